What follows belongs to an exercise in optimizing a design on an open flow for small area; a production flow would make more cautious choices.
RTL that was checked went through simulation tests only; none was proved equivalent to the original.
The runs stand in the order in which they began. Some may have run side by side, so a run need not build on the results above it, and the first need not be the original design.
The series may have gaps, and a smaller design here may also do less where the tests do not look.
No functional check of the RTL was part of runs 3 to 5.
No activity file was given, so power comes from the tool's default toggle rates.

==> design/flow/run.sh <==
#!/bin/bash
# synth_recipe.tcl (not shown) runs the flow's synth.tcl, then flattens the netlist and writes it again
# the make line also repeats each setting of config.mk as NAME=value (left out here)
make -C /OpenROAD-flow-scripts/flow DESIGN_CONFIG=/design/flow/config.mk WORK_HOME=/design/flow/orfs CLKGATE_MAP_FILE= SYNTH_SCRIPT=/design/flow/synth_recipe.tcl finish
==> design/flow/config.mk <==
export PLATFORM = sky130hd
export DESIGN_NAME = dc_accel
export DESIGN_NICKNAME = dc_accel
export VERILOG_FILES = /design/flow/design.v
export SDC_FILE = /design/flow/constraint.sdc
export NUM_CORES = 4
export LEC_CHECK = 0
export CAP_MARGIN = 20
export CORE_MARGIN = 2
export CORE_UTILIZATION = 40
export SLEW_MARGIN = 20
==> design/flow/constraint.sdc <==
create_clock -name core_clock -period 40.0 [get_ports {clk}]
set_input_delay 8.0000 -clock core_clock [delete_from_list [all_inputs] [get_ports {clk}]]
set_output_delay 8.0000 -clock core_clock [all_outputs]
set_load 0.01 [all_outputs]
==> design/flow/design.v <==
module dc_lane (
    input  wire        clk,
    input  wire        rst,           
    input  wire [16:0] tstamp,        
    input  wire        mod_bit,       
    input  wire        demod_neg,     
    input  wire        restart_req,   
    input  wire        ts_slow,       
    output reg         sw_valid,      
    output reg  [11:0] coarse,
    output reg         coarse_sat,
    output reg         coarse_first,
    output reg  [34:0] hb,
    output reg         ts_valid,      
    output reg  [15:0] ts_sample,
    output reg         ts_sat,
    output reg         ts_first
);
    reg  [16:0] age;         
    reg         pend;        
    reg         m_slow;      
    wire cic_inst  = (tstamp[5:0] == 6'd0);
    wire swap_inst = (tstamp[6:0] == 7'd0);
    wire ts_inst   = m_slow ? (tstamp == 17'd0)
                            : (tstamp == 17'd0 || tstamp == 17'd61440);
    wire do_restart = pend && swap_inst;
    wire [16:0] ts_ready_age = m_slow ? 17'd123136 : 17'd61696;    
    always @(posedge clk) begin
        if (rst) begin
            age    <= 17'd0;
            pend   <= 1'b0;
            m_slow <= ts_slow;
        end else begin
            if (do_restart) begin
                age    <= 17'd1;
                m_slow <= ts_slow;
            end else if (age != 17'h1FFFF) begin
                age <= age + 17'd1;
            end
            if (restart_req)
                pend <= 1'b1;
            else if (do_restart)
                pend <= 1'b0;
        end
    end
    wire signed [27:0] d = (mod_bit ^ demod_neg) ? 28'sd1 : -28'sd1;
    reg  signed [27:0] i1, i2, i3, i4;
    reg  signed [27:0] p1, p2, p3, p4;
    wire signed [27:0] i1n = i1 + d;
    wire signed [27:0] i2n = i2 + i1n;
    wire signed [27:0] i3n = i3 + i2n;
    wire signed [27:0] i4n = i4 + i3n;
    wire signed [27:0] c1 = i4 - p1;
    wire signed [27:0] c2 = c1 - p2;
    wire signed [27:0] c3 = c2 - p3;
    wire signed [27:0] y  = c3 - p4;
    always @(posedge clk) begin
        if (rst) begin
            i1 <= 28'sd0; i2 <= 28'sd0; i3 <= 28'sd0; i4 <= 28'sd0;
            p1 <= 28'sd0; p2 <= 28'sd0; p3 <= 28'sd0; p4 <= 28'sd0;
        end else if (do_restart) begin
            i1 <= d; i2 <= d; i3 <= d; i4 <= d;
            p1 <= 28'sd0; p2 <= 28'sd0; p3 <= 28'sd0; p4 <= 28'sd0;
        end else begin
            i1 <= i1n; i2 <= i2n; i3 <= i3n; i4 <= i4n;
            if (cic_inst) begin
                p1 <= i4; p2 <= c1; p3 <= c2; p4 <= c3;
            end
        end
    end
    wire               accept = (age >= 17'd320);
    wire signed [27:0] ya     = accept ? y : 28'sd0;
    reg signed [27:0] hist [0:9];
    integer k;
    always @(posedge clk) begin
        if (rst || do_restart) begin
            for (k = 0; k < 10; k = k + 1)
                hist[k] <= 28'sd0;
        end else if (cic_inst) begin
            hist[0] <= ya;
            for (k = 1; k < 10; k = k + 1)
                hist[k] <= hist[k-1];
        end
    end
    wire signed [29:0] csum = ya + hist[0] + hist[1] + hist[2];
    wire        [29:0] cmag = csum[29] ? -csum : csum;
    wire        [15:0] cq   = (cmag + 30'd8192) >> 14;
    reg  signed [11:0] cval;
    reg                csat;
    always @(*) begin
        csat = 1'b0;
        if (!csum[29] && cq > 16'd2047) begin
            cval = 12'sd2047;  csat = 1'b1;
        end else if (csum[29] && cq > 16'd2048) begin
            cval = -12'sd2048; csat = 1'b1;
        end else if (csum[29]) begin
            cval = -cq[11:0];
        end else begin
            cval = cq[11:0];
        end
    end
    wire signed [34:0] hval =  35'sd3   * ya
                             - 35'sd25  * hist[1]
                             + 35'sd150 * hist[3]
                             + 35'sd256 * hist[4]
                             + 35'sd150 * hist[5]
                             - 35'sd25  * hist[7]
                             + 35'sd3   * hist[9];
    reg  signed [35:0] acc;
    reg                ts_done_first;    
    wire signed [35:0] tsum = acc + ya;
    wire        [35:0] tmag = tsum[35] ? -tsum : tsum;
    wire        [35:0] tnum = tmag + (m_slow ? 36'd245760 : 36'd122880);
    wire        [20:0] tsh  = m_slow ? tnum[35:15] : tnum[34:14];
    wire        [20:0] tq   = tsh / 21'd15;
    reg  signed [15:0] tval;
    reg                tsat;
    always @(*) begin
        tsat = 1'b0;
        if (!tsum[35] && tq > 21'd32767) begin
            tval = 16'sd32767;  tsat = 1'b1;
        end else if (tsum[35] && tq > 21'd32768) begin
            tval = -16'sd32768; tsat = 1'b1;
        end else if (tsum[35]) begin
            tval = -tq[15:0];
        end else begin
            tval = tq[15:0];
        end
    end
    always @(posedge clk) begin
        if (rst || do_restart) begin
            acc <= 36'sd0;
        end else if (cic_inst) begin
            if (ts_inst)
                acc <= 36'sd0;
            else
                acc <= tsum;
        end
    end
    always @(posedge clk) begin
        if (rst) begin
            sw_valid      <= 1'b0;
            ts_valid      <= 1'b0;
            ts_done_first <= 1'b0;
            coarse        <= 12'd0;
            coarse_sat    <= 1'b0;
            coarse_first  <= 1'b0;
            hb            <= 35'd0;
            ts_sample     <= 16'd0;
            ts_sat        <= 1'b0;
            ts_first      <= 1'b0;
        end else begin
            sw_valid <= swap_inst && (age >= 17'd512);
            if (swap_inst && age >= 17'd512) begin
                coarse       <= cval;
                coarse_sat   <= csat;
                coarse_first <= (age == 17'd512);
                hb           <= hval;
            end
            ts_valid <= cic_inst && ts_inst && (age >= ts_ready_age);
            if (cic_inst && ts_inst && age >= ts_ready_age) begin
                ts_sample <= tval;
                ts_sat    <= tsat;
                ts_first  <= !ts_done_first;
            end
            if (do_restart)
                ts_done_first <= 1'b0;
            else if (cic_inst && ts_inst && age >= ts_ready_age)
                ts_done_first <= 1'b1;
        end
    end
endmodule
module dc_accel (
    input  wire         clk,
    input  wire         rst,            
    input  wire [2:0]   mod_bit,        
    input  wire [2:0]   demod_neg,      
    input  wire [2:0]   restart_req,    
    input  wire [2:0]   ts_slow,        
    output wire [2:0]   sw_valid,
    output wire [35:0]  coarse,         
    output wire [2:0]   coarse_sat,
    output wire [2:0]   coarse_first,
    output wire [104:0] hb,             
    output wire [2:0]   ts_valid,
    output wire [47:0]  ts_sample,      
    output wire [2:0]   ts_sat,
    output wire [2:0]   ts_first
);
    reg [16:0] tstamp;      
    always @(posedge clk) begin
        if (rst)
            tstamp <= 17'd0;
        else
            tstamp <= (tstamp == 17'd122879) ? 17'd0 : tstamp + 17'd1;
    end
    genvar g;
    generate
        for (g = 0; g < 3; g = g + 1) begin : lane
            dc_lane u_lane (
                .clk          (clk),
                .rst          (rst),
                .tstamp       (tstamp),
                .mod_bit      (mod_bit[g]),
                .demod_neg    (demod_neg[g]),
                .restart_req  (restart_req[g]),
                .ts_slow      (ts_slow[g]),
                .sw_valid     (sw_valid[g]),
                .coarse       (coarse[12*g +: 12]),
                .coarse_sat   (coarse_sat[g]),
                .coarse_first (coarse_first[g]),
                .hb           (hb[35*g +: 35]),
                .ts_valid     (ts_valid[g]),
                .ts_sample    (ts_sample[16*g +: 16]),
                .ts_sat       (ts_sat[g]),
                .ts_first     (ts_first[g])
            );
        end
    endgenerate
endmodule
==> summary.txt, run 1 <==
Status
  – Outcome: no timing/DRC/antenna violations

Logic synthesis
  – Syn avg cell area: a little under 8 sq um
  – Distinct cells, synth: between 100 and 150
  – Synthesized cell area: between 150000 and 200000 sq um
  – Post-synth EDFFs: 3
  – Ys async rst share: 0%
  – Primary FF master, synth: dfxtp_1
  – Cell taking the most area after synthesis: dfxtp_1
  – Ys Warns: 3
  – Seq/Total Area, Yosys: 20.7%
  – Top area cells in the synthesized netlist: dfxtp_1 21%, ha_1 17%, fa_1 12%
  – Mapped Cells: 23195
  – #FFs+latches synth: 1904
  – Top cell type's share of synthesized area: a little over 20%

Die
  – Initial Utilization: approximately 40%
  – Die H: between 600 and 700 um
  – Row count: 249
  – Die X: ~700 um
  – I/O pin total: roughly 220
  – Die ar.: 465000 sq um
  – Core area: roughly 460000 sq um

Min path
  – Class of the worst hold path: flop to flop

Routing
  – DR vias/cell: a little over 5
  – Drt total wl: between 400 and 500 mm
  – Routed wire per std cell: about 16 um
  – Drt pass-1 iters: 6
  – Initial drt markers: around 8400
  – DRC: 0
  – Via count of the routed design: about 150k
  – ANT nets after route: 0

Clocking
  – Clk buf depth: 4
  – Htree depth: 4
  – Sink Count: between 1500 and 2000
  – Inserted Clock Buffers: about 240
  – Root Driver: clkbuf_16
  – Resized Gates After CTS: 0
  – CTS tree: done
  – Post-CTS setup buffers: 0
  – Clock transition at path regs: 0.07 ns
  – Clock latency (worst-skew pair): 0.99 ns
  – CTS Hold Buffers Added: 0

Place
  – Detailed placement HPWL: 363 mm
  – Setup WS pre-CTS: around 14 ns
  – Number of port buffers: 220
  – Gpl congestion: 0.866

Worst setup path
  – Crit. End Element: flop
  – Worst Path Max Fanout: 18
  – CP max-delay cell: a21oi_1
  – WP data required: around 41 ns
  – CP peak stage delay: roughly 0.72 ns
  – Startpoint Class: flop
  – CP Buf/Inv Count: 5
  – Crit path max-delay family: compound AO/OA/AOI/OAI gates
  – Critical Path AT: approximately 28 ns
  – Setup CP Type: flop to flop
  – Most frequent cell on the critical path: a21o_1

Final layout
  – Fin nets: around 27000
  – Layout area overhead: 9.16%
  – Share of cells above drive strength 1: 3.52%

GRT
  – Largest net degree at the start of global routing: around 220
  – Initial antenna violation count: 18
  – Vias in the first global route: between 100k and 150k
  – Gr usage total: 20.1%
  – Total gr overflow: 0
  – First-pass GRT wire length: 772 mm

Timing
  – Fin crit share: between 60% and 70%
  – Fmax: ~37 MHz
  – Worst Skew: 0.0911 ns
  – Minimum clock period: about 27 ns
  – Hold slack: ~0.43 ns
  – Sum Neg Setup Slack: 0 ns
  – RSZ-0062 raised after global routing: no
  – Pins over their slew limit: 0
  – Worst slew pin tran: 1.19 ns
  – Final setup viols: 0
  – Slew margin rel.: a little under a fifth
  – Worst setup margin: around 13 ns
  – Final hold viol count: 0

Job
  – Max Cap Viol: 0
## worst reg2reg max path, delay by kind of cell (launching register included)
kind | cells | cell delay (ns)
flip-flops | 1 | 0.33
AO/OA/AOI/OAI | 56 | 13.84
multiplexers | 1 | 0.30
buffers and inverters | 5 | 0.77
AND/OR/NAND/NOR | 27 | 6.60
adder cells (fa/ha/maj) | 10 | 3.06
XOR/XNOR | 9 | 1.77
## stage by stage
step / instance area (sq um) / std cells / utilization, %
2_1_floorplan: 184000 / 23195 / -
3_3_place_gp: 192000 / 28932 / 41.9
3_5_place_dp: 192000 / 28932 / 41.9
4_1_cts: 201000 / 29379 / 43.7
5_1_grt: 201000 / 29383 / 43.8
6_report: 201000 / 29387 / 43.8
## flip-flops by register name, indices dropped and copies added, names as in the netlist
signal	cells
lane.u_lane.p2	84
lane.u_lane.ts_sat	3
lane.u_lane.coarse	36
lane.u_lane.ts_first	3
lane.u_lane.ts_done_first	3
lane.u_lane.i2	84
lane.u_lane.hb	105
lane.u_lane.pend	3
lane.u_lane.p1	84
lane.u_lane.i1	84
lane.u_lane.ts_valid	3
lane.u_lane.coarse_first	3
lane.u_lane.coarse_sat	3
lane.u_lane.age	51
lane.u_lane.m_slow	3
lane.u_lane.i4	84
lane.u_lane.p4	84
lane.u_lane.i3	84
lane.u_lane.ts_sample	48
lane.u_lane.acc	108
lane.u_lane.p3	84
tstamp	17
lane.u_lane.hist	840
lane.u_lane.sw_valid	3
## Yosys cell counts, types with 32 or more instances
master / count
a211oi_1: 171
a21boi_0: 46
a21o_1: 372
a21oi_1: 2696
a22oi_1: 91
a31oi_1: 81
and2_1: 97
and3_1: 75
buf_1: 49
clkbuf_1: 643
dfxtp_1: 1901
fa_1: 1068
ha_1: 2463
inv_1: 3601
mux2i_1: 72
nand2_1: 3443
nand2b_1: 145
nand3_1: 250
nand4_1: 100
nor2_1: 966
nor2b_1: 127
nor3_1: 225
nor4_1: 68
o211ai_1: 73
o21a_1: 134
o21ai_0: 766
o21ai_1: 55
o21bai_1: 654
o22ai_1: 32
o31ai_1: 61
or2_2: 46
or3_1: 80
xnor2_1: 1183
xor2_1: 522
## worst paths after layout
| path | slack (ns) | end | start | depth (start not counted) |
|---|---|---|---|---|
| worst max register to register | 13.28 | lane[2].u_lane.ts_sample[12] | lane[2].u_lane.i4[0] | 108 |
| worst min-delay path | 0.43 | lane[2].u_lane.ts_first | lane[2].u_lane.ts_done_first | 1 |
| worst max-delay path | 13.28 | lane[2].u_lane.ts_sample[12] | lane[2].u_lane.i4[0] | 108 |
| worst min register to register | 0.43 | lane[2].u_lane.ts_first | lane[2].u_lane.ts_done_first | 1 |
## kinds of logic after synthesis
family,Yosys count,share of synthesized area (%)
adders and majority gates,3545,28.4
DFF,1904,20.7
AOI/OAI and AO/OA,5731,19.2
muxes,101,0.583
and+or+nand+nor,5838,13.9
buffers and inverters,4363,8.99
xor gates and xnor gates,1713,8.21
## per-layer routing
metal | GRT usage (%) | routed length, um
met1 | 27.8 | 229000
met2 | 33.5 | 216000
met3 | 2.02 | 17400
met4 | 4.59 | 11100
met5 | 0 | 0
## layout make-up
cell class,instances,area [sq um]
antenna,7,17.5
clock buffer,328,6950
clock inverter,119,1680
fill,45769,258000
inverter,3609,13600
multi-input combinational,16928,129000
sequential,1904,38100
tap,6149,7690
timing repair buffer,343,3270
## placed cells by master, fill, tap and decap left out, drive strengths merged, types with 61 or more instances in the layout
cell type	Yosys	final
nor2b	127	127
o21ai	824	824
a31oi	87	87
xor2	523	523
o21bai	654	654
fa	1068	1068
or3	84	84
or2	61	61
o21a	135	135
buf	110	124
a22oi	91	91
dfxtp	1901	1901
a21o	373	373
clkdlybuf4s50	0	219
nand2b	147	147
mux2i	75	75
clkbuf	644	328
and3	77	77
nor2	968	968
clkinv	3	62
and2	104	104
a211oi	182	182
inv	3606	3613
nand3	251	251
o31ai	64	64
ha	2463	2463
nand2	3446	3446
a21oi	2707	2707
nor3	233	233
nor4	83	83
a21boi	63	63
o211ai	76	76
nand4	101	101
xnor2	1184	1184
Power of run 1 is not shown: the default activity estimate is doubtful for this run.
==> inputs of run 2 (changes only) <==
==> design/flow/design.v (replaced) <==
module dc_lane (
    input  wire        clk,
    input  wire        rst,
    input  wire [16:0] tstamp,
    input  wire        mod_bit,
    input  wire        demod_neg,
    input  wire        restart_req,
    input  wire        ts_slow,
    input  wire [15:0] h0,
    input  wire [17:0] h1,
    input  wire [17:0] h2,
    input  wire [15:0] h3,
    output wire        sw_valid,
    output wire [11:0] coarse,
    output wire        coarse_sat,
    output wire        coarse_first,
    output wire [34:0] hb,
    output wire        ts_valid,
    output wire [15:0] ts_sample,
    output wire        ts_sat,
    output wire        ts_first
);
    wire [5:0] r  = tstamp[5:0];
    wire       r0 = (r == 6'd0);
    wire       swap_inst = r0 && !tstamp[6];
    reg        pend, m_slow, tsarm, tsdone, fresh;
    reg  [3:0] k;             
    wire do_restart = pend && swap_inst;
    wire ts_inst = r0 && ((tstamp[16:6] == 11'd0) ||
                          (!m_slow && tstamp[16:6] == 11'd960));
    reg ev_l, clrE_l, clrO_l, swp_l, swf_l, tsi_l, tsp_l, tsf_l, fresh_l, s_l;
    always @(posedge clk) begin
        if (rst) begin
            pend <= 1'b0; m_slow <= ts_slow; tsarm <= 1'b0; tsdone <= 1'b0;
            fresh <= 1'b1; k <= 4'd0;
            swp_l <= 1'b0; tsp_l <= 1'b0;
        end else begin
            pend <= restart_req | (pend & ~do_restart);
            if (r0) begin
                ev_l    <= !tstamp[6];
                clrE_l  <= !tstamp[6] && (do_restart || k == 4'd0);
                clrO_l  <= tstamp[6] && (k == 4'd1);
                swp_l   <= !tstamp[6] && (k >= 4'd8);
                swf_l   <= (k == 4'd8);
                tsi_l   <= ts_inst;
                tsp_l   <= ts_inst && tsarm;
                tsf_l   <= !tsdone;
                fresh_l <= fresh;
                s_l     <= !m_slow;
                fresh   <= ts_inst || do_restart;
                if (do_restart) begin
                    k      <= 4'd1;
                    m_slow <= ts_slow;
                    tsarm  <= 1'b0;
                    tsdone <= 1'b0;
                end else begin
                    if (k != 4'd9) k <= k + 4'd1;
                    if (ts_inst && k >= 4'd4) tsarm <= 1'b1;
                    if (ts_inst && tsarm) tsdone <= 1'b1;
                end
            end
        end
    end
    wire b = mod_bit ^ demod_neg;
    reg [24:0] A;
    reg [23:0] B;
    reg [22:0] C;
    reg [19:0] D;
    wire [24:0] a_base = r0 ? (do_restart ? 25'd0 : {1'b0, B}) : A;
    wire [23:0] b_base = r0 ? (do_restart ? 24'd0 : {1'b0, C}) : B;
    wire [22:0] c_base = r0 ? (do_restart ? 23'd0 : {3'b0, D}) : C;
    wire [19:0] d_base = r0 ? 20'd0 : D;
    always @(posedge clk) begin
        if (rst) begin
            A <= 25'd0; B <= 24'd0; C <= 23'd0; D <= 20'd0;
        end else begin
            A <= a_base + (b ? {9'd0, h0} : 25'd0);
            B <= b_base + (b ? {6'd0, h1} : 24'd0);
            C <= c_base + (b ? {5'd0, h2} : 23'd0);
            D <= d_base + (b ? {4'd0, h3} : 20'd0);
        end
    end
    wire        accept = (k >= 4'd5);
    wire [24:0] u = accept ? {A[24] | A[23], ~A[23], A[22:0]} : 25'h1000000;
    reg [24:0] Y;             
    always @(posedge clk)
        Y <= r0 ? u : {1'b0, Y[24:1]};
    wire zs = Y[0];
    reg [63:0] R1, R2, R3, RH, RT;
    wire g25 = (r >= 6'd1) && (r <= 6'd25);
    wire e1 = R1[0]  & g25;
    wire e2 = R1[25] & g25;
    wire e3 = R2[0]  & g25;
    wire e4 = R2[25] & g25;
    wire e5 = R3[0]  & g25;
    wire o1 = R3[25] & g25;
    wire o3 = RT[35] & g25;
    wire o5 = RH[34] & g25;
    wire o8 = RH[26] & (r >= 6'd9) & (r <= 6'd33);    
    wire zp = (r == 6'd25);                           
    wire c_init = (r == 6'd63);
    reg ca, cb, cc, cx1, cx2, cx3, cx, cy3, ch2, ch, cs1, cs2, cs3, ccr, cn;
    reg bd1, bd2, bd3, cd1, cd2, cd3, cd4, cd5, xd1, zsd;
    wire sa  = zs ^ e5 ^ ca;   wire na  = (zs & e5) | (ca & (zs ^ e5));
    wire sb  = e1 ^ e4 ^ cb;   wire nb  = (e1 & e4) | (cb & (e1 ^ e4));
    wire sc  = e2 ^ e3 ^ cc;   wire nc  = (e2 & e3) | (cc & (e2 ^ e3));
    wire nbd3 = ~bd3;
    wire sx1 = sa ^ nbd3 ^ cx1; wire nx1 = (sa & nbd3) | (cx1 & (sa ^ nbd3));
    wire sx2 = sx1 ^ cd5 ^ cx2; wire nx2 = (sx1 & cd5) | (cx2 & (sx1 ^ cd5));
    wire sx3 = sx2 ^ cd4 ^ cx3; wire nx3 = (sx2 & cd4) | (cx3 & (sx2 ^ cd4));
    wire sx  = sx3 ^ cd1 ^ cx;  wire nx  = (sx3 & cd1) | (cx & (sx3 ^ cd1));
    wire sy3 = sx ^ xd1 ^ cy3;  wire ny3 = (sx & xd1) | (cy3 & (sx ^ xd1));
    wire nsb = ~sb;
    wire sh2 = sy3 ^ nsb ^ ch2; wire nh2 = (sy3 & nsb) | (ch2 & (sy3 ^ nsb));
    wire sh  = sh2 ^ o8 ^ ch;   wire nh  = (sh2 & o8) | (ch & (sh2 ^ o8));
    wire ss1 = zs ^ o1 ^ cs1;   wire ns1 = (zs & o1) | (cs1 & (zs ^ o1));
    wire ss2 = e1 ^ o3 ^ cs2;   wire ns2 = (e1 & o3) | (cs2 & (e1 ^ o3));
    wire ss3 = ss1 ^ ss2 ^ cs3; wire ns3 = (ss1 & ss2) | (cs3 & (ss1 ^ ss2));
    wire k12 = (r == 6'd13);
    wire scr = ss3 ^ k12 ^ ccr; wire ncr = (ss3 & k12) | (ccr & (ss3 ^ k12));
    localparam [34:0] KTS = 35'h08001E000;
    wire g35  = (r >= 6'd1) && (r <= 6'd35);
    wire [5:0] ri = r - 6'd1;
    wire kbit = KTS[ri];
    wire accb = (fresh_l ? kbit : RT[0]) & g35;
    wire su   = s_l ? zsd : zs;
    wire sn   = accb ^ su ^ cn;  wire nn = (accb & su) | (cn & (accb ^ su));
    always @(posedge clk) begin
        zsd <= zs;
        bd1 <= sb;  bd2 <= bd1; bd3 <= bd2;
        cd1 <= sc;  cd2 <= cd1; cd3 <= cd2; cd4 <= cd3; cd5 <= cd4;
        xd1 <= sx;
        if (c_init) begin
            ca <= 1'b0; cb <= 1'b0; cc <= 1'b0; cx1 <= 1'b1; cx2 <= 1'b0;
            cx3 <= 1'b0; cx <= 1'b0; cy3 <= 1'b0; ch2 <= 1'b1; ch <= 1'b0;
            cs1 <= 1'b0; cs2 <= 1'b0; cs3 <= 1'b0; ccr <= 1'b0; cn <= 1'b0;
        end else begin
            ca <= na; cb <= nb; cc <= nc; cx1 <= nx1; cx2 <= nx2;
            cx3 <= nx3; cx <= nx; cy3 <= ny3; ch2 <= nh2; ch <= nh;
            cs1 <= ns1; cs2 <= ns2; cs3 <= ns3; ccr <= ncr; cn <= nn;
        end
    end
    reg zt, q12, qs;
    always @(posedge clk) begin
        if (r == 6'd1) zt <= ~scr;
        else if (r <= 6'd13) zt <= zt & ~scr;
        if (r == 6'd26) q12 <= scr;
        if (r == 6'd27) qs  <= ~scr;
    end
    reg z14, zhi, sgn, bx, bq;
    reg [3:0] rem;
    wire [1:0] jm = r[1:0] + 2'd1;                      
    wire [3:0] w  = (r == 6'd35) ? 4'd14 : (4'd1 << jm);
    wire [4:0] rs = {1'b0, (r == 6'd15) ? 4'd0 : rem} + (sn ? {1'b0, w} : 5'd0);
    wire [4:0] rm = (rs >= 5'd15) ? rs - 5'd15 : rs;
    wire tie = z14 && (rem == 4'd0) && (sgn || zhi);
    wire [3:0] cdiv = tie ? 4'd15 : rem;
    wire [5:0] jj = r - 6'd36;
    wire p2  = tsi_l && (r >= 6'd36) && (r <= 6'd56);
    wire nj  = RT[43];
    wire cj  = (jj < 6'd4) ? cdiv[jj[1:0]] : 1'b0;
    wire xj  = nj ^ cj ^ bx;     wire nbx = (~nj & (cj | bx)) | (cj & bx);
    wire q4  = RT[39] & (r >= 6'd40);
    wire qj  = q4 ^ xj ^ bq;     wire nbq = (~q4 & (xj | bq)) | (xj & bq);
    always @(posedge clk) begin
        if (r == 6'd1) z14 <= ~sn;
        else if (r <= 6'd14) z14 <= z14 & ~sn;
        if (r >= 6'd15 && r <= 6'd35) rem <= rm[3:0];
        if (r == 6'd15) zhi <= ~sn;
        else if (r <= 6'd35) zhi <= zhi & ~sn;
        if (r == 6'd35) sgn <= sn;
        if (r == 6'd35) begin
            bx <= 1'b0; bq <= 1'b0;
        end else begin
            bx <= nbx; bq <= nbq;
        end
    end
    wire agE = ev_l && g25;
    wire agO = !ev_l && g25;
    always @(posedge clk) begin
        R1 <= {R1[0], R1[63:1]};
        R2 <= {R2[0], R2[63:1]};
        R3 <= {R3[0], R3[63:1]};
        RH <= {RH[0], RH[63:1]};
        RT <= {RT[0], RT[63:1]};
        if (agE) begin
            R1[63] <= clrE_l ? zp : zs;
            R1[24] <= clrE_l ? zp : e1;
            R2[63] <= clrE_l ? zp : e2;
            R2[24] <= clrE_l ? zp : e3;
            R3[63] <= clrE_l ? zp : e4;
        end
        if (agO) begin
            R3[24] <= clrO_l ? zp : zs;
            RT[34] <= clrO_l ? zp : o1;
            RH[33] <= clrO_l ? zp : o3;
        end
        if (r >= 6'd14 && r <= 6'd25)
            R1[37] <= scr;
        if (r >= 6'd1 && r <= 6'd34)
            RH[63] <= sh;
        if (g35)
            RT[63] <= sn;
        if (p2)
            RT[42] <= qj;
    end
    assign sw_valid     = swp_l && (r == 6'd35);
    assign coarse_first = swf_l;
    assign hb = {~RH[63], RH[62:30], 1'b0};
    wire [11:0] qc = R1[28:17];
    wire qz  = (qc == 12'd0) && !q12 && !qs;
    wire tc  = zt && (qs || qz);
    wire shi = !qs && (q12 || qc[11]);
    wire slo = qs && (!(q12 && qc[11]) || (tc && qc[10:0] == 11'd0));
    assign coarse     = shi ? 12'h7FF : slo ? 12'h800 : (qc - {11'd0, tc});
    assign coarse_sat = shi || slo;
    wire [5:0] qhi = RT[42:37];
    wire tsat = !((qhi == 6'h00) || (qhi == 6'h3F));
    assign ts_valid  = tsp_l && (r == 6'd57);
    assign ts_sample = tsat ? (RT[42] ? 16'h8000 : 16'h7FFF) : RT[37:22];
    assign ts_sat    = tsat;
    assign ts_first  = tsf_l;
endmodule
module dc_accel (
    input  wire         clk,
    input  wire         rst,
    input  wire [2:0]   mod_bit,
    input  wire [2:0]   demod_neg,
    input  wire [2:0]   restart_req,
    input  wire [2:0]   ts_slow,
    output wire [2:0]   sw_valid,
    output wire [35:0]  coarse,
    output wire [2:0]   coarse_sat,
    output wire [2:0]   coarse_first,
    output wire [104:0] hb,
    output wire [2:0]   ts_valid,
    output wire [47:0]  ts_sample,
    output wire [2:0]   ts_sat,
    output wire [2:0]   ts_first
);
    reg [16:0] tstamp;      
    always @(posedge clk) begin
        if (rst)
            tstamp <= 17'd0;
        else
            tstamp <= (tstamp == 17'd122879) ? 17'd0 : tstamp + 17'd1;
    end
    function [15:0] coef0;
        input [5:0] r;
        case (r)
            6'd0: coef0 = 16'd45760;
            6'd1: coef0 = 16'd43680;
            6'd2: coef0 = 16'd41664;
            6'd3: coef0 = 16'd39711;
            6'd4: coef0 = 16'd37820;
            6'd5: coef0 = 16'd35990;
            6'd6: coef0 = 16'd34220;
            6'd7: coef0 = 16'd32509;
            6'd8: coef0 = 16'd30856;
            6'd9: coef0 = 16'd29260;
            6'd10: coef0 = 16'd27720;
            6'd11: coef0 = 16'd26235;
            6'd12: coef0 = 16'd24804;
            6'd13: coef0 = 16'd23426;
            6'd14: coef0 = 16'd22100;
            6'd15: coef0 = 16'd20825;
            6'd16: coef0 = 16'd19600;
            6'd17: coef0 = 16'd18424;
            6'd18: coef0 = 16'd17296;
            6'd19: coef0 = 16'd16215;
            6'd20: coef0 = 16'd15180;
            6'd21: coef0 = 16'd14190;
            6'd22: coef0 = 16'd13244;
            6'd23: coef0 = 16'd12341;
            6'd24: coef0 = 16'd11480;
            6'd25: coef0 = 16'd10660;
            6'd26: coef0 = 16'd9880;
            6'd27: coef0 = 16'd9139;
            6'd28: coef0 = 16'd8436;
            6'd29: coef0 = 16'd7770;
            6'd30: coef0 = 16'd7140;
            6'd31: coef0 = 16'd6545;
            6'd32: coef0 = 16'd5984;
            6'd33: coef0 = 16'd5456;
            6'd34: coef0 = 16'd4960;
            6'd35: coef0 = 16'd4495;
            6'd36: coef0 = 16'd4060;
            6'd37: coef0 = 16'd3654;
            6'd38: coef0 = 16'd3276;
            6'd39: coef0 = 16'd2925;
            6'd40: coef0 = 16'd2600;
            6'd41: coef0 = 16'd2300;
            6'd42: coef0 = 16'd2024;
            6'd43: coef0 = 16'd1771;
            6'd44: coef0 = 16'd1540;
            6'd45: coef0 = 16'd1330;
            6'd46: coef0 = 16'd1140;
            6'd47: coef0 = 16'd969;
            6'd48: coef0 = 16'd816;
            6'd49: coef0 = 16'd680;
            6'd50: coef0 = 16'd560;
            6'd51: coef0 = 16'd455;
            6'd52: coef0 = 16'd364;
            6'd53: coef0 = 16'd286;
            6'd54: coef0 = 16'd220;
            6'd55: coef0 = 16'd165;
            6'd56: coef0 = 16'd120;
            6'd57: coef0 = 16'd84;
            6'd58: coef0 = 16'd56;
            6'd59: coef0 = 16'd35;
            6'd60: coef0 = 16'd20;
            6'd61: coef0 = 16'd10;
            6'd62: coef0 = 16'd4;
            6'd63: coef0 = 16'd1;
            default: coef0 = 16'd0;
        endcase
    endfunction
    function [17:0] coef1;
        input [5:0] r;
        case (r)
            6'd0: coef1 = 18'd174720;
            6'd1: coef1 = 18'd174784;
            6'd2: coef1 = 18'd174720;
            6'd3: coef1 = 18'd174531;
            6'd4: coef1 = 18'd174220;
            6'd5: coef1 = 18'd173790;
            6'd6: coef1 = 18'd173244;
            6'd7: coef1 = 18'd172585;
            6'd8: coef1 = 18'd171816;
            6'd9: coef1 = 18'd170940;
            6'd10: coef1 = 18'd169960;
            6'd11: coef1 = 18'd168879;
            6'd12: coef1 = 18'd167700;
            6'd13: coef1 = 18'd166426;
            6'd14: coef1 = 18'd165060;
            6'd15: coef1 = 18'd163605;
            6'd16: coef1 = 18'd162064;
            6'd17: coef1 = 18'd160440;
            6'd18: coef1 = 18'd158736;
            6'd19: coef1 = 18'd156955;
            6'd20: coef1 = 18'd155100;
            6'd21: coef1 = 18'd153174;
            6'd22: coef1 = 18'd151180;
            6'd23: coef1 = 18'd149121;
            6'd24: coef1 = 18'd147000;
            6'd25: coef1 = 18'd144820;
            6'd26: coef1 = 18'd142584;
            6'd27: coef1 = 18'd140295;
            6'd28: coef1 = 18'd137956;
            6'd29: coef1 = 18'd135570;
            6'd30: coef1 = 18'd133140;
            6'd31: coef1 = 18'd130669;
            6'd32: coef1 = 18'd128160;
            6'd33: coef1 = 18'd125616;
            6'd34: coef1 = 18'd123040;
            6'd35: coef1 = 18'd120435;
            6'd36: coef1 = 18'd117804;
            6'd37: coef1 = 18'd115150;
            6'd38: coef1 = 18'd112476;
            6'd39: coef1 = 18'd109785;
            6'd40: coef1 = 18'd107080;
            6'd41: coef1 = 18'd104364;
            6'd42: coef1 = 18'd101640;
            6'd43: coef1 = 18'd98911;
            6'd44: coef1 = 18'd96180;
            6'd45: coef1 = 18'd93450;
            6'd46: coef1 = 18'd90724;
            6'd47: coef1 = 18'd88005;
            6'd48: coef1 = 18'd85296;
            6'd49: coef1 = 18'd82600;
            6'd50: coef1 = 18'd79920;
            6'd51: coef1 = 18'd77259;
            6'd52: coef1 = 18'd74620;
            6'd53: coef1 = 18'd72006;
            6'd54: coef1 = 18'd69420;
            6'd55: coef1 = 18'd66865;
            6'd56: coef1 = 18'd64344;
            6'd57: coef1 = 18'd61860;
            6'd58: coef1 = 18'd59416;
            6'd59: coef1 = 18'd57015;
            6'd60: coef1 = 18'd54660;
            6'd61: coef1 = 18'd52354;
            6'd62: coef1 = 18'd50100;
            6'd63: coef1 = 18'd47901;
            default: coef1 = 18'd0;
        endcase
    endfunction
    function [17:0] coef2;
        input [5:0] r;
        case (r)
            6'd0: coef2 = 18'd41664;
            6'd1: coef2 = 18'd43680;
            6'd2: coef2 = 18'd45760;
            6'd3: coef2 = 18'd47901;
            6'd4: coef2 = 18'd50100;
            6'd5: coef2 = 18'd52354;
            6'd6: coef2 = 18'd54660;
            6'd7: coef2 = 18'd57015;
            6'd8: coef2 = 18'd59416;
            6'd9: coef2 = 18'd61860;
            6'd10: coef2 = 18'd64344;
            6'd11: coef2 = 18'd66865;
            6'd12: coef2 = 18'd69420;
            6'd13: coef2 = 18'd72006;
            6'd14: coef2 = 18'd74620;
            6'd15: coef2 = 18'd77259;
            6'd16: coef2 = 18'd79920;
            6'd17: coef2 = 18'd82600;
            6'd18: coef2 = 18'd85296;
            6'd19: coef2 = 18'd88005;
            6'd20: coef2 = 18'd90724;
            6'd21: coef2 = 18'd93450;
            6'd22: coef2 = 18'd96180;
            6'd23: coef2 = 18'd98911;
            6'd24: coef2 = 18'd101640;
            6'd25: coef2 = 18'd104364;
            6'd26: coef2 = 18'd107080;
            6'd27: coef2 = 18'd109785;
            6'd28: coef2 = 18'd112476;
            6'd29: coef2 = 18'd115150;
            6'd30: coef2 = 18'd117804;
            6'd31: coef2 = 18'd120435;
            6'd32: coef2 = 18'd123040;
            6'd33: coef2 = 18'd125616;
            6'd34: coef2 = 18'd128160;
            6'd35: coef2 = 18'd130669;
            6'd36: coef2 = 18'd133140;
            6'd37: coef2 = 18'd135570;
            6'd38: coef2 = 18'd137956;
            6'd39: coef2 = 18'd140295;
            6'd40: coef2 = 18'd142584;
            6'd41: coef2 = 18'd144820;
            6'd42: coef2 = 18'd147000;
            6'd43: coef2 = 18'd149121;
            6'd44: coef2 = 18'd151180;
            6'd45: coef2 = 18'd153174;
            6'd46: coef2 = 18'd155100;
            6'd47: coef2 = 18'd156955;
            6'd48: coef2 = 18'd158736;
            6'd49: coef2 = 18'd160440;
            6'd50: coef2 = 18'd162064;
            6'd51: coef2 = 18'd163605;
            6'd52: coef2 = 18'd165060;
            6'd53: coef2 = 18'd166426;
            6'd54: coef2 = 18'd167700;
            6'd55: coef2 = 18'd168879;
            6'd56: coef2 = 18'd169960;
            6'd57: coef2 = 18'd170940;
            6'd58: coef2 = 18'd171816;
            6'd59: coef2 = 18'd172585;
            6'd60: coef2 = 18'd173244;
            6'd61: coef2 = 18'd173790;
            6'd62: coef2 = 18'd174220;
            6'd63: coef2 = 18'd174531;
            default: coef2 = 18'd0;
        endcase
    endfunction
    function [15:0] coef3;
        input [5:0] r;
        case (r)
            6'd0: coef3 = 16'd0;
            6'd1: coef3 = 16'd0;
            6'd2: coef3 = 16'd0;
            6'd3: coef3 = 16'd1;
            6'd4: coef3 = 16'd4;
            6'd5: coef3 = 16'd10;
            6'd6: coef3 = 16'd20;
            6'd7: coef3 = 16'd35;
            6'd8: coef3 = 16'd56;
            6'd9: coef3 = 16'd84;
            6'd10: coef3 = 16'd120;
            6'd11: coef3 = 16'd165;
            6'd12: coef3 = 16'd220;
            6'd13: coef3 = 16'd286;
            6'd14: coef3 = 16'd364;
            6'd15: coef3 = 16'd455;
            6'd16: coef3 = 16'd560;
            6'd17: coef3 = 16'd680;
            6'd18: coef3 = 16'd816;
            6'd19: coef3 = 16'd969;
            6'd20: coef3 = 16'd1140;
            6'd21: coef3 = 16'd1330;
            6'd22: coef3 = 16'd1540;
            6'd23: coef3 = 16'd1771;
            6'd24: coef3 = 16'd2024;
            6'd25: coef3 = 16'd2300;
            6'd26: coef3 = 16'd2600;
            6'd27: coef3 = 16'd2925;
            6'd28: coef3 = 16'd3276;
            6'd29: coef3 = 16'd3654;
            6'd30: coef3 = 16'd4060;
            6'd31: coef3 = 16'd4495;
            6'd32: coef3 = 16'd4960;
            6'd33: coef3 = 16'd5456;
            6'd34: coef3 = 16'd5984;
            6'd35: coef3 = 16'd6545;
            6'd36: coef3 = 16'd7140;
            6'd37: coef3 = 16'd7770;
            6'd38: coef3 = 16'd8436;
            6'd39: coef3 = 16'd9139;
            6'd40: coef3 = 16'd9880;
            6'd41: coef3 = 16'd10660;
            6'd42: coef3 = 16'd11480;
            6'd43: coef3 = 16'd12341;
            6'd44: coef3 = 16'd13244;
            6'd45: coef3 = 16'd14190;
            6'd46: coef3 = 16'd15180;
            6'd47: coef3 = 16'd16215;
            6'd48: coef3 = 16'd17296;
            6'd49: coef3 = 16'd18424;
            6'd50: coef3 = 16'd19600;
            6'd51: coef3 = 16'd20825;
            6'd52: coef3 = 16'd22100;
            6'd53: coef3 = 16'd23426;
            6'd54: coef3 = 16'd24804;
            6'd55: coef3 = 16'd26235;
            6'd56: coef3 = 16'd27720;
            6'd57: coef3 = 16'd29260;
            6'd58: coef3 = 16'd30856;
            6'd59: coef3 = 16'd32509;
            6'd60: coef3 = 16'd34220;
            6'd61: coef3 = 16'd35990;
            6'd62: coef3 = 16'd37820;
            6'd63: coef3 = 16'd39711;
            default: coef3 = 16'd0;
        endcase
    endfunction
    wire [15:0] h0 = coef0(tstamp[5:0]);
    wire [17:0] h1 = coef1(tstamp[5:0]);
    wire [17:0] h2 = coef2(tstamp[5:0]);
    wire [15:0] h3 = coef3(tstamp[5:0]);
    genvar g;
    generate
        for (g = 0; g < 3; g = g + 1) begin : lane
            dc_lane u_lane (
                .clk          (clk),
                .rst          (rst),
                .tstamp       (tstamp),
                .mod_bit      (mod_bit[g]),
                .demod_neg    (demod_neg[g]),
                .restart_req  (restart_req[g]),
                .ts_slow      (ts_slow[g]),
                .h0           (h0),
                .h1           (h1),
                .h2           (h2),
                .h3           (h3),
                .sw_valid     (sw_valid[g]),
                .coarse       (coarse[12*g +: 12]),
                .coarse_sat   (coarse_sat[g]),
                .coarse_first (coarse_first[g]),
                .hb           (hb[35*g +: 35]),
                .ts_valid     (ts_valid[g]),
                .ts_sample    (ts_sample[16*g +: 16]),
                .ts_sat       (ts_sat[g]),
                .ts_first     (ts_first[g])
            );
        end
    endgenerate
endmodule
==> summary.txt, run 2 <==
Place
  – Detailed placement HPWL: 107 mm (-71%)
  – Gpl congestion: 0.939 (+8.5%)
  – Number of port buffers: 217 (-1.4%)

GRT
  – Total gr overflow: 0 (unchanged)
  – Vias in the first global route: 40126 (-72%)
  – Initial antenna violation count: 5 (-13)
  – Met3 Track Usage GR: 3.84% (+1.8 points)
  – GR met1 Demand/Resource: 27.1% (-0.77 points)
  – Met2 Track Usage GR: 31.1% (-2.4 points)
  – Largest net degree at the start of global routing: 194 (-9.8%)
  – First-pass GRT wire length: 238 mm (-69%)
  – Gr usage total: 20.0% (-0.027 points)
  – Grt peak-use layer: met2

Routing
  – Drt pass-1 iters: 5 (-1)
  – DRC: 0 (unchanged)
  – Routed wire per std cell: 19.0 um (+18%)
  – Initial drt markers: 3148 (-63%)
  – ANT nets after route: 0 (unchanged)
  – DR vias/cell: 5.13 (+0.70%)
  – Drt total wl: 154 mm (-67%)
  – Via count of the routed design: 41708 (-72%)

Worst setup path
  – Crit. End Element: primary output
  – Critical Path AT: 4.19 ns (-23.44 ns)
  – Setup CP Type: flop to primary output
  – Worst Path Max Fanout: 4 (-14)
  – Startpoint Class: flop
  – WP data required: 32.00 ns (-8.91 ns)

Power and ir drop
  – Peak supply drop: 0.0434 mV
  – Sw frac: 25.7%
  – Switching power: 0.000925 W
  – P_int: around 0.0027 W
  – Sequential share of power: a little under half
  – LEAKAGE: around 29 nW
  – Power Dens Cells: approximately 53 nW/um^2
  – Logic pwr share: 11.5%
  – Final Power: approximately 0.0036 W
  – Clock share of power: a little over two fifths

Clocking
  – CTS tree: done
  – Htree depth: 4 (unchanged)
  – Root Driver: clkbuf_16
  – Clock latency (worst-skew pair): 0.81 ns (-0.18 ns)
  – Resized Gates After CTS: 0 (unchanged)
  – Clock transition at path regs: 0.06 ns (about the same)
  – Post-CTS setup buffers: 0 (unchanged)
  – Clk buf depth: 3 (-1)
  – CTS Hold Buffers Added: 0 (unchanged)
  – Sink Count: 1557 (-18%)
  – Inserted Clock Buffers: 159 (-34%)

Timing
  – Final hold viol count: 0 (unchanged)
  – Slew margin rel.: 25.0% (+6.9 points)
  – Sum Neg Setup Slack: 0 ns (unchanged)
  – Pins over their slew limit: 0 (unchanged)
  – Fin crit share: 30.5% (-36 points)
  – Minimum clock period: 12.19 ns (-14.53 ns)
  – Fmax: 82.0 MHz (+120%)
  – Final setup viols: 0 (unchanged)
  – Worst slew pin tran: 1.12 ns (-0.0778 ns)
  – Worst Skew: 0.0771 ns (-0.0140 ns)
  – RSZ-0062 raised after global routing: no

Status
  – Outcome: no timing/DRC/antenna violations

Final layout
  – Commonest non-fill, non-tap cell in the layout: dfxtp_1
  – Fin nets: 6408 (-76%)
  – Most frequent cells in the layout: 1502 x dfxtp_1, 658 x nand2_1, 523 x nor2_1, 394 x a21oi_1, 307 x and2_1
  – Number of fill cells: 13855 (-70%)
  – Share of cells above drive strength 1: 6.20% (+2.7 points)
  – Layout area overhead: 14.6%

Die
  – Row count: 141 (-43%)
  – Die H: 390 um (-43%)
  – Die ar.: 152000 sq um (-67%)
  – Core area: 148000 sq um (-68%)
  – Initial Utilization: 40.3% (+0.20 points)
  – Die X: 390 um (-43%)
  – I/O pin total: 221 (unchanged)

Logic synthesis
  – Ys Warns: 2 (-1)
  – Primary FF master, synth: dfxtp_1
  – Post-synth top cells: 1502 x dfxtp_1, 659 x nand2_1, 524 x nor2_1, 394 x a21oi_1, 307 x and2_1
  – Distinct cells, synth: 91 (-39%)
  – Synthesized cell area: 59500 sq um (-68%)
  – Ys async rst share: 0% (unchanged)
  – Top area cells in the synthesized netlist: dfxtp_1 51%, ha_1 5.6%, nand2_1 4.2%
  – Cell taking the most area after synthesis: dfxtp_1
  – Mapped Cells: 6025 (-74%)
  – Seq/Total Area, Yosys: 53.3% (+33 points)
  – #FFs+latches synth: 1557 (-18%)
  – Top cell type's share of synthesized area: 50.5% (+30 points)
  – Syn avg cell area: 9.87 sq um (+24%)
  – Post-synth EDFFs: 55 (+52)
  – Top-count cell post-synth: dfxtp_1

Job
  – Max Cap Viol: 0 (unchanged)

Min path
  – Class of the worst hold path: flop to flop
==> run 2: cell count changes after synthesis, moves of 637 or more <==
| cell | previous run | this run |
|---|---|---|
| fa_1 | 1068 | 66 |
| a21oi_1 | 2696 | 394 |
| nand2_1 | 3443 | 659 |
| o21bai_1 | 654 | 17 |
| ha_1 | 2463 | 266 |
| xnor2_1 | 1183 | 141 |
| inv_1 | 3601 | 133 |
==> run 2: layout make-up <==
cell class | instances | area, sq um | area share (%)
clock inverter | 63 | 958 | 1.41
tap | 1930 | 2410 | 3.54
timing repair buffer | 276 | 2630 | 3.86
sequential | 1557 | 31700 | 46.5
multi-input combinational | 3930 | 25400 | 37.2
clock buffer | 229 | 4560 | 6.69
antenna | 1 | 2.50 | 0.00367
inverter | 138 | 518 | 0.760
==> run 2: worst max-delay path, cell delays in order, from the launching register on <==
cell,delay (ns)
dfxtp_1,0.35
or4_1,0.60
nor4_1,0.31
nand4_1,0.17
nand2_1,0.10
ha_1,0.20
ha_1,0.19
nor3b_1,0.46
nand2_1,0.13
xor2_1,0.15
o21ai_0,0.17
clkdlybuf4s50_1,0.57
==> run 2: final timing paths <==
path,start,end,slack [ns],cells past startpoint
max,lane[0].u_lane.R1[24],coarse[10],27.81,11
min,lane[0].u_lane.R2[24],lane[0].u_lane.R2[23],0.27,0
max reg2reg,tstamp[0],lane[2].u_lane.RH[63],32.72,19
min reg2reg,lane[0].u_lane.R2[24],lane[0].u_lane.R2[23],0.27,0
==> run 2: per-stage QoR <==
step / worst slack [ns] / std cells / cell area (sq um) / util [%] / hold slack, ns
global route: 27.36 / 8123 / 68200 / 46.2 / 0.269
detailed placement: 27.66 / 7831 / 62600 / 42.4 / 0.312
CTS: 27.53 / 8123 / 68100 / 46.2 / 0.264
finish: 27.81 / 8124 / 68200 / 46.2 / 0.273
floorplan: 28.91 / 6027 / 59500 / - / 0.310
global placement: 27.68 / 7830 / 62600 / 42.4 / 0.310
==> run 2: logic make-up (layout without fill, tap and decap cells) <==
family / Yosys count / after routing / synth area share, %
and+or+nand+nor: 2017 / 2017 / 16.0
adders and majority gates: 332 / 332 / 7.82
buffers and inverters: 540 / 706 / 4.35
AOI/OAI and AO/OA: 1248 / 1248 / 13.4
muxes: 54 / 54 / 1.01
DFF: 1557 / 1557 / 53.3
other: 1 / 4 / 0.00630
xor gates and xnor gates: 276 / 276 / 4.09
==> run 2: power by group through the flow <==
stage               combinational [W]  sequential (W)  clock [W]
global placement             0.000410         0.00170          0
global route                 0.000454         0.00167    0.00162
CTS                          0.000413         0.00167    0.00155
floorplan                    0.000288         0.00168          0
detailed placement           0.000411         0.00170          0
finish                       0.000415         0.00167    0.00151
==> run 2: per-layer routing <==
metal,routed length (um),up-vias
met2,67500,1345
met4,6600,4
met3,9740,350
met5,29,-
li1,-,20500
met1,70100,19509
==> inputs of run 3 (changes only) <==
==> design/flow/design.v (replaced) <==
module dc_lane (
    input  wire        clk,
    input  wire        rst,
    input  wire [16:0] tstamp,
    input  wire        mod_bit,
    input  wire        demod_neg,
    input  wire        restart_req,
    input  wire        ts_slow,
    input  wire [15:0] h0,
    input  wire [17:0] h1,
    input  wire [17:0] h2,
    input  wire [15:0] h3,
    output wire        sw_valid,
    output wire [11:0] coarse,
    output wire        coarse_sat,
    output wire        coarse_first,
    output wire [34:0] hb,
    output wire        ts_valid,
    output wire [15:0] ts_sample,
    output wire        ts_sat,
    output wire        ts_first
);
    wire [5:0] r  = tstamp[5:0];
    wire       r0 = (r == 6'd0);
    wire       swap_inst = r0 && !tstamp[6];
    reg        pend, m_slow, tsarm, tsdone, fresh;
    reg  [3:0] k;             
    wire do_restart = pend && swap_inst;
    wire ts_inst = r0 && ((tstamp[16:6] == 11'd0) ||
                          (!m_slow && tstamp[16:6] == 11'd960));
    reg ev_l, clrE_l, clrO_l, swp_l, swf_l, tsi_l, tsp_l, tsf_l, fresh_l, s_l;
    always @(posedge clk) begin
        if (rst) begin
            pend <= 1'b0; m_slow <= ts_slow; tsarm <= 1'b0; tsdone <= 1'b0;
            fresh <= 1'b1; k <= 4'd0;
            swp_l <= 1'b0; tsp_l <= 1'b0;
        end else begin
            pend <= restart_req | (pend & ~do_restart);
            if (r0) begin
                ev_l    <= !tstamp[6];
                clrE_l  <= !tstamp[6] && (do_restart || k == 4'd0);
                clrO_l  <= tstamp[6] && (k == 4'd1);
                swp_l   <= !tstamp[6] && (k >= 4'd8);
                swf_l   <= (k == 4'd8);
                tsi_l   <= ts_inst;
                tsp_l   <= ts_inst && tsarm;
                tsf_l   <= !tsdone;
                fresh_l <= fresh;
                s_l     <= !m_slow;
                fresh   <= ts_inst || do_restart;
                if (do_restart) begin
                    k      <= 4'd1;
                    m_slow <= ts_slow;
                    tsarm  <= 1'b0;
                    tsdone <= 1'b0;
                end else begin
                    if (k != 4'd9) k <= k + 4'd1;
                    if (ts_inst && k >= 4'd4) tsarm <= 1'b1;
                    if (ts_inst && tsarm) tsdone <= 1'b1;
                end
            end
        end
    end
    wire b = mod_bit ^ demod_neg;
    reg [24:0] A;
    reg [23:0] B;
    reg [22:0] C;
    reg [19:0] D;
    wire [24:0] a_base = r0 ? (do_restart ? 25'd0 : {1'b0, B}) : A;
    wire [23:0] b_base = r0 ? (do_restart ? 24'd0 : {1'b0, C}) : B;
    wire [22:0] c_base = r0 ? (do_restart ? 23'd0 : {3'b0, D}) : C;
    wire [19:0] d_base = r0 ? 20'd0 : D;
    function [24:0] radd;
        input [24:0] x;
        input [24:0] y;
        integer i;
        reg c;
        begin
            c = 1'b0;
            for (i = 0; i < 25; i = i + 1) begin
                radd[i] = x[i] ^ y[i] ^ c;
                c = (x[i] & y[i]) | (c & (x[i] ^ y[i]));
            end
        end
    endfunction
    wire [24:0] a_sum = radd(a_base, {9'd0, h0 & {16{b}}});
    wire [24:0] b_sum = radd({1'b0, b_base}, {7'd0, h1 & {18{b}}});
    wire [24:0] c_sum = radd({2'b0, c_base}, {7'd0, h2 & {18{b}}});
    wire [24:0] d_sum = radd({5'b0, d_base}, {9'd0, h3 & {16{b}}});
    always @(posedge clk) begin
        if (rst) begin
            A <= 25'd0; B <= 24'd0; C <= 23'd0; D <= 20'd0;
        end else begin
            A <= a_sum;
            B <= b_sum[23:0];
            C <= c_sum[22:0];
            D <= d_sum[19:0];
        end
    end
    wire        accept = (k >= 4'd5);
    wire [24:0] u = accept ? {A[24] | A[23], ~A[23], A[22:0]} : 25'h1000000;
    reg [24:0] Y;             
    always @(posedge clk)
        Y <= r0 ? u : {1'b0, Y[24:1]};
    wire zs = Y[0];
    reg [63:0] R1, R2, R3, RH, RT;
    wire g25 = (r >= 6'd1) && (r <= 6'd25);
    wire e1 = R1[0]  & g25;
    wire e2 = R1[25] & g25;
    wire e3 = R2[0]  & g25;
    wire e4 = R2[25] & g25;
    wire e5 = R3[0]  & g25;
    wire o1 = R3[25] & g25;
    wire o3 = RT[35] & g25;
    wire o5 = RH[34] & g25;
    wire o8 = RH[26] & (r >= 6'd9) & (r <= 6'd33);    
    wire zp = (r == 6'd25);                           
    wire c_init = (r == 6'd63);
    reg ca, cb, cc, cx1, cx2, cx3, cx, cy3, ch2, ch, cs1, cs2, cs3, ccr, cn;
    reg bd1, bd2, bd3, cd1, cd2, cd3, cd4, cd5, xd1, zsd;
    wire sa  = zs ^ e5 ^ ca;   wire na  = (zs & e5) | (ca & (zs ^ e5));
    wire sb  = e1 ^ e4 ^ cb;   wire nb  = (e1 & e4) | (cb & (e1 ^ e4));
    wire sc  = e2 ^ e3 ^ cc;   wire nc  = (e2 & e3) | (cc & (e2 ^ e3));
    wire nbd3 = ~bd3;
    wire sx1 = sa ^ nbd3 ^ cx1; wire nx1 = (sa & nbd3) | (cx1 & (sa ^ nbd3));
    wire sx2 = sx1 ^ cd5 ^ cx2; wire nx2 = (sx1 & cd5) | (cx2 & (sx1 ^ cd5));
    wire sx3 = sx2 ^ cd4 ^ cx3; wire nx3 = (sx2 & cd4) | (cx3 & (sx2 ^ cd4));
    wire sx  = sx3 ^ cd1 ^ cx;  wire nx  = (sx3 & cd1) | (cx & (sx3 ^ cd1));
    wire sy3 = sx ^ xd1 ^ cy3;  wire ny3 = (sx & xd1) | (cy3 & (sx ^ xd1));
    wire nsb = ~sb;
    wire sh2 = sy3 ^ nsb ^ ch2; wire nh2 = (sy3 & nsb) | (ch2 & (sy3 ^ nsb));
    wire sh  = sh2 ^ o8 ^ ch;   wire nh  = (sh2 & o8) | (ch & (sh2 ^ o8));
    wire ss1 = zs ^ o1 ^ cs1;   wire ns1 = (zs & o1) | (cs1 & (zs ^ o1));
    wire ss2 = e1 ^ o3 ^ cs2;   wire ns2 = (e1 & o3) | (cs2 & (e1 ^ o3));
    wire ss3 = ss1 ^ ss2 ^ cs3; wire ns3 = (ss1 & ss2) | (cs3 & (ss1 ^ ss2));
    wire k12 = (r == 6'd13);
    wire scr = ss3 ^ k12 ^ ccr; wire ncr = (ss3 & k12) | (ccr & (ss3 ^ k12));
    localparam [34:0] KTS = 35'h08001E000;
    wire g35  = (r >= 6'd1) && (r <= 6'd35);
    wire [5:0] ri = r - 6'd1;
    wire kbit = KTS[ri];
    wire accb = (fresh_l ? kbit : RT[0]) & g35;
    wire su   = s_l ? zsd : zs;
    wire sn   = accb ^ su ^ cn;  wire nn = (accb & su) | (cn & (accb ^ su));
    always @(posedge clk) begin
        zsd <= zs;
        bd1 <= sb;  bd2 <= bd1; bd3 <= bd2;
        cd1 <= sc;  cd2 <= cd1; cd3 <= cd2; cd4 <= cd3; cd5 <= cd4;
        xd1 <= sx;
        if (c_init) begin
            ca <= 1'b0; cb <= 1'b0; cc <= 1'b0; cx1 <= 1'b1; cx2 <= 1'b0;
            cx3 <= 1'b0; cx <= 1'b0; cy3 <= 1'b0; ch2 <= 1'b1; ch <= 1'b0;
            cs1 <= 1'b0; cs2 <= 1'b0; cs3 <= 1'b0; ccr <= 1'b0; cn <= 1'b0;
        end else begin
            ca <= na; cb <= nb; cc <= nc; cx1 <= nx1; cx2 <= nx2;
            cx3 <= nx3; cx <= nx; cy3 <= ny3; ch2 <= nh2; ch <= nh;
            cs1 <= ns1; cs2 <= ns2; cs3 <= ns3; ccr <= ncr; cn <= nn;
        end
    end
    reg zt, q12, qs;
    always @(posedge clk) begin
        if (r == 6'd1) zt <= ~scr;
        else if (r <= 6'd13) zt <= zt & ~scr;
        if (r == 6'd26) q12 <= scr;
        if (r == 6'd27) qs  <= ~scr;
    end
    reg z14, zhi, sgn, bx, bq;
    reg [3:0] rem;
    wire [1:0] jm = r[1:0] + 2'd1;                      
    wire [3:0] w  = (r == 6'd35) ? 4'd14 : (4'd1 << jm);
    wire [4:0] rs = {1'b0, (r == 6'd15) ? 4'd0 : rem} + (sn ? {1'b0, w} : 5'd0);
    wire [4:0] rm = (rs >= 5'd15) ? rs - 5'd15 : rs;
    wire tie = z14 && (rem == 4'd0) && (sgn || zhi);
    wire [3:0] cdiv = tie ? 4'd15 : rem;
    wire [5:0] jj = r - 6'd36;
    wire p2  = tsi_l && (r >= 6'd36) && (r <= 6'd56);
    wire nj  = RT[43];
    wire cj  = (jj < 6'd4) ? cdiv[jj[1:0]] : 1'b0;
    wire xj  = nj ^ cj ^ bx;     wire nbx = (~nj & (cj | bx)) | (cj & bx);
    wire q4  = RT[39] & (r >= 6'd40);
    wire qj  = q4 ^ xj ^ bq;     wire nbq = (~q4 & (xj | bq)) | (xj & bq);
    always @(posedge clk) begin
        if (r == 6'd1) z14 <= ~sn;
        else if (r <= 6'd14) z14 <= z14 & ~sn;
        if (r >= 6'd15 && r <= 6'd35) rem <= rm[3:0];
        if (r == 6'd15) zhi <= ~sn;
        else if (r <= 6'd35) zhi <= zhi & ~sn;
        if (r == 6'd35) sgn <= sn;
        if (r == 6'd35) begin
            bx <= 1'b0; bq <= 1'b0;
        end else begin
            bx <= nbx; bq <= nbq;
        end
    end
    wire agE = ev_l && g25;
    wire agO = !ev_l && g25;
    always @(posedge clk) begin
        R1 <= {R1[0], R1[63:1]};
        R2 <= {R2[0], R2[63:1]};
        R3 <= {R3[0], R3[63:1]};
        RH <= {RH[0], RH[63:1]};
        RT <= {RT[0], RT[63:1]};
        if (agE) begin
            R1[63] <= clrE_l ? zp : zs;
            R1[24] <= clrE_l ? zp : e1;
            R2[63] <= clrE_l ? zp : e2;
            R2[24] <= clrE_l ? zp : e3;
            R3[63] <= clrE_l ? zp : e4;
        end
        if (agO) begin
            R3[24] <= clrO_l ? zp : zs;
            RT[34] <= clrO_l ? zp : o1;
            RH[33] <= clrO_l ? zp : o3;
        end
        if (r >= 6'd14 && r <= 6'd25)
            R1[37] <= scr;
        if (r >= 6'd1 && r <= 6'd34)
            RH[63] <= sh;
        if (g35)
            RT[63] <= sn;
        if (p2)
            RT[42] <= qj;
    end
    assign sw_valid     = swp_l && (r == 6'd35);
    assign coarse_first = swf_l;
    assign hb = {~RH[63], RH[62:30], 1'b0};
    wire [11:0] qc = R1[28:17];
    wire qz  = (qc == 12'd0) && !q12 && !qs;
    wire tc  = zt && (qs || qz);
    wire shi = !qs && (q12 || qc[11]);
    wire slo = qs && (!(q12 && qc[11]) || (tc && qc[10:0] == 11'd0));
    assign coarse     = shi ? 12'h7FF : slo ? 12'h800 : (qc - {11'd0, tc});
    assign coarse_sat = shi || slo;
    wire [5:0] qhi = RT[42:37];
    wire tsat = !((qhi == 6'h00) || (qhi == 6'h3F));
    assign ts_valid  = tsp_l && (r == 6'd57);
    assign ts_sample = tsat ? (RT[42] ? 16'h8000 : 16'h7FFF) : RT[37:22];
    assign ts_sat    = tsat;
    assign ts_first  = tsf_l;
endmodule
module dc_accel (
    input  wire         clk,
    input  wire         rst,
    input  wire [2:0]   mod_bit,
    input  wire [2:0]   demod_neg,
    input  wire [2:0]   restart_req,
    input  wire [2:0]   ts_slow,
    output wire [2:0]   sw_valid,
    output wire [35:0]  coarse,
    output wire [2:0]   coarse_sat,
    output wire [2:0]   coarse_first,
    output wire [104:0] hb,
    output wire [2:0]   ts_valid,
    output wire [47:0]  ts_sample,
    output wire [2:0]   ts_sat,
    output wire [2:0]   ts_first
);
    reg [16:0] tstamp;      
    always @(posedge clk) begin
        if (rst)
            tstamp <= 17'd0;
        else
            tstamp <= (tstamp == 17'd122879) ? 17'd0 : tstamp + 17'd1;
    end
    wire [5:0] r = tstamp[5:0];
    localparam [63:0] H0_0 = 64'h8888888888888888;
    localparam [63:0] H0_1 = 64'h2828282828282828;
    localparam [63:0] H0_2 = 64'h52f852f852f852f8;
    localparam [63:0] H0_3 = 64'h25728fd825728fd8;
    localparam [63:0] H0_4 = 64'h17656212bdcfc8b8;
    localparam [63:0] H0_5 = 64'h0d976f855ae218d2;
    localparam [63:0] H0_6 = 64'h0358cef7713ade85;
    localparam [63:0] H0_7 = 64'h00ca8e58df4731f7;
    localparam [63:0] H0_8 = 64'h0039a49fca7ea058;
    localparam [63:0] H0_9 = 64'h00079db56c7e6a9f;
    localparam [63:0] H0_10 = 64'h00007c73252b4ce0;
    localparam [63:0] H0_11 = 64'h000003f0e31925aa;
    localparam [63:0] H0_12 = 64'h0000000fe0f8e399;
    localparam [63:0] H0_13 = 64'h000000001ff81f87;
    localparam [63:0] H0_14 = 64'h000000000007ff80;
    localparam [63:0] H0_15 = 64'h000000000000007f;
    localparam [63:0] H1_0 = 64'h8888888888888888;
    localparam [63:0] H1_1 = 64'h2828282828282828;
    localparam [63:0] H1_2 = 64'hda70da70da70da70;
    localparam [63:0] H1_3 = 64'h855a2ff0855a2ff0;
    localparam [63:0] H1_4 = 64'hcd9518ca673fb260;
    localparam [63:0] H1_5 = 64'h4ad7521f97020fc0;
    localparam [63:0] H1_6 = 64'h0138c9e89430442a;
    localparam [63:0] H1_7 = 64'h7a0a92a736d24e7f;
    localparam [63:0] H1_8 = 64'hd3f9b66022199f08;
    localparam [63:0] H1_9 = 64'hc952db4a91e2bfa7;
    localparam [63:0] H1_10 = 64'h38c9b6d98ffcd560;
    localparam [63:0] H1_11 = 64'had6d2492d555b31f;
    localparam [63:0] H1_12 = 64'h9b249249b3338f00;
    localparam [63:0] H1_13 = 64'h871c71c78f0f80ff;
    localparam [63:0] H1_14 = 64'h7f03f03f80ff8000;
    localparam [63:0] H1_15 = 64'hff000fff80007fff;
    localparam [63:0] H1_16 = 64'h00ffffff80000000;
    localparam [63:0] H1_17 = 64'h000000007fffffff;
    localparam [63:0] H2_0 = 64'h8888888888888888;
    localparam [63:0] H2_1 = 64'ha0a0a0a0a0a0a0a0;
    localparam [63:0] H2_2 = 64'h72d872d872d872d8;
    localparam [63:0] H2_3 = 64'h7fa2d5087fa2d508;
    localparam [63:0] H2_4 = 64'h326fe73298c54d98;
    localparam [63:0] H2_5 = 64'h1f82074fc2575a92;
    localparam [63:0] H2_6 = 64'ha1106148bc98e405;
    localparam [63:0] H2_7 = 64'hf3925b672a4a82f7;
    localparam [63:0] H2_8 = 64'h87ccc220336cfe58;
    localparam [63:0] H2_9 = 64'h2fea3c4a96da549f;
    localparam [63:0] H2_10 = 64'h3559ff8cdb6c98e0;
    localparam [63:0] H2_11 = 64'hc66d555a4925b5aa;
    localparam [63:0] H2_12 = 64'h078e666c924926cc;
    localparam [63:0] H2_13 = 64'hf80f878f1c71c70f;
    localparam [63:0] H2_14 = 64'h000ff80fe07e07f0;
    localparam [63:0] H2_15 = 64'hfff0000fff8007ff;
    localparam [63:0] H2_16 = 64'h0000000ffffff800;
    localparam [63:0] H2_17 = 64'hfffffff000000000;
    localparam [63:0] H3_0 = 64'h8888888888888888;
    localparam [63:0] H3_1 = 64'ha0a0a0a0a0a0a0a0;
    localparam [63:0] H3_2 = 64'hfa50fa50fa50fa50;
    localparam [63:0] H3_3 = 64'hdf8a7520df8a7520;
    localparam [63:0] H3_4 = 64'he89f9dea42353740;
    localparam [63:0] H3_5 = 64'h58c23ad50fb74d80;
    localparam [63:0] H3_6 = 64'h0bdae4777b98d600;
    localparam [63:0] H3_7 = 64'h7c6717d8d38a9800;
    localparam [63:0] H3_8 = 64'hd02bf29fc92ce000;
    localparam [63:0] H3_9 = 64'hcab3f1b56dcf0000;
    localparam [63:0] H3_10 = 64'h3996a52671f00000;
    localparam [63:0] H3_11 = 64'had24c6387e000000;
    localparam [63:0] H3_12 = 64'hce38f83f80000000;
    localparam [63:0] H3_13 = 64'h0fc0ffc000000000;
    localparam [63:0] H3_14 = 64'h0fff000000000000;
    localparam [63:0] H3_15 = 64'hf000000000000000;
    wire [15:0] h0 = {H0_15[r], H0_14[r], H0_13[r], H0_12[r], H0_11[r], H0_10[r], H0_9[r], H0_8[r], H0_7[r], H0_6[r], H0_5[r], H0_4[r], H0_3[r], H0_2[r], H0_1[r], H0_0[r]};
    wire [17:0] h1 = {H1_17[r], H1_16[r], H1_15[r], H1_14[r], H1_13[r], H1_12[r], H1_11[r], H1_10[r], H1_9[r], H1_8[r], H1_7[r], H1_6[r], H1_5[r], H1_4[r], H1_3[r], H1_2[r], H1_1[r], H1_0[r]};
    wire [17:0] h2 = {H2_17[r], H2_16[r], H2_15[r], H2_14[r], H2_13[r], H2_12[r], H2_11[r], H2_10[r], H2_9[r], H2_8[r], H2_7[r], H2_6[r], H2_5[r], H2_4[r], H2_3[r], H2_2[r], H2_1[r], H2_0[r]};
    wire [15:0] h3 = {H3_15[r], H3_14[r], H3_13[r], H3_12[r], H3_11[r], H3_10[r], H3_9[r], H3_8[r], H3_7[r], H3_6[r], H3_5[r], H3_4[r], H3_3[r], H3_2[r], H3_1[r], H3_0[r]};
    genvar g;
    generate
        for (g = 0; g < 3; g = g + 1) begin : lane
            dc_lane u_lane (
                .clk          (clk),
                .rst          (rst),
                .tstamp       (tstamp),
                .mod_bit      (mod_bit[g]),
                .demod_neg    (demod_neg[g]),
                .restart_req  (restart_req[g]),
                .ts_slow      (ts_slow[g]),
                .h0           (h0),
                .h1           (h1),
                .h2           (h2),
                .h3           (h3),
                .sw_valid     (sw_valid[g]),
                .coarse       (coarse[12*g +: 12]),
                .coarse_sat   (coarse_sat[g]),
                .coarse_first (coarse_first[g]),
                .hb           (hb[35*g +: 35]),
                .ts_valid     (ts_valid[g]),
                .ts_sample    (ts_sample[16*g +: 16]),
                .ts_sat       (ts_sat[g]),
                .ts_first     (ts_first[g])
            );
        end
    endgenerate
endmodule
--- a/design/flow/config.mk
+++ b/design/flow/config.mk
@@ -5,7 +5,10 @@
 export SDC_FILE = /design/flow/constraint.sdc
 export NUM_CORES = 4
 export LEC_CHECK = 0
+export ABC_AREA = 1
 export CAP_MARGIN = 20
 export CORE_MARGIN = 2
-export CORE_UTILIZATION = 40
+export CORE_UTILIZATION = 70
+export CTS_BUF_LIST = sky130_fd_sc_hd__clkbuf_8
+export CTS_CLUSTER_SIZE = 30
 export SLEW_MARGIN = 20
==> summary.txt, run 3 <==
Timing
  – Pins over their slew limit: 0 (unchanged)
  – Minimum clock period: 15.29 ns (+3.10 ns)
  – Final setup viols: 0 (unchanged)
  – RSZ-0062 raised after global routing: no
  – Hold slack: 0.282 ns (+0.00892 ns)
  – Worst slew pin tran: 1.09 ns (-0.0219 ns)
  – Sum Neg Setup Slack: 0 ns (unchanged)
  – Slew margin rel.: 26.3% (+1.3 points)
  – Fin crit share: 38.2% (+7.8 points)
  – Worst setup margin: 24.71 ns (-3.10 ns)
  – Final hold viol count: 0 (unchanged)
  – Fmax: 65.4 MHz (-20%)
  – Worst Skew: 0.0877 ns (+0.0107 ns)

Routing
  – ANT nets after route: 0 (unchanged)
  – Initial drt markers: 4305 (+37%)
  – DRC: 0 (unchanged)
  – Routed wire per std cell: 22.8 um (+20%)
  – Drt total wl: 156 mm (+1.5%)
  – Via count of the routed design: 39239 (-5.9%)
  – Drt pass-1 iters: 8 (+3)
  – DR vias/cell: 5.73 (+12%)

Final layout
  – Layout area overhead: 12.8%
  – Multi-input gate area: 18500 sq um (-27%)
  – Number of fill cells: 4363 (-69%)
  – Register area: 30500 sq um (-4.0%)
  – Share of cells above drive strength 1: 7.54% (+1.3 points)
  – Most frequent cells in the layout: 1438 x dfxtp_1, 969 x nand2_1, 764 x inv_1, 577 x nor2_1, 308 x o21ai_0
  – Fin util: 79.5% (+33 points)
  – Fin nets: 6092 (-4.9%)
  – Commonest non-fill, non-tap cell in the layout: dfxtp_1

Clocking
  – Clock latency (worst-skew pair): 0.93 ns (+0.12 ns)
  – Htree depth: 4 (unchanged)
  – CTS Hold Buffers Added: 0 (unchanged)
  – Clk buf depth: 3 (unchanged)
  – Sink Count: 1494 (-4.0%)
  – Clock transition at path regs: 0.07 ns (about the same)
  – Inserted Clock Buffers: 212 (+33%)
  – CTS tree: done
  – Resized Gates After CTS: 0 (unchanged)
  – Post-CTS setup buffers: 0 (unchanged)
  – Root Driver: clkbuf_8

Power and ir drop
  – Logic pwr share: 18.5% (+7.0 points)
  – Sequential share of power: 48.0% (+1.6 points)
  – Sw frac: 30.4% (+4.7 points)
  – Peak supply drop: 0.0530 mV (+22%)
  – Power Dens Cells: 64.7 nW/um^2 (+23%)
  – LEAKAGE: 26.2 nW (-8.1%)
  – Switching power: 0.00119 W (+28%)
  – P_int: 0.00271 W (+1.6%)
  – Clock share of power: 33.5% (-8.6 points)

Place
  – Detailed placement HPWL: 98.9 mm (-7.5%)
  – Gpl congestion: 1.03 (+9.8%)
  – Setup WS pre-CTS: 23.76 ns (-3.90 ns)
  – Number of port buffers: 217 (unchanged)

Worst setup path
  – Critical Path AT: 16.04 ns (+11.85 ns)
  – CP max-delay cell: clkdlybuf4s50_1
  – Path depth of the worst reg2reg path: 39 (+20)
  – Worst R2R Start: tstamp[0]
  – R2r setup slk: 29.37 ns (-3.35 ns)
  – CP peak stage delay: 0.45 ns (-0.15 ns)
  – Startpoint Class: input pin
  – Most frequent cell on the critical path: fa_1
  – Worst Path Max Fanout: 25 (+21)
  – Crit. End Element: flop
  – WP data required: 40.75 ns (+8.75 ns)
  – FF-to-FF End: lane[0].u_lane.A[24]
  – Worst setup path start: mod_bit[2]
  – Setup CP Type: input pin to flop

Logic synthesis
  – Seq/Total Area, Yosys: 57.0% (+3.7 points)
  – Ys async rst share: 0% (unchanged)
  – Syn avg cell area: 9.64 sq um (-2.4%)
  – Top area cells in the synthesized netlist: dfxtp_1 54%, fa_1 9.2%, nand2_1 6.8%
  – Post-synth top cells: 1439 x dfxtp_1, 969 x nand2_1, 700 x inv_1, 579 x nor2_1, 308 x o21ai_0
  – Cell taking the most area after synthesis: dfxtp_1
  – Top-count cell post-synth: dfxtp_1
  – #FFs+latches synth: 1494 (-4.0%)
  – Synthesized cell area: 53400 sq um (-10%)
  – Post-synth EDFFs: 55 (unchanged)
  – Ys Warns: 2 (unchanged)
  – Top cell type's share of synthesized area: 53.9% (+3.4 points)
  – Distinct cells, synth: 50 (-45%)
  – Mapped Cells: 5545 (-8.0%)
  – Primary FF master, synth: dfxtp_1

Job
  – Max Cap Viol: 0 (unchanged)

Die
  – Die ar.: 78600 sq um (-48%)
  – Die X: 280 um (-28%)
  – I/O pin total: 221 (unchanged)
  – Die H: 280 um (-28%)
  – Core area: 75800 sq um (-49%)
  – Initial Utilization: 70.5% (+30 points)
  – Row count: 101 (-28%)

GRT
  – Total gr overflow: 0 (unchanged)
  – First-pass GRT wire length: 236 mm (-1.0%)
  – Initial antenna violation count: 12 (+7)
  – Largest net degree at the start of global routing: 165 (-15%)
  – Gr usage total: 40.0% (+20 points)
  – Vias in the first global route: 40028 (-0.24%)

Min path
  – HP Start: lane[0].u_lane.RH[25]
  – Hold Path Stages: 0 (unchanged)
  – Worst Hold Path EP: lane[0].u_lane.RH[24]
  – Class of the worst hold path: flop to flop

Status
  – Outcome: no timing/DRC/antenna violations
-- run 3: worst max path at each step --
stage / slack (ns) / cells past startpoint / to
after floorplan: 24.81 / 36 / lane[2].u_lane.A[24]
after global placement: 23.97 / 37 / lane[0].u_lane.A[24]
after detailed placement: 23.76 / 37 / lane[0].u_lane.A[24]
after CTS: 24.74 / 37 / lane[1].u_lane.A[24]
after global routing: 24.25 / 37 / lane[1].u_lane.A[24]
final: 24.71 / 37 / lane[2].u_lane.A[24]
-- run 3: metrics by stage --
stage                     std cells  power [W]  instance area [sq um]
final                          6853    0.00390                  60300
after global routing           6853    0.00403                  60300
after CTS                      6850    0.00389                  60200
after detailed placement       6464    0.00256                  55500
after global placement         6464    0.00251                  55500
after floorplan                5547    0.00227                  53500
-- run 3: worst max-delay path: cells and delay by family --
| family | cells | cell delay, ns |
|---|---|---|
| fa+ha+maj | 24 | 6.22 |
| buf+inv | 9 | 1.09 |
| xor+xnor | 1 | 0.14 |
| simple gates | 1 | 0.34 |
| compound gates | 2 | 0.23 |
-- run 3: logic make-up after synthesis --
group	count (synthesis)	share of synthesized area, %
buffers and inverters	1046	8.54
XOR/XNOR	30	0.492
flip-flops	1494	57.0
AND/OR/NAND/NOR	1942	15.0
adder cells (fa/ha/maj)	377	12.3
other	1	0.00702
AO/OA/AOI/OAI	655	6.70
-- run 3: power by group through the flow --
stage,sequential (W),clock (W),combinational [W]
after floorplan,0.00182,0,0.000441
after global placement,0.00186,0,0.000649
after detailed placement,0.00188,0,0.000678
after CTS,0.00186,0.00131,0.000713
after global routing,0.00188,0.00138,0.000774
final,0.00187,0.00131,0.000722
-- run 3: metal layers --
metal	wire length (um)	GRT usage, %
met5	88	0
met2	73600	64.5
met1	58000	48.4
met4	10100	24.1
met3	14500	10.5
-- run 3: final cells by class --
type	instances	share of cell area, %
well taps	978	2.03
diodes	2	0.00831
multi-input cells	3007	30.7
clock buffers	277	6.33
clock inverters	109	1.59
inverters	712	4.45
repair buffers	274	4.37
flip-flops and latches	1494	50.6
==> inputs of run 4 (changes only) <==
--- a/design/flow/design.v
+++ b/design/flow/design.v
@@ -99,12 +99,9 @@
     end
     wire        accept = (k >= 4'd5);
     wire [24:0] u = accept ? {A[24] | A[23], ~A[23], A[22:0]} : 25'h1000000;
-    reg [24:0] Y;             
-    always @(posedge clk)
-        Y <= r0 ? u : {1'b0, Y[24:1]};
-    wire zs = Y[0];
     reg [63:0] R1, R2, R3, RH, RT;
     wire g25 = (r >= 6'd1) && (r <= 6'd25);
+    wire zs  = ((r <= 6'd14) ? R2[50] : R3[36]) & g25;
     wire e1 = R1[0]  & g25;
     wire e2 = R1[25] & g25;
     wire e3 = R2[0]  & g25;
@@ -200,6 +197,10 @@
         R3 <= {R3[0], R3[63:1]};
         RH <= {RH[0], RH[63:1]};
         RT <= {RT[0], RT[63:1]};
+        if (r0) begin
+            R2[63:50] <= u[13:0];
+            R3[60:50] <= u[24:14];
+        end
         if (agE) begin
             R1[63] <= clrE_l ? zp : zs;
             R1[24] <= clrE_l ? zp : e1;
--- a/design/flow/config.mk
+++ b/design/flow/config.mk
@@ -9,6 +9,6 @@
 export CAP_MARGIN = 20
 export CORE_MARGIN = 2
 export CORE_UTILIZATION = 70
-export CTS_BUF_LIST = sky130_fd_sc_hd__clkbuf_8
+export CTS_CLUSTER_DIAMETER = 100
 export CTS_CLUSTER_SIZE = 30
 export SLEW_MARGIN = 20
==> summary.txt, run 4 <==
Clocking
  – Clk buf depth: 3 (unchanged)
  – CTS tree: done
  – Clock latency (worst-skew pair): 0.71 ns (-0.22 ns)
  – Resized Gates After CTS: 0 (unchanged)
  – Htree depth: 2 (-2)
  – Root Driver: clkbuf_16
  – Inserted Clock Buffers: 54 (-75%)
  – CTS Hold Buffers Added: 0 (unchanged)
  – Sink Count: 1419 (-5.0%)
  – Clock transition at path regs: 0.12 ns (+0.05 ns)
  – Post-CTS setup buffers: 0 (unchanged)

Die
  – Die X: 276 um (-1.5%)
  – Row count: 99 (-2.0%)
  – Die H: 276 um (-1.5%)
  – Die ar.: 76300 sq um (-2.9%)
  – I/O pin total: 221 (unchanged)
  – Initial Utilization: 70.9% (+0.38 points)
  – Core area: 73200 sq um (-3.5%)

Job
  – Max Cap Viol: 0 (unchanged)

Routing
  – Initial drt markers: 4072 (-5.4%)
  – DR vias/cell: 5.73 (+0.10%)
  – Routed wire per std cell: 22.6 um (-0.75%)
  – DRC: 0 (unchanged)
  – ANT nets after route: 0 (unchanged)
  – Drt pass-1 iters: 8 (unchanged)
  – Drt total wl: 145 mm (-7.2%)
  – Via count of the routed design: 36711 (-6.4%)

Timing
  – Worst slew pin tran: 1.20 ns (+0.109 ns)
  – Slew margin rel.: 18.9% (-7.4 points)
  – Minimum clock period: 15.63 ns (+0.338 ns)
  – Hold slack: 0.328 ns (+0.0463 ns)
  – RSZ-0062 raised after global routing: no
  – Fmax: 64.0 MHz (-2.2%)
  – Sum Neg Setup Slack: 0 ns (unchanged)
  – Final setup viols: 0 (unchanged)
  – Final hold viol count: 0 (unchanged)
  – Worst Skew: 0.0557 ns (-0.0320 ns)
  – Fin crit share: 39.1% (+0.85 points)
  – Pins over their slew limit: 0 (unchanged)

Logic synthesis
  – Mapped Cells: 5443 (-1.8%)
  – Distinct cells, synth: 59 (+18%)
  – Top-count cell post-synth: dfxtp_1
  – Top cell type's share of synthesized area: 52.6% (-1.3 points)
  – Post-synth top cells: 1364 x dfxtp_1, 1025 x nand2_1, 638 x inv_1, 592 x nor2_1, 315 x o21ai_0
  – Synthesized cell area: 51900 sq um (-2.9%)
  – Seq/Total Area, Yosys: 55.8% (-1.2 points)
  – Cell taking the most area after synthesis: dfxtp_1
  – #FFs+latches synth: 1419 (-5.0%)
  – Post-synth EDFFs: 55 (unchanged)
  – Primary FF master, synth: dfxtp_1
  – Ys Warns: 2 (unchanged)
  – Syn avg cell area: 9.53 sq um (-1.1%)
  – Ys async rst share: 0% (unchanged)
  – Top area cells in the synthesized netlist: dfxtp_1 53%, fa_1 9.5%, nand2_1 7.4%

Worst setup path
  – Crit. End Element: flop
  – Worst Path Max Fanout: 21 (-16%)
  – Startpoint Class: input pin
  – Setup CP Type: input pin to flop
  – CP peak stage delay: 0.44 ns (about the same)
  – WP data required: 40.59 ns (-0.16 ns)
  – CP max-delay cell: clkdlybuf4s50_1
  – Most frequent cell on the critical path: fa_1
  – Critical Path AT: 16.22 ns (+0.18 ns)

Power and ir drop
  – LEAKAGE: 23.6 nW (-10%)
  – Final Power: 0.00317 W (-19%)
  – Peak supply drop: 0.0569 mV (+7.3%)
  – Power Dens Cells: 57.4 nW/um^2 (-11%)

Status
  – Outcome: no timing/DRC/antenna violations

Final layout
  – Share of cells above drive strength 1: 3.20% (-4.3 points)
  – Fin nets: 5816 (-4.5%)
  – Layout area overhead: 6.60%
  – Most frequent cells in the layout: 1363 x dfxtp_1, 1025 x nand2_1, 638 x inv_1, 590 x nor2_1, 314 x o21ai_0
  – Fin util: 75.5% (-3.9 points)
  – Post-Layout Cell Count: 6405 (-6.5%)
  – Commonest non-fill, non-tap cell in the layout: dfxtp_1

Place
  – Dpl cells: 6330 (-2.1%)
  – Number of port buffers: 217 (unchanged)
  – Detailed placement HPWL: 98.8 mm (about the same)
  – Gpl congestion: 1.06 (+2.6%)

GRT
  – Gr usage total: 37.7% (-2.3 points)
  – Largest net degree at the start of global routing: 220 (+33%)
  – First-pass GRT wire length: 220 mm (-6.8%)
  – Vias in the first global route: 36856 (-7.9%)
  – Total gr overflow: 0 (unchanged)
  – Initial antenna violation count: 5 (-7)

Min path
  – Class of the worst hold path: flop to flop
## run 4: changes by cell type after synthesis, moves of 12 or more
| cell | change |
|---|---|
| nand2_1 | +56 |
| o21ai_1 | -32 |
| xor2_1 | -13 |
| inv_1 | -62 |
| nor2_1 | +13 |
| o31ai_1 | -12 |
| a21oi_1 | -27 |
| dfxtp_1 | -75 |
## run 4: cell type report
| class | instances | area [sq um] |
|---|---|---|
| Fill cell | 4555 | 17900 |
| Inverter | 658 | 2470 |
| Clock inverter | 4 | 100 |
| Tap cell | 959 | 1200 |
| Multi-Input combinational cell | 3033 | 18600 |
| Clock buffer | 67 | 1440 |
| Timing Repair Buffer | 262 | 2530 |
| Sequential cell | 1419 | 29000 |
| Antenna cell | 3 | 7.51 |
## run 4: stage by stage
stage,setup slack (ns),instance area (sq um)
after floorplan,24.72,51900
after global placement,23.81,53700
after detailed placement,23.60,53700
after CTS,24.36,55300
after global routing,23.94,55300
final,24.37,55300
## run 4: path summary, 6_finish.rpt
path / from / to / slack (ns) / depth (start not counted)
setup / recovery: demod_neg[0] / lane[0].u_lane.A[24] / 24.37 / 35
hold / removal: lane[1].u_lane.R3[41] / lane[1].u_lane.R3[40] / 0.33 / 0
setup reg to reg: tstamp[0] / lane[1].u_lane.A[24] / 28.24 / 39
hold reg to reg: lane[1].u_lane.R3[41] / lane[1].u_lane.R3[40] / 0.33 / 0
## run 4: cell families after synthesis
logic type,share of synthesized area [%]
xor gates and xnor gates,0.388
and+or+nand+nor,15.8
AOI/OAI and AO/OA,6.94
adders and majority gates,12.6
buffers and inverters,8.43
DFF,55.8
other,0.00723
muxes,0.0651
## run 4: worst max-delay path: cells and delay by family
kind          cells  cell delay (ns)
xor+xnor          1             0.14
fa+ha+maj        24             6.63
buf+inv           6             0.92
simple gates      4             0.50
## run 4: power by group
| part | switching, W | internal (W) | total (W) |
|---|---|---|---|
| combinational | 0.000441 | 0.000301 | 0.000742 |
| clock | 0.000430 | 0.000261 | 0.000691 |
| sequential | 0.000106 | 0.00163 | 0.00174 |
## run 4: per-layer routing
layer / part of all wire (%) / vias to the layer above / GRT usage (%)
met2: 47 / 1795 / 62.1
met4: 5.9 / 4 / 19.9
met5: 0.019 / - / 0
li1: - / 16782 / -
met3: 8.3 / 443 / 6.74
met1: 38 / 17687 / 47.9
==> inputs of run 5 (changes only) <==
--- a/design/flow/config.mk
+++ b/design/flow/config.mk
@@ -10,5 +10,5 @@
 export CORE_MARGIN = 2
 export CORE_UTILIZATION = 70
 export CTS_CLUSTER_DIAMETER = 100
-export CTS_CLUSTER_SIZE = 30
+export CTS_CLUSTER_SIZE = 24
 export SLEW_MARGIN = 20
==> summary.txt, run 5 <==
Worst setup path
  – WP data required: 40.56 ns (-0.03 ns)
  – Crit. End Element: flop
  – Setup CP Type: input pin to flop
  – Most frequent cell on the critical path: fa_1
  – Critical Path AT: 16.26 ns (+0.04 ns)
  – Worst setup path start: demod_neg[0]
  – Startpoint Class: input pin
  – CP peak stage delay: 0.44 ns (about the same)
  – CP max-delay cell: clkdlybuf4s50_1
  – Worst Path Max Fanout: 21 (unchanged)
  – Worst R2R Start: tstamp[0]

GRT
  – Largest net degree at the start of global routing: 220 (unchanged)
  – Total gr overflow: 0 (unchanged)
  – Initial antenna violation count: 5 (unchanged)
  – Gr usage total: 38.0% (+0.30 points)
  – Vias in the first global route: 37096 (+0.65%)
  – First-pass GRT wire length: 221 mm (+0.64%)

Die
  – I/O pin total: 221 (unchanged)
  – Core area: 73200 sq um (unchanged)
  – Die X: 276 um (unchanged)
  – Die ar.: 76300 sq um (unchanged)
  – Die H: 276 um (unchanged)
  – Row count: 99 (unchanged)
  – Initial Utilization: 70.9% (unchanged)

Final layout
  – Commonest non-fill, non-tap cell in the layout: dfxtp_1
  – Most frequent cells in the layout: 1363 x dfxtp_1, 1025 x nand2_1, 638 x inv_1, 590 x nor2_1, 314 x o21ai_0
  – Share of cells above drive strength 1: 3.50% (+0.30 points)
  – Fin nets: 5831 (+0.26%)
  – Layout area overhead: 7.34%
  – Number of fill cells: 4492 (-1.4%)
  – Fin area: 55700 sq um (+0.69%)

Status
  – Outcome: no timing/DRC/antenna violations

Power and ir drop
  – Peak supply drop: 0.0542 mV (-4.8%)
  – Logic pwr share: 22.7% (-0.7 points)
  – Power Dens Cells: 58.4 nW/um^2 (+1.9%)
  – Sw frac: 30.5% (-0.28 points)
  – Sequential share of power: 53.5% (-1.3 points)
  – P_int: 0.00226 W (+3.0%)
  – Clock share of power: 23.7% (+1.9 points)
  – Final Power: 0.00325 W (+2.6%)
  – LEAKAGE: 23.8 nW (+0.80%)
  – Switching power: 0.000993 W (+1.6%)

Clocking
  – Resized Gates After CTS: 0 (unchanged)
  – Clock transition at path regs: 0.09 ns (-0.03 ns)
  – CTS Hold Buffers Added: 0 (unchanged)
  – CTS tree: done
  – Clk buf depth: 3 (unchanged)
  – Htree depth: 3 (+1)
  – Clock latency (worst-skew pair): 0.67 ns (-0.04 ns)
  – Inserted Clock Buffers: 69 (+28%)
  – Sink Count: 1419 (unchanged)
  – Root Driver: clkbuf_16
  – Post-CTS setup buffers: 0 (unchanged)

Timing
  – Worst setup margin: 24.30 ns (-0.0693 ns)
  – Minimum clock period: 15.70 ns (+0.0693 ns)
  – RSZ-0062 raised after global routing: no
  – Worst Skew: 0.0293 ns (-0.0265 ns)
  – Worst slew pin tran: 1.30 ns (+0.0974 ns)
  – Hold slack: 0.308 ns (-0.0197 ns)
  – Final setup viols: 0 (unchanged)
  – Final hold viol count: 0 (unchanged)
  – Slew margin rel.: 13.3% (-5.6 points)
  – Pins over their slew limit: 0 (unchanged)
  – Fmax: 63.7 MHz (-0.44%)
  – Sum Neg Setup Slack: 0 ns (unchanged)
  – Fin crit share: 39.2% (+0.17 points)

Logic synthesis
  – Post-synth EDFFs: 55 (unchanged)
  – Ys async rst share: 0% (unchanged)
  – Top-count cell post-synth: dfxtp_1
  – Xor/xnor cell area share of the yosys netlist: 0.388% (unchanged)
  – Top cell type's share of synthesized area: 52.6% (unchanged)
  – Seq/Total Area, Yosys: 55.8% (unchanged)
  – Compound-Gate Fraction of Synth Area: 6.94% (unchanged)
  – Synthesized cell area: 51900 sq um (unchanged)
  – Mux contribution to synthesized area: 0.0651% (unchanged)
  – Cell taking the most area after synthesis: dfxtp_1
  – Primary FF master, synth: dfxtp_1
  – Simple-gate share of the synthesized area: 15.8% (unchanged)
  – Post-synth top cells: 1364 x dfxtp_1, 1025 x nand2_1, 638 x inv_1, 592 x nor2_1, 315 x o21ai_0
  – #FFs+latches synth: 1419 (unchanged)
  – Distinct cells, synth: 59 (unchanged)
  – Mapped Cells: 5443 (unchanged)
  – Ys Warns: 2 (unchanged)
  – Largest family of logic cells by synthesized area: simple AND/OR/NAND/NOR gates
  – Syn avg cell area: 9.53 sq um (unchanged)
  – Top area cells in the synthesized netlist: dfxtp_1 53%, fa_1 9.5%, nand2_1 7.4%
  – Adder-Cell Fraction of Synth Area: 12.6% (unchanged)

Routing
  – Routed wire per std cell: 22.7 um (+0.29%)
  – Via count of the routed design: 36945 (+0.64%)
  – Initial drt markers: 3950 (-3.0%)
  – ANT nets after route: 0 (unchanged)
  – Highest routed layer: met5
  – DRC: 0 (unchanged)
  – Drt total wl: 146 mm (+0.57%)
  – DR vias/cell: 5.75 (+0.36%)
  – M1 WL: 56.0 mm (+0.70%)
  – Met2 routed WL: 68.0 mm (-0.76%)
  – Metal3 WL: 12.1 mm (+0.41%)
  – Drt pass-1 iters: 6 (-2)

Job
  – Max Cap Viol: 0 (unchanged)

Place
  – Number of port buffers: 217 (unchanged)
  – Setup WS pre-CTS: 23.60 ns (unchanged)
  – Gpl congestion: 1.06 (unchanged)
  – Detailed placement HPWL: 98.8 mm (unchanged)
  – Dpl cell area: 53700 sq um (unchanged)

Min path
  – HP Start: lane[2].u_lane.R1[51]
  – Class of the worst hold path: flop to flop
[run 5: cell count changes in the layout (fill, tap and decap cells not counted), moves of 2 or more]
cell,delta
clkbuf_1,+2
clkbuf_16,+15
clkinv_8,+2
inv_6,+2
[run 5: area by class of cell]
type,count,area [sq um],area share [%]
timing repair buffer,262,2530,4.54
clock buffer,83,1810,3.25
inverter,658,2470,4.44
tap,959,1200,2.15
sequential,1419,29000,52.0
multi-input combinational,3033,18600,33.4
clock inverter,7,116,0.209
antenna,2,5.00,0.00899
[run 5: through the flow]
| step | util, % | instances |
|---|---|---|
| finish | 76.1 | 6423 |
| detailed placement | 73.4 | 6330 |
| global placement | 73.4 | 6330 |
| floorplan | - | 5445 |
| global route | 76.1 | 6421 |
| CTS | 76.0 | 6420 |
[run 5: cell families after synthesis]
| logic type | count (synthesis) |
|---|---|
| other | 1 |
| AND/OR/NAND/NOR | 1993 |
| XOR/XNOR | 23 |
| flip-flops | 1419 |
| multiplexers | 3 |
| buffers and inverters | 993 |
| adder cells (fa/ha/maj) | 374 |
| AO/OA/AOI/OAI | 637 |
[run 5: power by group through the flow]
stage	combinational, W	sequential, W	clock, W
2_1_floorplan	0.000466	0.00172	0
3_3_place_gp	0.000663	0.00175	0
3_5_place_dp	0.000700	0.00176	0
4_1_cts	0.000739	0.00174	0.000774
5_1_grt	0.000803	0.00176	0.000820
6_report	0.000740	0.00174	0.000773
[run 5: path summary, 6_finish.rpt]
kind                                               to  slack [ns]  depth (start not counted)
worst max register to register   lane[1].u_lane.A[24]       28.34                         39
worst max-delay path             lane[0].u_lane.A[24]       24.30                         35
worst min-delay path            lane[2].u_lane.R1[50]        0.31                          0
worst min register to register  lane[2].u_lane.R1[50]        0.31                          0
[run 5: layer usage]
metal	up-vias	track usage, %
li1	16808	-
met1	17808	47.9
met2	1834	61.8
met3	487	7.72
met4	8	21.1
met5	-	0
[run 5: critical path: cells and delay by family]
| kind | cells | cell delay [ns] |
|---|---|---|
| and+or+nand+nor | 4 | 0.50 |
| buffers and inverters | 6 | 0.92 |
| xor gates and xnor gates | 1 | 0.14 |
| adders and majority gates | 24 | 6.66 |
==> inputs of run 6 (changes only) <==
--- a/design/flow/design.v
+++ b/design/flow/design.v
@@ -10,6 +10,7 @@
     input  wire [17:0] h1,
     input  wire [17:0] h2,
     input  wire [15:0] h3,
+    input  wire        ev_l,          
     output wire        sw_valid,
     output wire [11:0] coarse,
     output wire        coarse_sat,
@@ -28,7 +29,7 @@
     wire do_restart = pend && swap_inst;
     wire ts_inst = r0 && ((tstamp[16:6] == 11'd0) ||
                           (!m_slow && tstamp[16:6] == 11'd960));
-    reg ev_l, clrE_l, clrO_l, swp_l, swf_l, tsi_l, tsp_l, tsf_l, fresh_l, s_l;
+    reg clrE_l, clrO_l, swp_l, swf_l, tsi_l, tsp_l, tsf_l, fresh_l, s_l;
     always @(posedge clk) begin
         if (rst) begin
             pend <= 1'b0; m_slow <= ts_slow; tsarm <= 1'b0; tsdone <= 1'b0;
@@ -37,7 +38,6 @@
         end else begin
             pend <= restart_req | (pend & ~do_restart);
             if (r0) begin
-                ev_l    <= !tstamp[6];
                 clrE_l  <= !tstamp[6] && (do_restart || k == 4'd0);
                 clrO_l  <= tstamp[6] && (k == 4'd1);
                 swp_l   <= !tstamp[6] && (k >= 4'd8);
@@ -66,9 +66,10 @@
     reg [23:0] B;
     reg [22:0] C;
     reg [19:0] D;
-    wire [24:0] a_base = r0 ? (do_restart ? 25'd0 : {1'b0, B}) : A;
-    wire [23:0] b_base = r0 ? (do_restart ? 24'd0 : {1'b0, C}) : B;
-    wire [22:0] c_base = r0 ? (do_restart ? 23'd0 : {3'b0, D}) : C;
+    wire        cic_clr = do_restart || (k == 4'd0);
+    wire [24:0] a_base = r0 ? (cic_clr ? 25'd0 : {1'b0, B}) : A;
+    wire [23:0] b_base = r0 ? (cic_clr ? 24'd0 : {1'b0, C}) : B;
+    wire [22:0] c_base = r0 ? (cic_clr ? 23'd0 : {3'b0, D}) : C;
     wire [19:0] d_base = r0 ? 20'd0 : D;
     function [24:0] radd;
         input [24:0] x;
@@ -88,14 +89,10 @@
     wire [24:0] c_sum = radd({2'b0, c_base}, {7'd0, h2 & {18{b}}});
     wire [24:0] d_sum = radd({5'b0, d_base}, {9'd0, h3 & {16{b}}});
     always @(posedge clk) begin
-        if (rst) begin
-            A <= 25'd0; B <= 24'd0; C <= 23'd0; D <= 20'd0;
-        end else begin
-            A <= a_sum;
-            B <= b_sum[23:0];
-            C <= c_sum[22:0];
-            D <= d_sum[19:0];
-        end
+        A <= a_sum;
+        B <= b_sum[23:0];
+        C <= c_sum[22:0];
+        D <= d_sum[19:0];
     end
     wire        accept = (k >= 4'd5);
     wire [24:0] u = accept ? {A[24] | A[23], ~A[23], A[22:0]} : 25'h1000000;
@@ -336,6 +333,9 @@
     wire [17:0] h1 = {H1_17[r], H1_16[r], H1_15[r], H1_14[r], H1_13[r], H1_12[r], H1_11[r], H1_10[r], H1_9[r], H1_8[r], H1_7[r], H1_6[r], H1_5[r], H1_4[r], H1_3[r], H1_2[r], H1_1[r], H1_0[r]};
     wire [17:0] h2 = {H2_17[r], H2_16[r], H2_15[r], H2_14[r], H2_13[r], H2_12[r], H2_11[r], H2_10[r], H2_9[r], H2_8[r], H2_7[r], H2_6[r], H2_5[r], H2_4[r], H2_3[r], H2_2[r], H2_1[r], H2_0[r]};
     wire [15:0] h3 = {H3_15[r], H3_14[r], H3_13[r], H3_12[r], H3_11[r], H3_10[r], H3_9[r], H3_8[r], H3_7[r], H3_6[r], H3_5[r], H3_4[r], H3_3[r], H3_2[r], H3_1[r], H3_0[r]};
+    reg ev_l;
+    always @(posedge clk)
+        if (tstamp[5:0] == 6'd0) ev_l <= !tstamp[6];
     genvar g;
     generate
         for (g = 0; g < 3; g = g + 1) begin : lane
@@ -351,6 +351,7 @@
                 .h1           (h1),
                 .h2           (h2),
                 .h3           (h3),
+                .ev_l         (ev_l),
                 .sw_valid     (sw_valid[g]),
                 .coarse       (coarse[12*g +: 12]),
                 .coarse_sat   (coarse_sat[g]),
--- a/design/flow/config.mk
+++ b/design/flow/config.mk
@@ -10,5 +10,5 @@
 export CORE_MARGIN = 2
 export CORE_UTILIZATION = 70
 export CTS_CLUSTER_DIAMETER = 100
-export CTS_CLUSTER_SIZE = 24
+export CTS_CLUSTER_SIZE = 28
 export SLEW_MARGIN = 20
==> summary.txt, run 6 <==
Status
  – Outcome: no timing/DRC/antenna violations

Timing
  – Pins over their slew limit: 0 (unchanged)
  – RSZ-0062 raised after global routing: no
  – Worst setup margin: 24.68 ns (+0.376 ns)
  – Minimum clock period: 15.32 ns (-0.376 ns)
  – Final setup viols: 0 (unchanged)
  – Final hold viol count: 0 (unchanged)
  – Sum Neg Setup Slack: 0 ns (unchanged)
  – Slew margin rel.: 16.1% (+2.8 points)
  – Fin crit share: 38.3% (-0.94 points)
  – Worst slew pin tran: 1.25 ns (-0.0512 ns)
  – Worst Skew: 0.0350 ns (+0.00576 ns)
  – Fmax: 65.3 MHz (+2.5%)

Worst setup path
  – Critical Path AT: 15.95 ns (-0.31 ns)
  – CP peak stage delay: 0.44 ns (about the same)
  – Crit. End Element: flop
  – Setup CP Type: input pin to flop
  – Worst Path Max Fanout: 21 (unchanged)
  – CP max-delay cell: clkdlybuf4s50_1
  – Most frequent cell on the critical path: fa_1
  – R2r setup slk: 30.00 ns (+1.66 ns)
  – WP data required: 40.62 ns (+0.06 ns)
  – Startpoint Class: input pin

Clocking
  – Root Driver: clkbuf_16
  – Inserted Clock Buffers: 57 (-17%)
  – CTS tree: done
  – CTS Hold Buffers Added: 0 (unchanged)
  – Sink Count: 1419 (unchanged)
  – Clk buf depth: 3 (unchanged)
  – Clock latency (worst-skew pair): 0.70 ns (+0.03 ns)
  – Htree depth: 2 (-1)
  – Resized Gates After CTS: 0 (unchanged)
  – Post-CTS setup buffers: 0 (unchanged)
  – Clock transition at path regs: 0.11 ns (+0.02 ns)

Job
  – Max Cap Viol: 0 (unchanged)

Die
  – Initial Utilization: 70.4% (-0.50 points)
  – Die H: 274 um (-0.76%)
  – Die ar.: 75100 sq um (-1.5%)
  – Row count: 99 (unchanged)
  – Core area: 72600 sq um (-0.85%)
  – Die X: 274 um (-0.76%)
  – I/O pin total: 221 (unchanged)

Routing
  – Initial drt markers: 3915 (-0.89%)
  – DRC: 0 (unchanged)
  – Drt pass-1 iters: 7 (+1)
  – Via count of the routed design: 35399 (-4.2%)
  – ANT nets after route: 0 (unchanged)
  – Routed wire per std cell: 22.4 um (-1.1%)
  – DR vias/cell: 5.70 (-0.88%)
  – Drt total wl: 139 mm (-4.4%)

Logic synthesis
  – #FFs+latches synth: 1419 (unchanged)
  – Distinct cells, synth: 60 (+1.7%)
  – Syn avg cell area: 9.77 sq um (+2.5%)
  – Primary FF master, synth: dfxtp_1
  – Top area cells in the synthesized netlist: dfxtp_1 53%, fa_1 9.6%, nand2_1 7.4%
  – Post-synth top cells: 1364 x dfxtp_1, 1002 x nand2_1, 716 x inv_1, 315 x nor2_1, 295 x o21ai_0
  – Top cell type's share of synthesized area: 53.5% (+0.83 points)
  – Synthesized cell area: 51100 sq um (-1.5%)
  – Ys async rst share: 0% (unchanged)
  – Mapped Cells: 5226 (-4.0%)
  – Cell taking the most area after synthesis: dfxtp_1
  – Ys Warns: 2 (unchanged)
  – Post-synth EDFFs: 55 (unchanged)
  – Top-count cell post-synth: dfxtp_1
  – Seq/Total Area, Yosys: 56.7% (+0.88 points)

Power and ir drop
  – Peak supply drop: 0.0703 mV (+30%)
  – LEAKAGE: 23.8 nW (+0.23%)
  – Power Dens Cells: 59.7 nW/um^2 (+2.1%)

GRT
  – Largest net degree at the start of global routing: 208 (-5.5%)
  – Vias in the first global route: 35012 (-5.6%)
  – Gr usage total: 37.1% (-0.91 points)
  – Total gr overflow: 0 (unchanged)
  – First-pass GRT wire length: 209 mm (-5.5%)
  – Initial antenna violation count: 4 (-1)

Place
  – Detailed placement HPWL: 94.5 mm (-4.4%)
  – Setup WS pre-CTS: 23.97 ns (+0.373 ns)
  – Gpl congestion: 1.07 (+1.6%)
  – Number of port buffers: 217 (unchanged)

Final layout
  – Share of cells above drive strength 1: 3.45% (-0.049 points)
  – Fin nets: 5620 (-3.6%)
  – Most frequent cells in the layout: 1363 x dfxtp_1, 1002 x nand2_1, 716 x inv_1, 313 x nor2_1, 290 x o21ai_0
  – Commonest non-fill, non-tap cell in the layout: dfxtp_1
  – Layout area overhead: 6.96%

Min path
  – Class of the worst hold path: flop to flop
[run 6: changes by cell type after synthesis, sizes merged, moves of 8 or more]
| cell | change |
|---|---|
| a21oi | -34 |
| buf | +8 |
| clkbuf | -37 |
| inv | +89 |
| nand2 | -19 |
| nand3 | +15 |
| nand4 | +8 |
| nor2 | -274 |
| o211ai | -35 |
| o21ai | +37 |
| o31ai | +15 |
| xor2 | +8 |
[run 6: power by group]
part	switching, W	internal, W
registers	0.000124	0.00167
clock network	0.000427	0.000272
logic	0.000462	0.000308
total	0.00101	0.00225
[run 6: worst max-delay path: cells and delay by family]
kind / cells / cell delay [ns]
buffers and inverters: 6 / 0.94
adder cells (fa/ha/maj): 24 / 6.45
XOR/XNOR: 2 / 0.25
AND/OR/NAND/NOR: 1 / 0.30
[run 6: stage by stage]
step	util (%)	power [W]	instances	instance area (sq um)	hold slack, ns
global placement	73.0	0.00249	6132	53000	0.310
CTS	75.2	0.00326	6208	54600	0.325
detailed placement	73.0	0.00255	6134	53000	0.312
floorplan	-	0.00226	5228	51100	0.310
finish	75.3	0.00326	6209	54600	0.318
global route	75.3	0.00341	6208	54600	0.334
[run 6: cells by family (layout without fill, tap and decap cells)]
group                    after synthesis  count (layout)  share of synthesized area, %
AO/OA/AOI/OAI                        610             610                          6.62
XOR/XNOR                              38              38                         0.652
adder cells (fa/ha/maj)              372             372                          12.7
buffers and inverters               1051            1072                          8.98
flip-flops                          1419            1419                          56.7
other                                  1               4                       0.00734
AND/OR/NAND/NOR                     1735            1735                          14.3
[run 6: path summary, 6_finish.rpt]
kind / start / depth (start not counted) / to
setup / recovery: demod_neg[0] / 33 / lane[0].u_lane.A[24]
setup reg to reg: tstamp[0] / 39 / lane[2].u_lane.A[24]
hold / removal: lane[1].u_lane.RT[47] / 0 / lane[1].u_lane.RT[46]
hold reg to reg: lane[1].u_lane.RT[47] / 0 / lane[1].u_lane.RT[46]
[run 6: cell type report]
cell class              instances  area, sq um
fillers                      4797        18000
multi-input cells            2758        17600
clock inverters                 4          106
flip-flops and latches       1419        29000
repair buffers                253         2460
inverters                     745         2800
well taps                     959         1200
clock buffers                  70         1510
diodes                          1         2.50
[run 6: per-layer routing]
metal  part of all wire [%]  vias up  GRT usage, %
li1                       -    16092             -
met2                     46     1871          59.1
met4                    6.8        4          21.5
met1                     38    16952          47.9
met3                    9.0      480          6.75
met5                  0.017        -             0
==> inputs of run 7 (changes only) <==
--- a/design/flow/config.mk
+++ b/design/flow/config.mk
@@ -8,7 +8,8 @@
 export ABC_AREA = 1
 export CAP_MARGIN = 20
 export CORE_MARGIN = 2
-export CORE_UTILIZATION = 70
+export CORE_UTILIZATION = 85
 export CTS_CLUSTER_DIAMETER = 100
 export CTS_CLUSTER_SIZE = 28
+export PLACE_DENSITY = 0.9
 export SLEW_MARGIN = 20
==> summary.txt, run 7 <==
Die
  – Row count: 89 (-10%)
  – I/O pin total: 221 (unchanged)
  – Initial Utilization: 86.2% (+16 points)
  – Die X: 249 um (-9.1%)
  – Die H: 249 um (-9.1%)

Place
  – Gpl congestion: 1.18 (+9.5%)
  – Detailed placement HPWL: 113 mm (+20%)
  – Number of port buffers: 217 (unchanged)

Logic synthesis
  – Post-synth top cells: 1364 x dfxtp_1, 1002 x nand2_1, 716 x inv_1, 315 x nor2_1, 295 x o21ai_0
  – Primary FF master, synth: dfxtp_1
  – Synthesized cell area: 51100 sq um (unchanged)
  – Top-count cell post-synth: dfxtp_1
  – Top cell type's share of synthesized area: 53.5% (unchanged)
  – #FFs+latches synth: 1419 (unchanged)
  – Post-synth EDFFs: 55 (unchanged)
  – Cell taking the most area after synthesis: dfxtp_1
  – Ys async rst share: 0% (unchanged)
  – Seq/Total Area, Yosys: 56.7% (unchanged)
  – Distinct cells, synth: 60 (unchanged)
  – Syn avg cell area: 9.77 sq um (unchanged)
  – Top area cells in the synthesized netlist: dfxtp_1 53%, fa_1 9.6%, nand2_1 7.4%
  – Mapped Cells: 5226 (unchanged)
  – Ys Warns: 2 (unchanged)

GRT
  – Largest net degree at the start of global routing: 218
  – Gr usage total: 82.2%
  – Total gr overflow: 491

Clocking
  – Inserted Clock Buffers: 57 (unchanged)
  – Htree depth: 2 (unchanged)
  – Resized Gates After CTS: 0 (unchanged)
  – Clk buf depth: 3 (unchanged)
  – Post-CTS setup buffers: 0 (unchanged)
  – Sink Count: 1419 (unchanged)
  – CTS Hold Buffers Added: 0 (unchanged)
  – Root Driver: clkbuf_16

Status
  – Error: [ERROR GRT-0232] Routing congestion too high. Check the congestion heatmap in the GUI.
  – Stop stage: global routing
  – Outcome: stopped before the end
-- run 7: cell counts after synthesis --
No cell type changed its count.
-- run 7: worst min-delay path by stage --
stage / end / slack [ns]
after floorplan: lane[0].u_lane.R1[0] / 0.31
after detailed placement: lane[0].u_lane.RT[53] / 0.31
after CTS: lane[2].u_lane.R3[33] / 0.32
after global placement: lane[1].u_lane.RT[46] / 0.31
-- run 7: metrics by stage --
step	cells	area (sq um)	util [%]	worst slack [ns]	hold WS [ns]
after floorplan	5228	51100	-	25.07	0.310
after global placement	5944	52700	89.0	24.14	0.309
after detailed placement	5944	52700	89.0	23.80	0.312
after CTS	6025	54300	91.7	23.89	0.320
-- run 7: kinds of logic after synthesis --
group,after synthesis,synth area share [%]
xor gates and xnor gates,38,0.652
adders and majority gates,372,12.7
AOI/OAI and AO/OA,610,6.62
buffers and inverters,1051,8.98
DFF,1419,56.7
and+or+nand+nor,1735,14.3
other,1,0.00734
-- run 7: per-layer routing --
metal	GRT overflow	GRT usage [%]
met4	168	85.2
met3	37	69.0
met1	23	80.7
met2	256	96.8
met5	7	40.4
==> inputs of run 8 (changes only) <==
--- a/design/flow/design.v
+++ b/design/flow/design.v
@@ -29,7 +29,7 @@
     wire do_restart = pend && swap_inst;
     wire ts_inst = r0 && ((tstamp[16:6] == 11'd0) ||
                           (!m_slow && tstamp[16:6] == 11'd960));
-    reg clrE_l, clrO_l, swp_l, swf_l, tsi_l, tsp_l, tsf_l, fresh_l, s_l;
+    reg clrE_l, swp_l, swf_l, tsi_l, tsp_l, tsf_l, fresh_l, s_l;
     always @(posedge clk) begin
         if (rst) begin
             pend <= 1'b0; m_slow <= ts_slow; tsarm <= 1'b0; tsdone <= 1'b0;
@@ -39,7 +39,6 @@
             pend <= restart_req | (pend & ~do_restart);
             if (r0) begin
                 clrE_l  <= !tstamp[6] && (do_restart || k == 4'd0);
-                clrO_l  <= tstamp[6] && (k == 4'd1);
                 swp_l   <= !tstamp[6] && (k >= 4'd8);
                 swf_l   <= (k == 4'd8);
                 tsi_l   <= ts_inst;
@@ -96,36 +95,37 @@
     end
     wire        accept = (k >= 4'd5);
     wire [24:0] u = accept ? {A[24] | A[23], ~A[23], A[22:0]} : 25'h1000000;
-    reg [63:0] R1, R2, R3, RH, RT;
+    reg [63:0] RA, RB, RC, RD;
     wire g25 = (r >= 6'd1) && (r <= 6'd25);
-    wire zs  = ((r <= 6'd14) ? R2[50] : R3[36]) & g25;
-    wire e1 = R1[0]  & g25;
-    wire e2 = R1[25] & g25;
-    wire e3 = R2[0]  & g25;
-    wire e4 = R2[25] & g25;
-    wire e5 = R3[0]  & g25;
-    wire o1 = R3[25] & g25;
-    wire o3 = RT[35] & g25;
-    wire o5 = RH[34] & g25;
-    wire o8 = RH[26] & (r >= 6'd9) & (r <= 6'd33);    
-    wire zp = (r == 6'd25);                           
+    wire x7  = ((r <= 6'd14) ? RD[50] : RC[36]) & g25;
+    wire x7d = ((r <= 6'd15) ? RD[49] : RC[35]) & (r >= 6'd2) & (r <= 6'd26);
+    wire x1  = RC[0]  & g25;
+    wire x2  = RC[25] & g25;
+    wire x3  = RD[0]  & g25;
+    wire x4  = RD[25] & g25;
+    wire x5  = RA[35] & g25;
+    wire x6  = RB[34] & g25;
+    wire zs  = ev_l ? x7 : (RB[0] & g25);             
+    wire zp  = (r == 6'd25);                          
     wire c_init = (r == 6'd63);
-    reg ca, cb, cc, cx1, cx2, cx3, cx, cy3, ch2, ch, cs1, cs2, cs3, ccr, cn;
-    reg bd1, bd2, bd3, cd1, cd2, cd3, cd4, cd5, xd1, zsd;
-    wire sa  = zs ^ e5 ^ ca;   wire na  = (zs & e5) | (ca & (zs ^ e5));
-    wire sb  = e1 ^ e4 ^ cb;   wire nb  = (e1 & e4) | (cb & (e1 ^ e4));
-    wire sc  = e2 ^ e3 ^ cc;   wire nc  = (e2 & e3) | (cc & (e2 ^ e3));
-    wire nbd3 = ~bd3;
-    wire sx1 = sa ^ nbd3 ^ cx1; wire nx1 = (sa & nbd3) | (cx1 & (sa ^ nbd3));
-    wire sx2 = sx1 ^ cd5 ^ cx2; wire nx2 = (sx1 & cd5) | (cx2 & (sx1 ^ cd5));
-    wire sx3 = sx2 ^ cd4 ^ cx3; wire nx3 = (sx2 & cd4) | (cx3 & (sx2 ^ cd4));
-    wire sx  = sx3 ^ cd1 ^ cx;  wire nx  = (sx3 & cd1) | (cx & (sx3 ^ cd1));
-    wire sy3 = sx ^ xd1 ^ cy3;  wire ny3 = (sx & xd1) | (cy3 & (sx ^ xd1));
+    reg cb, cc, ct1, cd, ce1, ce2, cp1, cp2, cp3, ch1, ch2, cs1, cs2, cs3, ccr, cn;
+    reg c1d, c2d, dd1, dd2, dd3, dd4, zsd;
+    reg [7:0] x4d;
+    wire sb  = x1 ^ x6 ^ cb;    wire nb  = (x1 & x6) | (cb & (x1 ^ x6));
+    wire sc  = x3 ^ x5 ^ cc;    wire nc  = (x3 & x5) | (cc & (x3 ^ x5));
+    wire st1 = c2d ^ c1d ^ ct1; wire nt1 = (c2d & c1d) | (ct1 & (c2d ^ c1d));
     wire nsb = ~sb;
-    wire sh2 = sy3 ^ nsb ^ ch2; wire nh2 = (sy3 & nsb) | (ch2 & (sy3 ^ nsb));
-    wire sh  = sh2 ^ o8 ^ ch;   wire nh  = (sh2 & o8) | (ch & (sh2 ^ o8));
-    wire ss1 = zs ^ o1 ^ cs1;   wire ns1 = (zs & o1) | (cs1 & (zs ^ o1));
-    wire ss2 = e1 ^ o3 ^ cs2;   wire ns2 = (e1 & o3) | (cs2 & (e1 ^ o3));
+    wire sd  = st1 ^ nsb ^ cd;  wire nd  = (st1 & nsb) | (cd & (st1 ^ nsb));
+    wire se1 = sd ^ dd3 ^ ce1;  wire ne1 = (sd & dd3) | (ce1 & (sd ^ dd3));
+    wire se2 = se1 ^ dd4 ^ ce2; wire ne2 = (se1 & dd4) | (ce2 & (se1 ^ dd4));
+    wire sp1 = se2 ^ x7 ^ cp1;  wire np1 = (se2 & x7) | (cp1 & (se2 ^ x7));
+    wire sp2 = sp1 ^ x7d ^ cp2; wire np2 = (sp1 & x7d) | (cp2 & (sp1 ^ x7d));
+    wire sp3 = sp2 ^ x4d[7] ^ cp3; wire np3 = (sp2 & x4d[7]) | (cp3 & (sp2 ^ x4d[7]));
+    wire pb  = RB[0] & (r >= 6'd1) & (r <= 6'd34);
+    wire sh1 = pb ^ zs ^ ch1;   wire nh1 = (pb & zs) | (ch1 & (pb ^ zs));
+    wire sh2 = sh1 ^ zsd ^ ch2; wire nh2 = (sh1 & zsd) | (ch2 & (sh1 ^ zsd));
+    wire ss1 = zs ^ x1 ^ cs1;   wire ns1 = (zs & x1) | (cs1 & (zs ^ x1));
+    wire ss2 = x2 ^ x3 ^ cs2;   wire ns2 = (x2 & x3) | (cs2 & (x2 ^ x3));
     wire ss3 = ss1 ^ ss2 ^ cs3; wire ns3 = (ss1 & ss2) | (cs3 & (ss1 ^ ss2));
     wire k12 = (r == 6'd13);
     wire scr = ss3 ^ k12 ^ ccr; wire ncr = (ss3 & k12) | (ccr & (ss3 ^ k12));
@@ -133,22 +133,24 @@
     wire g35  = (r >= 6'd1) && (r <= 6'd35);
     wire [5:0] ri = r - 6'd1;
     wire kbit = KTS[ri];
-    wire accb = (fresh_l ? kbit : RT[0]) & g35;
+    wire accb = (fresh_l ? kbit : RA[0]) & g35;
     wire su   = s_l ? zsd : zs;
     wire sn   = accb ^ su ^ cn;  wire nn = (accb & su) | (cn & (accb ^ su));
     always @(posedge clk) begin
         zsd <= zs;
-        bd1 <= sb;  bd2 <= bd1; bd3 <= bd2;
-        cd1 <= sc;  cd2 <= cd1; cd3 <= cd2; cd4 <= cd3; cd5 <= cd4;
-        xd1 <= sx;
+        c1d <= sc;  c2d <= c1d;
+        dd1 <= sd;  dd2 <= dd1; dd3 <= dd2; dd4 <= dd3;
+        x4d <= {x4d[6:0], x4};
         if (c_init) begin
-            ca <= 1'b0; cb <= 1'b0; cc <= 1'b0; cx1 <= 1'b1; cx2 <= 1'b0;
-            cx3 <= 1'b0; cx <= 1'b0; cy3 <= 1'b0; ch2 <= 1'b1; ch <= 1'b0;
-            cs1 <= 1'b0; cs2 <= 1'b0; cs3 <= 1'b0; ccr <= 1'b0; cn <= 1'b0;
+            cb <= 1'b0; cc <= 1'b0; ct1 <= 1'b0; cd <= 1'b1; ce1 <= 1'b0;
+            ce2 <= 1'b0; cp1 <= 1'b0; cp2 <= 1'b0; cp3 <= 1'b0; ch1 <= 1'b0;
+            ch2 <= 1'b0; cs1 <= 1'b0; cs2 <= 1'b0; cs3 <= 1'b0; ccr <= 1'b0;
+            cn <= 1'b0;
         end else begin
-            ca <= na; cb <= nb; cc <= nc; cx1 <= nx1; cx2 <= nx2;
-            cx3 <= nx3; cx <= nx; cy3 <= ny3; ch2 <= nh2; ch <= nh;
-            cs1 <= ns1; cs2 <= ns2; cs3 <= ns3; ccr <= ncr; cn <= nn;
+            cb <= nb; cc <= nc; ct1 <= nt1; cd <= nd; ce1 <= ne1;
+            ce2 <= ne2; cp1 <= np1; cp2 <= np2; cp3 <= np3; ch1 <= nh1;
+            ch2 <= nh2; cs1 <= ns1; cs2 <= ns2; cs3 <= ns3; ccr <= ncr;
+            cn <= nn;
         end
     end
     reg zt, q12, qs;
@@ -168,10 +170,10 @@
     wire [3:0] cdiv = tie ? 4'd15 : rem;
     wire [5:0] jj = r - 6'd36;
     wire p2  = tsi_l && (r >= 6'd36) && (r <= 6'd56);
-    wire nj  = RT[43];
+    wire nj  = RA[43];
     wire cj  = (jj < 6'd4) ? cdiv[jj[1:0]] : 1'b0;
     wire xj  = nj ^ cj ^ bx;     wire nbx = (~nj & (cj | bx)) | (cj & bx);
-    wire q4  = RT[39] & (r >= 6'd40);
+    wire q4  = RA[39] & (r >= 6'd40);
     wire qj  = q4 ^ xj ^ bq;     wire nbq = (~q4 & (xj | bq)) | (xj & bq);
     always @(posedge clk) begin
         if (r == 6'd1) z14 <= ~sn;
@@ -189,50 +191,54 @@
     wire agE = ev_l && g25;
     wire agO = !ev_l && g25;
     always @(posedge clk) begin
-        R1 <= {R1[0], R1[63:1]};
-        R2 <= {R2[0], R2[63:1]};
-        R3 <= {R3[0], R3[63:1]};
-        RH <= {RH[0], RH[63:1]};
-        RT <= {RT[0], RT[63:1]};
+        RA <= {RA[0], RA[63:1]};
+        RB <= {RB[0], RB[63:1]};
+        RC <= {RC[0], RC[63:1]};
+        RD <= {RD[0], RD[63:1]};
         if (r0) begin
-            R2[63:50] <= u[13:0];
-            R3[60:50] <= u[24:14];
+            if (tstamp[6]) begin
+                RB[24:0] <= u;                  
+            end else begin
+                RD[63:50] <= u[13:0];           
+                RC[60:50] <= u[24:14];
+            end
         end
-        if (agE) begin
-            R1[63] <= clrE_l ? zp : zs;
-            R1[24] <= clrE_l ? zp : e1;
-            R2[63] <= clrE_l ? zp : e2;
-            R2[24] <= clrE_l ? zp : e3;
-            R3[63] <= clrE_l ? zp : e4;
-        end
-        if (agO) begin
-            R3[24] <= clrO_l ? zp : zs;
-            RT[34] <= clrO_l ? zp : o1;
-            RH[33] <= clrO_l ? zp : o3;
+        if (g25) begin
+            RC[63] <= (ev_l && clrE_l) ? zp : zs;         
+            RC[24] <= (ev_l && clrE_l) ? zp : x1;         
+            RD[63] <= (ev_l && clrE_l) ? zp : x2;         
+            RD[24] <= (ev_l && clrE_l) ? zp : x3;         
         end
-        if (r >= 6'd14 && r <= 6'd25)
-            R1[37] <= scr;
+        if (agE) begin
+            RA[34] <= clrE_l ? zp : x4;                   
+            RB[33] <= clrE_l ? zp : x5;                   
+            if (r <= 6'd14) RD[49] <= clrE_l ? zp : x6;   
+            else            RC[35] <= clrE_l ? zp : x6;
+        end
+        if (r >= 6'd14 && r <= 6'd17) RA[46] <= scr;     
+        if (r >= 6'd18 && r <= 6'd22) RB[41] <= scr;     
+        if (r >= 6'd23 && r <= 6'd25) RC[38] <= scr;     
         if (r >= 6'd1 && r <= 6'd34)
-            RH[63] <= sh;
+            RB[63] <= ev_l ? sh2 : sp3;
         if (g35)
-            RT[63] <= sn;
+            RA[63] <= sn;
         if (p2)
-            RT[42] <= qj;
+            RA[42] <= qj;
     end
     assign sw_valid     = swp_l && (r == 6'd35);
     assign coarse_first = swf_l;
-    assign hb = {~RH[63], RH[62:30], 1'b0};
-    wire [11:0] qc = R1[28:17];
+    assign hb = {~RB[63], RB[62:30], 1'b0};
+    wire [11:0] qc = {RC[29:27], RB[29:25], RA[29:26]};
     wire qz  = (qc == 12'd0) && !q12 && !qs;
     wire tc  = zt && (qs || qz);
     wire shi = !qs && (q12 || qc[11]);
     wire slo = qs && (!(q12 && qc[11]) || (tc && qc[10:0] == 11'd0));
     assign coarse     = shi ? 12'h7FF : slo ? 12'h800 : (qc - {11'd0, tc});
     assign coarse_sat = shi || slo;
-    wire [5:0] qhi = RT[42:37];
+    wire [5:0] qhi = RA[42:37];
     wire tsat = !((qhi == 6'h00) || (qhi == 6'h3F));
     assign ts_valid  = tsp_l && (r == 6'd57);
-    assign ts_sample = tsat ? (RT[42] ? 16'h8000 : 16'h7FFF) : RT[37:22];
+    assign ts_sample = tsat ? (RA[42] ? 16'h8000 : 16'h7FFF) : RA[37:22];
     assign ts_sat    = tsat;
     assign ts_first  = tsf_l;
 endmodule
==> design/flow/config.mk (replaced) <==
export PLATFORM = sky130hd
export DESIGN_NAME = dc_accel
export DESIGN_NICKNAME = dc_accel
export VERILOG_FILES = /design/flow/design.v
export SDC_FILE = /design/flow/constraint.sdc
export NUM_CORES = 4
export LEC_CHECK = 0
export CAP_MARGIN = 20
export CORE_MARGIN = 2
export CORE_UTILIZATION = 70
export CTS_CLUSTER_DIAMETER = 100
export CTS_CLUSTER_SIZE = 28
export SLEW_MARGIN = 20
==> summary.txt, run 8 <==
Timing
  – Slew margin rel.: approximately 16%
  – Fin crit share: between 30% and 40%
  – Pins over their slew limit: 0
  – Worst Skew: 0.0262 ns
  – Minimum clock period: approximately 15 ns
  – Sum Neg Setup Slack: 0 ns
  – Worst slew pin tran: between 1 and 1.5 ns
  – RSZ-0062 raised after global routing: no
  – Final hold viol count: 0
  – Fmax: between 60 and 70 MHz
  – Final setup viols: 0
  – Hold slack: approximately 0.33 ns
  – Worst setup margin: around 25 ns

Logic synthesis
  – Top cell type's share of synthesized area: 50.2% (-3.2 points)
  – Mux contribution to synthesized area: 1.39% (+1.4 points)
  – Xor/xnor cell area share of the yosys netlist: 1.37% (+0.71 points)
  – Compound-Gate Fraction of Synth Area: 12.5% (+5.9 points)
  – Ys async rst share: 0% (unchanged)
  – Largest family of logic cells by synthesized area: adder cells
  – Distinct cells, synth: 90 (+50%)
  – Adder-Cell Fraction of Synth Area: 13.9% (+1.1 points)
  – #FFs+latches synth: 1242 (-12%)
  – Post-synth top cells: 1190 x dfxtp_1, 521 x nand2_1, 288 x inv_1, 249 x fa_1, 246 x o21ai_0
  – Seq/Total Area, Yosys: 53.5% (-3.2 points)
  – Ys Warns: 2 (unchanged)
  – Simple-gate share of the synthesized area: 10.9% (-3.4 points)
  – Primary FF master, synth: dfxtp_1
  – Top-count cell post-synth: dfxtp_1
  – Top area cells in the synthesized netlist: dfxtp_1 50%, fa_1 11%, nand2_1 4.1%
  – Mapped Cells: 4404 (-16%)
  – Cell taking the most area after synthesis: dfxtp_1
  – Post-synth EDFFs: 52 (-5.5%)
  – Synthesized cell area: 47400 sq um (-7.1%)
  – Syn avg cell area: 10.8 sq um (+10%)

GRT
  – First-pass GRT wire length: between 150 and 200 mm
  – Gr usage total: 33.5%
  – Total gr overflow: 0
  – Largest net degree at the start of global routing: a little over 200
  – Vias in the first global route: about 30000
  – Initial antenna violation count: 3

Die
  – I/O pin total: 221 (unchanged)
  – Die H: 264 um (+6.1%)
  – Die X: 264 um (+6.1%)
  – Initial Utilization: 70.6% (-16 points)
  – Row count: 95 (+6.7%)
  – Die ar.: approximately 70000 sq um
  – Core area: ~67000 sq um

Place
  – Number of port buffers: 217 (unchanged)
  – Detailed placement HPWL: 84.0 mm (-26%)
  – Gpl congestion: 1.06 (-9.5%)
  – Setup WS pre-CTS: 23.86 ns (+0.0611 ns)

Routing
  – Drt pass-1 iters: 6
  – Routed wire per std cell: ~22 um
  – Initial drt markers: approximately 3300
  – Drt total wl: roughly 120 mm
  – ANT nets after route: 0
  – Via count of the routed design: 31083
  – DRC: 0
  – DR vias/cell: 5.92

Clocking
  – Resized Gates After CTS: 0 (unchanged)
  – CTS tree: done
  – Clock latency (worst-skew pair): between 0.6 and 0.7 ns
  – Post-CTS setup buffers: 0 (unchanged)
  – Root Driver: clkbuf_16
  – Clock transition at path regs: ~0.11 ns
  – Sink Count: 1242 (-12%)
  – Htree depth: 2 (unchanged)
  – CTS Hold Buffers Added: 0 (unchanged)
  – Inserted Clock Buffers: 50 (-12%)
  – Clk buf depth: 3 (unchanged)

Final layout
  – Multi-input gate area: 19100 sq um
  – Number of fill cells: 4559
  – Commonest non-fill, non-tap cell in the layout: dfxtp_1
  – Share of cells above drive strength 1: about 4.7%
  – Fin nets: around 4800
  – Layout area overhead: 6.78%
  – Most frequent cells in the layout: 1185 x dfxtp_1, 518 x nand2_1, 287 x inv_1, 249 x fa_1, 244 x o21ai_0
  – Register area: roughly 25000 sq um
  – # diodes: 0

Status
  – Outcome: no timing/DRC/antenna violations

Worst setup path
  – CP Buf/Inv Count: 6
  – WP data required: ~40 ns
  – FF-to-FF End: lane[2].u_lane.A[24]
  – Crit. End Element: flop
  – CP max-delay cell: clkdlybuf4s50_1
  – Critical Path AT: around 16 ns
  – Path depth of the worst reg2reg path: 39
  – Worst Path Max Fanout: 22
  – Worst R2R Start: tstamp[1]
  – Most frequent cell on the critical path: fa_1
  – CP peak stage delay: 0.54 ns
  – Setup CP Type: input pin to flop
  – Crit path max-delay family: adder cells
  – Startpoint Class: input pin
  – R2r setup slk: 29.53 ns

Min path
  – Hold Path Stages: 0
  – HP Start: lane[0].u_lane.RA[5]
  – Class of the worst hold path: flop to flop
  – Worst Hold Path EP: lane[0].u_lane.RA[4]

Job
  – Max Cap Viol: 0

Power and ir drop
  – Power Dens Cells: around 54 nW/um^2
  – LEAKAGE: 20.6 nW
  – Peak supply drop: 0.0463 mV
[run 8: worst max-delay path by stage]
stage / end / start / depth (start not counted) / slack (ns)
5_1_grt: lane[0].u_lane.A[24] / demod_neg[0] / 33 / 24.19
4_1_cts: lane[2].u_lane.A[23] / demod_neg[2] / 32 / 24.56
3_3_place_gp: lane[2].u_lane.A[23] / demod_neg[2] / 32 / 24.16
3_5_place_dp: lane[2].u_lane.A[23] / demod_neg[2] / 32 / 23.86
6_report: lane[2].u_lane.A[24] / demod_neg[2] / 33 / 24.60
2_1_floorplan: lane[1].u_lane.A[23] / demod_neg[1] / 29 / 24.94
[run 8: cell families (layout without fill, tap and decap cells)]
| logic type | after synthesis | after routing |
|---|---|---|
| AO/OA/AOI/OAI | 880 | 880 |
| XOR/XNOR | 74 | 74 |
| adder cells (fa/ha/maj) | 376 | 376 |
| buffers and inverters | 657 | 629 |
| flip-flops | 1242 | 1242 |
| multiplexers | 53 | 53 |
| other | 1 | 3 |
| AND/OR/NAND/NOR | 1121 | 1121 |
[run 8: cell type report]
| type | instances | area share (%) |
|---|---|---|
| well taps | 873 | 2.16 |
| repair buffers | 268 | 5.06 |
| inverters | 293 | 2.17 |
| flip-flops and latches | 1242 | 50.1 |
| clock inverters | 3 | 0.138 |
| multi-input cells | 2507 | 37.7 |
| clock buffers | 65 | 2.62 |
[run 8: where the power goes]
group | internal (W) | switching (W) | total, W | leakage (nW)
clock network | 0.000238 | 0.000371 | 0.000609 | 0.676
logic | 0.000250 | 0.000324 | 0.000574 | 9.72
registers | 0.00144 | 0.000112 | 0.00155 | 10.3
total | 0.00193 | 0.000806 | 0.00274 | 20.6
[run 8: per-stage QoR]
| step | power [W] | util (%) | std cells | instance area, sq um |
|---|---|---|---|---|
| 2_1_floorplan | 0.00192 | - | 4406 | 47400 |
| 3_3_place_gp | 0.00212 | 73.3 | 5181 | 49200 |
| 3_5_place_dp | 0.00214 | 73.3 | 5182 | 49200 |
| 4_1_cts | 0.00274 | 75.4 | 5250 | 50600 |
| 5_1_grt | 0.00286 | 75.4 | 5251 | 50600 |
| 6_report | 0.00274 | 75.4 | 5251 | 50600 |
[run 8: layer usage]
metal	vias to the layer above	wire length [um]	global-route usage, %
met1	15125	47200	44.2
met2	1250	54200	53.9
met5	-	12	0
met3	307	9840	6.49
met4	2	5900	15.1
li1	14399	-	-
==> inputs of run 9 (changes only) <==
--- a/design/flow/design.v
+++ b/design/flow/design.v
@@ -10,7 +10,6 @@
     input  wire [17:0] h1,
     input  wire [17:0] h2,
     input  wire [15:0] h3,
-    input  wire        ev_l,          
     output wire        sw_valid,
     output wire [11:0] coarse,
     output wire        coarse_sat,
@@ -26,40 +25,40 @@
     wire       swap_inst = r0 && !tstamp[6];
     reg        pend, m_slow, tsarm, tsdone, fresh;
     reg  [3:0] k;             
+    reg        rs_ev, m_new;  
     wire do_restart = pend && swap_inst;
-    wire ts_inst = r0 && ((tstamp[16:6] == 11'd0) ||
-                          (!m_slow && tstamp[16:6] == 11'd960));
-    reg clrE_l, swp_l, swf_l, tsi_l, tsp_l, tsf_l, fresh_l, s_l;
+    wire ev  = !tstamp[6];    
+    wire tsb = (tstamp[16:6] == 11'd0) ||
+               (!m_slow && tstamp[16:6] == 11'd960);    
     always @(posedge clk) begin
         if (rst) begin
             pend <= 1'b0; m_slow <= ts_slow; tsarm <= 1'b0; tsdone <= 1'b0;
-            fresh <= 1'b1; k <= 4'd0;
-            swp_l <= 1'b0; tsp_l <= 1'b0;
+            fresh <= 1'b1; k <= 4'd0; rs_ev <= 1'b0;
         end else begin
             pend <= restart_req | (pend & ~do_restart);
             if (r0) begin
-                clrE_l  <= !tstamp[6] && (do_restart || k == 4'd0);
-                swp_l   <= !tstamp[6] && (k >= 4'd8);
-                swf_l   <= (k == 4'd8);
-                tsi_l   <= ts_inst;
-                tsp_l   <= ts_inst && tsarm;
-                tsf_l   <= !tsdone;
-                fresh_l <= fresh;
-                s_l     <= !m_slow;
-                fresh   <= ts_inst || do_restart;
-                if (do_restart) begin
+                rs_ev <= do_restart;
+                m_new <= ts_slow;
+            end
+            if (r == 6'd63) begin
+                fresh <= tsb || rs_ev;
+                if (rs_ev) begin
                     k      <= 4'd1;
-                    m_slow <= ts_slow;
+                    m_slow <= m_new;
                     tsarm  <= 1'b0;
                     tsdone <= 1'b0;
                 end else begin
                     if (k != 4'd9) k <= k + 4'd1;
-                    if (ts_inst && k >= 4'd4) tsarm <= 1'b1;
-                    if (ts_inst && tsarm) tsdone <= 1'b1;
+                    if (tsb && k >= 4'd4) tsarm <= 1'b1;
+                    if (tsb && tsarm) tsdone <= 1'b1;
                 end
             end
         end
     end
+    wire clrE  = ev && (rs_ev || k == 4'd0);
+    wire swp   = ev && (k >= 4'd8);
+    wire tsp   = tsb && tsarm;
+    wire s_2   = !m_slow;
     wire b = mod_bit ^ demod_neg;
     reg [24:0] A;
     reg [23:0] B;
@@ -105,7 +104,7 @@
     wire x4  = RD[25] & g25;
     wire x5  = RA[35] & g25;
     wire x6  = RB[34] & g25;
-    wire zs  = ev_l ? x7 : (RB[0] & g25);             
+    wire zs  = ev ? x7 : (RB[0] & g25);               
     wire zp  = (r == 6'd25);                          
     wire c_init = (r == 6'd63);
     reg cb, cc, ct1, cd, ce1, ce2, cp1, cp2, cp3, ch1, ch2, cs1, cs2, cs3, ccr, cn;
@@ -133,8 +132,8 @@
     wire g35  = (r >= 6'd1) && (r <= 6'd35);
     wire [5:0] ri = r - 6'd1;
     wire kbit = KTS[ri];
-    wire accb = (fresh_l ? kbit : RA[0]) & g35;
-    wire su   = s_l ? zsd : zs;
+    wire accb = (fresh ? kbit : RA[0]) & g35;
+    wire su   = s_2 ? zsd : zs;
     wire sn   = accb ^ su ^ cn;  wire nn = (accb & su) | (cn & (accb ^ su));
     always @(posedge clk) begin
         zsd <= zs;
@@ -169,7 +168,7 @@
     wire tie = z14 && (rem == 4'd0) && (sgn || zhi);
     wire [3:0] cdiv = tie ? 4'd15 : rem;
     wire [5:0] jj = r - 6'd36;
-    wire p2  = tsi_l && (r >= 6'd36) && (r <= 6'd56);
+    wire p2  = tsb && (r >= 6'd36) && (r <= 6'd56);
     wire nj  = RA[43];
     wire cj  = (jj < 6'd4) ? cdiv[jj[1:0]] : 1'b0;
     wire xj  = nj ^ cj ^ bx;     wire nbx = (~nj & (cj | bx)) | (cj & bx);
@@ -188,45 +187,47 @@
             bx <= nbx; bq <= nbq;
         end
     end
-    wire agE = ev_l && g25;
-    wire agO = !ev_l && g25;
+    wire agE = ev && g25;
     always @(posedge clk) begin
         RA <= {RA[0], RA[63:1]};
         RB <= {RB[0], RB[63:1]};
         RC <= {RC[0], RC[63:1]};
         RD <= {RD[0], RD[63:1]};
         if (r0) begin
-            if (tstamp[6]) begin
-                RB[24:0] <= u;                  
+            if (!ev) begin
+                RB[24:0] <= RB[25:1] | u;                   
             end else begin
-                RD[63:50] <= u[13:0];           
-                RC[60:50] <= u[24:14];
+                RD[63:50] <= {RD[0], RD[63:51]} | u[13:0];   
+                RC[60:50] <= RC[61:51] | u[24:14];
             end
         end
+        if (ev && r >= 6'd36 && r <= 6'd60) RB[28] <= 1'b0;    
+        if (!ev && r >= 6'd2 && r <= 6'd15) RD[48] <= 1'b0;    
+        if (!ev && r >= 6'd16 && r <= 6'd26) RC[34] <= 1'b0;   
         if (g25) begin
-            RC[63] <= (ev_l && clrE_l) ? zp : zs;         
-            RC[24] <= (ev_l && clrE_l) ? zp : x1;         
-            RD[63] <= (ev_l && clrE_l) ? zp : x2;         
-            RD[24] <= (ev_l && clrE_l) ? zp : x3;         
+            RC[63] <= clrE ? zp : zs;         
+            RC[24] <= clrE ? zp : x1;         
+            RD[63] <= clrE ? zp : x2;         
+            RD[24] <= clrE ? zp : x3;         
         end
         if (agE) begin
-            RA[34] <= clrE_l ? zp : x4;                   
-            RB[33] <= clrE_l ? zp : x5;                   
-            if (r <= 6'd14) RD[49] <= clrE_l ? zp : x6;   
-            else            RC[35] <= clrE_l ? zp : x6;
+            RA[34] <= clrE ? zp : x4;                   
+            RB[33] <= clrE ? zp : x5;                   
+            if (r <= 6'd14) RD[49] <= clrE ? zp : x6;   
+            else            RC[35] <= clrE ? zp : x6;
         end
         if (r >= 6'd14 && r <= 6'd17) RA[46] <= scr;     
         if (r >= 6'd18 && r <= 6'd22) RB[41] <= scr;     
         if (r >= 6'd23 && r <= 6'd25) RC[38] <= scr;     
         if (r >= 6'd1 && r <= 6'd34)
-            RB[63] <= ev_l ? sh2 : sp3;
+            RB[63] <= ev ? sh2 : sp3;
         if (g35)
             RA[63] <= sn;
         if (p2)
             RA[42] <= qj;
     end
-    assign sw_valid     = swp_l && (r == 6'd35);
-    assign coarse_first = swf_l;
+    assign sw_valid     = swp && (r == 6'd35);
+    assign coarse_first = (k == 4'd8);
     assign hb = {~RB[63], RB[62:30], 1'b0};
     wire [11:0] qc = {RC[29:27], RB[29:25], RA[29:26]};
     wire qz  = (qc == 12'd0) && !q12 && !qs;
@@ -237,10 +238,10 @@
     assign coarse_sat = shi || slo;
     wire [5:0] qhi = RA[42:37];
     wire tsat = !((qhi == 6'h00) || (qhi == 6'h3F));
-    assign ts_valid  = tsp_l && (r == 6'd57);
+    assign ts_valid  = tsp && (r == 6'd57);
     assign ts_sample = tsat ? (RA[42] ? 16'h8000 : 16'h7FFF) : RA[37:22];
     assign ts_sat    = tsat;
-    assign ts_first  = tsf_l;
+    assign ts_first  = !tsdone;
 endmodule
 module dc_accel (
     input  wire         clk,
@@ -339,9 +340,6 @@
     wire [17:0] h1 = {H1_17[r], H1_16[r], H1_15[r], H1_14[r], H1_13[r], H1_12[r], H1_11[r], H1_10[r], H1_9[r], H1_8[r], H1_7[r], H1_6[r], H1_5[r], H1_4[r], H1_3[r], H1_2[r], H1_1[r], H1_0[r]};
     wire [17:0] h2 = {H2_17[r], H2_16[r], H2_15[r], H2_14[r], H2_13[r], H2_12[r], H2_11[r], H2_10[r], H2_9[r], H2_8[r], H2_7[r], H2_6[r], H2_5[r], H2_4[r], H2_3[r], H2_2[r], H2_1[r], H2_0[r]};
     wire [15:0] h3 = {H3_15[r], H3_14[r], H3_13[r], H3_12[r], H3_11[r], H3_10[r], H3_9[r], H3_8[r], H3_7[r], H3_6[r], H3_5[r], H3_4[r], H3_3[r], H3_2[r], H3_1[r], H3_0[r]};
-    reg ev_l;
-    always @(posedge clk)
-        if (tstamp[5:0] == 6'd0) ev_l <= !tstamp[6];
     genvar g;
     generate
         for (g = 0; g < 3; g = g + 1) begin : lane
@@ -357,7 +355,6 @@
                 .h1           (h1),
                 .h2           (h2),
                 .h3           (h3),
-                .ev_l         (ev_l),
                 .sw_valid     (sw_valid[g]),
                 .coarse       (coarse[12*g +: 12]),
                 .coarse_sat   (coarse_sat[g]),
==> summary.txt, run 9 <==
Status
  – Outcome: no timing/DRC/antenna violations

Routing
  – Via count of the routed design: 30613 (-1.5%)
  – DR vias/cell: 6.09 (+2.9%)
  – Initial drt markers: 4005 (+20%)
  – Routed wire per std cell: 24.4 um (+9.2%)
  – Drt pass-1 iters: 6 (unchanged)
  – DRC: 0 (unchanged)
  – Drt total wl: 122 mm (+4.5%)
  – ANT nets after route: 0 (unchanged)

Power and ir drop
  – Peak supply drop: 0.0504 mV (+8.9%)
  – LEAKAGE: 21.3 nW (+3.4%)
  – Power Dens Cells: 56.5 nW/um^2 (+4.7%)

Clocking
  – Root Driver: clkbuf_16
  – Clock latency (worst-skew pair): 0.66 ns (about the same)
  – CTS Hold Buffers Added: 0 (unchanged)
  – Clock transition at path regs: 0.10 ns (about the same)
  – Clk buf depth: 3 (unchanged)
  – Sink Count: 1223 (-1.5%)
  – CTS tree: done
  – Post-CTS setup buffers: 0 (unchanged)
  – Inserted Clock Buffers: 51 (+2.0%)
  – Resized Gates After CTS: 0 (unchanged)
  – Htree depth: 2 (unchanged)

Timing
  – RSZ-0062 raised after global routing: no
  – Final setup viols: 0 (unchanged)
  – Pins over their slew limit: 0 (unchanged)
  – Sum Neg Setup Slack: 0 ns (unchanged)
  – Final hold viol count: 0 (unchanged)
  – Fin crit share: 38.6% (+0.085 points)
  – Worst slew pin tran: 1.28 ns (+0.0389 ns)
  – Fmax: 64.8 MHz (-0.22%)
  – Minimum clock period: 15.44 ns (+0.0339 ns)
  – Worst Skew: 0.0329 ns (+0.00673 ns)
  – Slew margin rel.: 14.5% (-1.7 points)

Job
  – Max Cap Viol: 0 (unchanged)

Die
  – Initial Utilization: 70.5% (-0.075 points)
  – Core area: 65600 sq um (-2.3%)
  – Die X: 261 um (-1.2%)
  – Row count: 94 (-1.1%)
  – Die H: 261 um (-1.2%)
  – I/O pin total: 221 (unchanged)
  – Die ar.: 68200 sq um (-2.3%)

Final layout
  – Fin util: 75.8% (+0.44 points)
  – Layout area overhead: 7.51%
  – Fin nets: 4531 (-4.7%)
  – Share of cells above drive strength 1: 5.42% (+0.76 points)
  – Most frequent cells in the layout: 1181 x dfxtp_1, 293 x inv_1, 285 x nand2_1, 249 x fa_1, 222 x nor2_1
  – Post-Layout Cell Count: 5024 (-4.3%)
  – Commonest non-fill, non-tap cell in the layout: dfxtp_1
  – Fin area: 49800 sq um (-1.7%)

Place
  – Detailed placement HPWL: 86.3 mm (+2.7%)
  – Dpl cells: 4952 (-4.4%)
  – Gpl congestion: 1.04 (-2.2%)
  – Number of port buffers: 217 (unchanged)
  – Dpl cell area: 48300 sq um (-1.9%)

Logic synthesis
  – Post-synth EDFFs: 36 (-31%)
  – Cell taking the most area after synthesis: dfxtp_1
  – Top area cells in the synthesized netlist: dfxtp_1 51%, fa_1 11%, ha_1 3.4%
  – Post-synth top cells: 1187 x dfxtp_1, 293 x inv_1, 285 x nand2_1, 249 x fa_1, 222 x nor2_1
  – Mapped Cells: 4135 (-6.1%)
  – Synthesized cell area: 46300 sq um (-2.4%)
  – Distinct cells, synth: 94 (+4.4%)
  – Ys Warns: 2 (unchanged)
  – Syn avg cell area: 11.2 sq um (+4.0%)
  – Top cell type's share of synthesized area: 51.3% (+1.1 points)
  – Primary FF master, synth: dfxtp_1
  – Top-count cell post-synth: dfxtp_1
  – Ys async rst share: 0% (unchanged)
  – #FFs+latches synth: 1223 (-1.5%)
  – Seq/Total Area, Yosys: 53.7% (+0.14 points)

Worst setup path
  – WP data required: 40.58 ns (-0.02 ns)
  – Path depth of the worst reg2reg path: 35 (-10%)
  – Critical Path AT: 16.02 ns (+0.02 ns)
  – Worst Path Max Fanout: 21 (-4.5%)
  – CP max-delay cell: clkdlybuf4s50_1
  – Setup CP Type: input pin to flop
  – Crit. End Element: flop
  – Startpoint Class: input pin
  – Most frequent cell on the critical path: fa_1
  – CP peak stage delay: 0.54 ns (about the same)

Min path
  – Hold Path Stages: 0 (unchanged)
  – Class of the worst hold path: flop to flop

GRT
  – First-pass GRT wire length: 181 mm (+0.99%)
  – Gr usage total: 35.7% (+2.2 points)
  – Initial antenna violation count: 13 (+10)
  – Largest net degree at the start of global routing: 173 (-14%)
  – Total gr overflow: 0 (unchanged)
  – Vias in the first global route: 29825 (-1.9%)
==> run 9: changes by cell type in the layout (fill, tap and decap cells not counted), sizes merged, moves of 14 or more <==
cell	before	now
a21o	39	176
a21oi	154	140
a31oi	38	24
o21ai	249	137
and2	62	94
nor2b	61	37
nand2b	63	35
nor2	215	232
edfxtp	52	36
nand2	521	286
buf	50	65
==> run 9: routing by layer <==
metal | GRT usage, % | routed length [um] | vias to the layer above
li1 | - | - | 13726
met1 | 48.6 | 49500 | 14991
met2 | 54.5 | 54300 | 1558
met3 | 9.50 | 13200 | 334
met4 | 14.8 | 5490 | 4
met5 | 0 | 27 | -
==> run 9: final timing paths <==
kind / startpoint / endpoint / slack (ns)
worst min-delay path: lane[0].u_lane.RC[31] / lane[0].u_lane.RC[30] / 0.33
worst min register to register: lane[0].u_lane.RC[31] / lane[0].u_lane.RC[30] / 0.33
worst max-delay path: demod_neg[2] / lane[2].u_lane.A[24] / 24.56
worst max register to register: tstamp[2] / lane[0].u_lane.A[24] / 29.34
==> run 9: cell families after synthesis <==
logic type,synth area share (%)
AOI/OAI and AO/OA,13.7
adders and majority gates,14.2
muxes,1.24
xor gates and xnor gates,1.40
and+or+nand+nor,9.36
DFF,53.7
other,0.00810
buffers and inverters,6.42
==> run 9: through the flow <==
stage / hold WS (ns) / total power [W] / setup slack, ns
6_report: 0.327 / 0.00281 / 24.56
3_5_place_dp: 0.312 / 0.00222 / 23.95
5_1_grt: 0.332 / 0.00295 / 24.23
2_1_floorplan: 0.310 / 0.00194 / 25.07
3_3_place_gp: 0.310 / 0.00219 / 24.10
4_1_cts: 0.328 / 0.00282 / 24.64
==> run 9: worst max-delay path: cells and delay by family <==
kind                     cells  cell delay (ns)
XOR/XNOR                     2             0.30
adder cells (fa/ha/maj)     24             6.36
buffers and inverters        6             1.02
AND/OR/NAND/NOR              1             0.31
==> run 9: cell type report <==
class / count / area [sq um]
Tap cell: 864 / 1080
Clock inverter: 6 / 118
Antenna cell: 5 / 12.5
Clock buffer: 61 / 1320
Fill cell: 4311 / 15900
Timing Repair Buffer: 281 / 2660
Multi-Input combinational cell: 2288 / 18600
Inverter: 296 / 1110
Sequential cell: 1223 / 24900
==> run 9: where the power goes <==
part | leakage (nW) | switching [W] | internal, W
Clock | 0.698 | 0.000372 | 0.000241
Combinational | 10.6 | 0.000350 | 0.000311
Sequential | 10.1 | 0.000118 | 0.00142
==> inputs of run 10 (changes only) <==
==> design/flow/flow/run.sh (new file) <==
#!/bin/bash
# Own flow: the standard layout (standard.sh, all ORFS steps unchanged),
# except that synthesis maps the logic with an area-oriented ABC script
# (flow/abc.script) in place of ORFS's abc_speed.script. Registers, their
# names and cells are the same as in the standard synthesis.
set -euo pipefail
work="$(cd "$(dirname "$0")/.." && pwd)"
cd "$work"
rm -rf "$work/orfs_scripts"
cp -r "$FLOW_HOME/scripts" "$work/orfs_scripts"
cp "$work/flow/abc.script" "$work/orfs_scripts/abc_speed.script"
SCRIPTS_DIR="$work/orfs_scripts" bash "$work/standard.sh" > "$work/standard_flow.log" 2>&1
==> design/flow/flow/abc.script (new file) <==
&get -n
&st
&syn2
&dch
&nf -a
&st
&syn2
&dch
&nf -a
&put
==> design/flow/standard.sh (new file) <==
#!/bin/bash
# synth_recipe.tcl (not shown) runs the flow's synth.tcl, then flattens the netlist and writes it again
# the make line also repeats each setting of config.mk as NAME=value (left out here)
make -C /OpenROAD-flow-scripts/flow DESIGN_CONFIG=/design/flow/config.mk WORK_HOME=/design/flow/orfs CLKGATE_MAP_FILE= SYNTH_SCRIPT=/design/flow/synth_recipe.tcl "${@:-finish}"
removed: design/flow/run.sh
==> summary.txt, run 10 <==
Status
  – Outcome: finished with violations
  – SO Faults: max-capacitance violations, max-slew violations

Die
  – Row count: 92 (-2.1%)
  – Core area: 62900 sq um (-4.2%)
  – Die ar.: 65500 sq um (-4.0%)
  – I/O pin total: 221 (unchanged)
  – Initial Utilization: 70.7% (+0.11 points)
  – Die H: 256 um (-2.0%)
  – Die X: 256 um (-2.0%)

Worst setup path
  – R2r setup slk: 28.60 ns (-0.74 ns)
  – CP max-delay cell: clkdlybuf4s50_1
  – Crit. End Element: flop
  – Worst R2R Start: tstamp[0]
  – Most frequent cell on the critical path: fa_1
  – Worst Path Max Fanout: 22 (+4.8%)
  – WP data required: 40.60 ns (+0.02 ns)
  – CP peak stage delay: 0.51 ns (-0.03 ns)
  – Path depth of the worst reg2reg path: 37 (+5.7%)
  – Critical Path AT: 16.92 ns (+0.90 ns)
  – Startpoint Class: input pin
  – Setup CP Type: input pin to flop
  – FF-to-FF End: lane[0].u_lane.A[24]

Clocking
  – Resized Gates After CTS: 0 (unchanged)
  – Root Driver: clkbuf_16
  – Sink Count: 1223 (unchanged)
  – Clock latency (worst-skew pair): 0.68 ns (+0.02 ns)
  – CTS Hold Buffers Added: 0 (unchanged)
  – Clk buf depth: 3 (unchanged)
  – Post-CTS setup buffers: 0 (unchanged)
  – Htree depth: 2 (unchanged)
  – CTS tree: done
  – Inserted Clock Buffers: 50 (-2.0%)
  – Clock transition at path regs: 0.12 ns (+0.02 ns)

Routing
  – DRC: 0 (unchanged)
  – ANT nets after route: 0 (unchanged)
  – Initial drt markers: 4789 (+20%)
  – DR vias/cell: 6.70 (+9.9%)
  – Routed wire per std cell: 30.6 um (+25%)
  – Drt total wl: 153 mm (+25%)
  – Drt pass-1 iters: 9 (+3)
  – Via count of the routed design: 33449 (+9.3%)

Final layout
  – Commonest non-fill, non-tap cell in the layout: dfxtp_1
  – Most frequent cells in the layout: 1184 x dfxtp_1, 312 x nand2_1, 295 x nor2_1, 281 x clkinv_1, 249 x fa_1
  – Fin nets: 4507 (-0.53%)
  – Number of fill cells: 3315 (-23%)
  – Register area: 24800 sq um (about the same)
  – Layout area overhead: 10.5%
  – Share of cells above drive strength 1: 4.26% (-1.2 points)
  – Multi-input gate area: 17800 sq um (-4.5%)
  – Fin area: 49100 sq um (-1.4%)

Timing
  – Final setup viols: 0 (unchanged)
  – Worst Skew: 0.0373 ns (+0.00436 ns)
  – Hold slack: 0.322 ns (-0.00549 ns)
  – Pins over their slew limit: 4 (+4)
  – Fin crit share: 40.8% (+2.2 points)
  – Worst setup margin: 23.67 ns (-0.889 ns)
  – Minimum clock period: 16.33 ns (+0.889 ns)
  – Sum Neg Setup Slack: 0 ns (unchanged)
  – Fmax: 61.3 MHz (-5.4%)
  – Worst slew pin tran: 1.51 ns (+0.229 ns)
  – Slew margin rel.: -0.819% (-15 points)
  – Final hold viol count: 0 (unchanged)
  – RSZ-0062 raised after global routing: no

Logic synthesis
  – Cell taking the most area after synthesis: dfxtp_1
  – Post-synth top cells: 1187 x dfxtp_1, 312 x nand2_1, 298 x nor2_1, 281 x clkinv_1, 249 x fa_1
  – Primary FF master, synth: dfxtp_1
  – Synthesized cell area: 44400 sq um (-4.1%)
  – Ys async rst share: 0% (unchanged)
  – Top-count cell post-synth: dfxtp_1
  – Ys Warns: 2 (unchanged)
  – Distinct cells, synth: 62 (-34%)
  – Syn avg cell area: 11.5 sq um (+2.3%)
  – Top cell type's share of synthesized area: 53.5% (+2.2 points)
  – Mapped Cells: 3878 (-6.2%)
  – #FFs+latches synth: 1223 (unchanged)
  – Post-synth EDFFs: 36 (unchanged)
  – Top area cells in the synthesized netlist: dfxtp_1 54%, fa_1 11%, ha_1 3.6%
  – Seq/Total Area, Yosys: 55.9% (+2.3 points)

GRT
  – Met2 Track Usage GR: 71.3% (+17 points)
  – Vias in the first global route: 33702 (+13%)
  – Grt peak-use layer: met2
  – Initial antenna violation count: 14 (+1)
  – First-pass GRT wire length: 216 mm (+19%)
  – Total gr overflow: 0 (unchanged)
  – Met3 Track Usage GR: 14.3% (+4.8 points)
  – GR met1 Demand/Resource: 51.8% (+3.2 points)
  – Gr usage total: 44.6% (+8.9 points)
  – Largest net degree at the start of global routing: 106 (-39%)

Min path
  – Worst Hold Path EP: lane[1].u_lane.RC[42]
  – Hold Path Stages: 0 (unchanged)
  – HP Start: lane[1].u_lane.RC[43]
  – Class of the worst hold path: flop to flop

Power and ir drop
  – Clock share of power: 19.6% (-2.2 points)
  – Switching power: 0.00105 W (+25%)
  – Sequential share of power: 53.9% (-0.8 points)
  – Sw frac: 33.0% (+3.2 points)
  – Power Dens Cells: 64.6 nW/um^2 (+14%)
  – P_int: 0.00212 W (+7.5%)
  – LEAKAGE: 20.0 nW (-6.5%)
  – Peak supply drop: 0.0551 mV (+9.3%)
  – Logic pwr share: 26.5% (+3.0 points)

Place
  – Detailed placement HPWL: 97.6 mm (+13%)
  – Number of port buffers: 217 (unchanged)
  – Gpl congestion: 1.01 (-3.0%)
  – Dpl cell area: 47500 sq um (-1.7%)
  – Setup WS pre-CTS: 23.69 ns (-0.264 ns)

Job
  – Max Cap Viol: 1 (+1)
## run 10: cell count changes in the layout (fill, tap and decap cells not counted), moves of 20 or more
| cell | before | now |
|---|---|---|
| and2_0 | 0 | 74 |
| and2_1 | 93 | 0 |
| buf_4 | 63 | 87 |
| clkinv_1 | 2 | 281 |
| inv_1 | 293 | 0 |
| mux2_2 | 29 | 0 |
| nand2_1 | 285 | 312 |
| nor2_1 | 222 | 295 |
| o21ai_0 | 128 | 108 |
## run 10: kinds of logic (layout without fill, tap and decap cells)
| group | count (synthesis) | after routing | share of synthesized area [%] |
|---|---|---|---|
| DFF | 1223 | 1223 | 55.9 |
| and+or+nand+nor | 930 | 930 | 9.51 |
| AOI/OAI and AO/OA | 853 | 853 | 13.4 |
| buffers and inverters | 404 | 659 | 4.43 |
| adders and majority gates | 376 | 376 | 14.8 |
| xor gates and xnor gates | 73 | 73 | 1.44 |
| muxes | 18 | 18 | 0.448 |
| other | 1 | 16 | 0.00845 |
## run 10: routing by layer
layer	share of wire (%)	wire [um]
met5	0.039	60
met4	9.1	13900
met3	13	19200
met2	45	69200
met1	33	50300
## run 10: worst max path at each step
stage | from | to | slack, ns | cells past startpoint
6_report | demod_neg[2] | lane[2].u_lane.A[24] | 23.67 | 33
5_1_grt | demod_neg[0] | lane[0].u_lane.A[24] | 23.57 | 33
4_1_cts | demod_neg[0] | lane[0].u_lane.A[24] | 24.21 | 33
3_5_place_dp | demod_neg[2] | lane[2].u_lane.A[24] | 23.69 | 33
3_3_place_gp | demod_neg[2] | lane[2].u_lane.A[23] | 24.08 | 32
2_1_floorplan | tstamp[3] | lane[2].u_lane.A[24] | 20.72 | 33
## run 10: worst max-delay path: cells and delay by family
kind          cells  cell delay [ns]
simple gates      1             0.35
fa+ha+maj        24             7.16
xor+xnor          2             0.31
buf+inv           6             1.11
## run 10: power by group through the flow
| stage | logic [W] | clock network [W] | registers (W) |
|---|---|---|---|
| floorplan | 0.000490 | 0 | 0.00162 |
| global placement | 0.000706 | 0 | 0.00168 |
| detailed placement | 0.000768 | 0 | 0.00170 |
| CTS | 0.000804 | 0.000614 | 0.00169 |
| global route | 0.000886 | 0.000658 | 0.00172 |
| finish | 0.000840 | 0.000622 | 0.00171 |
## run 10: area by class of cell
class	count	share of cell area, %
Sequential cell	1223	50.7
Multi-Input combinational cell	2253	36.2
Timing Repair Buffer	308	5.84
Clock buffer	64	2.66
Tap cell	846	2.16
Inverter	281	2.15
Clock inverter	6	0.245
Antenna cell	13	0.0663
## run 10: metrics by stage
step / util (%) / power, W / instances
6_report: 78.0 / 0.00317 / 4994
5_1_grt: 78.0 / 0.00326 / 4982
4_1_cts: 77.9 / 0.00311 / 4976
3_5_place_dp: 75.6 / 0.00247 / 4906
3_3_place_gp: 75.6 / 0.00238 / 4906
2_1_floorplan: - / 0.00211 / 3880
==> inputs of run 11 (changes only) <==
--- a/design/flow/design.v
+++ b/design/flow/design.v
@@ -104,12 +104,12 @@
     wire x4  = RD[25] & g25;
     wire x5  = RA[35] & g25;
     wire x6  = RB[34] & g25;
-    wire zs  = ev ? x7 : (RB[0] & g25);               
+    wire zs  = ev ? x4 : (RB[0] & g25);               
+    wire x4s = RD[17] & (r >= 6'd9) & (r <= 6'd33);   
     wire zp  = (r == 6'd25);                          
     wire c_init = (r == 6'd63);
     reg cb, cc, ct1, cd, ce1, ce2, cp1, cp2, cp3, ch1, ch2, cs1, cs2, cs3, ccr, cn;
     reg c1d, c2d, dd1, dd2, dd3, dd4, zsd;
-    reg [7:0] x4d;
     wire sb  = x1 ^ x6 ^ cb;    wire nb  = (x1 & x6) | (cb & (x1 ^ x6));
     wire sc  = x3 ^ x5 ^ cc;    wire nc  = (x3 & x5) | (cc & (x3 ^ x5));
     wire st1 = c2d ^ c1d ^ ct1; wire nt1 = (c2d & c1d) | (ct1 & (c2d ^ c1d));
@@ -119,12 +119,12 @@
     wire se2 = se1 ^ dd4 ^ ce2; wire ne2 = (se1 & dd4) | (ce2 & (se1 ^ dd4));
     wire sp1 = se2 ^ x7 ^ cp1;  wire np1 = (se2 & x7) | (cp1 & (se2 ^ x7));
     wire sp2 = sp1 ^ x7d ^ cp2; wire np2 = (sp1 & x7d) | (cp2 & (sp1 ^ x7d));
-    wire sp3 = sp2 ^ x4d[7] ^ cp3; wire np3 = (sp2 & x4d[7]) | (cp3 & (sp2 ^ x4d[7]));
+    wire sp3 = sp2 ^ x4s ^ cp3; wire np3 = (sp2 & x4s) | (cp3 & (sp2 ^ x4s));
     wire pb  = RB[0] & (r >= 6'd1) & (r <= 6'd34);
     wire sh1 = pb ^ zs ^ ch1;   wire nh1 = (pb & zs) | (ch1 & (pb ^ zs));
     wire sh2 = sh1 ^ zsd ^ ch2; wire nh2 = (sh1 & zsd) | (ch2 & (sh1 ^ zsd));
-    wire ss1 = zs ^ x1 ^ cs1;   wire ns1 = (zs & x1) | (cs1 & (zs ^ x1));
-    wire ss2 = x2 ^ x3 ^ cs2;   wire ns2 = (x2 & x3) | (cs2 & (x2 ^ x3));
+    wire ss1 = zs ^ x7 ^ cs1;   wire ns1 = (zs & x7) | (cs1 & (zs ^ x7));
+    wire ss2 = x1 ^ x2 ^ cs2;   wire ns2 = (x1 & x2) | (cs2 & (x1 ^ x2));
     wire ss3 = ss1 ^ ss2 ^ cs3; wire ns3 = (ss1 & ss2) | (cs3 & (ss1 ^ ss2));
     wire k12 = (r == 6'd13);
     wire scr = ss3 ^ k12 ^ ccr; wire ncr = (ss3 & k12) | (ccr & (ss3 ^ k12));
@@ -139,7 +139,6 @@
         zsd <= zs;
         c1d <= sc;  c2d <= c1d;
         dd1 <= sd;  dd2 <= dd1; dd3 <= dd2; dd4 <= dd3;
-        x4d <= {x4d[6:0], x4};
         if (c_init) begin
             cb <= 1'b0; cc <= 1'b0; ct1 <= 1'b0; cd <= 1'b1; ce1 <= 1'b0;
             ce2 <= 1'b0; cp1 <= 1'b0; cp2 <= 1'b0; cp3 <= 1'b0; ch1 <= 1'b0;
@@ -197,21 +196,19 @@
             if (!ev) begin
                 RB[24:0] <= RB[25:1] | u;                   
             end else begin
-                RD[63:50] <= {RD[0], RD[63:51]} | u[13:0];   
-                RC[60:50] <= RC[61:51] | u[24:14];
+                RD[49:25] <= RD[50:26] | u;                 
             end
         end
         if (ev && r >= 6'd36 && r <= 6'd60) RB[28] <= 1'b0;    
-        if (!ev && r >= 6'd2 && r <= 6'd15) RD[48] <= 1'b0;    
-        if (!ev && r >= 6'd16 && r <= 6'd26) RC[34] <= 1'b0;   
-        if (g25) begin
-            RC[63] <= clrE ? zp : zs;         
-            RC[24] <= clrE ? zp : x1;         
-            RD[63] <= clrE ? zp : x2;         
-            RD[24] <= clrE ? zp : x3;         
-        end
+        if (!ev && r >= 6'd9 && r <= 6'd33) RD[16] <= 1'b0;    
+        if (!ev && r >= 6'd2 && r <= 6'd15) RD[48] <= zsd;     
+        if (!ev && r >= 6'd16 && r <= 6'd26) RC[34] <= zsd;
         if (agE) begin
-            RA[34] <= clrE ? zp : x4;                   
+            RC[63] <= clrE ? zp : x4;                   
+            RC[24] <= clrE ? zp : x7;                   
+            RD[63] <= clrE ? zp : x1;                   
+            RD[24] <= clrE ? zp : x2;                   
+            RA[34] <= clrE ? zp : x3;                   
             RB[33] <= clrE ? zp : x5;                   
             if (r <= 6'd14) RD[49] <= clrE ? zp : x6;   
             else            RC[35] <= clrE ? zp : x6;
==> summary.txt, run 11 <==
Status
  – Outcome: no timing/DRC/antenna violations

Worst setup path
  – R2r setup slk: 29.51 ns (+0.91 ns)
  – WP data required: 40.55 ns (-0.05 ns)
  – Startpoint Class: input pin
  – CP max-delay cell: clkdlybuf4s50_1
  – Critical Path AT: 16.24 ns (-0.68 ns)
  – Setup CP Type: input pin to flop
  – Worst Path Max Fanout: 22 (unchanged)
  – FF-to-FF End: lane[0].u_lane.A[24]
  – Crit. End Element: flop
  – Most frequent cell on the critical path: fa_1
  – CP peak stage delay: 0.56 ns (+0.05 ns)
  – Worst R2R Start: tstamp[1]
  – Path depth of the worst reg2reg path: 38 (+2.7%)

Final layout
  – Fin nets: 4503 (-0.089%)
  – Most frequent cells in the layout: 1161 x dfxtp_1, 320 x nand2_1, 298 x nor2_1, 278 x clkinv_1, 249 x fa_1
  – Layout area overhead: 10.1%
  – Number of fill cells: 3632 (+9.6%)
  – Commonest non-fill, non-tap cell in the layout: dfxtp_1
  – Fin util: 77.5% (-0.54 points)
  – Share of cells above drive strength 1: 3.59% (-0.67 points)

Logic synthesis
  – Top-count cell post-synth: dfxtp_1
  – Synthesized cell area: 44200 sq um (-0.50%)
  – Syn avg cell area: 11.3 sq um (-0.91%)
  – Distinct cells, synth: 64 (+3.2%)
  – Cell taking the most area after synthesis: dfxtp_1
  – #FFs+latches synth: 1199 (-2.0%)
  – Ys async rst share: 0% (unchanged)
  – Seq/Total Area, Yosys: 55.1% (-0.81 points)
  – Primary FF master, synth: dfxtp_1
  – Mapped Cells: 3894 (+0.41%)
  – Ys Warns: 2 (unchanged)
  – Post-synth EDFFs: 36 (unchanged)
  – Top area cells in the synthesized netlist: dfxtp_1 53%, fa_1 11%, ha_1 3.8%
  – Top cell type's share of synthesized area: 52.7% (-0.82 points)
  – Post-synth top cells: 1163 x dfxtp_1, 320 x nand2_1, 304 x nor2_1, 278 x clkinv_1, 249 x fa_1

Routing
  – DR vias/cell: 6.24 (-6.9%)
  – ANT nets after route: 0 (unchanged)
  – Drt pass-1 iters: 6 (-3)
  – Drt total wl: 127 mm (-17%)
  – DRC: 0 (unchanged)
  – Routed wire per std cell: 25.5 um (-17%)
  – Initial drt markers: 3532 (-26%)
  – Via count of the routed design: 31011 (-7.3%)

Clocking
  – Clock latency (worst-skew pair): 0.68 ns (about the same)
  – Clk buf depth: 3 (unchanged)
  – Sink Count: 1199 (-2.0%)
  – Clock transition at path regs: 0.10 ns (-0.02 ns)
  – Htree depth: 2 (unchanged)
  – Inserted Clock Buffers: 50 (unchanged)
  – Post-CTS setup buffers: 0 (unchanged)
  – Resized Gates After CTS: 0 (unchanged)
  – CTS Hold Buffers Added: 0 (unchanged)
  – Root Driver: clkbuf_16
  – CTS tree: done

Timing
  – Slew margin rel.: 20.6% (+21 points)
  – Pins over their slew limit: 0 (-4)
  – RSZ-0062 raised after global routing: no
  – Worst Skew: 0.0758 ns (+0.0385 ns)
  – Final hold viol count: 0 (unchanged)
  – Fin crit share: 39.2% (-1.6 points)
  – Minimum clock period: 15.70 ns (-0.628 ns)
  – Worst slew pin tran: 1.19 ns (-0.324 ns)
  – Fmax: 63.7 MHz (+4.0%)
  – Sum Neg Setup Slack: 0 ns (unchanged)
  – Final setup viols: 0 (unchanged)

Place
  – Detailed placement HPWL: 90.1 mm (-7.7%)
  – Number of port buffers: 217 (unchanged)
  – Gpl congestion: 1.01 (-0.24%)

Power and ir drop
  – LEAKAGE: 19.8 nW (-0.98%)
  – Power Dens Cells: 60.8 nW/um^2 (-5.9%)
  – Peak supply drop: 0.0698 mV (+27%)

GRT
  – Largest net degree at the start of global routing: 84 (-21%)
  – Initial antenna violation count: 6 (-8)
  – Vias in the first global route: 31858 (-5.5%)
  – Gr usage total: 39.1% (-5.5 points)
  – First-pass GRT wire length: 191 mm (-12%)
  – Total gr overflow: 0 (unchanged)

Min path
  – Class of the worst hold path: flop to flop
  – Hold Path Stages: 0 (unchanged)
  – Worst Hold Path EP: lane[0].u_lane.RC[37]
  – HP Start: lane[0].u_lane.RC[38]

Die
  – Core area: 62700 sq um (-0.18%)
  – Initial Utilization: 70.4% (-0.22 points)
  – Row count: 92 (unchanged)
  – Die H: 255 um (-0.25%)
  – I/O pin total: 221 (unchanged)
  – Die X: 255 um (-0.25%)
  – Die ar.: 65100 sq um (-0.49%)

Job
  – Max Cap Viol: 0 (-1)
## run 11: cell count changes after synthesis, moves of 7 or more
| cell | previous run | this run |
|---|---|---|
| a211oi_1 | 22 | 13 |
| nor4_1 | 11 | 20 |
| a221oi_1 | 11 | 3 |
| or2_0 | 17 | 10 |
| or3_1 | 12 | 19 |
| a21o_1 | 158 | 146 |
| dfxtp_1 | 1187 | 1163 |
| a22o_1 | 107 | 120 |
| a21oi_1 | 130 | 172 |
| o21ai_0 | 116 | 108 |
| nand2_1 | 312 | 320 |
| xor2_1 | 24 | 17 |
| a22oi_1 | 107 | 94 |
## run 11: how the worst max path moves through the flow
stage / startpoint / to / slack (ns)
floorplan: tstamp[3] / lane[1].u_lane.A[24] / 20.68
global placement: demod_neg[2] / lane[2].u_lane.A[23] / 23.99
detailed placement: demod_neg[2] / lane[2].u_lane.A[23] / 23.70
CTS: demod_neg[2] / lane[2].u_lane.A[23] / 24.32
global route: demod_neg[2] / lane[2].u_lane.A[24] / 23.96
finish: demod_neg[2] / lane[2].u_lane.A[23] / 24.30
## run 11: report_power, final
group	leakage (nW)	switching [W]	internal [W]	total [W]
Sequential	10.0	0.000155	0.00147	0.00162
Clock	0.694	0.000367	0.000237	0.000604
Combinational	9.06	0.000394	0.000334	0.000728
## run 11: cells by family after synthesis
| group | after synthesis | share of synthesized area [%] |
|---|---|---|
| flip-flops | 1199 | 55.1 |
| other | 1 | 0.00849 |
| buffers and inverters | 401 | 4.43 |
| adder cells (fa/ha/maj) | 382 | 15.0 |
| XOR/XNOR | 71 | 1.41 |
| AO/OA/AOI/OAI | 850 | 13.2 |
| multiplexers | 24 | 0.680 |
| AND/OR/NAND/NOR | 966 | 10.0 |
## run 11: final cells by class
type | instances | area, sq um | area share, %
repair buffers | 282 | 2660 | 5.47
multi-input cells | 2296 | 18000 | 37.1
flip-flops and latches | 1199 | 24400 | 50.1
well taps | 846 | 1060 | 2.18
clock buffers | 61 | 1290 | 2.66
clock inverters | 8 | 159 | 0.327
inverters | 278 | 1040 | 2.15
diodes | 2 | 5.00 | 0.0103
## run 11: critical path: cells and delay by family
kind	cells	cell delay (ns)
XOR/XNOR	1	0.21
adder cells (fa/ha/maj)	24	6.48
buffers and inverters	8	1.22
AND/OR/NAND/NOR	1	0.30
## run 11: layer usage
| metal | GRT usage [%] | wire (um) | vias to the layer above |
|---|---|---|---|
| met5 | 0 | 0 | - |
| met4 | 19.1 | 7100 | 0 |
| met3 | 8.79 | 11800 | 443 |
| met2 | 62.4 | 59200 | 1690 |
| met1 | 50.9 | 48700 | 15383 |
| li1 | - | - | 13495 |
## run 11: stage by stage
stage / hold WS [ns] / total power [W] / area, sq um / cells / setup WS, ns
floorplan: 0.310 / 0.00203 / 44200 / 3896 / 20.68
global placement: 0.310 / 0.00227 / 47100 / 4901 / 23.99
detailed placement: 0.312 / 0.00234 / 47100 / 4901 / 23.70
CTS: 0.309 / 0.00295 / 48600 / 4970 / 24.32
global route: 0.320 / 0.00308 / 48600 / 4970 / 23.96
finish: 0.308 / 0.00296 / 48600 / 4972 / 24.30
==> inputs of run 12 (changes only) <==
--- a/design/flow/design.v
+++ b/design/flow/design.v
@@ -108,26 +108,29 @@
     wire x4s = RD[17] & (r >= 6'd9) & (r <= 6'd33);   
     wire zp  = (r == 6'd25);                          
     wire c_init = (r == 6'd63);
-    reg cb, cc, ct1, cd, ce1, ce2, cp1, cp2, cp3, ch1, ch2, cs1, cs2, cs3, ccr, cn;
+    reg cb, cc, ct1, cd, ce1, ce2, cp1, cp2, cp3, cn;
     reg c1d, c2d, dd1, dd2, dd3, dd4, zsd;
-    wire sb  = x1 ^ x6 ^ cb;    wire nb  = (x1 & x6) | (cb & (x1 ^ x6));
+    wire pb  = RB[0] & (r >= 6'd1) & (r <= 6'd34);    
+    wire k12 = ev && (r == 6'd13);                    
+    wire ib  = ev ? x2 : x6;
+    wire sb  = x1 ^ ib ^ cb;    wire nb  = (x1 & ib) | (cb & (x1 ^ ib));
     wire sc  = x3 ^ x5 ^ cc;    wire nc  = (x3 & x5) | (cc & (x3 ^ x5));
     wire st1 = c2d ^ c1d ^ ct1; wire nt1 = (c2d & c1d) | (ct1 & (c2d ^ c1d));
     wire nsb = ~sb;
     wire sd  = st1 ^ nsb ^ cd;  wire nd  = (st1 & nsb) | (cd & (st1 ^ nsb));
-    wire se1 = sd ^ dd3 ^ ce1;  wire ne1 = (sd & dd3) | (ce1 & (sd ^ dd3));
-    wire se2 = se1 ^ dd4 ^ ce2; wire ne2 = (se1 & dd4) | (ce2 & (se1 ^ dd4));
-    wire sp1 = se2 ^ x7 ^ cp1;  wire np1 = (se2 & x7) | (cp1 & (se2 ^ x7));
-    wire sp2 = sp1 ^ x7d ^ cp2; wire np2 = (sp1 & x7d) | (cp2 & (sp1 ^ x7d));
-    wire sp3 = sp2 ^ x4s ^ cp3; wire np3 = (sp2 & x4s) | (cp3 & (sp2 ^ x4s));
-    wire pb  = RB[0] & (r >= 6'd1) & (r <= 6'd34);
-    wire sh1 = pb ^ zs ^ ch1;   wire nh1 = (pb & zs) | (ch1 & (pb ^ zs));
-    wire sh2 = sh1 ^ zsd ^ ch2; wire nh2 = (sh1 & zsd) | (ch2 & (sh1 ^ zsd));
-    wire ss1 = zs ^ x7 ^ cs1;   wire ns1 = (zs & x7) | (cs1 & (zs ^ x7));
-    wire ss2 = x1 ^ x2 ^ cs2;   wire ns2 = (x1 & x2) | (cs2 & (x1 ^ x2));
-    wire ss3 = ss1 ^ ss2 ^ cs3; wire ns3 = (ss1 & ss2) | (cs3 & (ss1 ^ ss2));
-    wire k12 = (r == 6'd13);
-    wire scr = ss3 ^ k12 ^ ccr; wire ncr = (ss3 & k12) | (ccr & (ss3 ^ k12));
+    wire ia1 = ev ? pb : sd;
+    wire ia2 = ev ? zs : dd3;
+    wire se1 = ia1 ^ ia2 ^ ce1; wire ne1 = (ia1 & ia2) | (ce1 & (ia1 ^ ia2));
+    wire ia3 = ev ? zsd : dd4;
+    wire se2 = se1 ^ ia3 ^ ce2; wire ne2 = (se1 & ia3) | (ce2 & (se1 ^ ia3));
+    wire ip1 = ev ? zs : se2;
+    wire sp1 = ip1 ^ x7 ^ cp1;  wire np1 = (ip1 & x7) | (cp1 & (ip1 ^ x7));
+    wire ip2 = ev ? sb : x7d;
+    wire sp2 = sp1 ^ ip2 ^ cp2; wire np2 = (sp1 & ip2) | (cp2 & (sp1 ^ ip2));
+    wire ip3 = k12 | (x4s & !ev);
+    wire sp3 = sp2 ^ ip3 ^ cp3; wire np3 = (sp2 & ip3) | (cp3 & (sp2 ^ ip3));
+    wire sh2 = se2;              
+    wire scr = sp3;              
     localparam [34:0] KTS = 35'h08001E000;
     wire g35  = (r >= 6'd1) && (r <= 6'd35);
     wire [5:0] ri = r - 6'd1;
@@ -141,14 +144,10 @@
         dd1 <= sd;  dd2 <= dd1; dd3 <= dd2; dd4 <= dd3;
         if (c_init) begin
             cb <= 1'b0; cc <= 1'b0; ct1 <= 1'b0; cd <= 1'b1; ce1 <= 1'b0;
-            ce2 <= 1'b0; cp1 <= 1'b0; cp2 <= 1'b0; cp3 <= 1'b0; ch1 <= 1'b0;
-            ch2 <= 1'b0; cs1 <= 1'b0; cs2 <= 1'b0; cs3 <= 1'b0; ccr <= 1'b0;
-            cn <= 1'b0;
+            ce2 <= 1'b0; cp1 <= 1'b0; cp2 <= 1'b0; cp3 <= 1'b0; cn <= 1'b0;
         end else begin
             cb <= nb; cc <= nc; ct1 <= nt1; cd <= nd; ce1 <= ne1;
-            ce2 <= ne2; cp1 <= np1; cp2 <= np2; cp3 <= np3; ch1 <= nh1;
-            ch2 <= nh2; cs1 <= ns1; cs2 <= ns2; cs3 <= ns3; ccr <= ncr;
-            cn <= nn;
+            ce2 <= ne2; cp1 <= np1; cp2 <= np2; cp3 <= np3; cn <= nn;
         end
     end
     reg zt, q12, qs;
@@ -217,7 +216,7 @@
         if (r >= 6'd18 && r <= 6'd22) RB[41] <= scr;     
         if (r >= 6'd23 && r <= 6'd25) RC[38] <= scr;     
         if (r >= 6'd1 && r <= 6'd34)
-            RB[63] <= ev ? sh2 : sp3;
+            RB[63] <= ev ? ~sh2 : sp3;            
         if (g35)
             RA[63] <= sn;
         if (p2)
@@ -225,7 +224,7 @@
     end
     assign sw_valid     = swp && (r == 6'd35);
     assign coarse_first = (k == 4'd8);
-    assign hb = {~RB[63], RB[62:30], 1'b0};
+    assign hb = {RB[63], ~RB[62:30], 1'b0};
     wire [11:0] qc = {RC[29:27], RB[29:25], RA[29:26]};
     wire qz  = (qc == 12'd0) && !q12 && !qs;
     wire tc  = zt && (qs || qz);
==> design/flow/run.sh (new file) <==
#!/bin/bash
# synth_recipe.tcl (not shown) runs the flow's synth.tcl, then flattens the netlist and writes it again
# the make line also repeats each setting of config.mk as NAME=value (left out here)
make -C /OpenROAD-flow-scripts/flow DESIGN_CONFIG=/design/flow/config.mk WORK_HOME=/design/flow/orfs CLKGATE_MAP_FILE= SYNTH_SCRIPT=/design/flow/synth_recipe.tcl finish
--- a/design/flow/config.mk
+++ b/design/flow/config.mk
@@ -7,7 +7,7 @@
 export LEC_CHECK = 0
 export CAP_MARGIN = 20
 export CORE_MARGIN = 2
-export CORE_UTILIZATION = 70
+export CORE_UTILIZATION = 65
 export CTS_CLUSTER_DIAMETER = 100
 export CTS_CLUSTER_SIZE = 28
 export SLEW_MARGIN = 20
removed: design/flow/flow/run.sh
removed: design/flow/flow/abc.script
removed: design/flow/standard.sh
==> summary.txt, run 12 <==
Status
  – Outcome: no timing/DRC/antenna violations

Final layout
  – Most frequent cells in the layout: 1140 x dfxtp_1, 396 x inv_1, 231 x fa_1, 217 x clkdlybuf4s50_1, 181 x nor2_1
  – Fin area: 49900 sq um (+2.7%)
  – Number of fill cells: 5134 (+41%)
  – Commonest non-fill, non-tap cell in the layout: dfxtp_1
  – Layout area overhead: 9.15%
  – Fin nets: 4534 (+0.69%)
  – Share of cells above drive strength 1: 6.35% (+2.8 points)

Clocking
  – Htree depth: 2 (unchanged)
  – Clock transition at path regs: 0.11 ns (about the same)
  – Post-CTS setup buffers: 0 (unchanged)
  – Sink Count: 1181 (-1.5%)
  – Inserted Clock Buffers: 50 (unchanged)
  – Clock latency (worst-skew pair): 0.65 ns (-0.03 ns)
  – Root Driver: clkbuf_16
  – CTS tree: done
  – Resized Gates After CTS: 0 (unchanged)
  – Clk buf depth: 3 (unchanged)
  – CTS Hold Buffers Added: 0 (unchanged)

Timing
  – Worst setup margin: 24.59 ns (+0.290 ns)
  – RSZ-0062 raised after global routing: no
  – Pins over their slew limit: 0 (unchanged)
  – Minimum clock period: 15.41 ns (-0.290 ns)
  – Fmax: 64.9 MHz (+1.9%)
  – Sum Neg Setup Slack: 0 ns (unchanged)
  – Slew margin rel.: 17.0% (-3.5 points)
  – Worst Skew: 0.0346 ns (-0.0411 ns)
  – Hold slack: 0.321 ns (+0.0135 ns)
  – Final hold viol count: 0 (unchanged)
  – Worst slew pin tran: 1.24 ns (+0.0566 ns)
  – Final setup viols: 0 (unchanged)
  – Fin crit share: 38.5% (-0.73 points)

Worst setup path
  – Crit. End Element: flop
  – Worst Path Max Fanout: 30 (+36%)
  – WP data required: 40.58 ns (+0.03 ns)
  – Most frequent cell on the critical path: fa_1
  – CP peak stage delay: 0.50 ns (-0.06 ns)
  – Critical Path AT: 15.99 ns (-0.25 ns)
  – Setup CP Type: input pin to flop
  – CP max-delay cell: clkdlybuf4s50_1
  – Startpoint Class: input pin

GRT
  – First-pass GRT wire length: 193 mm (+1.1%)
  – Total gr overflow: 0 (unchanged)
  – Vias in the first global route: 30768 (-3.4%)
  – Initial antenna violation count: 13 (+7)
  – Largest net degree at the start of global routing: 145 (+73%)
  – Gr usage total: 35.2% (-3.9 points)

Logic synthesis
  – Distinct cells, synth: 97 (+52%)
  – Post-synth EDFFs: 36 (unchanged)
  – Synthesized cell area: 45700 sq um (+3.5%)
  – Top-count cell post-synth: dfxtp_1
  – Post-synth top cells: 1145 x dfxtp_1, 396 x inv_1, 231 x fa_1, 184 x nor2_1, 180 x a21o_1
  – Seq/Total Area, Yosys: 52.5% (-2.7 points)
  – #FFs+latches synth: 1181 (-1.5%)
  – Top cell type's share of synthesized area: 50.1% (-2.6 points)
  – Syn avg cell area: 11.2 sq um (-1.4%)
  – Cell taking the most area after synthesis: dfxtp_1
  – Ys async rst share: 0% (unchanged)
  – Mapped Cells: 4087 (+5.0%)
  – Ys Warns: 2 (unchanged)
  – Primary FF master, synth: dfxtp_1
  – Top area cells in the synthesized netlist: dfxtp_1 50%, fa_1 10%, ha_1 3.5%

Place
  – Number of port buffers: 217 (unchanged)
  – Dpl cell area: 48500 sq um (+2.8%)
  – Detailed placement HPWL: 92.5 mm (+2.7%)
  – Gpl congestion: 1.05 (+4.0%)
  – Setup WS pre-CTS: 24.04 ns (+0.336 ns)

Die
  – Initial Utilization: 65.4% (-5.0 points)
  – Die ar.: 72500 sq um (+11%)
  – Die X: 269 um (+5.5%)
  – Row count: 97 (+5.4%)
  – I/O pin total: 221 (unchanged)
  – Core area: 69900 sq um (+11%)
  – Die H: 269 um (+5.5%)

Power and ir drop
  – Power Dens Cells: 55.9 nW/um^2 (-8.1%)
  – LEAKAGE: 21.7 nW (+10%)
  – Peak supply drop: 0.0611 mV (-12%)

Routing
  – Drt total wl: 129 mm (+1.8%)
  – Routed wire per std cell: 25.2 um (-1.2%)
  – Drt pass-1 iters: 8 (+2)
  – DRC: 0 (unchanged)
  – Initial drt markers: 3285 (-7.0%)
  – ANT nets after route: 0 (unchanged)
  – DR vias/cell: 6.09 (-2.4%)
  – Via count of the routed design: 31161 (+0.48%)

Min path
  – Class of the worst hold path: flop to flop

Job
  – Max Cap Viol: 0 (unchanged)
==> run 12: cell types whose count changed after synthesis, sizes merged, moves of 21 or more <==
| cell | before | now |
|---|---|---|
| a21o | 146 | 180 |
| a21oi | 172 | 117 |
| a2bb2oi | 1 | 25 |
| buf | 123 | 146 |
| clkbuf | 0 | 116 |
| clkinv | 278 | 3 |
| inv | 0 | 398 |
| mux2 | 18 | 42 |
| mux2i | 3 | 42 |
| nand2 | 320 | 167 |
| nand3 | 30 | 70 |
| nor2 | 304 | 185 |
| o21a | 57 | 36 |
| o31ai | 8 | 31 |
==> run 12: kinds of logic after synthesis <==
group | count (synthesis) | synth area share [%]
fa+ha+maj | 359 | 13.6
buf+inv | 663 | 6.00
flops | 1181 | 52.5
compound gates | 917 | 14.8
simple gates | 801 | 9.09
xor+xnor | 63 | 1.21
other cells | 1 | 0.00820
mux | 102 | 2.84
==> run 12: critical path, delay by kind of cell <==
kind          cells  cell delay [ns]
simple gates      1             0.32
buf+inv           8             1.15
xor+xnor          2             0.30
fa+ha+maj        24             6.22
==> run 12: area by class of cell <==
type	instances	area, sq um	share of cell area, %
Inverter	401	1510	3.02
Clock inverter	8	131	0.263
Multi-Input combinational cell	2245	19100	38.3
Clock buffer	57	1280	2.56
Timing Repair Buffer	282	2690	5.39
Tap cell	940	1180	2.36
Sequential cell	1181	24000	48.1
Antenna cell	6	15.0	0.0301
==> run 12: final timing paths <==
path | start | endpoint | slack [ns] | cells after the start
max | demod_neg[0] | lane[0].u_lane.A[24] | 24.59 | 35
min | lane[0].u_lane.RA[51] | lane[0].u_lane.RA[50] | 0.32 | 0
max reg2reg | tstamp[1] | lane[0].u_lane.A[24] | 29.45 | 38
min reg2reg | lane[0].u_lane.RA[51] | lane[0].u_lane.RA[50] | 0.32 | 0
==> run 12: where the power goes <==
part,internal (W),switching (W)
combinational,0.000291,0.000344
clock,0.000235,0.000360
sequential,0.00143,0.000130
total,0.00196,0.000835
==> run 12: metal layers <==
layer | global-route usage [%] | up-vias | routed length (um)
met4 | 18.0 | 10 | 7410
li1 | - | 14014 | -
met5 | 0 | - | 65
met2 | 56.0 | 1428 | 59300
met1 | 45.8 | 15336 | 50800
met3 | 7.13 | 373 | 11500
==> run 12: through the flow <==
| stage | util [%] | power [W] | std cells |
|---|---|---|---|
| after floorplan | - | 0.00189 | 4089 |
| after CTS | 71.4 | 0.00280 | 5112 |
| after global routing | 71.4 | 0.00291 | 5114 |
| after global placement | 69.3 | 0.00218 | 5047 |
| after detailed placement | 69.3 | 0.00221 | 5047 |
| final | 71.4 | 0.00279 | 5120 |
==> inputs of run 13 (changes only) <==
==> design/flow/flow/run.sh (new file) <==
#!/bin/bash
# Own flow: the standard layout (standard.sh, all ORFS steps unchanged)
# with two changes:
#  * synthesis maps the logic with an area-oriented ABC script
#    (flow/abc.script) in place of ORFS's abc_speed.script; registers,
#    their names and cells are the same as in the standard synthesis;
#  * every input and output port still gets its own buffer, but the port
#    buffers are sky130_fd_sc_hd__buf_1 (buffer_ports -buffer_cell).
set -euo pipefail
work="$(cd "$(dirname "$0")/.." && pwd)"
cd "$work"
rm -rf "$work/orfs_scripts"
cp -r "$FLOW_HOME/scripts" "$work/orfs_scripts"
cp "$work/flow/abc.script" "$work/orfs_scripts/abc_speed.script"
export SCRIPTS_DIR="$work/orfs_scripts"
export BUFFER_PORTS_ARGS="-buffer_cell sky130_fd_sc_hd__buf_1"
bash "$work/standard.sh" > "$work/standard_flow.log" 2>&1
==> design/flow/flow/abc.script (new file) <==
&get -n
&st
&syn2
&dch
&nf -a
&st
&syn2
&dch
&nf -a
&put
==> design/flow/standard.sh (new file) <==
#!/bin/bash
# synth_recipe.tcl (not shown) runs the flow's synth.tcl, then flattens the netlist and writes it again
# the make line also repeats each setting of config.mk as NAME=value (left out here)
make -C /OpenROAD-flow-scripts/flow DESIGN_CONFIG=/design/flow/config.mk WORK_HOME=/design/flow/orfs CLKGATE_MAP_FILE= SYNTH_SCRIPT=/design/flow/synth_recipe.tcl "${@:-finish}"
--- a/design/flow/config.mk
+++ b/design/flow/config.mk
@@ -5,9 +5,9 @@
 export SDC_FILE = /design/flow/constraint.sdc
 export NUM_CORES = 4
 export LEC_CHECK = 0
-export CAP_MARGIN = 20
+export CAP_MARGIN = 30
 export CORE_MARGIN = 2
 export CORE_UTILIZATION = 65
 export CTS_CLUSTER_DIAMETER = 100
 export CTS_CLUSTER_SIZE = 28
-export SLEW_MARGIN = 20
+export SLEW_MARGIN = 30
removed: design/flow/run.sh
==> summary.txt, run 13 <==
Status
  – Outcome: no timing/DRC/antenna violations

Routing
  – Drt pass-1 iters: 8 (unchanged)
  – DRC: 0 (unchanged)
  – Via count of the routed design: 32044 (+2.8%)
  – Drt total wl: 146 mm (+13%)
  – Routed wire per std cell: 29.0 um (+15%)
  – ANT nets after route: 0 (unchanged)
  – DR vias/cell: 6.38 (+4.8%)
  – Initial drt markers: 3670 (+12%)

Logic synthesis
  – Synthesized cell area: 43200 sq um (-5.5%)
  – Seq/Total Area, Yosys: 55.5% (+3.0 points)
  – Top area cells in the synthesized netlist: dfxtp_1 53%, fa_1 11%, ha_1 3.7%
  – Distinct cells, synth: 67 (-31%)
  – Primary FF master, synth: dfxtp_1
  – Ys async rst share: 0% (unchanged)
  – Mapped Cells: 3816 (-6.6%)
  – Top cell type's share of synthesized area: 53.0% (+2.9 points)
  – Post-synth EDFFs: 36 (unchanged)
  – Ys Warns: 2 (unchanged)
  – Syn avg cell area: 11.3 sq um (+1.2%)
  – Top-count cell post-synth: dfxtp_1
  – #FFs+latches synth: 1181 (unchanged)
  – Cell taking the most area after synthesis: dfxtp_1
  – Post-synth top cells: 1145 x dfxtp_1, 364 x clkinv_1, 277 x nor2_1, 270 x nand2_1, 231 x fa_1

Worst setup path
  – CP max-delay cell: fa_1
  – Critical path depth: 35 (unchanged)
  – R2r setup slk: 29.56 ns (+0.11 ns)
  – Path depth of the worst reg2reg path: 39 (+2.6%)
  – Critical Path AT: 15.80 ns (-0.19 ns)
  – Crit path max-delay family: adder cells
  – CP peak stage delay: 0.45 ns (-0.05 ns)
  – Crit. End Element: flop
  – Most frequent cell on the critical path: fa_1
  – CP Buf/Inv Count: 8 (unchanged)
  – Startpoint Class: input pin
  – Worst Path Max Fanout: 23 (-23%)
  – WP data required: 40.57 ns (about the same)
  – FF-to-FF End: lane[1].u_lane.A[24]
  – Worst R2R Start: tstamp[0]
  – Setup CP Type: input pin to flop

Job
  – Max Cap Viol: 0 (unchanged)

GRT
  – Initial antenna violation count: 7 (-6)
  – Met3 Track Usage GR: 9.02% (+1.9 points)
  – First-pass GRT wire length: 214 mm (+11%)
  – GR met1 Demand/Resource: 49.5% (+3.6 points)
  – Met2 Track Usage GR: 70.1% (+14 points)
  – Gr usage total: 42.5% (+7.3 points)
  – Largest net degree at the start of global routing: 176 (+21%)
  – Grt peak-use layer: met2
  – Total gr overflow: 0 (unchanged)
  – Vias in the first global route: 33598 (+9.2%)

Die
  – Core area: 65700 sq um (-6.0%)
  – Die X: 262 um (-2.7%)
  – Die H: 262 um (-2.7%)
  – Initial Utilization: 65.8% (+0.33 points)
  – I/O pin total: 221 (unchanged)
  – Row count: 94 (-3.1%)
  – Die ar.: 68600 sq um (-5.4%)

Timing
  – Worst slew pin tran: 1.02 ns (-0.219 ns)
  – RSZ-0062 raised after global routing: no
  – Worst Skew: 0.0408 ns (+0.00618 ns)
  – Slew margin rel.: 30.9% (+14 points)
  – Hold slack: 0.313 ns (-0.00780 ns)
  – Fin crit share: 38.1% (-0.45 points)
  – Sum Neg Setup Slack: 0 ns (unchanged)
  – Final hold viol count: 0 (unchanged)
  – Pins over their slew limit: 0 (unchanged)
  – Fmax: 65.7 MHz (+1.2%)
  – Final setup viols: 0 (unchanged)
  – Worst setup margin: 24.77 ns (+0.179 ns)
  – Minimum clock period: 15.23 ns (-0.179 ns)

Min path
  – Hold Path Stages: 0 (unchanged)
  – Worst Hold Path EP: lane[2].u_lane.RA[7]
  – HP Start: lane[2].u_lane.RA[8]
  – Class of the worst hold path: flop to flop

Clocking
  – Post-CTS setup buffers: 0 (unchanged)
  – Sink Count: 1181 (unchanged)
  – Root Driver: clkbuf_16
  – Inserted Clock Buffers: 48 (-4.0%)
  – CTS Hold Buffers Added: 0 (unchanged)
  – Clk buf depth: 3 (unchanged)
  – CTS tree: done
  – Resized Gates After CTS: 0 (unchanged)
  – Htree depth: 2 (unchanged)
  – Clock transition at path regs: 0.10 ns (about the same)
  – Clock latency (worst-skew pair): 0.67 ns (+0.02 ns)

Final layout
  – Share of cells above drive strength 1: 4.54% (-1.8 points)
  – Layout area overhead: 9.19% (about the same)
  – Number of fill cells: 4053 (-21%)
  – Fin util: 71.8% (+0.38 points)
  – Commonest non-fill, non-tap cell in the layout: dfxtp_1
  – Fin nets: 4521 (-0.29%)
  – Most frequent cells in the layout: 1141 x dfxtp_1, 364 x clkinv_1, 272 x nor2_1, 269 x nand2_1, 231 x fa_1

Power and ir drop
  – LEAKAGE: 19.3 nW (-11%)
  – Peak supply drop: 0.0733 mV (+20%)
  – Final Power: 0.00277 W (-0.67%)
  – Power Dens Cells: 58.7 nW/um^2 (+5.0%)

Place
  – Setup WS pre-CTS: 24.26 ns (+0.218 ns)
  – Number of port buffers: 217 (unchanged)
  – Detailed placement HPWL: 99.9 mm (+8.0%)
  – Gpl congestion: 1.03 (-2.0%)
## run 13: cell types whose count changed after synthesis, moves of 90 or more
| cell | change |
|---|---|
| nor2_1 | +93 |
| inv_1 | -396 |
| nand2_1 | +104 |
| clkbuf_1 | -115 |
| clkinv_1 | +361 |
| buf_2 | -90 |
## run 13: metrics by stage
stage	cell area (sq um)	cells
final	47200	5025
after CTS	47200	5023
after detailed placement	45800	4961
after floorplan	43200	3818
after global routing	47200	5024
after global placement	45800	4958
## run 13: where the power goes
part	switching, W	internal (W)	total, W
clock	0.000358	0.000223	0.000581
sequential	0.000157	0.00145	0.00161
combinational	0.000378	0.000207	0.000585
total	0.000894	0.00188	0.00277
## run 13: how the worst max path moves through the flow
stage,start,end,slack (ns)
CTS,demod_neg[1],lane[1].u_lane.A[24],24.80
finish,demod_neg[1],lane[1].u_lane.A[24],24.77
detailed placement,demod_neg[1],lane[1].u_lane.A[24],24.26
floorplan,tstamp[3],lane[0].u_lane.C[22],21.54
global placement,demod_neg[0],lane[0].u_lane.A[23],24.48
global route,demod_neg[1],lane[1].u_lane.A[24],24.35
## run 13: cells by family after synthesis
logic type,share of synthesized area (%)
other cells,0.00867
buf+inv,3.60
flops,55.5
fa+ha+maj,14.4
mux,1.04
simple gates,10.1
compound gates,14.0
xor+xnor,1.32
## run 13: cell type report
type                       count  area, sq um  share of cell area [%]
sequential                  1181        24000                    50.9
timing repair buffer         307         1500                    3.18
inverter                     364         1370                    2.89
clock inverter                 6         78.8                   0.167
tap                          864         1080                    2.29
clock buffer                  56         1230                    2.61
multi-input combinational   2246        17900                    38.0
antenna                        1         2.50                 0.00530
## run 13: routing by layer
| layer | part of all wire (%) | vias up | wire [um] |
|---|---|---|---|
| met4 | 8.7 | 4 | 12600 |
| met5 | 0.019 | - | 28 |
| li1 | - | 13574 | - |
| met1 | 36 | 15929 | 52100 |
| met2 | 47 | 1918 | 68900 |
| met3 | 8.4 | 619 | 12200 |
==> inputs of run 14 (changes only) <==
--- a/design/flow/config.mk
+++ b/design/flow/config.mk
@@ -8,6 +8,6 @@
 export CAP_MARGIN = 30
 export CORE_MARGIN = 2
 export CORE_UTILIZATION = 65
-export CTS_CLUSTER_DIAMETER = 100
-export CTS_CLUSTER_SIZE = 28
+export CTS_CLUSTER_DIAMETER = 45
+export CTS_CLUSTER_SIZE = 40
 export SLEW_MARGIN = 30
==> summary.txt, run 14 <==
Status
  – Outcome: no timing/DRC/antenna violations

Timing
  – Fin crit share: 38.4% (+0.37 points)
  – Final setup viols: 0 (unchanged)
  – Final hold viol count: 0 (unchanged)
  – Pins over their slew limit: 0 (unchanged)
  – Slew margin rel.: 27.6% (-3.3 points)
  – Minimum clock period: 15.38 ns (+0.150 ns)
  – RSZ-0062 raised after global routing: no
  – Worst Skew: 0.0748 ns (+0.0339 ns)
  – Worst slew pin tran: 1.08 ns (+0.0556 ns)
  – Fmax: 65.0 MHz (-0.97%)
  – Sum Neg Setup Slack: 0 ns (unchanged)

Die
  – Die X: 262 um (unchanged)
  – Die ar.: 68600 sq um (unchanged)
  – Initial Utilization: 65.8% (unchanged)
  – I/O pin total: 221 (unchanged)
  – Core area: 65700 sq um (unchanged)
  – Row count: 94 (unchanged)
  – Die H: 262 um (unchanged)

Logic synthesis
  – Top cell type's share of synthesized area: 53.0% (unchanged)
  – Syn avg cell area: 11.3 sq um (unchanged)
  – Post-synth EDFFs: 36 (unchanged)
  – Top area cells in the synthesized netlist: dfxtp_1 53%, fa_1 11%, ha_1 3.7%
  – Post-synth top cells: 1145 x dfxtp_1, 364 x clkinv_1, 277 x nor2_1, 270 x nand2_1, 231 x fa_1
  – Ys async rst share: 0% (unchanged)
  – Mapped Cells: 3816 (unchanged)
  – Primary FF master, synth: dfxtp_1
  – Synthesized cell area: 43200 sq um (unchanged)
  – Top-count cell post-synth: dfxtp_1
  – Distinct cells, synth: 67 (unchanged)
  – Ys Warns: 2 (unchanged)
  – Seq/Total Area, Yosys: 55.5% (unchanged)
  – #FFs+latches synth: 1181 (unchanged)
  – Cell taking the most area after synthesis: dfxtp_1

Worst setup path
  – Most frequent cell on the critical path: fa_1
  – Critical Path AT: 15.96 ns (+0.16 ns)
  – Crit. End Element: flop
  – CP Buf/Inv Count: 8 (unchanged)
  – CP peak stage delay: 0.44 ns (about the same)
  – CP max-delay cell: fa_1
  – WP data required: 40.58 ns (about the same)
  – Setup CP Type: input pin to flop
  – Critical path depth: 35 (unchanged)
  – Worst Path Max Fanout: 23 (unchanged)
  – Crit path max-delay family: adder cells
  – Path depth of the worst reg2reg path: 39 (unchanged)
  – Startpoint Class: input pin

Final layout
  – Layout area overhead: 14.4%
  – Share of cells above drive strength 1: 7.18% (+2.6 points)
  – Fin nets: 4566 (+1.0%)
  – Most frequent cells in the layout: 1141 x dfxtp_1, 364 x clkinv_1, 272 x nor2_1, 269 x nand2_1, 231 x fa_1
  – Fin util: 75.2% (+3.4 points)
  – Commonest non-fill, non-tap cell in the layout: dfxtp_1

Routing
  – Via count of the routed design: 33628 (+4.9%)
  – ANT nets after route: 0 (unchanged)
  – Initial drt markers: 4073 (+11%)
  – DR vias/cell: 6.53 (+2.5%)
  – Routed wire per std cell: 30.7 um (+5.9%)
  – DRC: 0 (unchanged)
  – Drt pass-1 iters: 7 (-1)
  – Drt total wl: 158 mm (+8.4%)

GRT
  – Gr usage total: 46.4% (+3.9 points)
  – Total gr overflow: 0 (unchanged)
  – Largest net degree at the start of global routing: 176 (unchanged)
  – Initial antenna violation count: 15 (+8)
  – First-pass GRT wire length: 231 mm (+8.0%)
  – Vias in the first global route: 35270 (+5.0%)

Clocking
  – Resized Gates After CTS: 0 (unchanged)
  – Htree depth: 3 (+1)
  – Clock latency (worst-skew pair): 0.72 ns (+0.05 ns)
  – CTS Hold Buffers Added: 0 (unchanged)
  – Root Driver: clkbuf_16
  – Sink Count: 1181 (unchanged)
  – Clk buf depth: 3 (unchanged)
  – Clock transition at path regs: 0.09 ns (about the same)
  – Inserted Clock Buffers: 94 (+96%)
  – Post-CTS setup buffers: 0 (unchanged)
  – CTS tree: done

Place
  – Detailed placement HPWL: 99.9 mm (unchanged)
  – Number of port buffers: 217 (unchanged)
  – Gpl congestion: 1.03 (unchanged)

Min path
  – Hold Path Stages: 0 (unchanged)
  – Class of the worst hold path: flop to flop

Job
  – Max Cap Viol: 0 (unchanged)

Power and ir drop
  – Final Power: 0.00326 W (+18%)
  – Power Dens Cells: 66.0 nW/um^2 (+12%)
  – LEAKAGE: 20.4 nW (+5.4%)
  – Peak supply drop: 0.0724 mV (-1.3%)
-- run 14: per-layer routing --
| layer | global-route usage (%) | routed length [um] |
|---|---|---|
| met1 | 52.5 | 54900 |
| met2 | 73.3 | 72300 |
| met3 | 13.8 | 15300 |
| met4 | 37.7 | 15600 |
| met5 | 0.278 | 76 |
-- run 14: path summary, 6_finish.rpt --
path | startpoint | endpoint | slack [ns]
setup / recovery | demod_neg[1] | lane[1].u_lane.A[24] | 24.62
hold reg to reg | lane[1].u_lane.RD[54] | lane[1].u_lane.RD[53] | 0.30
setup reg to reg | tstamp[0] | lane[2].u_lane.A[24] | 29.38
hold / removal | lane[1].u_lane.RD[54] | lane[1].u_lane.RD[53] | 0.30
-- run 14: cells by family after synthesis --
family	after synthesis	synth area share, %
flip-flops	1181	55.5
AND/OR/NAND/NOR	930	10.1
AO/OA/AOI/OAI	851	14.0
buffers and inverters	391	3.60
adder cells (fa/ha/maj)	359	14.4
XOR/XNOR	65	1.32
multiplexers	38	1.04
other	1	0.00867
-- run 14: per-stage QoR --
| stage | std cells | instance area (sq um) | hold WS (ns) | setup WS (ns) |
|---|---|---|---|---|
| after floorplan | 3818 | 43200 | 0.310 | 21.54 |
| after global placement | 4958 | 45800 | 0.310 | 24.48 |
| after detailed placement | 4961 | 45800 | 0.312 | 24.26 |
| after CTS | 5137 | 49300 | 0.300 | 24.67 |
| after global routing | 5141 | 49400 | 0.307 | 24.22 |
| final | 5146 | 49400 | 0.305 | 24.62 |
-- run 14: report_power, final --
group	internal [W]	switching (W)	leakage [nW]
Clock	0.000511	0.000521	1.68
Sequential	0.00145	0.000168	9.86
Combinational	0.000211	0.000403	8.84
-- run 14: final cells by class --
type	count	area, sq um
repair buffers	306	1490
flip-flops and latches	1181	24000
diodes	9	22.5
inverters	364	1370
clock buffers	101	2410
clock inverters	75	1090
fillers	3566	16300
well taps	864	1080
multi-input cells	2246	18000
==> inputs of run 15 (changes only) <==
--- a/design/flow/design.v
+++ b/design/flow/design.v
@@ -23,7 +23,7 @@
     wire [5:0] r  = tstamp[5:0];
     wire       r0 = (r == 6'd0);
     wire       swap_inst = r0 && !tstamp[6];
-    reg        pend, m_slow, tsarm, tsdone, fresh;
+    reg        pend, m_slow, tsarm, tsdone;
     reg  [3:0] k;             
     reg        rs_ev, m_new;  
     wire do_restart = pend && swap_inst;
@@ -33,7 +33,7 @@
     always @(posedge clk) begin
         if (rst) begin
             pend <= 1'b0; m_slow <= ts_slow; tsarm <= 1'b0; tsdone <= 1'b0;
-            fresh <= 1'b1; k <= 4'd0; rs_ev <= 1'b0;
+            k <= 4'd0; rs_ev <= 1'b0;
         end else begin
             pend <= restart_req | (pend & ~do_restart);
             if (r0) begin
@@ -41,7 +41,6 @@
                 m_new <= ts_slow;
             end
             if (r == 6'd63) begin
-                fresh <= tsb || rs_ev;
                 if (rs_ev) begin
                     k      <= 4'd1;
                     m_slow <= m_new;
@@ -55,6 +54,8 @@
             end
         end
     end
+    wire fresh = (k <= 4'd1) || (tstamp[16:6] == 11'd1) ||
+                 (!m_slow && tstamp[16:6] == 11'd961);
     wire clrE  = ev && (rs_ev || k == 4'd0);
     wire swp   = ev && (k >= 4'd8);
     wire tsp   = tsb && tsarm;
--- a/design/flow/config.mk
+++ b/design/flow/config.mk
@@ -8,6 +8,6 @@
 export CAP_MARGIN = 30
 export CORE_MARGIN = 2
 export CORE_UTILIZATION = 65
-export CTS_CLUSTER_DIAMETER = 45
-export CTS_CLUSTER_SIZE = 40
+export CTS_CLUSTER_DIAMETER = 100
+export CTS_CLUSTER_SIZE = 28
 export SLEW_MARGIN = 30
==> summary.txt, run 15 <==
GRT
  – First-pass GRT wire length: 190 mm (-18%)
  – Gr usage total: 37.9% (-8.5 points)
  – Total gr overflow: 0 (unchanged)
  – Vias in the first global route: 30313 (-14%)
  – Initial antenna violation count: 9 (-6)
  – Largest net degree at the start of global routing: 117 (-34%)

Routing
  – DRC: 0 (unchanged)
  – ANT nets after route: 0 (unchanged)
  – Initial drt markers: 3083 (-24%)
  – Via count of the routed design: 30088 (-11%)
  – DR vias/cell: 5.99 (-8.3%)
  – Drt pass-1 iters: 5 (-2)
  – Routed wire per std cell: 25.7 um (-16%)
  – Drt total wl: 129 mm (-18%)

Worst setup path
  – Startpoint Class: input pin
  – CP peak stage delay: 0.45 ns (about the same)
  – Setup CP Type: input pin to flop
  – Worst R2R Start: tstamp[2]
  – R2r setup slk: 28.73 ns (-0.65 ns)
  – Crit. End Element: flop
  – CP max-delay cell: fa_1
  – WP data required: 40.57 ns (about the same)
  – Worst Path Max Fanout: 21 (-8.7%)
  – FF-to-FF End: lane[0].u_lane.A[24]
  – Critical Path AT: 15.89 ns (-0.07 ns)
  – Most frequent cell on the critical path: fa_1
  – Path depth of the worst reg2reg path: 38 (-2.6%)

Job
  – Max Cap Viol: 0 (unchanged)

Die
  – Core area: 65500 sq um (-0.36%)
  – Row count: 94 (unchanged)
  – Die X: 261 um (-0.44%)
  – Initial Utilization: 65.4% (-0.35 points)
  – Die ar.: 68000 sq um (-0.87%)
  – Die H: 261 um (-0.44%)
  – I/O pin total: 221 (unchanged)

Timing
  – Hold slack: 0.325 ns (+0.0203 ns)
  – Final setup viols: 0 (unchanged)
  – RSZ-0062 raised after global routing: no
  – Worst slew pin tran: 1.18 ns (+0.0944 ns)
  – Pins over their slew limit: 0 (unchanged)
  – Slew margin rel.: 21.7% (-6.0 points)
  – Final hold viol count: 0 (unchanged)
  – Sum Neg Setup Slack: 0 ns (unchanged)
  – Fmax: 65.3 MHz (+0.44%)
  – Fin crit share: 38.3% (-0.17 points)
  – Worst Skew: 0.0433 ns (-0.0315 ns)
  – Minimum clock period: 15.31 ns (-0.0672 ns)

Logic synthesis
  – Primary FF master, synth: dfxtp_1
  – Top-count cell post-synth: dfxtp_1
  – Synthesized cell area: 42800 sq um (-0.89%)
  – Post-synth EDFFs: 36 (unchanged)
  – Seq/Total Area, Yosys: 55.9% (+0.36 points)
  – Top cell type's share of synthesized area: 53.4% (+0.33 points)
  – Post-synth top cells: 1142 x dfxtp_1, 357 x clkinv_1, 325 x nand2_1, 301 x nor2_1, 231 x fa_1
  – Ys Warns: 2 (unchanged)
  – #FFs+latches synth: 1178 (-0.25%)
  – Distinct cells, synth: 66 (-1.5%)
  – Syn avg cell area: 11.2 sq um (-0.73%)
  – Ys async rst share: 0% (unchanged)
  – Mapped Cells: 3810 (-0.16%)
  – Top area cells in the synthesized netlist: dfxtp_1 53%, fa_1 11%, ha_1 3.7%
  – Cell taking the most area after synthesis: dfxtp_1

Final layout
  – Most frequent cells in the layout: 1139 x dfxtp_1, 357 x clkinv_1, 325 x nand2_1, 294 x nor2_1, 231 x fa_1
  – Layout area overhead: 9.53%
  – Commonest non-fill, non-tap cell in the layout: dfxtp_1
  – Fin nets: 4508 (-1.3%)
  – Share of cells above drive strength 1: 4.29% (-2.9 points)
  – Number of fill cells: 4403 (+23%)

Status
  – Outcome: no timing/DRC/antenna violations

Clocking
  – Clock transition at path regs: 0.11 ns (+0.02 ns)
  – CTS Hold Buffers Added: 0 (unchanged)
  – Post-CTS setup buffers: 0 (unchanged)
  – Sink Count: 1178 (-0.25%)
  – Root Driver: clkbuf_16
  – CTS tree: done
  – Htree depth: 2 (-1)
  – Clk buf depth: 3 (unchanged)
  – Resized Gates After CTS: 0 (unchanged)
  – Inserted Clock Buffers: 49 (-48%)
  – Clock latency (worst-skew pair): 0.67 ns (-0.05 ns)

Min path
  – Hold Path Stages: 0 (unchanged)
  – Class of the worst hold path: flop to flop
  – Worst Hold Path EP: lane[1].u_lane.RD[61]
  – HP Start: lane[1].u_lane.RD[62]

Place
  – Number of port buffers: 217 (unchanged)
  – Detailed placement HPWL: 92.0 mm (-7.9%)
  – Gpl congestion: 1.11 (+8.4%)

Power and ir drop
  – Peak supply drop: 0.0683 mV (-5.7%)
  – LEAKAGE: 19.1 nW (-6.5%)
  – Power Dens Cells: 56.9 nW/um^2 (-14%)
run 15: cell count changes in the layout (fill, tap and decap cells not counted), sizes merged, moves of 10 or more:
cell    before  now
clkinv     395  359
inv         36    3
o22ai        8   19
a211oi      24   11
a22o       119  106
clkbuf     101   61
a22oi      105  123
a21o       160  150
nand2      270  325
nor2       277  301
nor3        57   41
nor4        19    8
and3        30   10
o21a        69   56
run 15: kinds of logic (layout without fill, tap and decap cells):
group / Yosys count / count (layout) / share of synthesized area [%]
buffers and inverters: 384 / 724 / 3.57
xor gates and xnor gates: 73 / 73 / 1.49
adders and majority gates: 358 / 358 / 14.5
other: 1 / 10 / 0.00875
and+or+nand+nor: 957 / 957 / 10.1
DFF: 1178 / 1178 / 55.9
muxes: 37 / 37 / 0.931
AOI/OAI and AO/OA: 822 / 822 / 13.5
run 15: metal layers:
layer	vias up	global-route usage, %	share of wire, %
met5	-	0	0.057
met4	10	24.4	7.6
met3	390	7.81	8.5
met2	1396	59.1	45
met1	14793	48.3	39
li1	13499	-	-
run 15: worst max-delay path: cells and delay by family:
family,cells,cell delay (ns)
xor gates and xnor gates,2,0.40
adders and majority gates,24,6.41
buffers and inverters,5,0.64
and+or+nand+nor,1,0.40
run 15: cell type report:
type	count	area, sq um	area share, %
Multi-Input combinational cell	2250	17600	37.6
Clock inverter	6	124	0.264
Clock buffer	61	1300	2.78
Timing Repair Buffer	300	1480	3.15
Antenna cell	7	17.5	0.0373
Inverter	357	1340	2.86
Tap cell	864	1080	2.30
Sequential cell	1178	23900	51.0
run 15: through the flow:
stage / cell area, sq um / setup slack (ns) / cells / utilization (%) / power, W
after global routing: 46900 / 24.26 / 5019 / 71.6 / 0.00279
after detailed placement: 45400 / 24.14 / 4948 / 69.4 / 0.00208
final: 46900 / 24.69 / 5023 / 71.6 / 0.00267
after global placement: 45400 / 24.25 / 4945 / 69.3 / 0.00205
after floorplan: 42900 / 20.50 / 3812 / - / 0.00186
after CTS: 46900 / 24.70 / 5015 / 71.5 / 0.00267
run 15: how the worst max path moves through the flow:
stage	from	to	slack, ns
after floorplan	tstamp[3]	lane[1].u_lane.A[24]	20.50
after global placement	demod_neg[2]	lane[2].u_lane.A[23]	24.25
after detailed placement	demod_neg[2]	lane[2].u_lane.A[24]	24.14
after CTS	demod_neg[0]	lane[0].u_lane.A[24]	24.70
after global routing	demod_neg[2]	lane[2].u_lane.A[24]	24.26
final	demod_neg[2]	lane[2].u_lane.A[24]	24.69
run 15: power breakdown:
| part | leakage [nW] | switching, W | internal, W |
|---|---|---|---|
| Clock | 0.688 | 0.000356 | 0.000242 |
| Sequential | 9.83 | 0.000135 | 0.00143 |
| Combinational | 8.54 | 0.000319 | 0.000188 |
| Total | 19.1 | 0.000810 | 0.00186 |
==> inputs of run 16 (changes only) <==
--- a/design/flow/config.mk
+++ b/design/flow/config.mk
@@ -7,7 +7,7 @@
 export LEC_CHECK = 0
 export CAP_MARGIN = 30
 export CORE_MARGIN = 2
-export CORE_UTILIZATION = 65
+export CORE_UTILIZATION = 70
 export CTS_CLUSTER_DIAMETER = 100
 export CTS_CLUSTER_SIZE = 28
 export SLEW_MARGIN = 30
==> summary.txt, run 16 <==
Die
  – Die H: 251 um (-3.6%)
  – Die X: 251 um (-3.6%)
  – Initial Utilization: 70.9% (+5.5 points)
  – Row count: 90 (-4.3%)
  – Core area: 60500 sq um (-7.7%)
  – Die ar.: 63200 sq um (-7.0%)
  – I/O pin total: 221 (unchanged)

Timing
  – Sum Neg Setup Slack: 0 ns (unchanged)
  – RSZ-0062 raised after global routing: no
  – Worst slew pin tran: 1.15 ns (-0.0279 ns)
  – Minimum clock period: 15.46 ns (+0.144 ns)
  – Pins over their slew limit: 0 (unchanged)
  – Worst setup margin: 24.54 ns (-0.144 ns)
  – Worst Skew: 0.0354 ns (-0.00794 ns)
  – Fmax: 64.7 MHz (-0.93%)
  – Fin crit share: 38.6% (+0.36 points)
  – Slew margin rel.: 23.5% (+1.9 points)
  – Final hold viol count: 0 (unchanged)
  – Final setup viols: 0 (unchanged)

Logic synthesis
  – Distinct cells, synth: 66 (unchanged)
  – Top area cells in the synthesized netlist: dfxtp_1 53%, fa_1 11%, ha_1 3.7%
  – Ys Warns: 2 (unchanged)
  – Cell taking the most area after synthesis: dfxtp_1
  – Xor/xnor cell area share of the yosys netlist: 1.49% (unchanged)
  – Post-synth top cells: 1142 x dfxtp_1, 357 x clkinv_1, 325 x nand2_1, 301 x nor2_1, 231 x fa_1
  – Adder-Cell Fraction of Synth Area: 14.5% (unchanged)
  – Compound-Gate Fraction of Synth Area: 13.5% (unchanged)
  – Seq/Total Area, Yosys: 55.9% (unchanged)
  – Ys async rst share: 0% (unchanged)
  – Largest family of logic cells by synthesized area: adder cells
  – Top cell type's share of synthesized area: 53.4% (unchanged)
  – Syn avg cell area: 11.2 sq um (unchanged)
  – Mux contribution to synthesized area: 0.931% (unchanged)
  – #FFs+latches synth: 1178 (unchanged)
  – Mapped Cells: 3810 (unchanged)
  – Top-count cell post-synth: dfxtp_1
  – Primary FF master, synth: dfxtp_1
  – Synthesized cell area: 42800 sq um (unchanged)
  – Post-synth EDFFs: 36 (unchanged)
  – Simple-gate share of the synthesized area: 10.1% (unchanged)

Worst setup path
  – Most frequent cell on the critical path: fa_1
  – WP data required: 40.56 ns (about the same)
  – Setup CP Type: input pin to flop
  – CP max-delay cell: fa_1
  – Startpoint Class: input pin
  – Critical Path AT: 16.02 ns (+0.13 ns)
  – CP peak stage delay: 0.42 ns (-0.03 ns)
  – Crit. End Element: flop
  – Worst Path Max Fanout: 21 (unchanged)

Place
  – Dpl cells: 4865 (-1.7%)
  – Dpl cell area: 45300 sq um (-0.29%)
  – Detailed placement HPWL: 91.7 mm (-0.31%)
  – Number of port buffers: 217 (unchanged)
  – Setup WS pre-CTS: 24.16 ns (+0.0148 ns)
  – Gpl congestion: 1.14 (+2.4%)

Final layout
  – Most frequent cells in the layout: 1139 x dfxtp_1, 357 x clkinv_1, 325 x nand2_1, 295 x nor2_1, 231 x fa_1
  – Fin nets: 4509 (+0.022%)
  – Commonest non-fill, non-tap cell in the layout: dfxtp_1
  – Number of fill cells: 3595 (-18%)
  – Share of cells above drive strength 1: 4.22% (-0.071 points)
  – Layout area overhead: 9.13%
  – Post-Layout Cell Count: 4937 (-1.7%)
  – Fin area: 46800 sq um (-0.36%)

GRT
  – First-pass GRT wire length: 199 mm (+4.8%)
  – Initial antenna violation count: 9 (unchanged)
  – Largest net degree at the start of global routing: 75 (-36%)
  – Gr usage total: 42.5% (+4.7 points)
  – Total gr overflow: 0 (unchanged)
  – Vias in the first global route: 31949 (+5.4%)

Status
  – Outcome: no timing/DRC/antenna violations

Routing
  – DRC: 0 (unchanged)
  – Routed wire per std cell: 27.2 um (+5.9%)
  – Drt total wl: 134 mm (+4.1%)
  – Via count of the routed design: 31310 (+4.1%)
  – ANT nets after route: 0 (unchanged)
  – Initial drt markers: 4074 (+32%)
  – Drt pass-1 iters: 6 (+1)
  – DR vias/cell: 6.34 (+5.9%)

Job
  – Max Cap Viol: 0 (unchanged)

Clocking
  – Clock transition at path regs: 0.11 ns (about the same)
  – Sink Count: 1178 (unchanged)
  – Post-CTS setup buffers: 0 (unchanged)
  – Root Driver: clkbuf_16
  – CTS tree: done
  – CTS Hold Buffers Added: 0 (unchanged)
  – Htree depth: 2 (unchanged)
  – Clk buf depth: 3 (unchanged)
  – Inserted Clock Buffers: 49 (unchanged)
  – Clock latency (worst-skew pair): 0.66 ns (about the same)
  – Resized Gates After CTS: 0 (unchanged)

Min path
  – Class of the worst hold path: flop to flop

Power and ir drop
  – LEAKAGE: 19.0 nW (-0.14%)
  – Power Dens Cells: 57.6 nW/um^2 (+1.2%)
  – Final Power: 0.00269 W (+0.83%)
  – Peak supply drop: 0.0744 mV (+9.0%)
==> run 16: changes by cell type in the layout (fill, tap and decap cells not counted), sizes merged <==
cell | previous run | this run
diode | 7 | 4
bufinv | 1 | 0
==> run 16: metrics by stage <==
| stage | hold WS, ns | util, % |
|---|---|---|
| final | 0.328 | 77.3 |
| after global routing | 0.333 | 77.3 |
| after CTS | 0.330 | 77.2 |
| after detailed placement | 0.312 | 74.9 |
| after global placement | 0.310 | 74.8 |
| after floorplan | 0.310 | - |
==> run 16: routing by layer <==
metal	part of all wire, %	up-vias	wire (um)	track usage (%)
li1	-	13484	-	-
met1	36	15214	48500	52.0
met2	45	1986	60400	65.8
met3	11	612	14700	12.1
met4	7.9	14	10600	29.2
met5	0.10	-	139	0
==> run 16: where the power goes <==
group          leakage [nW]  switching [W]  internal (W)
Clock                 0.672       0.000358      0.000234
Sequential             9.83       0.000145       0.00143
Combinational          8.53       0.000335      0.000188
==> run 16: critical path: cells and delay by family <==
| family | cells | cell delay (ns) |
|---|---|---|
| and+or+nand+nor | 1 | 0.31 |
| buffers and inverters | 6 | 0.82 |
| adders and majority gates | 24 | 6.64 |
| xor gates and xnor gates | 2 | 0.25 |
==> run 16: logic make-up after synthesis <==
kind of cell    Yosys count
flops                  1178
simple gates            957
compound gates          822
buf+inv                 384
fa+ha+maj               358
xor+xnor                 73
mux                      37
other cells               1
==> run 16: cell type report <==
class	count	area [sq um]	share of cell area, %
Sequential cell	1178	23900	51.2
Multi-Input combinational cell	2250	17700	37.7
Timing Repair Buffer	301	1440	3.09
Inverter	357	1340	2.87
Clock buffer	60	1290	2.76
Tap cell	782	978	2.09
Clock inverter	5	105	0.225
Antenna cell	4	10.0	0.0214
==> run 16: final timing paths <==
check	startpoint	to	slack, ns	depth (start not counted)
hold / removal	lane[1].u_lane.RA[1]	lane[1].u_lane.RA[0]	0.33	0
hold reg to reg	lane[1].u_lane.RA[1]	lane[1].u_lane.RA[0]	0.33	0
setup / recovery	demod_neg[0]	lane[0].u_lane.A[24]	24.54	33
setup reg to reg	tstamp[3]	lane[0].u_lane.A[24]	28.86	39

-- separate check: timing with driven ports --
The flow's constraints put no driver on any port. The routed layouts listed below were extracted and timed again, unchanged, in two steps.
Step 1 assumes that a clkbuf_16 drives the clock port and a buf_2 every other input.
Step 2 adds t to the input delays and takes it off the output delays; t is the mean of the earliest and latest rising clock arrival at the registers after step 1. Input paths then give back, and output paths get back, about the clock's delay inside the block.
Three values: no drivers, after step 1, after step 2; two values: the first two.
| run | t (ns) | setup WS [ns] | slew at the worst register clock pin (ns) |
|---|---|---|---|
| run 1 | 1.059 | 13.278 / 13.278 / 13.278 | 0.07 / 0.07 |
| run 2 | 0.853 | 27.808 / 27.726 / 27.586 | 0.07 / 0.07 |
| run 3 | 0.956 | 24.708 / 24.756 / 23.800 | 0.08 / 0.08 |
| run 4 | 0.754 | 24.370 / 24.420 / 23.666 | 0.12 / 0.12 |
| run 5 | 0.722 | 24.300 / 24.352 / 23.630 | 0.10 / 0.10 |
| run 6 | 0.756 | 24.676 / 24.728 / 23.972 | 0.12 / 0.12 |
| run 8 | 0.726 | 24.598 / 24.645 / 23.919 | 0.12 / 0.12 |
| run 9 | 0.712 | 24.564 / 24.605 / 23.894 | 0.12 / 0.12 |
| run 10 | 0.728 | 23.674 / 23.713 / 22.984 | 0.12 / 0.12 |
| run 11 | 0.721 | 24.302 / 24.348 / 23.627 | 0.12 / 0.12 |
| run 12 | 0.709 | 24.592 / 24.632 / 23.924 | 0.12 / 0.12 |
| run 13 | 0.716 | 24.771 / 24.812 / 24.095 | 0.12 / 0.12 |
| run 14 | 0.754 | 24.622 / 24.668 / 23.914 | 0.10 / 0.10 |
| run 15 | 0.717 | 24.689 / 24.735 / 24.018 | 0.12 / 0.12 |
| run 16 | 0.710 | 24.545 / 24.593 / 23.883 | 0.11 / 0.11 |
For run 3, which loses most, drivers alone change the setup slack by +0.048 ns; drivers and shift together by -0.908 ns.
